Context: an optimization exercise on an open-source flow, tuned for small area. The choices shown serve that exercise and are no tape-out recipe. Where RTL was checked, it was by simulation tests only, not by an equivalence proof against the original. The runs stand in the order in which they began. Some may have run side by side, so a run need not build on the results above it, and the first need not be the original design. Not every run is shown, and edits may drop behaviour that the tests do not exercise. Only the layout flow was run in runs 1 and 3 to 5; the RTL was not checked for function there.

==> flow/design.v <==
module zr_wave0 (
    input  wire [8:0]  k,
    output reg  [11:0] q
);
    always @(*) begin
        case (k)
            9'd0: q = 12'd0;
            9'd1: q = 12'd25;
            9'd2: q = 12'd50;
            9'd3: q = 12'd75;
            9'd4: q = 12'd100;
            9'd5: q = 12'd126;
            9'd6: q = 12'd151;
            9'd7: q = 12'd176;
            9'd8: q = 12'd201;
            9'd9: q = 12'd226;
            9'd10: q = 12'd251;
            9'd11: q = 12'd276;
            9'd12: q = 12'd301;
            9'd13: q = 12'd326;
            9'd14: q = 12'd351;
            9'd15: q = 12'd376;
            9'd16: q = 12'd401;
            9'd17: q = 12'd426;
            9'd18: q = 12'd451;
            9'd19: q = 12'd476;
            9'd20: q = 12'd501;
            9'd21: q = 12'd526;
            9'd22: q = 12'd551;
            9'd23: q = 12'd576;
            9'd24: q = 12'd601;
            9'd25: q = 12'd626;
            9'd26: q = 12'd651;
            9'd27: q = 12'd675;
            9'd28: q = 12'd700;
            9'd29: q = 12'd725;
            9'd30: q = 12'd750;
            9'd31: q = 12'd774;
            9'd32: q = 12'd799;
            9'd33: q = 12'd824;
            9'd34: q = 12'd848;
            9'd35: q = 12'd873;
            9'd36: q = 12'd897;
            9'd37: q = 12'd922;
            9'd38: q = 12'd946;
            9'd39: q = 12'd971;
            9'd40: q = 12'd995;
            9'd41: q = 12'd1019;
            9'd42: q = 12'd1044;
            9'd43: q = 12'd1068;
            9'd44: q = 12'd1092;
            9'd45: q = 12'd1116;
            9'd46: q = 12'd1141;
            9'd47: q = 12'd1165;
            9'd48: q = 12'd1189;
            9'd49: q = 12'd1213;
            9'd50: q = 12'd1237;
            9'd51: q = 12'd1261;
            9'd52: q = 12'd1285;
            9'd53: q = 12'd1308;
            9'd54: q = 12'd1332;
            9'd55: q = 12'd1356;
            9'd56: q = 12'd1380;
            9'd57: q = 12'd1403;
            9'd58: q = 12'd1427;
            9'd59: q = 12'd1450;
            9'd60: q = 12'd1474;
            9'd61: q = 12'd1497;
            9'd62: q = 12'd1521;
            9'd63: q = 12'd1544;
            9'd64: q = 12'd1567;
            9'd65: q = 12'd1590;
            9'd66: q = 12'd1613;
            9'd67: q = 12'd1636;
            9'd68: q = 12'd1659;
            9'd69: q = 12'd1682;
            9'd70: q = 12'd1705;
            9'd71: q = 12'd1728;
            9'd72: q = 12'd1751;
            9'd73: q = 12'd1774;
            9'd74: q = 12'd1796;
            9'd75: q = 12'd1819;
            9'd76: q = 12'd1841;
            9'd77: q = 12'd1864;
            9'd78: q = 12'd1886;
            9'd79: q = 12'd1908;
            9'd80: q = 12'd1930;
            9'd81: q = 12'd1952;
            9'd82: q = 12'd1975;
            9'd83: q = 12'd1997;
            9'd84: q = 12'd2018;
            9'd85: q = 12'd2040;
            9'd86: q = 12'd2062;
            9'd87: q = 12'd2084;
            9'd88: q = 12'd2105;
            9'd89: q = 12'd2127;
            9'd90: q = 12'd2148;
            9'd91: q = 12'd2170;
            9'd92: q = 12'd2191;
            9'd93: q = 12'd2212;
            9'd94: q = 12'd2233;
            9'd95: q = 12'd2254;
            9'd96: q = 12'd2275;
            9'd97: q = 12'd2296;
            9'd98: q = 12'd2317;
            9'd99: q = 12'd2337;
            9'd100: q = 12'd2358;
            9'd101: q = 12'd2378;
            9'd102: q = 12'd2399;
            9'd103: q = 12'd2419;
            9'd104: q = 12'd2439;
            9'd105: q = 12'd2460;
            9'd106: q = 12'd2480;
            9'd107: q = 12'd2500;
            9'd108: q = 12'd2519;
            9'd109: q = 12'd2539;
            9'd110: q = 12'd2559;
            9'd111: q = 12'd2578;
            9'd112: q = 12'd2598;
            9'd113: q = 12'd2617;
            9'd114: q = 12'd2636;
            9'd115: q = 12'd2656;
            9'd116: q = 12'd2675;
            9'd117: q = 12'd2694;
            9'd118: q = 12'd2713;
            9'd119: q = 12'd2731;
            9'd120: q = 12'd2750;
            9'd121: q = 12'd2769;
            9'd122: q = 12'd2787;
            9'd123: q = 12'd2805;
            9'd124: q = 12'd2824;
            9'd125: q = 12'd2842;
            9'd126: q = 12'd2860;
            9'd127: q = 12'd2878;
            9'd128: q = 12'd2896;
            9'd129: q = 12'd2913;
            9'd130: q = 12'd2931;
            9'd131: q = 12'd2948;
            9'd132: q = 12'd2966;
            9'd133: q = 12'd2983;
            9'd134: q = 12'd3000;
            9'd135: q = 12'd3017;
            9'd136: q = 12'd3034;
            9'd137: q = 12'd3051;
            9'd138: q = 12'd3068;
            9'd139: q = 12'd3084;
            9'd140: q = 12'd3101;
            9'd141: q = 12'd3117;
            9'd142: q = 12'd3133;
            9'd143: q = 12'd3149;
            9'd144: q = 12'd3165;
            9'd145: q = 12'd3181;
            9'd146: q = 12'd3197;
            9'd147: q = 12'd3213;
            9'd148: q = 12'd3228;
            9'd149: q = 12'd3244;
            9'd150: q = 12'd3259;
            9'd151: q = 12'd3274;
            9'd152: q = 12'd3289;
            9'd153: q = 12'd3304;
            9'd154: q = 12'd3319;
            9'd155: q = 12'd3333;
            9'd156: q = 12'd3348;
            9'd157: q = 12'd3362;
            9'd158: q = 12'd3377;
            9'd159: q = 12'd3391;
            9'd160: q = 12'd3405;
            9'd161: q = 12'd3419;
            9'd162: q = 12'd3433;
            9'd163: q = 12'd3446;
            9'd164: q = 12'd3460;
            9'd165: q = 12'd3473;
            9'd166: q = 12'd3486;
            9'd167: q = 12'd3499;
            9'd168: q = 12'd3512;
            9'd169: q = 12'd3525;
            9'd170: q = 12'd3538;
            9'd171: q = 12'd3551;
            9'd172: q = 12'd3563;
            9'd173: q = 12'd3575;
            9'd174: q = 12'd3588;
            9'd175: q = 12'd3600;
            9'd176: q = 12'd3611;
            9'd177: q = 12'd3623;
            9'd178: q = 12'd3635;
            9'd179: q = 12'd3646;
            9'd180: q = 12'd3658;
            9'd181: q = 12'd3669;
            9'd182: q = 12'd3680;
            9'd183: q = 12'd3691;
            9'd184: q = 12'd3702;
            9'd185: q = 12'd3713;
            9'd186: q = 12'd3723;
            9'd187: q = 12'd3733;
            9'd188: q = 12'd3744;
            9'd189: q = 12'd3754;
            9'd190: q = 12'd3764;
            9'd191: q = 12'd3774;
            9'd192: q = 12'd3783;
            9'd193: q = 12'd3793;
            9'd194: q = 12'd3802;
            9'd195: q = 12'd3811;
            9'd196: q = 12'd3821;
            9'd197: q = 12'd3830;
            9'd198: q = 12'd3838;
            9'd199: q = 12'd3847;
            9'd200: q = 12'd3856;
            9'd201: q = 12'd3864;
            9'd202: q = 12'd3872;
            9'd203: q = 12'd3880;
            9'd204: q = 12'd3888;
            9'd205: q = 12'd3896;
            9'd206: q = 12'd3904;
            9'd207: q = 12'd3911;
            9'd208: q = 12'd3919;
            9'd209: q = 12'd3926;
            9'd210: q = 12'd3933;
            9'd211: q = 12'd3940;
            9'd212: q = 12'd3947;
            9'd213: q = 12'd3953;
            9'd214: q = 12'd3960;
            9'd215: q = 12'd3966;
            9'd216: q = 12'd3972;
            9'd217: q = 12'd3978;
            9'd218: q = 12'd3984;
            9'd219: q = 12'd3990;
            9'd220: q = 12'd3996;
            9'd221: q = 12'd4001;
            9'd222: q = 12'd4006;
            9'd223: q = 12'd4011;
            9'd224: q = 12'd4016;
            9'd225: q = 12'd4021;
            9'd226: q = 12'd4026;
            9'd227: q = 12'd4030;
            9'd228: q = 12'd4035;
            9'd229: q = 12'd4039;
            9'd230: q = 12'd4043;
            9'd231: q = 12'd4047;
            9'd232: q = 12'd4051;
            9'd233: q = 12'd4054;
            9'd234: q = 12'd4058;
            9'd235: q = 12'd4061;
            9'd236: q = 12'd4064;
            9'd237: q = 12'd4067;
            9'd238: q = 12'd4070;
            9'd239: q = 12'd4073;
            9'd240: q = 12'd4075;
            9'd241: q = 12'd4078;
            9'd242: q = 12'd4080;
            9'd243: q = 12'd4082;
            9'd244: q = 12'd4084;
            9'd245: q = 12'd4086;
            9'd246: q = 12'd4087;
            9'd247: q = 12'd4089;
            9'd248: q = 12'd4090;
            9'd249: q = 12'd4091;
            9'd250: q = 12'd4092;
            9'd251: q = 12'd4093;
            9'd252: q = 12'd4094;
            9'd253: q = 12'd4094;
            9'd254: q = 12'd4095;
            9'd255: q = 12'd4095;
            9'd256: q = 12'd4095;
            default: q = 12'd0;
        endcase
    end
endmodule
module zr_coil (
    input  wire [9:0]  e,
    output wire [11:0] mag,
    output wire        pol
);
    wire [1:0] quad = e[9:8];
    wire [7:0] u    = e[7:0];
    wire [8:0] k    = quad[0] ? (9'd256 - {1'b0, u}) : {1'b0, u};
    zr_wave0 u_tab (.k(k), .q(mag));
    assign pol = quad[1];
endmodule
module zr_bandsel (
    input  wire [2:0]  band,    
    input  wire [31:0] s,       
    input  wire [15:0] v1,
    input  wire [15:0] v2,
    input  wire [15:0] v3,
    input  wire [15:0] v4,
    output reg  [2:0]  tgt
);
    function [39:0] th_of(input [15:0] v);
        reg [48:0] prod;
        begin
            prod  = {34'd0, v[14:0]} * 49'd11258999069;
            th_of = {18'd0, prod[47:26]};
        end
    endfunction
    wire [39:0] th1 = th_of(v1);
    wire [39:0] th2 = th_of(v2);
    wire [39:0] th3 = th_of(v3);
    wire [39:0] th4 = th_of(v4);
    wire [4:1] never = {v4 == 16'hFFFF, v3 == 16'hFFFF, v2 == 16'hFFFF, v1 == 16'hFFFF};
    wire [4:1] reach;
    assign reach[1] = !never[1] && ({8'd0, s} >= th1);
    assign reach[2] = !never[2] && ({8'd0, s} >= th2);
    assign reach[3] = !never[3] && ({8'd0, s} >= th3);
    assign reach[4] = !never[4] && ({8'd0, s} >= th4);
    wire [4:1] stay;
    assign stay[1] = !never[1] && ({8'd0, s} >= th1 - (th1 >> 3));
    assign stay[2] = !never[2] && ({8'd0, s} >= th2 - (th2 >> 3));
    assign stay[3] = !never[3] && ({8'd0, s} >= th3 - (th3 >> 3));
    assign stay[4] = !never[4] && ({8'd0, s} >= th4 - (th4 >> 3));
    integer i;
    always @(*) begin
        tgt = band;
        if (band < 3'd4 && reach[band + 3'd1]) begin
            for (i = 1; i <= 4; i = i + 1)
                if (i > band && reach[i])
                    tgt = i[2:0];
        end else if (band > 3'd0 && !stay[band]) begin
            tgt = 3'd0;
            for (i = 1; i <= 4; i = i + 1)
                if (i < band && stay[i])
                    tgt = i[2:0];
        end
    end
endmodule
module zr_microseq (
    input  wire        clk,
    input  wire        rst,       
    input  wire        tick,
    input  wire        en,        
    input  wire        halt,      
    input  wire        inv,       
    input  wire [39:0] pos,       
    input  wire [31:0] vel,       
    input  wire [15:0] v1,        
    input  wire [15:0] v2,
    input  wire [15:0] v3,
    input  wire [15:0] v4,
    output reg         done,
    output reg  [2:0]  band,
    output reg  [2:0]  tgt,
    output reg         pend,
    output reg  [9:0]  addr,
    output wire [11:0] mag_a,
    output wire        pol_a,
    output wire [11:0] mag_b,
    output wire        pol_b
);
    reg         active;           
    reg  [39:0] pprev;
    reg  [1:0]  vsign;            
    wire        vzero = (vel == 32'd0);
    wire [1:0]  sgn   = vzero ? 2'b00 : (vel[31] ? 2'b11 : 2'b01);
    wire        up    = !vel[31];
    wire [31:0] speed = vel[31] ? (32'd0 - vel) : vel;
    wire [2:0]  tgt_c;
    zr_bandsel u_bandsel (
        .band(band), .s(speed), .v1(v1), .v2(v2), .v3(v3), .v4(v4), .tgt(tgt_c)
    );
    function [39:0] trail(input [39:0] p, input [2:0] b, input dir_up);
        reg [39:0] q, off, m;
        begin
            case (b)
                3'd0:    q = 40'd1;
                3'd1:    q = 40'd4;
                3'd2:    q = 40'd16;
                3'd3:    q = 40'd64;
                default: q = 40'd256;
            endcase
            off = (b == 3'd4) ? 40'd128 : 40'd0;
            if (dir_up) begin
                m = (p - off) & (q - 40'd1);
                trail = p - m;
            end else begin
                m = (off - p) & (q - 40'd1);
                trail = p + m;
            end
        end
    endfunction
    wire [2:0]  coarse  = (tgt_c > band) ? tgt_c : band;
    wire [39:0] cpt     = trail(pos, coarse, up);
    wire        crossed = up ? ($signed(cpt) > $signed(pprev)) : ($signed(cpt) < $signed(pprev));
    wire [2:0]  band_n  = (tgt_c != band && crossed) ? tgt_c : band;
    wire [39:0] gpos    = trail(pos, band_n, up);
    reg  [39:0] g_sel;
    reg         restart;
    always @(*) begin
        restart = !active || vzero || (sgn != vsign);
        g_sel   = restart ? pos : gpos;
    end
    wire [39:0] g_dir = inv ? (40'd0 - g_sel) : g_sel;
    always @(posedge clk) begin
        if (rst) begin
            done   <= 1'b0;
            active <= 1'b0;
            pprev  <= 40'd0;
            vsign  <= 2'b00;
            band   <= 3'd0;
            tgt    <= 3'd0;
            pend   <= 1'b0;
            addr   <= 10'd0;
        end else begin
            done <= tick;
            if (tick) begin
                if (!en || halt) begin
                    active <= 1'b0;
                    band   <= 3'd0;
                    tgt    <= 3'd0;
                    pend   <= 1'b0;
                end else begin
                    active <= 1'b1;
                    pprev  <= pos;
                    addr   <= g_dir[9:0];
                    if (restart) begin
                        band  <= 3'd0;
                        tgt   <= 3'd0;
                        pend  <= 1'b0;
                        vsign <= active ? sgn : 2'b00;
                    end else begin
                        band  <= band_n;
                        tgt   <= tgt_c;
                        pend  <= (tgt_c != band_n);
                        vsign <= sgn;
                    end
                end
            end
        end
    end
    zr_coil u_coil_a (.e(addr), .mag(mag_a), .pol(pol_a));
    zr_coil u_coil_b (.e(addr + 10'd256), .mag(mag_b), .pol(pol_b));
endmodule
==> flow/run.sh <==
#!/bin/bash
# synth_recipe.tcl (not shown) runs the flow's synth.tcl, then flattens the netlist and writes it again
# the make line also repeats each setting of config.mk as NAME=value (left out here)
make -C /OpenROAD-flow-scripts/flow DESIGN_CONFIG=/design/flow/config.mk WORK_HOME=/design/flow/orfs CLKGATE_MAP_FILE= SYNTH_SCRIPT=/design/flow/synth_recipe.tcl finish
==> flow/config.mk <==
export PLATFORM = sky130hd
export DESIGN_NAME = zr_microseq
export DESIGN_NICKNAME = zr_microseq
export VERILOG_FILES = /design/flow/design.v
export SDC_FILE = /design/flow/constraint.sdc
export NUM_CORES = 4
export LEC_CHECK = 0
export CAP_MARGIN = 20
export CORE_MARGIN = 2
export CORE_UTILIZATION = 40
export SLEW_MARGIN = 20
export SYNTH_MEMORY_MAX_BITS = 16384
==> flow/constraint.sdc <==
create_clock -name core_clock -period 50.0 [get_ports {clk}]
set_input_delay 10.0000 -clock core_clock [delete_from_list [all_inputs] [get_ports {clk}]]
set_output_delay 10.0000 -clock core_clock [all_outputs]
set_load 0.01 [all_outputs]
==> results of run 1 <==
[state kept, by name (all words and copies together), names as in the netlist]
| register | count |
|---|---|
| pprev | 40 |
| pend | 1 |
| addr | 10 |
| active | 1 |
| done | 1 |
| vsign | 2 |
| band | 3 |
| tgt | 3 |
[kinds of logic after synthesis]
family          after synthesis  synth area share (%)
compound gates             1511                 18.35
flops                        61                 2.290
fa+ha+maj                  1795                 51.04
mux                          28                0.5984
xor+xnor                    303                 4.977
simple gates               1433                 12.92
buf+inv                    1391                 9.820
[layout make-up]
cell class | instances | area, um^2 | share of cell area [%]
multi-input cells | 5070 | 47020 | 81.57
inverters | 1185 | 4448 | 7.717
repair buffers | 253 | 2355 | 4.085
well taps | 1755 | 2196 | 3.810
flip-flops and latches | 61 | 1222 | 2.121
clock buffers | 9 | 225.2 | 0.3907
clock inverters | 7 | 146.4 | 0.2540
diodes | 13 | 32.53 | 0.05644
[critical path, delay by kind of cell]
kind,cells,cell delay (ps)
compound gates,64,15150
fa+ha+maj,15,5940
xor+xnor,5,890
buf+inv,9,1470
simple gates,21,4010
mux,3,580
[how the worst max path moves through the flow]
stage	from	end	cells past startpoint
3_5_place_dp	v3[12]	addr[9]$_SDFFE_PP0P_	118
2_1_floorplan	v1[12]	addr[9]$_SDFFE_PP0P_	116
5_1_grt	v1[13]	addr[9]$_SDFFE_PP0P_	119
4_1_cts	v3[4]	addr[9]$_SDFFE_PP0P_	117
3_3_place_gp	v1[12]	addr[9]$_SDFFE_PP0P_	119
6_report	v3[12]	addr[9]$_SDFFE_PP0P_	117
[placed cells by master (no fill, tap or decap), types with 83 or more instances in the layout]
cell type and n:
inv_1 1177, ha_1 1159, fa_1 634, nand2_1 436
a21oi_1 420, nor2_1 332, o21ai_0 329, xnor2_1 202
clkdlybuf4s50_1 183, a21o_1 167, nand3_1 134, nor3_1 118
xor2_1 88, nand4_1 83
[metal layers]
layer / GRT usage, % / share of wire, % / vias up
met5: 0 / 0.014 / -
met4: 5.965 / 2.4 / 4
met3: 2.585 / 5.6 / 258
met2: 40.76 / 47 / 1554
met1: 33.99 / 45 / 22640
li1: - / - / 22540
[stage by stage]
step,instance area [um^2],setup slack (ps)
global placement,57230,12760
detailed placement,57240,12290
finish,57640,12240
floorplan,53320,17140
global route,57640,9984
CTS,57610,12550
==> notes.md, run 1 <==
Worst Skew 3.465 ps; Final min period 37,760 ps; CTS root buffer clkbuf_16; Cells after Synth 6,522; Hold Path Origin pprev[36]$_SDFFE_PP0P_; CTS tree done; Post-synth ARST share 0%; Worst path slowest cell clkdlybuf4s50_1; main flop type after synthesis dfxtp_1; Buffers on Ports 185; Sink Count 61; # rows 133; endpoints failing hold 0; most used cell, CP o21ai_0; die height 369.1 um; mapped cell area 53,320 um^2; CP max stage delay 770 ps; number of buffers created by CTS 9; fin nets 8,515; Clock transition at path regs 60 ps; CP Data Required Time 50,240 ps; Final Cycle Share 75.52%; # H-tree levels 3; Finished Core Util 43.68%; top cell type's share of synthesized area 27.20%; hold worst-path end pprev[36]$_SDFFE_PP0P_; RSZ-0062 raised after global routing no; Hold Buf Count CTS 0; routed length per instance 20.18 um; YS warnings 3; Detailed Place HPWL 140.2 mm; #FFs+latches synth 61; share of layout cells above drive strength 1 2.536%; max cap viols 0; Yosys top cell by area ha_1; Post-Place Cells 8,324; Synth area leaders ha_1 27%, fa_1 24%, inv_1 8.3%; Bufs on Longest Clock Path 2; Fill cells 13,150; crit-path max FO 12; f_max 26.48 MHz; post-synthesis sequential area ratio 2.290%; Starting Density 40.41%; reg2reg start band[1]$_SDFFE_PP0P_; Final setup viols 0; final antenna-violating net count 0; Avg Vias per Cell 5.627; Syn Area/Cell 8.176 um^2; Crit. End Element flip-flop; Layout Cells excl Fill 8,353; setup TNS after final layout 0 ps; Worst Tran Pin Value 1118 ps; Post-synth EDFFs 0; crit path DAT 38,000 ps; largest net degree at the start of global routing 75; R2R Path End addr[9]$_SDFFE_PP0P_; Commonest cells post-synth 1,178 x inv_1, 1,159 x ha_1, 634 x fa_1; WS Path Type in2reg; gr usage total 24.53%; first-pass GRT wire length 267.4 mm; drt total wl 168.6 mm; PostCTS Resize Cnt 0; GP Congestion 0.9900; HP Class reg2reg; worst reg2reg setup slack 32,360 ps; DRC violations left 0; area grow syn2layout 8.103%; Clk Latency, worst-skew pair 340 ps; Die Span X 369.1 um; IO Count 186; Core ar. 132,000 um^2; via count 47,000; startpoint types input pin; Hold Path Stages 2; Pins Over Slew Limit 0; Post-CTS Setup Inserts 0; WHS 452.7 ps; vias in the first global route 46,990; Post-Syn Nets 8,457; first drt pass iteration count 6; antenna violations before repair 18; GRT overflow 0; relative slew slack 25.21%; full die area 136,200 um^2; status complete, no violations; Netlist cell types 103; DRC marker count from the first detailed-route iteration 4,253; cell with the most instances after synthesis inv_1; R2R cell count 77
Power of run 1 is left out: the tool's default activity adds up to more than one toggle a clock period on the data nets, which glitch-free logic cannot reach.
==> run 2: changes to the inputs <==
--- a/flow/design.v
+++ b/flow/design.v
@@ -266,61 +266,4 @@
     end
 endmodule
-module zr_coil (
-    input  wire [9:0]  e,
-    output wire [11:0] mag,
-    output wire        pol
-);
-    wire [1:0] quad = e[9:8];
-    wire [7:0] u    = e[7:0];
-    wire [8:0] k    = quad[0] ? (9'd256 - {1'b0, u}) : {1'b0, u};
-    zr_wave0 u_tab (.k(k), .q(mag));
-    assign pol = quad[1];
-endmodule
-module zr_bandsel (
-    input  wire [2:0]  band,    
-    input  wire [31:0] s,       
-    input  wire [15:0] v1,
-    input  wire [15:0] v2,
-    input  wire [15:0] v3,
-    input  wire [15:0] v4,
-    output reg  [2:0]  tgt
-);
-    function [39:0] th_of(input [15:0] v);
-        reg [48:0] prod;
-        begin
-            prod  = {34'd0, v[14:0]} * 49'd11258999069;
-            th_of = {18'd0, prod[47:26]};
-        end
-    endfunction
-    wire [39:0] th1 = th_of(v1);
-    wire [39:0] th2 = th_of(v2);
-    wire [39:0] th3 = th_of(v3);
-    wire [39:0] th4 = th_of(v4);
-    wire [4:1] never = {v4 == 16'hFFFF, v3 == 16'hFFFF, v2 == 16'hFFFF, v1 == 16'hFFFF};
-    wire [4:1] reach;
-    assign reach[1] = !never[1] && ({8'd0, s} >= th1);
-    assign reach[2] = !never[2] && ({8'd0, s} >= th2);
-    assign reach[3] = !never[3] && ({8'd0, s} >= th3);
-    assign reach[4] = !never[4] && ({8'd0, s} >= th4);
-    wire [4:1] stay;
-    assign stay[1] = !never[1] && ({8'd0, s} >= th1 - (th1 >> 3));
-    assign stay[2] = !never[2] && ({8'd0, s} >= th2 - (th2 >> 3));
-    assign stay[3] = !never[3] && ({8'd0, s} >= th3 - (th3 >> 3));
-    assign stay[4] = !never[4] && ({8'd0, s} >= th4 - (th4 >> 3));
-    integer i;
-    always @(*) begin
-        tgt = band;
-        if (band < 3'd4 && reach[band + 3'd1]) begin
-            for (i = 1; i <= 4; i = i + 1)
-                if (i > band && reach[i])
-                    tgt = i[2:0];
-        end else if (band > 3'd0 && !stay[band]) begin
-            tgt = 3'd0;
-            for (i = 1; i <= 4; i = i + 1)
-                if (i < band && stay[i])
-                    tgt = i[2:0];
-        end
-    end
-endmodule
 module zr_microseq (
     input  wire        clk,
@@ -346,85 +289,160 @@
     output wire        pol_b
 );
-    reg         active;           
+    reg  [5:0]  cnt;
+    reg  [1:0]  st;               
     reg  [39:0] pprev;
-    reg  [1:0]  vsign;            
-    wire        vzero = (vel == 32'd0);
-    wire [1:0]  sgn   = vzero ? 2'b00 : (vel[31] ? 2'b11 : 2'b01);
-    wire        up    = !vel[31];
-    wire [31:0] speed = vel[31] ? (32'd0 - vel) : vel;
-    wire [2:0]  tgt_c;
-    zr_bandsel u_bandsel (
-        .band(band), .s(speed), .v1(v1), .v2(v2), .v3(v3), .v4(v4), .tgt(tgt_c)
-    );
-    function [39:0] trail(input [39:0] p, input [2:0] b, input dir_up);
-        reg [39:0] q, off, m;
-        begin
-            case (b)
-                3'd0:    q = 40'd1;
-                3'd1:    q = 40'd4;
-                3'd2:    q = 40'd16;
-                3'd3:    q = 40'd64;
-                default: q = 40'd256;
-            endcase
-            off = (b == 3'd4) ? 40'd128 : 40'd0;
-            if (dir_up) begin
-                m = (p - off) & (q - 40'd1);
-                trail = p - m;
-            end else begin
-                m = (off - p) & (q - 40'd1);
-                trail = p + m;
-            end
-        end
-    endfunction
-    wire [2:0]  coarse  = (tgt_c > band) ? tgt_c : band;
-    wire [39:0] cpt     = trail(pos, coarse, up);
-    wire        crossed = up ? ($signed(cpt) > $signed(pprev)) : ($signed(cpt) < $signed(pprev));
-    wire [2:0]  band_n  = (tgt_c != band && crossed) ? tgt_c : band;
-    wire [39:0] gpos    = trail(pos, band_n, up);
-    reg  [39:0] g_sel;
-    reg         restart;
+    reg  [11:0] magb;
+    wire neg  = vel[31];
+    wire go   = tick & en & ~halt;
+    wire run  = (cnt != 6'd0) | go;
+    wire first = (cnt == 6'd0);
+    wire       ph_x  = (cnt <= 6'd39);                     
+    wire       ph_a  = (cnt >= 6'd48) && (cnt <= 6'd57);   
+    wire [5:0] pidx  = ph_a ? {2'b00, cnt[3:0]} : cnt;
+    wire       pbit  = pos[pidx];
+    wire [3:0] jj    = ph_a ? cnt[3:0] : cnt[3:0];
+    wire       offb  = ((ph_a ? (cnt[3:0] == 4'd0) : first) & neg) |
+                       (ph_a ? (cnt[3:0] == 4'd7) : (cnt == 6'd7));
+    reg        ba, bb, gt;
+    reg  [4:1] tk;
+    wire       ba0 = ba & ~first & ~(cnt == 6'd48);
+    wire       bb0 = bb & ~first & ~(cnt == 6'd48);
+    wire       gt0 = gt & ~first & ~(cnt == 6'd48);
+    wire       abit = pbit ^ offb ^ ba0;
+    wire       ba_n = (~pbit & (offb | ba0)) | (offb & ba0);
+    wire       pb   = pprev[0];
+    wire       bbit = pb ^ offb ^ bb0;
+    wire       bb_n = (~pb & (offb | bb0)) | (offb & bb0);
+    wire       dif  = abit ^ bbit;
+    wire [3:0] k2    = {band, 1'b0};
+    wire       mbit  = (cnt[3:0] < k2) ? 1'b0 : abit;
+    wire       addb  = (cnt[3:0] == 4'd7) | (neg & (cnt[3:0] == k2));
+    wire [1:0] gsum  = mbit + addb + bb0;
+    wire       gbit  = gsum[0];
+    wire       obit  = gbit ^ (inv & gt0);
+    reg  [2:0]  racc;
+    wire [1:0]  vp  = vel[{cnt[3:0], 1'b0} +: 2] ^ {2{neg}};
+    wire [2:0]  rprev = first ? 3'd0 : racc;
+    wire [4:0]  rsum  = {1'b0, rprev, 1'b0} + {3'd0, vp[0], 1'b0} + {2'd0, vp[1], 2'd0};
+    wire [2:0]  rnext = rsum % 5'd7;
+    wire [2:0]  rr    = (racc + {2'd0, neg}) % 3'd7;    
+    wire        p2   = (cnt >= 6'd13) && (cnt <= 6'd47);
+    wire [5:0]  j    = cnt - 6'd13;
+    wire        ubit = p2 && (j <= 6'd22) && (vel[j[4:0]] ^ neg);
+    wire [13:0] cconst = neg ? 14'd6250 : 14'd3125;    
+    wire        cb   = p2 && (j <= 6'd13) && cconst[j[3:0]];
+    reg  [10:0] dl;               
+    reg  [2:0]  mc;
+    wire [3:0]  msum = ubit + dl[1] + dl[3] + dl[4] + dl[9] + dl[10] + cb + mc;
+    wire        xr   = msum[0];
+    wire [15:0] kv   = 16'd3125 * ({1'b0, rr} + 4'd1);
+    wire        kb   = p2 && (j <= 6'd15) && kv[j[3:0]];
+    reg  [2:0]  pd;
+    reg         kc, pbw;
+    wire [1:0]  qsum = pd[2] + kb + kc;
+    wire        xs   = qsum[0];
+    wire [1:0]  psub = {1'b0, xs} - xr - pbw;
+    wire        seen_n;
+    reg         seen;
+    assign seen_n = p2 & (seen | ubit);
+    wire        hi   = cnt[5];    
+    wire [3:0]  vi   = cnt[3:0];
+    wire [4:1]  vb   = {hi & v4[vi], hi & v3[vi], hi & v2[vi], hi & v1[vi]};
+    reg  [4:1]  rch, sty;
+    wire [4:1]  rch_n, sty_n;
+    genvar gi;
+    generate for (gi = 1; gi <= 4; gi = gi + 1) begin : g_trk
+        assign rch_n[gi] = p2 & ((xr ^ vb[gi]) ? xr : rch[gi]);
+        assign sty_n[gi] = p2 & ((xs ^ vb[gi]) ? xs : sty[gi]);
+    end endgenerate
+    wire        sat   = neg ? ~&vel[30:22] : |vel[30:22];
+    wire [4:1]  never = {v4[15], v3[15], v2[15], v1[15]};
+    wire [4:1]  reach = sat ? ~never : rch_n;
+    wire [4:1]  stay  = sat ? ~never : sty_n;
+    wire        vzero = ~neg & ~sat & ~seen_n;
+    reg  [2:0]  tgt_c;
+    integer i;
     always @(*) begin
-        restart = !active || vzero || (sgn != vsign);
-        g_sel   = restart ? pos : gpos;
+        tgt_c = band;
+        if (band < 3'd4 && reach[band + 3'd1]) begin
+            for (i = 1; i <= 4; i = i + 1)
+                if (i > band && reach[i])
+                    tgt_c = i[2:0];
+        end else if (band > 3'd0 && !stay[band]) begin
+            tgt_c = 3'd0;
+            for (i = 1; i <= 4; i = i + 1)
+                if (i < band && stay[i])
+                    tgt_c = i[2:0];
+        end
     end
-    wire [39:0] g_dir = inv ? (40'd0 - g_sel) : g_sel;
+    wire [2:0] coarse  = (tgt_c > band) ? tgt_c : band;
+    wire [4:0] tk_all  = {tk, 1'b1};
+    wire       crossed = tk_all[coarse] & (gt == ~neg);
+    wire [2:0] band_n  = (tgt_c != band && crossed) ? tgt_c : band;
+    wire       restart = ~st[1] | vzero | (st[0] != neg);
+    wire cap = (cnt == 6'd58);
     always @(posedge clk) begin
+        dl   <= {dl[9:0], ubit};
+        mc   <= p2 ? msum[3:1] : 3'd0;
+        pd   <= {pd[1:0], p2 & psub[0]};
+        kc   <= p2 & qsum[1];
+        pbw  <= p2 & psub[1];
+        rch  <= rch_n;
+        sty  <= sty_n;
+        seen <= seen_n;
+        if (cnt <= 6'd11) racc <= rnext;
         if (rst) begin
-            done   <= 1'b0;
-            active <= 1'b0;
-            pprev  <= 40'd0;
-            vsign  <= 2'b00;
-            band   <= 3'd0;
-            tgt    <= 3'd0;
-            pend   <= 1'b0;
-            addr   <= 10'd0;
+            done <= 1'b0;
+            cnt  <= 6'd0;
+            st   <= 2'd0;
+            band <= 3'd0;
+            tgt  <= 3'd0;
+            pend <= 1'b0;
         end else begin
-            done <= tick;
-            if (tick) begin
-                if (!en || halt) begin
-                    active <= 1'b0;
-                    band   <= 3'd0;
-                    tgt    <= 3'd0;
-                    pend   <= 1'b0;
+            done <= 1'b0;
+            if (first && tick && !go) begin
+                done <= 1'b1;
+                st   <= 2'd0;
+                band <= 3'd0;
+                tgt  <= 3'd0;
+                pend <= 1'b0;
+            end
+            if (run) cnt <= cap ? 6'd0 : cnt + 6'd1;
+            if (cap) done <= 1'b1;
+            if (cnt == 6'd47) begin
+                if (restart) begin
+                    band <= 3'd0;
+                    tgt  <= 3'd0;
+                    pend <= 1'b0;
+                    st   <= (st == 2'd0 || vzero) ? 2'd1 : {1'b1, neg};
                 end else begin
-                    active <= 1'b1;
-                    pprev  <= pos;
-                    addr   <= g_dir[9:0];
-                    if (restart) begin
-                        band  <= 3'd0;
-                        tgt   <= 3'd0;
-                        pend  <= 1'b0;
-                        vsign <= active ? sgn : 2'b00;
-                    end else begin
-                        band  <= band_n;
-                        tgt   <= tgt_c;
-                        pend  <= (tgt_c != band_n);
-                        vsign <= sgn;
-                    end
+                    band <= band_n;
+                    tgt  <= tgt_c;
+                    pend <= (tgt_c != band_n);
                 end
             end
         end
+        if (run && (ph_x || ph_a)) begin
+            ba <= ba_n;
+            bb <= ph_a ? gsum[1] : bb_n;
+            gt <= ph_a ? (gt0 | gbit) : (dif ? ((cnt == 6'd39) ? bbit : abit) : gt0);
+        end
+        if (run && ph_x) begin
+            tk[1] <= (tk[1] & ~first) | (dif & (cnt >= 6'd2));
+            tk[2] <= (tk[2] & ~first) | (dif & (cnt >= 6'd4));
+            tk[3] <= (tk[3] & ~first) | (dif & (cnt >= 6'd6));
+            tk[4] <= (tk[4] & ~first) | (dif & (cnt >= 6'd8));
+            pprev <= {pbit, pprev[39:1]};
+        end
+        if (ph_a) addr <= {obit, addr[9:1]};
+        if (cap) magb <= qv;
     end
-    zr_coil u_coil_a (.e(addr), .mag(mag_a), .pol(pol_a));
-    zr_coil u_coil_b (.e(addr + 10'd256), .mag(mag_b), .pol(pol_b));
+    wire        qsel = addr[8] ^ cap;
+    wire [8:0]  kk   = qsel ? (9'd256 - {1'b0, addr[7:0]}) : {1'b0, addr[7:0]};
+    wire [11:0] qv;
+    zr_wave0 u_tab (.k(kk), .q(qv));
+    assign mag_a = qv;
+    assign pol_a = addr[9];
+    assign mag_b = magb;
+    assign pol_b = addr[9] ^ addr[8];
 endmodule
==> notes.md, run 2 <==
Detailed Place HPWL 29.07 mm; first drt pass iteration count 6; Pins Over Slew Limit 0; crit path DAT 21,430 ps; Final min period 21,150 ps; # rows 61; Core ar. 27,860 um^2; largest net degree at the start of global routing 68; cell with the most instances after synthesis nor2_1; CP Data Required Time 50,290 ps; status complete, no violations; number of buffers created by CTS 17; Worst path slowest cell a2111oi_1; full die area 29,720 um^2; Commonest cells post-synth 124 x nor2_1, 115 x nand2_1, 113 x a21oi_1; Sink Count 116; Hold Buf Count CTS 0; max cap viols 0; Final setup viols 0; drt total wl 40.07 mm; Worst Skew 7.238 ps; relative slew slack 27.27%; max FFs per register 40; Worst Tran Pin Value 1086 ps; most used cell, CP ha_1; fin nets 1,667; Bufs on Longest Clock Path 2; # H-tree levels 4; crit-path max FO 15; gr usage total 27.21%; Final Cycle Share 42.29%; Buffers on Ports 185; largest registers pprev: 40 flops, magb: 12 flops, dl: 11 flops; vias in the first global route 11,310; Post-Syn Nets 1,537; final antenna-violating net count 0; startpoint types input pin; Clock transition at path regs 60 ps; WS Path Type in2reg; HP Class reg2reg; die height 172.4 um; area grow syn2layout 24.50%; DRC violations left 0; most flop-heavy register pprev; CTS tree done; Synth area leaders edfxtp_1 19%, dfxtp_1 7.8%, ha_1 7.6%; DRC marker count from the first detailed-route iteration 1,506; Post-CTS Setup Inserts 0; Die Span X 172.4 um; Syn Area/Cell 8.626 um^2; via count 11,620; YS warnings 2; Fill cells 2,581; f_max 47.29 MHz; GRT overflow 0; Post-synth ARST share 0%; Netlist cell types 90; PostCTS Resize Cnt 0; CP top delay family compound AO/OA/AOI/OAI gates; share of layout cells above drive strength 1 10.22%; antenna violations before repair 0; main flop type after synthesis edfxtp_1; top cell type's share of synthesized area 19.06%; endpoints failing hold 0; CP max stage delay 860 ps; CTS root buffer clkbuf_16; #FFs+latches synth 116; first-pass GRT wire length 62.59 mm; mapped cell area 11,340 um^2; RSZ-0062 raised after global routing no; ANT cells 0; routed length per instance 21.83 um; Starting Density 40.72%; setup TNS after final layout 0 ps; GP Congestion 0.9771; Cells after Synth 1,315; IO Count 186; Yosys top cell by area edfxtp_1; Post-synth EDFFs 72; Avg Vias per Cell 6.331; commonest non-fill, non-tap cell in the layout clkdlybuf4s50_1; post-synthesis sequential area ratio 26.83%; Clk Latency, worst-skew pair 410 ps; most frequent cells in the layout 185 x clkdlybuf4s50_1, 124 x nor2_1, 115 x nand2_1; Critical path buffers and inverters 5; Crit. End Element flip-flop
==> run 2: cell count changes in the layout (fill, tap and decap cells not counted), moves of 72 or more <==
cell / change
edfxtp_1: +72
nor2_1: -208
o21ai_0: -230
nand4_1: -77
xnor2_1: -186
inv_1: -1133
nand3_1: -108
ha_1: -1090
nor3_1: -88
fa_1: -623
a21o_1: -161
a21oi_1: -309
nand2_1: -321
==> run 2: final cells by class <==
cell class	count	area, um^2	area share [%]
clock buffers	17	425.4	3.012
clock inverters	15	157.7	1.116
inverters	48	180.2	1.276
multi-input cells	1054	7815	55.34
flip-flops and latches	116	3047	21.57
well taps	378	473.0	3.349
repair buffers	208	2024	14.34
==> run 2: layer usage <==
layer / track usage, % / vias up / part of all wire, % / wire length (um)
li1: - / 5284 / - / -
met1: 33.84 / 5434 / 39 / 15820
met2: 44.92 / 757 / 47 / 18690
met3: 5.310 / 149 / 8.9 / 3565
met4: 13.85 / 0 / 5.0 / 2001
met5: 0 / - / 0 / 0
==> run 2: final timing paths <==
| path | start | to | slack, ps | depth (start not counted) |
|---|---|---|---|---|
| worst min-delay path | dl[5]$_DFF_P_ | dl[6]$_DFF_P_ | 330 | 0 |
| worst min register to register | dl[5]$_DFF_P_ | dl[6]$_DFF_P_ | 330 | 0 |
| worst max-delay path | vel[31] | band[1]$_SDFFE_PP0P_ | 28850 | 45 |
| worst max register to register | cnt[1]$_SDFFE_PP0P_ | band[1]$_SDFFE_PP0P_ | 38520 | 33 |
==> run 2: kinds of logic after synthesis <==
| family | count (synthesis) | synth area share, % |
|---|---|---|
| multiplexers | 85 | 11.79 |
| AO/OA/AOI/OAI | 450 | 26.73 |
| adder cells (fa/ha/maj) | 85 | 10.00 |
| AND/OR/NAND/NOR | 388 | 15.69 |
| buffers and inverters | 145 | 5.350 |
| flip-flops | 116 | 26.83 |
| XOR/XNOR | 46 | 3.618 |
==> run 2: worst register-to-register path, delay by kind of cell (launching register included) <==
family / cells / cell delay, ps
adders and majority gates: 6 / 2610
buffers and inverters: 5 / 1090
xor gates and xnor gates: 2 / 780
DFF: 1 / 320
AOI/OAI and AO/OA: 14 / 4560
and+or+nand+nor: 2 / 320
muxes: 4 / 1640
==> run 2: per-stage QoR <==
step | hold WS, ps | area [um^2] | util (%) | setup slack [ps] | instances
6_report | 325.8 | 14120 | 50.69 | 28850 | 1836
3_5_place_dp | 312.1 | 13520 | 48.55 | 28550 | 1804
3_3_place_gp | 310.4 | 13520 | 48.55 | 28940 | 1804
2_1_floorplan | 309.6 | 11340 | - | 30710 | 1315
4_1_cts | 326.1 | 14110 | 50.64 | 28990 | 1836
5_1_grt | 331.8 | 14120 | 50.69 | 27850 | 1836
Power of run 2 is not shown: the default activity estimate is doubtful for this run.
==> run 3: changes to the inputs <==
--- a/flow/design.v
+++ b/flow/design.v
@@ -291,105 +291,215 @@
     reg  [5:0]  cnt;
     reg  [1:0]  st;               
-    reg  [39:0] pprev;
+    reg  [38:0] pprev;            
     reg  [11:0] magb;
-    wire neg  = vel[31];
-    wire go   = tick & en & ~halt;
-    wire run  = (cnt != 6'd0) | go;
+    wire neg   = vel[31];
+    wire go    = tick & en & ~halt;
     wire first = (cnt == 6'd0);
-    wire       ph_x  = (cnt <= 6'd39);                     
-    wire       ph_a  = (cnt >= 6'd48) && (cnt <= 6'd57);   
-    wire [5:0] pidx  = ph_a ? {2'b00, cnt[3:0]} : cnt;
-    wire       pbit  = pos[pidx];
-    wire [3:0] jj    = ph_a ? cnt[3:0] : cnt[3:0];
-    wire       offb  = ((ph_a ? (cnt[3:0] == 4'd0) : first) & neg) |
-                       (ph_a ? (cnt[3:0] == 4'd7) : (cnt == 6'd7));
+    wire run   = ~first | go;
+    wire [5:0] cinc;
+    assign cinc[0] = ~cnt[0];
+    assign cinc[1] = cnt[1] ^ cnt[0];
+    assign cinc[2] = cnt[2] ^ (&cnt[1:0]);
+    assign cinc[3] = cnt[3] ^ (&cnt[2:0]);
+    assign cinc[4] = cnt[4] ^ (&cnt[3:0]);
+    assign cinc[5] = cnt[5] ^ (&cnt[4:0]);
+    wire c38   = (cnt == 6'd38);
+    wire c39   = (cnt == 6'd39);
+    wire c45   = (cnt == 6'd45);
+    wire c48   = (cnt == 6'd48);
+    wire cap   = (cnt == 6'd58);
+    wire ph_x  = ~cnt[5] | (cnt[5:3] == 3'b100);                   
+    wire ph_a  = (cnt[5:4] == 2'b11) & (~cnt[3] | (cnt[3:1] == 3'b100));  
+    wire ph_1  = (cnt[5:4] == 2'b00) & ~(cnt[3] & cnt[2]);         
+    wire ph_2  = ((cnt[5:4] == 2'b00) & cnt[3] & cnt[2]) | (cnt[5:4] == 2'b01) |
+                 ((cnt[5:4] == 2'b10) & ~(cnt[3] & cnt[2] & cnt[1]));   
+    wire ph_2u = ph_2 & ((cnt[5:4] != 2'b10) | (cnt[3:2] == 2'b00) |
+                         (cnt[3:0] == 4'b0100) | (cnt[3:0] == 4'b0101) |
+                         (cnt[3:0] == 4'b0110) | (cnt[3:0] == 4'b0111)) &
+             ~((cnt[5:4] == 2'b10) & cnt[2]);                       
+    reg pbit;
+    integer pi;
+    always @(*) begin
+        pbit = 1'b0;
+        for (pi = 0; pi < 39; pi = pi + 1)
+            pbit = pbit | (pos[pi] & ((cnt == pi) | ((pi < 10) && (cnt == pi + 48))));
+    end
+    wire [3:0] jj  = cnt[3:0];
+    wire       offb = (ph_a ? (jj == 4'd0) : first) & neg |
+                      (ph_a ? (jj == 4'd7) : (cnt == 6'd7));
     reg        ba, bb, gt;
     reg  [4:1] tk;
-    wire       ba0 = ba & ~first & ~(cnt == 6'd48);
-    wire       bb0 = bb & ~first & ~(cnt == 6'd48);
-    wire       gt0 = gt & ~first & ~(cnt == 6'd48);
-    wire       abit = pbit ^ offb ^ ba0;
-    wire       ba_n = (~pbit & (offb | ba0)) | (offb & ba0);
+    wire       clr  = first | c48;
+    wire       ba0  = ba & ~clr;
+    wire       bb0  = bb & ~clr;
+    wire       gt0  = gt & ~clr;
     wire       pb   = pprev[0];
-    wire       bbit = pb ^ offb ^ bb0;
-    wire       bb_n = (~pb & (offb | bb0)) | (offb & bb0);
+    wire       abit = c39 ? ba : (pbit ^ offb ^ ba0);
+    wire       bbit = c39 ? bb : (pb ^ offb ^ bb0);
+    wire       ba_n = c38 ? (pbit | ba0) : ((~pbit & (offb | ba0)) | (offb & ba0));
+    wire       bb_n = c38 ? (pb | bb0)   : ((~pb & (offb | bb0)) | (offb & bb0));
     wire       dif  = abit ^ bbit;
-    wire [3:0] k2    = {band, 1'b0};
-    wire       mbit  = (cnt[3:0] < k2) ? 1'b0 : abit;
-    wire       addb  = (cnt[3:0] == 4'd7) | (neg & (cnt[3:0] == k2));
-    wire [1:0] gsum  = mbit + addb + bb0;
-    wire       gbit  = gsum[0];
-    wire       obit  = gbit ^ (inv & gt0);
-    reg  [2:0]  racc;
-    wire [1:0]  vp  = vel[{cnt[3:0], 1'b0} +: 2] ^ {2{neg}};
-    wire [2:0]  rprev = first ? 3'd0 : racc;
-    wire [4:0]  rsum  = {1'b0, rprev, 1'b0} + {3'd0, vp[0], 1'b0} + {2'd0, vp[1], 2'd0};
-    wire [2:0]  rnext = rsum % 5'd7;
-    wire [2:0]  rr    = (racc + {2'd0, neg}) % 3'd7;    
-    wire        p2   = (cnt >= 6'd13) && (cnt <= 6'd47);
-    wire [5:0]  j    = cnt - 6'd13;
-    wire        ubit = p2 && (j <= 6'd22) && (vel[j[4:0]] ^ neg);
-    wire [13:0] cconst = neg ? 14'd6250 : 14'd3125;    
-    wire        cb   = p2 && (j <= 6'd13) && cconst[j[3:0]];
+    reg        lt2k, eq2k;
+    always @(*) begin
+        case (band)
+            3'd1:    begin lt2k = (jj[3:1] == 3'd0);  eq2k = (jj == 4'd2); end
+            3'd2:    begin lt2k = (jj[3:2] == 2'd0);  eq2k = (jj == 4'd4); end
+            3'd3:    begin lt2k = (jj[3:2] == 2'd0) | (jj[3:1] == 3'd2); eq2k = (jj == 4'd6); end
+            3'd4:    begin lt2k = ~jj[3];             eq2k = (jj == 4'd8); end
+            default: begin lt2k = 1'b0;               eq2k = (jj == 4'd0); end
+        endcase
+    end
+    wire       mbit = ~lt2k & abit;
+    wire       addb = (jj == 4'd7) | (neg & eq2k);
+    wire       gbit = mbit ^ addb ^ bb0;
+    wire       gcy  = (mbit & addb) | (mbit & bb0) | (addb & bb0);
+    wire       obit = gbit ^ (inv & gt0);
+    reg  [1:0] vp;
+    integer vi;
+    always @(*) begin
+        vp = 2'b00;
+        for (vi = 0; vi < 12; vi = vi + 1)
+            vp = vp | (vel[2*vi +: 2] & {2{(cnt == vi) || ((cnt >> 1) == vi + 6)}});
+    end
+    wire [1:0] up2  = vp ^ {2{neg}};
+    wire       ubit = ph_2u & (cnt[0] ? up2[1] : up2[0]);
+    reg  [2:0] racc;
+    wire [2:0] rprev = first ? {2'b00, neg} : racc;
+    reg  [2:0] rnext;
+    wire [4:0] rsum = {1'b0, rprev, 1'b0} + {3'b000, up2[0], 1'b0} + {2'b00, up2[1], 2'b00};
+    always @(*) begin
+        case (rsum)
+            5'd0: rnext = 3'd0;
+            5'd1: rnext = 3'd1;
+            5'd2: rnext = 3'd2;
+            5'd3: rnext = 3'd3;
+            5'd4: rnext = 3'd4;
+            5'd5: rnext = 3'd5;
+            5'd6: rnext = 3'd6;
+            5'd7: rnext = 3'd0;
+            5'd8: rnext = 3'd1;
+            5'd9: rnext = 3'd2;
+            5'd10: rnext = 3'd3;
+            5'd11: rnext = 3'd4;
+            5'd12: rnext = 3'd5;
+            5'd13: rnext = 3'd6;
+            5'd14: rnext = 3'd0;
+            5'd15: rnext = 3'd1;
+            5'd16: rnext = 3'd2;
+            5'd17: rnext = 3'd3;
+            5'd18: rnext = 3'd4;
+            default: rnext = 3'bxxx;
+        endcase
+    end
+    reg        cb;        
+    reg        kb;        
+    always @(*) begin
+        case (cnt)
+            6'd12: cb = ~neg;           
+            6'd13: cb = neg;
+            6'd14: cb = ~neg;
+            6'd15: cb = neg;
+            6'd16: cb = ~neg;
+            6'd17: cb = 1'b1;
+            6'd18: cb = neg;
+            6'd22: cb = ~neg;
+            6'd23: cb = 1'b1;
+            6'd24: cb = neg;
+            default: cb = 1'b0;
+        endcase
+    end
+    reg [14:0] kv;
+    integer ki2;
+    always @(*) begin
+        case (racc)
+            3'd0: kv = 15'd3125;
+            3'd1: kv = 15'd6250;
+            3'd2: kv = 15'd9375;
+            3'd3: kv = 15'd12500;
+            3'd4: kv = 15'd15625;
+            3'd5: kv = 15'd18750;
+            default: kv = 15'd21875;
+        endcase
+        kb = 1'b0;
+        for (ki2 = 0; ki2 < 15; ki2 = ki2 + 1)
+            kb = kb | (kv[ki2] & (cnt == ki2 + 12));
+    end
     reg  [10:0] dl;               
     reg  [2:0]  mc;
     wire [3:0]  msum = ubit + dl[1] + dl[3] + dl[4] + dl[9] + dl[10] + cb + mc;
     wire        xr   = msum[0];
-    wire [15:0] kv   = 16'd3125 * ({1'b0, rr} + 4'd1);
-    wire        kb   = p2 && (j <= 6'd15) && kv[j[3:0]];
     reg  [2:0]  pd;
     reg         kc, pbw;
-    wire [1:0]  qsum = pd[2] + kb + kc;
-    wire        xs   = qsum[0];
-    wire [1:0]  psub = {1'b0, xs} - xr - pbw;
-    wire        seen_n;
+    wire        xs   = pd[2] ^ kb ^ kc;
+    wire        kc_n = (pd[2] & kb) | (pd[2] & kc) | (kb & kc);
+    wire        pbit2 = xs ^ xr ^ pbw;
+    wire        pbw_n = (~xs & (xr | pbw)) | (xr & pbw);
     reg         seen;
-    assign seen_n = p2 & (seen | ubit);
-    wire        hi   = cnt[5];    
-    wire [3:0]  vi   = cnt[3:0];
-    wire [4:1]  vb   = {hi & v4[vi], hi & v3[vi], hi & v2[vi], hi & v1[vi]};
+    wire        seen_n = ph_2 & (seen | ubit);
+    wire        hi   = ph_2 & cinc[5];
+    wire [3:0]  vix  = cinc[3:0];
+    wire [4:1]  vb   = {hi & v4[vix], hi & v3[vix], hi & v2[vix], hi & v1[vix]};
     reg  [4:1]  rch, sty;
     wire [4:1]  rch_n, sty_n;
     genvar gi;
     generate for (gi = 1; gi <= 4; gi = gi + 1) begin : g_trk
-        assign rch_n[gi] = p2 & ((xr ^ vb[gi]) ? xr : rch[gi]);
-        assign sty_n[gi] = p2 & ((xs ^ vb[gi]) ? xs : sty[gi]);
+        assign rch_n[gi] = ph_2 & ((xr ^ vb[gi]) ? xr : rch[gi]);
+        assign sty_n[gi] = ph_2 & ((xs ^ vb[gi]) ? xs : sty[gi]);
     end endgenerate
     wire        sat   = neg ? ~&vel[30:22] : |vel[30:22];
     wire [4:1]  never = {v4[15], v3[15], v2[15], v1[15]};
-    wire [4:1]  reach = sat ? ~never : rch_n;
-    wire [4:1]  stay  = sat ? ~never : sty_n;
+    wire [4:1]  reach = ~never & ({4{sat}} | rch_n);
+    wire [4:1]  stay  = ~never & ({4{sat}} | sty_n);
     wire        vzero = ~neg & ~sat & ~seen_n;
     reg  [2:0]  tgt_c;
-    integer i;
+    reg         upw;
     always @(*) begin
-        tgt_c = band;
-        if (band < 3'd4 && reach[band + 3'd1]) begin
-            for (i = 1; i <= 4; i = i + 1)
-                if (i > band && reach[i])
-                    tgt_c = i[2:0];
-        end else if (band > 3'd0 && !stay[band]) begin
-            tgt_c = 3'd0;
-            for (i = 1; i <= 4; i = i + 1)
-                if (i < band && stay[i])
-                    tgt_c = i[2:0];
-        end
+        upw = 1'b0;
+        case (band)
+            3'd0: begin
+                upw = reach[1];
+                tgt_c = reach[4] ? 3'd4 : reach[3] ? 3'd3 : reach[2] ? 3'd2 : reach[1] ? 3'd1 : 3'd0;
+            end
+            3'd1: begin
+                upw = reach[2];
+                tgt_c = reach[4] ? 3'd4 : reach[3] ? 3'd3 : reach[2] ? 3'd2 : stay[1] ? 3'd1 : 3'd0;
+            end
+            3'd2: begin
+                upw = reach[3];
+                tgt_c = reach[4] ? 3'd4 : reach[3] ? 3'd3 : stay[2] ? 3'd2 : stay[1] ? 3'd1 : 3'd0;
+            end
+            3'd3: begin
+                upw = reach[4];
+                tgt_c = reach[4] ? 3'd4 : stay[3] ? 3'd3 : stay[2] ? 3'd2 : stay[1] ? 3'd1 : 3'd0;
+            end
+            default: begin
+                tgt_c = stay[4] ? 3'd4 : stay[3] ? 3'd3 : stay[2] ? 3'd2 : stay[1] ? 3'd1 : 3'd0;
+            end
+        endcase
+    end
+    wire [2:0] coarse  = upw ? tgt_c : band;
+    reg        tkc;
+    always @(*) begin
+        case (coarse)
+            3'd1:    tkc = tk[1];
+            3'd2:    tkc = tk[2];
+            3'd3:    tkc = tk[3];
+            default: tkc = tk[4];
+        endcase
     end
-    wire [2:0] coarse  = (tgt_c > band) ? tgt_c : band;
-    wire [4:0] tk_all  = {tk, 1'b1};
-    wire       crossed = tk_all[coarse] & (gt == ~neg);
-    wire [2:0] band_n  = (tgt_c != band && crossed) ? tgt_c : band;
-    wire       restart = ~st[1] | vzero | (st[0] != neg);
-    wire cap = (cnt == 6'd58);
+    wire       chg     = (tgt_c != band);
+    wire       crossed = tkc & (gt ^ neg);
+    wire [2:0] band_n  = (chg & crossed) ? tgt_c : band;
+    wire       restart = ~st[1] | vzero | (st[0] ^ neg);
     always @(posedge clk) begin
         dl   <= {dl[9:0], ubit};
-        mc   <= p2 ? msum[3:1] : 3'd0;
-        pd   <= {pd[1:0], p2 & psub[0]};
-        kc   <= p2 & qsum[1];
-        pbw  <= p2 & psub[1];
+        mc   <= ph_2 ? msum[3:1] : 3'd0;
+        pd   <= {pd[1:0], ph_2 & pbit2};
+        kc   <= ph_2 & kc_n;
+        pbw  <= ph_2 & pbw_n;
         rch  <= rch_n;
         sty  <= sty_n;
         seen <= seen_n;
-        if (cnt <= 6'd11) racc <= rnext;
+        if (ph_1) racc <= rnext;
         if (rst) begin
             done <= 1'b0;
@@ -400,7 +510,6 @@
             pend <= 1'b0;
         end else begin
-            done <= 1'b0;
-            if (first && tick && !go) begin
-                done <= 1'b1;
+            done <= cap | (first & tick & ~go);
+            if (first & tick & ~go) begin
                 st   <= 2'd0;
                 band <= 3'd0;
@@ -408,12 +517,11 @@
                 pend <= 1'b0;
             end
-            if (run) cnt <= cap ? 6'd0 : cnt + 6'd1;
-            if (cap) done <= 1'b1;
-            if (cnt == 6'd47) begin
+            cnt <= (cap | ~run) ? 6'd0 : cinc;
+            if (c45) begin
                 if (restart) begin
                     band <= 3'd0;
                     tgt  <= 3'd0;
                     pend <= 1'b0;
-                    st   <= (st == 2'd0 || vzero) ? 2'd1 : {1'b1, neg};
+                    st   <= (~|st | vzero) ? 2'd1 : {1'b1, neg};
                 end else begin
                     band <= band_n;
@@ -423,21 +531,28 @@
             end
         end
-        if (run && (ph_x || ph_a)) begin
+        if (run & (ph_x | ph_a)) begin
             ba <= ba_n;
-            bb <= ph_a ? gsum[1] : bb_n;
-            gt <= ph_a ? (gt0 | gbit) : (dif ? ((cnt == 6'd39) ? bbit : abit) : gt0);
+            bb <= ph_a ? gcy : bb_n;
+            gt <= ph_a ? (gt0 | gbit) : (dif ? (c39 ? bbit : abit) : gt0);
         end
-        if (run && ph_x) begin
-            tk[1] <= (tk[1] & ~first) | (dif & (cnt >= 6'd2));
-            tk[2] <= (tk[2] & ~first) | (dif & (cnt >= 6'd4));
-            tk[3] <= (tk[3] & ~first) | (dif & (cnt >= 6'd6));
-            tk[4] <= (tk[4] & ~first) | (dif & (cnt >= 6'd8));
-            pprev <= {pbit, pprev[39:1]};
+        if (run & ph_x) begin
+            tk[1] <= (tk[1] & ~first) | (dif & (cnt[5:1] != 5'd0));
+            tk[2] <= (tk[2] & ~first) | (dif & (cnt[5:2] != 4'd0));
+            tk[3] <= (tk[3] & ~first) | (dif & (cnt[5:2] != 4'd0) & (cnt[5:1] != 5'd2));
+            tk[4] <= (tk[4] & ~first) | (dif & (cnt[5:3] != 3'd0));
         end
+        if (run & ph_x & ~c39) pprev <= {pbit, pprev[38:1]};
         if (ph_a) addr <= {obit, addr[9:1]};
         if (cap) magb <= qv;
     end
     wire        qsel = addr[8] ^ cap;
-    wire [8:0]  kk   = qsel ? (9'd256 - {1'b0, addr[7:0]}) : {1'b0, addr[7:0]};
+    wire [7:0]  u8   = addr[7:0];
+    wire [8:0]  kk;
+    assign kk[0] = u8[0];
+    genvar ki;
+    generate for (ki = 1; ki < 8; ki = ki + 1) begin : g_neg
+        assign kk[ki] = u8[ki] ^ (qsel & |u8[ki-1:0]);
+    end endgenerate
+    assign kk[8] = qsel & ~|u8;
     wire [11:0] qv;
     zr_wave0 u_tab (.k(kk), .q(qv));
--- a/flow/config.mk
+++ b/flow/config.mk
@@ -6,7 +6,9 @@
 export NUM_CORES = 4
 export LEC_CHECK = 0
+export ABC_AREA = 1
 export CAP_MARGIN = 20
 export CORE_MARGIN = 2
 export CORE_UTILIZATION = 40
+export CTS_BUF_LIST = sky130_fd_sc_hd__clkbuf_4 sky130_fd_sc_hd__clkbuf_8
 export SLEW_MARGIN = 20
 export SYNTH_MEMORY_MAX_BITS = 16384
==> notes.md, run 3 <==
IO Count 186; # rows 56; design area 11,860 um^2; share of layout cells above drive strength 1 9.019%; Layout Cells excl Fill 1,838; pre-CTS WS 34,430 ps; first drt pass iteration count 6; Final setup viols 0; most used cell, CP inv_1; f_max 61.53 MHz; ANT cells 0; #FFs+latches synth 115; Syn Area/Cell 6.994 um^2; post-route setup slack 33,750 ps; RSZ-0062 raised after global routing no; Synth area leaders edfxtp_1 23%, nand2_1 14%, dfxtp_1 9.3%; routed length per instance 18.54 um; largest net degree at the start of global routing 51; Post-Place Cells 1,805; R2R Path End band[2]$_SDFFE_PP0P_; cell with the most instances after synthesis nand2_1; setup TNS after final layout 0 ps; vias in the first global route 9,737; Worst Tran Pin Value 975.9 ps; placed cell area 11,440 um^2; Fill cells 2,329; Die Span X 157.5 um; largest registers pprev: 39 flops, magb: 12 flops, dl: 11 flops; # H-tree levels 4; Post-CTS Setup Inserts 0; DRC marker count from the first detailed-route iteration 929; Buffers on Ports 184; most flop-heavy register pprev; Hold Buf Count CTS 0; Starting Density 40.50%; most frequent cells in the layout 360 x nand2_1, 184 x clkdlybuf4s50_1, 140 x inv_1; Detailed Place HPWL 25.85 mm; max cap viols 0; worst reg2reg setup slack 42,850 ps; HP Class reg2reg; fin nets 1,682; Sink Count 115; CP Data Required Time 40,000 ps; Final min period 16,250 ps; Crit. End Element output port; Worst path slowest cell inv_1; via count 10,100; full die area 24,800 um^2; R2R cell count 37; Avg Vias per Cell 5.492; commonest non-fill, non-tap cell in the layout nand2_1; Post-synth ARST share 0%; mapped cell area 9422 um^2; Post-synth EDFFs 71; crit path DAT 6250 ps; Pins Over Slew Limit 0; critical path, cell by cell buf_4, inv_1, ha_1, nand3_4, xnor2_4, nand2_1, xor2_2, inv_2, nor2_2, inv_1, a221oi_1, nor3_1, a21oi_1, clkdlybuf4s50_1; gr usage total 27.65%; post-synthesis sequential area ratio 31.98%; DRC violations left 0; area grow syn2layout 25.87%; first-pass GRT wire length 52.76 mm; CTS root buffer clkbuf_8; relative slew slack 34.87%; antenna violations before repair 0; Commonest cells post-synth 360 x nand2_1, 140 x inv_1, 137 x nand3_1; Hold Path Origin dl[6]$_DFF_P_; crit-path max FO 40; top cell type's share of synthesized area 22.63%; number of buffers created by CTS 17; CTS tree done; status complete, no violations; Clock transition at path regs 90 ps; CP max stage delay 760 ps; final antenna-violating net count 0; Clk Latency, worst-skew pair 470 ps; Bufs on Longest Clock Path 2; Worst Skew 17.85 ps; main flop type after synthesis edfxtp_1; Final Cycle Share 32.51%; hold worst-path end dl[7]$_DFF_P_; Cells after Synth 1,347; GRT overflow 0; endpoints failing hold 0; startpoint types flip-flop; YS warnings 2; WS Path Type reg2out; Core ar. 23,260 um^2; Post-Syn Nets 1,523; reg2reg start cnt[0]$_SDFF_PP0_; drt total wl 34.07 mm; Yosys top cell by area edfxtp_1; Hold Path Stages 0; die height 157.5 um; GP Congestion 1.009; max FFs per register 39; Netlist cell types 71; PostCTS Resize Cnt 0
## run 3: cell count changes in the layout (fill, tap and decap cells not counted), moves of 37 or more
cell,delta
a21oi_1,-42
ha_1,-45
inv_1,+96
mux4_2,-37
nand2_1,+245
nand3_1,+111
## run 3: through the flow
step,util (%),hold slack (ps)
floorplan,-,309.6
global placement,49.18,310.1
detailed placement,49.18,312.8
CTS,50.88,317.5
global route,50.98,314.5
finish,50.98,316.0
## run 3: kinds of logic after synthesis
logic type	after synthesis	synth area share, %
fa+ha+maj	34	5.312
buf+inv	222	9.854
flops	115	31.98
simple gates	707	33.45
xor+xnor	17	2.497
compound gates	252	16.91
## run 3: layer usage
metal	routed length, um	share of wire (%)	track usage (%)
met1	14100	41	34.51
met2	15590	46	45.02
met3	3007	8.8	6.470
met4	1380	4.1	13.20
met5	0	0	0
## run 3: how the worst max path moves through the flow
stage | from | to | cells after the start
2_1_floorplan | vel[3] | band[1]$_SDFFE_PP0P_ | 30
3_3_place_gp | cnt[0]$_SDFF_PP0_ | mag_a[3] | 14
3_5_place_dp | cnt[0]$_SDFF_PP0_ | mag_a[3] | 14
4_1_cts | cnt[0]$_SDFF_PP0_ | mag_a[3] | 14
5_1_grt | cnt[0]$_SDFF_PP0_ | mag_a[3] | 14
6_report | cnt[0]$_SDFF_PP0_ | mag_a[3] | 14
## run 3: final cells by class
type	count	area, um^2	area share [%]
multi-input cells	1010	5492	46.31
repair buffers	192	1914	16.14
clock buffers	17	234.0	1.973
well taps	319	399.1	3.366
inverters	170	645.6	5.444
clock inverters	15	161.4	1.361
flip-flops and latches	115	3013	25.41
## run 3: worst max-delay path: cells and delay by family (launching register included)
family | cells | cell delay (ps)
AO/OA/AOI/OAI | 2 | 510
adder cells (fa/ha/maj) | 1 | 600
flip-flops | 1 | 300
buffers and inverters | 5 | 2330
AND/OR/NAND/NOR | 4 | 990
XOR/XNOR | 2 | 1030
Power of run 3 is not shown: the default activity estimate is doubtful for this run.
==> run 4: changes to the inputs <==
==> flow/flow/run.sh (new file) <==
#!/bin/bash
# Standard layout, with the port buffers made from the smallest buffer cell.
set -euo pipefail
export BUFFER_PORTS_ARGS="-buffer_cell sky130_fd_sc_hd__buf_1"
bash standard.sh > standard_flow.log 2>&1
==> flow/standard.sh (new file) <==
#!/bin/bash
# synth_recipe.tcl (not shown) runs the flow's synth.tcl, then flattens the netlist and writes it again
# the make line also repeats each setting of config.mk as NAME=value (left out here)
make -C /OpenROAD-flow-scripts/flow DESIGN_CONFIG=/design/flow/config.mk WORK_HOME=/design/flow/orfs CLKGATE_MAP_FILE= SYNTH_SCRIPT=/design/flow/synth_recipe.tcl "${@:-finish}"
removed: flow/run.sh
==> notes.md, run 4 <==
Post-synth EDFFs 71; endpoints failing hold 0; DRC marker count from the first detailed-route iteration 1,075; most used cell, CP nor2_1; DRC violations left 0; largest registers pprev: 39 flops, magb: 12 flops, dl: 11 flops; startpoint types flip-flop; vias in the first global route 9,581; Register Area 3013 um^2; Clock transition at path regs 80 ps; WS Path Type reg2out; first drt pass iteration count 6; CTS root buffer clkbuf_8; IO Count 186; Bufs on Longest Clock Path 2; GP Congestion 1.019; setup TNS after final layout 0 ps; first-pass GRT wire length 50.23 mm; post-synthesis sequential area ratio 31.98%; die height 157.5 um; cell with the most instances after synthesis nand2_1; Buffers on Ports 184; GRT overflow 0; Crit. End Element output port; Avg Vias per Cell 5.523; Final Cycle Share 31.12%; Synth area leaders edfxtp_1 23%, nand2_1 14%, dfxtp_1 9.3%; # H-tree levels 4; most frequent cells in the layout 360 x nand2_1, 184 x buf_1, 140 x inv_1; #FFs+latches synth 115; multi-input logic area 5492 um^2; PostCTS Resize Cnt 0; Final min period 15,560 ps; number of buffers created by CTS 17; Detailed Place HPWL 24.07 mm; full die area 24,800 um^2; HP Class reg2reg; via count 10,140; Sink Count 115; fin nets 1,680; CTS tree done; commonest non-fill, non-tap cell in the layout nand2_1; relative slew slack 28.89%; Final setup viols 0; CP Data Required Time 40,000 ps; antenna violations before repair 0; crit path DAT 5560 ps; CP max stage delay 660 ps; most flop-heavy register pprev; Die Span X 157.5 um; Post-Syn Nets 1,523; Post-CTS Setup Inserts 0; Hold Buf Count CTS 0; final antenna-violating net count 0; YS warnings 2; CP top delay family simple AND/OR/NAND/NOR gates; Worst Tran Pin Value 1063 ps; Starting Density 40.50%; max cap viols 0; Cells after Synth 1,347; Clk Latency, worst-skew pair 450 ps; Netlist cell types 71; gr usage total 25.96%; Worst Skew 10.81 ps; Syn Area/Cell 6.994 um^2; RSZ-0062 raised after global routing no; routed length per instance 17.36 um; area grow syn2layout 13.55%; Core ar. 23,260 um^2; Critical path buffers and inverters 3; # rows 56; max FFs per register 39; share of layout cells above drive strength 1 8.833%; Commonest cells post-synth 360 x nand2_1, 140 x inv_1, 137 x nand3_1; critical path, cell by cell inv_1, ha_1, nand3_4, xor2_2, o21ai_1, nand2_1, inv_2, nand2_1, nor2_1, nor2_1, nor2_1, o21ai_0, a21oi_1, nor3_1, a22oi_1, buf_1; Yosys top cell by area edfxtp_1; largest net degree at the start of global routing 51; mapped cell area 9422 um^2; status complete, no violations; top cell type's share of synthesized area 22.63%; ANT cells 0; Worst path slowest cell inv_1; drt total wl 31.88 mm; Pins Over Slew Limit 0; Post-synth ARST share 0%; f_max 64.28 MHz; Fill cells 2,461; main flop type after synthesis edfxtp_1; crit-path max FO 33
==> run 4: per-stage QoR <==
step           cells  setup slack, ps  cell area, um^2  util [%]  hold WS (ps)
2_1_floorplan   1347            35800             9422         -         309.6
3_3_place_gp    1803            34810            10270     44.16         311.4
3_5_place_dp    1803            34770            10270     44.16         313.2
4_1_cts         1835            34510            10670     45.89         323.4
5_1_grt         1836            34130            10700     45.99         330.4
6_report        1836            34440            10700     45.99         322.8
==> run 4: logic make-up after synthesis <==
logic type | count (synthesis) | synth area share, %
xor gates and xnor gates | 17 | 2.497
buffers and inverters | 222 | 9.854
DFF | 115 | 31.98
adders and majority gates | 34 | 5.312
and+or+nand+nor | 707 | 33.45
AOI/OAI and AO/OA | 252 | 16.91
==> run 4: worst paths after layout <==
path,startpoint,slack [ps],to,depth (start not counted)
max,cnt[0]$_SDFF_PP0_,34440,mag_a[1],16
min,dl[0]$_DFF_P_,320,dl[1]$_DFF_P_,0
max reg2reg,cnt[0]$_SDFF_PP0_,43240,band[2]$_SDFFE_PP0P_,34
min reg2reg,dl[0]$_DFF_P_,320,dl[1]$_DFF_P_,0
==> run 4: final cells by class <==
class	count	share of cell area [%]
clock buffers	19	2.386
clock inverters	13	1.357
inverters	170	6.035
multi-input cells	1010	51.33
flip-flops and latches	115	28.16
well taps	319	3.731
repair buffers	190	6.994
==> run 4: worst register-to-register path: cells and delay by family (launching register included) <==
kind,cells,cell delay (ps)
flops,1,310
buf+inv,3,760
simple gates,21,2140
compound gates,4,630
fa+ha+maj,5,2520
xor+xnor,1,310
==> run 4: metal layers <==
layer | wire length [um] | GRT usage, % | share of wire (%) | up-vias
met4 | 1172 | 10.04 | 3.7 | 0
met3 | 2935 | 6.140 | 9.2 | 98
met5 | 0 | 0 | 0 | -
li1 | - | - | - | 4862
met2 | 14480 | 42.19 | 45 | 593
met1 | 13290 | 33.37 | 42 | 4587
Power of run 4 is not shown: the default activity estimate is doubtful for this run.
==> run 5: changes to the inputs <==
==> flow/flow/run.sh (replaced) <==
#!/bin/bash
# The standard layout with three changes, none of which touches the registers:
#  1. after the standard synthesis, its combinational cells are mapped again by ABC with an
#     area script (flow/area.abc); the registers keep their cells and names;
#  2. each cell is then swapped for the smallest cell of its family (the clock period leaves
#     tens of ns of slack; repair_design still fixes slew and load after placement);
#  3. the port buffers are the smallest buffer cell.
set -euo pipefail
export BUFFER_PORTS_ARGS="-buffer_cell sky130_fd_sc_hd__buf_1"
PLAT=$FLOW_HOME/platforms/$FLOW_PLATFORM
LIB=$PLAT/lib/sky130_fd_sc_hd__tt_025C_1v80.lib
RES=orfs/results/$FLOW_PLATFORM/zr_microseq/base
YOSYS=${YOSYS_EXE:-$(command -v yosys || echo /OpenROAD-flow-scripts/tools/install/yosys/bin/yosys)}

bash standard.sh synth > standard_synth.log 2>&1
cp $RES/1_2_yosys.v standard_synth_netlist.v

python3 flow/cellmap.py $LIB cellmap.v > cellmap.log 2>&1
DU=$(python3 - "$PLAT/config.mk" <<'PY'
import re, sys
t = open(sys.argv[1]).read().replace('\\\n', ' ')
cells = []
for m in re.finditer(r'^export\s+DONT_USE_CELLS\s*\+?=\s*(.*)$', t, re.M):
    cells += m.group(1).split()
print(' '.join('-dont_use ' + c for c in cells))
PY
)
cat > resyn.ys <<EOY
read_liberty -lib $LIB
read_verilog standard_synth_netlist.v
hierarchy -top $FLOW_TOP
techmap -map cellmap.v
techmap
opt -purge
abc -liberty $LIB $DU -script flow/area.abc
opt_clean -purge
hilomap -singleton -hicell sky130_fd_sc_hd__conb_1 HI -locell sky130_fd_sc_hd__conb_1 LO
stat -liberty $LIB
check -assert -mapped
write_verilog -noattr -nohex -nodec resyn_netlist.v
EOY
$YOSYS -s resyn.ys > resyn.log 2>&1
python3 flow/downsize.py resyn_netlist.v $LIB $PLAT/config.mk > downsize.log 2>&1
cp resyn_netlist.v $RES/1_2_yosys.v
bash standard.sh > standard_flow.log 2>&1
==> flow/flow/area.abc (new file) <==
strash
&get -n
&deepsyn -T 60
&dch -f
&nf -a -F 5 -A 5
&put
==> flow/flow/cellmap.py (new file) <==
#!/usr/bin/env python3
"""Write a Yosys techmap file that replaces each combinational cell of a liberty file by
its logic function, so a mapped netlist can be mapped again. Cells with a ff, latch or
statetable group (the registers) are left out and stay as they are."""
import re, sys
lib = open(sys.argv[1]).read()

def block(text, start):
    depth, i = 1, start
    while depth:
        c = text[i]
        if c == '{':
            depth += 1
        elif c == '}':
            depth -= 1
        i += 1
    return text[start:i]

def conv(f):
    f = f.replace('!', '~').replace('+', '|').replace('*', '&')
    return re.sub(r'(\w|\))\s+(?=[\w~(])', r'\1 & ', f)

out = []
for m in re.finditer(r'\n\s*cell\s*\(\s*"?(\w+)"?\s*\)\s*\{', lib):
    name, body = m.group(1), block(lib, m.end())
    if re.search(r'\b(ff|latch|statetable)\s*\(', body):
        continue
    pins = []
    for pm in re.finditer(r'\n\s*pin\s*\(\s*"?(\w+)"?\s*\)\s*\{', body):
        pb = block(body, pm.end())
        d = re.search(r'direction\s*:\s*"?(\w+)"?', pb)
        f = re.search(r'function\s*:\s*"([^"]*)"', pb)
        pins.append((pm.group(1), d.group(1) if d else None, f.group(1) if f else None))
    outs = [p for p in pins if p[1] == 'output']
    ins = [p for p in pins if p[1] == 'input']
    if not outs or any(p[2] is None for p in outs):
        continue
    s = f"module {name}({', '.join(p[0] for p in ins + outs)});\n"
    s += ''.join(f"  input {p[0]};\n" for p in ins)
    s += ''.join(f"  output {p[0]};\n  assign {p[0]} = {conv(p[2])};\n" for p in outs)
    out.append(s + "endmodule\n")
open(sys.argv[2], 'w').write(''.join(out))
==> flow/flow/downsize.py (new file) <==
#!/usr/bin/env python3
"""Swap each standard cell in a Yosys netlist for the smallest-area cell of the same
family (same name up to the drive-strength suffix, hence the same pins and function)."""
import re, sys
netlist, lib, cfg = sys.argv[1], sys.argv[2], sys.argv[3]
# the platform's don't-use cells, from its config.mk
text = open(cfg).read().replace('\\\n', ' ')
dont_use = set()
for m in re.finditer(r'^export\s+DONT_USE_CELLS\s*\+?=\s*(.*)$', text, re.M):
    dont_use.update(m.group(1).split())
area, cur = {}, None
for line in open(lib):
    m = re.match(r'\s*cell\s*\(\s*"?(\w+)"?\s*\)', line)
    if m:
        cur = m.group(1)
    m = re.match(r'\s*area\s*:\s*([\d.]+)', line)
    if m and cur and cur not in area:
        area[cur] = float(m.group(1))
fam = {}
for c, a in area.items():
    m = re.match(r'(sky130_fd_sc_hd__\w+?)_(\d+)$', c)
    if m and c not in dont_use:
        fam.setdefault(m.group(1), []).append((a, c))
best = {}
for f, lst in fam.items():
    lst.sort()
    for a, c in lst:
        best[c] = lst[0][1] if lst[0][0] < a else c
src = open(netlist).read()
n = 0
def sub(m):
    global n
    c = m.group(2)
    b = best.get(c, c)
    if b != c:
        n += 1
    return m.group(1) + b + m.group(3)
src = re.sub(r'^(\s*)(sky130_fd_sc_hd__\w+)(\s)', sub, src, flags=re.M)
open(netlist, 'w').write(src)
print(f"downsized {n} cells")
--- a/flow/config.mk
+++ b/flow/config.mk
@@ -10,5 +10,5 @@
 export CORE_MARGIN = 2
 export CORE_UTILIZATION = 40
-export CTS_BUF_LIST = sky130_fd_sc_hd__clkbuf_4 sky130_fd_sc_hd__clkbuf_8
+export CTS_BUF_LIST = sky130_fd_sc_hd__clkbuf_8
 export SLEW_MARGIN = 20
 export SYNTH_MEMORY_MAX_BITS = 16384
==> notes.md, run 5 <==
Setup crit start cnt[3]$_SDFF_PP0_; relative slew slack 21.40%; WS Path Type reg2out; gr usage total 28.46%; DRC violations left 0; routed length per instance 20.11 um; endpoints failing hold 0; HP Class reg2reg; commonest non-fill, non-tap cell in the layout buf_1; Bufs on Longest Clock Path 2; Final min period 16,720 ps; Die Span X 143.8 um; most flop-heavy register pprev; PostCTS Resize Cnt 0; max cap viols 0; die height 143.8 um; most frequent cells in the layout 184 x buf_1, 129 x nor2_1, 103 x nand2_1; status complete, no violations; Starting Density 40.41%; DRC marker count from the first detailed-route iteration 1,057; fin nets 1,311; multi-input logic area 4758 um^2; reg2reg start cnt[3]$_SDFF_PP0_; YS warnings 2; Cells after Synth 945; Buffers on Ports 184; Final Cycle Share 33.45%; largest registers pprev: 39 flops, magb: 12 flops, dl: 11 flops; first drt pass iteration count 6; mapped cell area 7812 um^2; Syn Area/Cell 8.267 um^2; Fill cells 1,913; Pins Over Slew Limit 0; antenna violations before repair 0; via count 8,982; f_max 59.80 MHz; share of layout cells above drive strength 1 4.907%; ANT cells 0; # rows 51; Crit. End Element output port; largest net degree at the start of global routing 40; IO Count 186; Post-Syn Nets 1,087; Clock transition at path regs 80 ps; final antenna-violating net count 0; crit-path max FO 28; # H-tree levels 4; WHS 331.5 ps; Sink Count 115; number of buffers created by CTS 17; CP Data Required Time 40,000 ps; first-pass GRT wire length 45.57 mm; CTS root buffer clkbuf_8; Detailed Place HPWL 20.99 mm; Hold Buf Count CTS 0; crit path DAT 6720 ps; RSZ-0062 raised after global routing no; setup TNS after final layout 0 ps; Clk Latency, worst-skew pair 450 ps; Avg Vias per Cell 6.207; area grow syn2layout 20.77%; vias in the first global route 8,421; Final setup viols 0; Core ar. 19,330 um^2; full die area 20,670 um^2; Hold Path Origin dl[6]$_DFF_P_; Post-CTS Setup Inserts 0; Worst Tran Pin Value 1163 ps; GRT overflow 0; Worst Skew 14.42 ps; Register Area 3013 um^2; startpoint types flip-flop; CTS tree done; GP Congestion 1.001; drt total wl 29.10 mm; max FFs per register 39
[run 5: layer usage]
layer / vias to the layer above / routed length (um) / part of all wire (%) / GRT usage [%]
met5: - / 0 / 0 / 0
met4: 0 / 1082 / 3.7 / 11.71
met3: 94 / 2573 / 8.8 / 6.198
met2: 546 / 13030 / 45 / 44.66
met1: 4187 / 12420 / 43 / 38.03
li1: 4155 / - / - / -
[run 5: per-stage QoR]
stage / worst slack (ps) / utilization [%] / instance area, um^2 / std cells
2_1_floorplan: 34780 / - / 7812 / 945
3_3_place_gp: 33790 / 46.63 / 9015 / 1415
3_5_place_dp: 33870 / 46.63 / 9015 / 1415
4_1_cts: 33350 / 48.80 / 9435 / 1447
5_1_grt: 32890 / 48.80 / 9435 / 1447
6_report: 33280 / 48.80 / 9435 / 1447
[run 5: area by class of cell]
cell class / count / area share, %
Clock buffer: 17 / 2.480
Clock inverter: 15 / 1.976
Inverter: 17 / 0.6763
Multi-Input combinational cell: 813 / 50.43
Sequential cell: 115 / 31.93
Tap cell: 265 / 3.514
Timing Repair Buffer: 205 / 8.991
[run 5: worst max-delay path, cell delays in order, from the launching register on]
cell and delay (ps):
dfxtp_1 920, nor4bb_1 1070, and3_1 260, buf_4 280, xnor2_1 300, nor2_1 160, xnor2_1 160, buf_4 270
nor2_1 70, buf_4 190, nor2_1 260, nor2_1 190, a21oi_1 520, nor3_1 110, o41ai_1 410, a31oi_1 110
or4b_1 560, nand3_1 110, o22a_1 150, buf_1 160
[run 5: worst paths after layout]
kind / end / slack, ps / cells past startpoint
worst max-delay path: mag_a[2] / 33280 / 19
worst min-delay path: dl[7]$_DFF_P_ / 330 / 0
worst max register to register: band[1]$_SDFFE_PP0P_ / 42940 / 19
worst min register to register: dl[7]$_DFF_P_ / 330 / 0
Power of run 5 is not shown: the default activity estimate is doubtful for this run.
==> run 6: changes to the inputs <==
--- a/flow/design.v
+++ b/flow/design.v
@@ -1,268 +1,243 @@
 module zr_wave0 (
     input  wire [8:0]  k,
-    output reg  [11:0] q
+    output wire [11:0] q
 );
+    reg [11:0] tb;
+    always @(*) begin
+        case (k[8:2])
+            7'd0: tb = 12'd0;
+            7'd1: tb = 12'd100;
+            7'd2: tb = 12'd201;
+            7'd3: tb = 12'd301;
+            7'd4: tb = 12'd401;
+            7'd5: tb = 12'd501;
+            7'd6: tb = 12'd601;
+            7'd7: tb = 12'd700;
+            7'd8: tb = 12'd799;
+            7'd9: tb = 12'd897;
+            7'd10: tb = 12'd995;
+            7'd11: tb = 12'd1092;
+            7'd12: tb = 12'd1189;
+            7'd13: tb = 12'd1285;
+            7'd14: tb = 12'd1380;
+            7'd15: tb = 12'd1474;
+            7'd16: tb = 12'd1567;
+            7'd17: tb = 12'd1659;
+            7'd18: tb = 12'd1751;
+            7'd19: tb = 12'd1841;
+            7'd20: tb = 12'd1930;
+            7'd21: tb = 12'd2018;
+            7'd22: tb = 12'd2105;
+            7'd23: tb = 12'd2191;
+            7'd24: tb = 12'd2275;
+            7'd25: tb = 12'd2358;
+            7'd26: tb = 12'd2439;
+            7'd27: tb = 12'd2519;
+            7'd28: tb = 12'd2598;
+            7'd29: tb = 12'd2675;
+            7'd30: tb = 12'd2750;
+            7'd31: tb = 12'd2824;
+            7'd32: tb = 12'd2896;
+            7'd33: tb = 12'd2966;
+            7'd34: tb = 12'd3034;
+            7'd35: tb = 12'd3101;
+            7'd36: tb = 12'd3165;
+            7'd37: tb = 12'd3228;
+            7'd38: tb = 12'd3289;
+            7'd39: tb = 12'd3348;
+            7'd40: tb = 12'd3405;
+            7'd41: tb = 12'd3460;
+            7'd42: tb = 12'd3512;
+            7'd43: tb = 12'd3563;
+            7'd44: tb = 12'd3611;
+            7'd45: tb = 12'd3658;
+            7'd46: tb = 12'd3702;
+            7'd47: tb = 12'd3744;
+            7'd48: tb = 12'd3783;
+            7'd49: tb = 12'd3821;
+            7'd50: tb = 12'd3856;
+            7'd51: tb = 12'd3888;
+            7'd52: tb = 12'd3919;
+            7'd53: tb = 12'd3947;
+            7'd54: tb = 12'd3972;
+            7'd55: tb = 12'd3996;
+            7'd56: tb = 12'd4016;
+            7'd57: tb = 12'd4035;
+            7'd58: tb = 12'd4051;
+            7'd59: tb = 12'd4064;
+            7'd60: tb = 12'd4075;
+            7'd61: tb = 12'd4084;
+            7'd62: tb = 12'd4090;
+            7'd63: tb = 12'd4094;
+            7'd64: tb = 12'd4095;
+            default: tb = 12'd0;
+        endcase
+    end
+    reg [6:0] td;
+    always @(*) begin
+        case (k[8:2])
+            7'd0: td = 7'd100;
+            7'd1: td = 7'd101;
+            7'd2: td = 7'd100;
+            7'd3: td = 7'd100;
+            7'd4: td = 7'd100;
+            7'd5: td = 7'd100;
+            7'd6: td = 7'd99;
+            7'd7: td = 7'd99;
+            7'd8: td = 7'd98;
+            7'd9: td = 7'd98;
+            7'd10: td = 7'd97;
+            7'd11: td = 7'd97;
+            7'd12: td = 7'd96;
+            7'd13: td = 7'd95;
+            7'd14: td = 7'd94;
+            7'd15: td = 7'd93;
+            7'd16: td = 7'd92;
+            7'd17: td = 7'd92;
+            7'd18: td = 7'd90;
+            7'd19: td = 7'd89;
+            7'd20: td = 7'd88;
+            7'd21: td = 7'd87;
+            7'd22: td = 7'd86;
+            7'd23: td = 7'd84;
+            7'd24: td = 7'd83;
+            7'd25: td = 7'd81;
+            7'd26: td = 7'd80;
+            7'd27: td = 7'd79;
+            7'd28: td = 7'd77;
+            7'd29: td = 7'd75;
+            7'd30: td = 7'd74;
+            7'd31: td = 7'd72;
+            7'd32: td = 7'd70;
+            7'd33: td = 7'd68;
+            7'd34: td = 7'd67;
+            7'd35: td = 7'd64;
+            7'd36: td = 7'd63;
+            7'd37: td = 7'd61;
+            7'd38: td = 7'd59;
+            7'd39: td = 7'd57;
+            7'd40: td = 7'd55;
+            7'd41: td = 7'd52;
+            7'd42: td = 7'd51;
+            7'd43: td = 7'd48;
+            7'd44: td = 7'd47;
+            7'd45: td = 7'd44;
+            7'd46: td = 7'd42;
+            7'd47: td = 7'd39;
+            7'd48: td = 7'd38;
+            7'd49: td = 7'd35;
+            7'd50: td = 7'd32;
+            7'd51: td = 7'd31;
+            7'd52: td = 7'd28;
+            7'd53: td = 7'd25;
+            7'd54: td = 7'd24;
+            7'd55: td = 7'd20;
+            7'd56: td = 7'd19;
+            7'd57: td = 7'd16;
+            7'd58: td = 7'd13;
+            7'd59: td = 7'd11;
+            7'd60: td = 7'd9;
+            7'd61: td = 7'd6;
+            7'd62: td = 7'd4;
+            7'd63: td = 7'd1;
+            7'd64: td = 7'd0;
+            default: td = 7'd0;
+        endcase
+    end
+    reg tr;
     always @(*) begin
         case (k)
-            9'd0: q = 12'd0;
-            9'd1: q = 12'd25;
-            9'd2: q = 12'd50;
-            9'd3: q = 12'd75;
-            9'd4: q = 12'd100;
-            9'd5: q = 12'd126;
-            9'd6: q = 12'd151;
-            9'd7: q = 12'd176;
-            9'd8: q = 12'd201;
-            9'd9: q = 12'd226;
-            9'd10: q = 12'd251;
-            9'd11: q = 12'd276;
-            9'd12: q = 12'd301;
-            9'd13: q = 12'd326;
-            9'd14: q = 12'd351;
-            9'd15: q = 12'd376;
-            9'd16: q = 12'd401;
-            9'd17: q = 12'd426;
-            9'd18: q = 12'd451;
-            9'd19: q = 12'd476;
-            9'd20: q = 12'd501;
-            9'd21: q = 12'd526;
-            9'd22: q = 12'd551;
-            9'd23: q = 12'd576;
-            9'd24: q = 12'd601;
-            9'd25: q = 12'd626;
-            9'd26: q = 12'd651;
-            9'd27: q = 12'd675;
-            9'd28: q = 12'd700;
-            9'd29: q = 12'd725;
-            9'd30: q = 12'd750;
-            9'd31: q = 12'd774;
-            9'd32: q = 12'd799;
-            9'd33: q = 12'd824;
-            9'd34: q = 12'd848;
-            9'd35: q = 12'd873;
-            9'd36: q = 12'd897;
-            9'd37: q = 12'd922;
-            9'd38: q = 12'd946;
-            9'd39: q = 12'd971;
-            9'd40: q = 12'd995;
-            9'd41: q = 12'd1019;
-            9'd42: q = 12'd1044;
-            9'd43: q = 12'd1068;
-            9'd44: q = 12'd1092;
-            9'd45: q = 12'd1116;
-            9'd46: q = 12'd1141;
-            9'd47: q = 12'd1165;
-            9'd48: q = 12'd1189;
-            9'd49: q = 12'd1213;
-            9'd50: q = 12'd1237;
-            9'd51: q = 12'd1261;
-            9'd52: q = 12'd1285;
-            9'd53: q = 12'd1308;
-            9'd54: q = 12'd1332;
-            9'd55: q = 12'd1356;
-            9'd56: q = 12'd1380;
-            9'd57: q = 12'd1403;
-            9'd58: q = 12'd1427;
-            9'd59: q = 12'd1450;
-            9'd60: q = 12'd1474;
-            9'd61: q = 12'd1497;
-            9'd62: q = 12'd1521;
-            9'd63: q = 12'd1544;
-            9'd64: q = 12'd1567;
-            9'd65: q = 12'd1590;
-            9'd66: q = 12'd1613;
-            9'd67: q = 12'd1636;
-            9'd68: q = 12'd1659;
-            9'd69: q = 12'd1682;
-            9'd70: q = 12'd1705;
-            9'd71: q = 12'd1728;
-            9'd72: q = 12'd1751;
-            9'd73: q = 12'd1774;
-            9'd74: q = 12'd1796;
-            9'd75: q = 12'd1819;
-            9'd76: q = 12'd1841;
-            9'd77: q = 12'd1864;
-            9'd78: q = 12'd1886;
-            9'd79: q = 12'd1908;
-            9'd80: q = 12'd1930;
-            9'd81: q = 12'd1952;
-            9'd82: q = 12'd1975;
-            9'd83: q = 12'd1997;
-            9'd84: q = 12'd2018;
-            9'd85: q = 12'd2040;
-            9'd86: q = 12'd2062;
-            9'd87: q = 12'd2084;
-            9'd88: q = 12'd2105;
-            9'd89: q = 12'd2127;
-            9'd90: q = 12'd2148;
-            9'd91: q = 12'd2170;
-            9'd92: q = 12'd2191;
-            9'd93: q = 12'd2212;
-            9'd94: q = 12'd2233;
-            9'd95: q = 12'd2254;
-            9'd96: q = 12'd2275;
-            9'd97: q = 12'd2296;
-            9'd98: q = 12'd2317;
-            9'd99: q = 12'd2337;
-            9'd100: q = 12'd2358;
-            9'd101: q = 12'd2378;
-            9'd102: q = 12'd2399;
-            9'd103: q = 12'd2419;
-            9'd104: q = 12'd2439;
-            9'd105: q = 12'd2460;
-            9'd106: q = 12'd2480;
-            9'd107: q = 12'd2500;
-            9'd108: q = 12'd2519;
-            9'd109: q = 12'd2539;
-            9'd110: q = 12'd2559;
-            9'd111: q = 12'd2578;
-            9'd112: q = 12'd2598;
-            9'd113: q = 12'd2617;
-            9'd114: q = 12'd2636;
-            9'd115: q = 12'd2656;
-            9'd116: q = 12'd2675;
-            9'd117: q = 12'd2694;
-            9'd118: q = 12'd2713;
-            9'd119: q = 12'd2731;
-            9'd120: q = 12'd2750;
-            9'd121: q = 12'd2769;
-            9'd122: q = 12'd2787;
-            9'd123: q = 12'd2805;
-            9'd124: q = 12'd2824;
-            9'd125: q = 12'd2842;
-            9'd126: q = 12'd2860;
-            9'd127: q = 12'd2878;
-            9'd128: q = 12'd2896;
-            9'd129: q = 12'd2913;
-            9'd130: q = 12'd2931;
-            9'd131: q = 12'd2948;
-            9'd132: q = 12'd2966;
-            9'd133: q = 12'd2983;
-            9'd134: q = 12'd3000;
-            9'd135: q = 12'd3017;
-            9'd136: q = 12'd3034;
-            9'd137: q = 12'd3051;
-            9'd138: q = 12'd3068;
-            9'd139: q = 12'd3084;
-            9'd140: q = 12'd3101;
-            9'd141: q = 12'd3117;
-            9'd142: q = 12'd3133;
-            9'd143: q = 12'd3149;
-            9'd144: q = 12'd3165;
-            9'd145: q = 12'd3181;
-            9'd146: q = 12'd3197;
-            9'd147: q = 12'd3213;
-            9'd148: q = 12'd3228;
-            9'd149: q = 12'd3244;
-            9'd150: q = 12'd3259;
-            9'd151: q = 12'd3274;
-            9'd152: q = 12'd3289;
-            9'd153: q = 12'd3304;
-            9'd154: q = 12'd3319;
-            9'd155: q = 12'd3333;
-            9'd156: q = 12'd3348;
-            9'd157: q = 12'd3362;
-            9'd158: q = 12'd3377;
-            9'd159: q = 12'd3391;
-            9'd160: q = 12'd3405;
-            9'd161: q = 12'd3419;
-            9'd162: q = 12'd3433;
-            9'd163: q = 12'd3446;
-            9'd164: q = 12'd3460;
-            9'd165: q = 12'd3473;
-            9'd166: q = 12'd3486;
-            9'd167: q = 12'd3499;
-            9'd168: q = 12'd3512;
-            9'd169: q = 12'd3525;
-            9'd170: q = 12'd3538;
-            9'd171: q = 12'd3551;
-            9'd172: q = 12'd3563;
-            9'd173: q = 12'd3575;
-            9'd174: q = 12'd3588;
-            9'd175: q = 12'd3600;
-            9'd176: q = 12'd3611;
-            9'd177: q = 12'd3623;
-            9'd178: q = 12'd3635;
-            9'd179: q = 12'd3646;
-            9'd180: q = 12'd3658;
-            9'd181: q = 12'd3669;
-            9'd182: q = 12'd3680;
-            9'd183: q = 12'd3691;
-            9'd184: q = 12'd3702;
-            9'd185: q = 12'd3713;
-            9'd186: q = 12'd3723;
-            9'd187: q = 12'd3733;
-            9'd188: q = 12'd3744;
-            9'd189: q = 12'd3754;
-            9'd190: q = 12'd3764;
-            9'd191: q = 12'd3774;
-            9'd192: q = 12'd3783;
-            9'd193: q = 12'd3793;
-            9'd194: q = 12'd3802;
-            9'd195: q = 12'd3811;
-            9'd196: q = 12'd3821;
-            9'd197: q = 12'd3830;
-            9'd198: q = 12'd3838;
-            9'd199: q = 12'd3847;
-            9'd200: q = 12'd3856;
-            9'd201: q = 12'd3864;
-            9'd202: q = 12'd3872;
-            9'd203: q = 12'd3880;
-            9'd204: q = 12'd3888;
-            9'd205: q = 12'd3896;
-            9'd206: q = 12'd3904;
-            9'd207: q = 12'd3911;
-            9'd208: q = 12'd3919;
-            9'd209: q = 12'd3926;
-            9'd210: q = 12'd3933;
-            9'd211: q = 12'd3940;
-            9'd212: q = 12'd3947;
-            9'd213: q = 12'd3953;
-            9'd214: q = 12'd3960;
-            9'd215: q = 12'd3966;
-            9'd216: q = 12'd3972;
-            9'd217: q = 12'd3978;
-            9'd218: q = 12'd3984;
-            9'd219: q = 12'd3990;
-            9'd220: q = 12'd3996;
-            9'd221: q = 12'd4001;
-            9'd222: q = 12'd4006;
-            9'd223: q = 12'd4011;
-            9'd224: q = 12'd4016;
-            9'd225: q = 12'd4021;
-            9'd226: q = 12'd4026;
-            9'd227: q = 12'd4030;
-            9'd228: q = 12'd4035;
-            9'd229: q = 12'd4039;
-            9'd230: q = 12'd4043;
-            9'd231: q = 12'd4047;
-            9'd232: q = 12'd4051;
-            9'd233: q = 12'd4054;
-            9'd234: q = 12'd4058;
-            9'd235: q = 12'd4061;
-            9'd236: q = 12'd4064;
-            9'd237: q = 12'd4067;
-            9'd238: q = 12'd4070;
-            9'd239: q = 12'd4073;
-            9'd240: q = 12'd4075;
-            9'd241: q = 12'd4078;
-            9'd242: q = 12'd4080;
-            9'd243: q = 12'd4082;
-            9'd244: q = 12'd4084;
-            9'd245: q = 12'd4086;
-            9'd246: q = 12'd4087;
-            9'd247: q = 12'd4089;
-            9'd248: q = 12'd4090;
-            9'd249: q = 12'd4091;
-            9'd250: q = 12'd4092;
-            9'd251: q = 12'd4093;
-            9'd252: q = 12'd4094;
-            9'd253: q = 12'd4094;
-            9'd254: q = 12'd4095;
-            9'd255: q = 12'd4095;
-            9'd256: q = 12'd4095;
-            default: q = 12'd0;
+            9'd5: tr = 1'b1;
+            9'd6: tr = 1'b1;
+            9'd7: tr = 1'b1;
+            9'd25: tr = 1'b1;
+            9'd26: tr = 1'b1;
+            9'd29: tr = 1'b1;
+            9'd30: tr = 1'b1;
+            9'd33: tr = 1'b1;
+            9'd35: tr = 1'b1;
+            9'd37: tr = 1'b1;
+            9'd39: tr = 1'b1;
+            9'd42: tr = 1'b1;
+            9'd43: tr = 1'b1;
+            9'd46: tr = 1'b1;
+            9'd47: tr = 1'b1;
+            9'd62: tr = 1'b1;
+            9'd63: tr = 1'b1;
+            9'd73: tr = 1'b1;
+            9'd75: tr = 1'b1;
+            9'd77: tr = 1'b1;
+            9'd78: tr = 1'b1;
+            9'd79: tr = 1'b1;
+            9'd82: tr = 1'b1;
+            9'd83: tr = 1'b1;
+            9'd85: tr = 1'b1;
+            9'd86: tr = 1'b1;
+            9'd87: tr = 1'b1;
+            9'd89: tr = 1'b1;
+            9'd91: tr = 1'b1;
+            9'd97: tr = 1'b1;
+            9'd98: tr = 1'b1;
+            9'd102: tr = 1'b1;
+            9'd103: tr = 1'b1;
+            9'd105: tr = 1'b1;
+            9'd106: tr = 1'b1;
+            9'd107: tr = 1'b1;
+            9'd109: tr = 1'b1;
+            9'd110: tr = 1'b1;
+            9'd115: tr = 1'b1;
+            9'd117: tr = 1'b1;
+            9'd118: tr = 1'b1;
+            9'd121: tr = 1'b1;
+            9'd137: tr = 1'b1;
+            9'd138: tr = 1'b1;
+            9'd145: tr = 1'b1;
+            9'd146: tr = 1'b1;
+            9'd147: tr = 1'b1;
+            9'd149: tr = 1'b1;
+            9'd150: tr = 1'b1;
+            9'd151: tr = 1'b1;
+            9'd153: tr = 1'b1;
+            9'd154: tr = 1'b1;
+            9'd158: tr = 1'b1;
+            9'd159: tr = 1'b1;
+            9'd161: tr = 1'b1;
+            9'd162: tr = 1'b1;
+            9'd169: tr = 1'b1;
+            9'd170: tr = 1'b1;
+            9'd171: tr = 1'b1;
+            9'd174: tr = 1'b1;
+            9'd175: tr = 1'b1;
+            9'd177: tr = 1'b1;
+            9'd178: tr = 1'b1;
+            9'd185: tr = 1'b1;
+            9'd189: tr = 1'b1;
+            9'd190: tr = 1'b1;
+            9'd191: tr = 1'b1;
+            9'd193: tr = 1'b1;
+            9'd197: tr = 1'b1;
+            9'd205: tr = 1'b1;
+            9'd206: tr = 1'b1;
+            9'd214: tr = 1'b1;
+            9'd215: tr = 1'b1;
+            9'd225: tr = 1'b1;
+            9'd226: tr = 1'b1;
+            9'd234: tr = 1'b1;
+            9'd235: tr = 1'b1;
+            9'd237: tr = 1'b1;
+            9'd238: tr = 1'b1;
+            9'd239: tr = 1'b1;
+            9'd241: tr = 1'b1;
+            9'd242: tr = 1'b1;
+            9'd243: tr = 1'b1;
+            9'd245: tr = 1'b1;
+            9'd247: tr = 1'b1;
+            9'd254: tr = 1'b1;
+            9'd255: tr = 1'b1;
+            default: tr = 1'b0;
         endcase
     end
+    wire [8:0] prod = (k[0] ? {2'b00, td} : 9'd0) + (k[1] ? {1'b0, td, 1'b0} : 9'd0);
+    assign q = tb + {5'b0, prod[8:2]} + {11'd0, tr};
 endmodule
 module zr_microseq (
@@ -440,15 +415,17 @@
     wire [3:0]  vix  = cinc[3:0];
     wire [4:1]  vb   = {hi & v4[vix], hi & v3[vix], hi & v2[vix], hi & v1[vix]};
-    reg  [4:1]  rch, sty;
-    wire [4:1]  rch_n, sty_n;
+    reg  [4:1]  trk;
+    wire [4:1]  trk_n;
+    wire [4:1]  useu = {~band[2], ~band[2] & ~(band[1] & band[0]), ~band[2] & ~band[1], band == 3'd0};
     genvar gi;
     generate for (gi = 1; gi <= 4; gi = gi + 1) begin : g_trk
-        assign rch_n[gi] = ph_2 & ((xr ^ vb[gi]) ? xr : rch[gi]);
-        assign sty_n[gi] = ph_2 & ((xs ^ vb[gi]) ? xs : sty[gi]);
+        wire x = useu[gi] ? xr : xs;
+        assign trk_n[gi] = ph_2 & ((x ^ vb[gi]) ? x : trk[gi]);
     end endgenerate
     wire        sat   = neg ? ~&vel[30:22] : |vel[30:22];
     wire [4:1]  never = {v4[15], v3[15], v2[15], v1[15]};
-    wire [4:1]  reach = ~never & ({4{sat}} | rch_n);
-    wire [4:1]  stay  = ~never & ({4{sat}} | sty_n);
+    wire [4:1]  cmp   = ~never & ({4{sat}} | trk_n);
+    wire [4:1]  reach = cmp;
+    wire [4:1]  stay  = cmp;
     wire        vzero = ~neg & ~sat & ~seen_n;
     reg  [2:0]  tgt_c;
@@ -498,6 +475,5 @@
         kc   <= ph_2 & kc_n;
         pbw  <= ph_2 & pbw_n;
-        rch  <= rch_n;
-        sty  <= sty_n;
+        trk  <= trk_n;
         seen <= seen_n;
         if (ph_1) racc <= rnext;
--- a/flow/config.mk
+++ b/flow/config.mk
@@ -9,6 +9,8 @@
 export CAP_MARGIN = 20
 export CORE_MARGIN = 2
-export CORE_UTILIZATION = 40
+export CORE_UTILIZATION = 60
 export CTS_BUF_LIST = sky130_fd_sc_hd__clkbuf_8
+export CTS_CLUSTER_DIAMETER = 60
+export CTS_CLUSTER_SIZE = 30
 export SLEW_MARGIN = 20
 export SYNTH_MEMORY_MAX_BITS = 16384
==> notes.md, run 6 <==
DRC marker count from the first detailed-route iteration 1,407; Clock transition at path regs 110 ps; IO Count 186; critical path, cell by cell nor4bb_1, buf_4, a31o_1, a31oi_1, nor2_1, nor2_1, o21ai_0, a21oi_1, or4_1, a311oi_1, o221ai_1, maj3_1, maj3_1, maj3_1, a211o_1, a21oi_1, o311ai_0, nor3_1, a311oi_1, nand2_1, buf_1; most flop-heavy register pprev; mapped cell area 7596 um^2; DRC violations left 0; Cells after Synth 888; reg2reg start cnt[3]$_SDFF_PP0_; startpoint types flip-flop; # rows 41; CTS tree done; setup TNS after final layout 0 ps; pre-CTS WS 32,490 ps; number of buffers created by CTS 9; max FFs per register 39; area grow syn2layout 16.82%; HP Class reg2reg; Core ar. 12,470 um^2; f_max 54.86 MHz; Hold Buf Count CTS 0; Setup crit start cnt[3]$_SDFF_PP0_; crit path DAT 8230 ps; CP Data Required Time 40,000 ps; Avg Vias per Cell 6.896; vias in the first global route 8,020; most frequent cells in the layout 184 x buf_1, 114 x nor2_1, 74 x nand2_1; Hold Path Origin dl[6]$_DFF_P_; drt total wl 26.28 mm; largest net degree at the start of global routing 40; Layout Cells excl Fill 1,273; Crit. End Element output port; Post-CTS Setup Inserts 0; commonest non-fill, non-tap cell in the layout buf_1; via count 8,778; GP Congestion 1.064; die height 116.5 um; first-pass GRT wire length 40.71 mm; ANT cells 0; full die area 13,580 um^2; Sink Count 111; Starting Density 60.94%; max cap viols 0; CP top delay family simple AND/OR/NAND/NOR gates; Worst Skew 19.13 ps; Final Cycle Share 36.46%; final antenna-violating net count 0; WS Path Type reg2out; Post-Syn Nets 1,030; first drt pass iteration count 7; status complete, no violations; post-route setup slack 31,770 ps; gr usage total 38.67%; endpoints failing hold 0; YS warnings 2; fin nets 1,238; Post-Place Cells 1,257; largest registers pprev: 39 flops, magb: 12 flops, dl: 11 flops; GRT overflow 0; Detailed Place HPWL 19.25 mm; crit-path max FO 28; Critical path buffers and inverters 2; CTS root buffer clkbuf_8; Final setup viols 0; most used cell, CP maj3_1; Worst path slowest cell dfxtp_1; antenna violations before repair 0; share of layout cells above drive strength 1 3.179%; Pins Over Slew Limit 0; Buffers on Ports 184; Die Span X 116.5 um; relative slew slack 29.49%; Clk Latency, worst-skew pair 400 ps; Final min period 18,230 ps; Worst Tran Pin Value 1055 ps; # H-tree levels 3; Fill cells 1,019; routed length per instance 20.64 um; Syn Area/Cell 8.554 um^2; PostCTS Resize Cnt 0; CP max stage delay 900 ps; RSZ-0062 raised after global routing no; Bufs on Longest Clock Path 2
## run 6: cell types whose count changed in the layout (fill, tap and decap cells not counted), sizes merged, moves of 13 or more
cell	change
xnor2	+15
o21ai	-37
a21oi	-13
nand2	-29
nor2	-15
## run 6: layout make-up
class | instances | area (um^2) | share of cell area, %
clock buffer | 9 | 123.9 | 1.396
clock inverter | 7 | 103.9 | 1.170
inverter | 20 | 75.07 | 0.8460
multi-input combinational | 757 | 4634 | 52.23
sequential | 111 | 2933 | 33.05
tap | 172 | 215.2 | 2.425
timing repair buffer | 197 | 788.3 | 8.883
## run 6: path summary, 6_finish.rpt
kind	end	slack [ps]	cells after the start
hold reg to reg	dl[7]$_DFF_P_	340	0
hold / removal	dl[7]$_DFF_P_	340	0
setup / recovery	mag_a[11]	31770	21
setup reg to reg	magb[11]$_DFFE_PP_	42180	20
## run 6: stage by stage
step / cell area [um^2] / hold WS, ps / utilization, %
after floorplan: 7596 / 309.6 / -
after global placement: 8633 / 310.6 / 69.26
after detailed placement: 8633 / 313.2 / 69.26
after CTS: 8861 / 338.3 / 71.08
after global routing: 8874 / 340.5 / 71.18
final: 8874 / 338.6 / 71.18
## run 6: routing by layer
metal	part of all wire (%)	global-route usage (%)	wire, um	vias to the layer above
li1	-	-	-	3935
met1	37	46.67	9625	4017
met2	46	62.48	11970	681
met3	11	7.680	2769	145
met4	7.3	26.43	1913	0
met5	0	0	0	-
## run 6: worst reg2reg max path, delay by kind of cell (launching register included)
kind	cells	cell delay (ps)
simple gates	6	2010
flops	1	900
xor+xnor	1	220
buf+inv	1	250
compound gates	12	4190
Power of run 6 is not shown: the default activity estimate is doubtful for this run.
==> run 7: changes to the inputs <==
==> flow/flow/area.abc (replaced) <==
strash
&get -n
&deepsyn -T 90
&dch -f
&nf -a -F 20 -A 20 -R 50
&put
--- a/flow/config.mk
+++ b/flow/config.mk
@@ -11,6 +11,5 @@
 export CORE_UTILIZATION = 60
 export CTS_BUF_LIST = sky130_fd_sc_hd__clkbuf_8
-export CTS_CLUSTER_DIAMETER = 60
-export CTS_CLUSTER_SIZE = 30
+export CTS_CLUSTER_SIZE = 8
 export SLEW_MARGIN = 20
 export SYNTH_MEMORY_MAX_BITS = 16384
==> notes.md, run 7 <==
Crit. End Element output port; WHS 338.1 ps; first drt pass iteration count 6; largest net degree at the start of global routing 40; # rows 40; Final min period 18,760 ps; commonest non-fill, non-tap cell in the layout buf_1; Post-CTS Setup Inserts 0; IO Count 186; fin nets 1,215; DRC violations left 0; YS warnings 2; RSZ-0062 raised after global routing no; GP Congestion 1.005; CTS root buffer clkbuf_8; crit-path max FO 22; full die area 13,000 um^2; Final Cycle Share 37.52%; max FFs per register 39; endpoints failing hold 0; # H-tree levels 3; Final setup viols 0; Avg Vias per Cell 6.559; CTS tree done; final antenna-violating net count 0; max cap viols 0; GRT overflow 0; area grow syn2layout 16.40%; most frequent cells in the layout 184 x buf_1, 116 x nand2_1, 114 x nor2_1; Pins Over Slew Limit 0; Worst Tran Pin Value 1029 ps; mapped cell area 7264 um^2; status complete, no violations; Clock transition at path regs 110 ps; crit path DAT 8760 ps; setup TNS after final layout 0 ps; most flop-heavy register pprev; Register Area 2933 um^2; startpoint types flip-flop; antenna violations before repair 0; Syn Area/Cell 8.398 um^2; CP Data Required Time 40,000 ps; die height 114.0 um; Detailed Place HPWL 17.25 mm; Bufs on Longest Clock Path 2; Die Span X 114.0 um; vias in the first global route 7,345; largest registers pprev: 39 flops, magb: 12 flops, dl: 11 flops; f_max 53.30 MHz; R2R cell count 26; routed length per instance 18.73 um; Core ar. 11,910 um^2; Buffers on Ports 184; relative slew slack 31.28%; PostCTS Resize Cnt 0; Fill cells 979; ANT cells 0; Clk Latency, worst-skew pair 390 ps; via count 8,035; Starting Density 60.99%; Post-Syn Nets 1,007; HP Class reg2reg; gr usage total 35.37%; share of layout cells above drive strength 1 3.154%; DRC marker count from the first detailed-route iteration 855; Hold Buf Count CTS 0; drt total wl 22.94 mm; Hold Path Stages 0; multi-input logic area 4280 um^2; first-pass GRT wire length 36.42 mm; WS Path Type reg2out; Worst Skew 11.86 ps; Cells after Synth 865; number of buffers created by CTS 9; Sink Count 111
run 7: layer usage:
| layer | up-vias | global-route usage [%] | wire (um) |
|---|---|---|---|
| met5 | - | 0 | 0 |
| li1 | 3721 | - | - |
| met2 | 578 | 58.73 | 10710 |
| met3 | 112 | 6.057 | 2278 |
| met1 | 3624 | 43.79 | 8649 |
| met4 | 0 | 19.67 | 1304 |
run 7: critical path, stage by stage, from the launching register on:
cell	delay, ps
dfxtp_1	810
nand2b_1	660
nor3_2	430
xnor2_1	350
nor2_1	170
xnor2_1	730
nand2_1	450
nand2_1	310
or2_0	170
a21oi_1	90
nor4_1	520
o21ai_0	250
o21ai_0	290
nand2b_1	140
o21ai_0	110
or2_0	240
a21o_1	180
nand2_1	90
xor2_1	210
a21boi_0	170
maj3_1	440
maj3_1	420
maj3_1	400
nand2_1	130
nor3_1	100
a311oi_1	260
nand2_1	100
buf_1	130
run 7: final cells by class:
class	instances	share of cell area, %
multi-input combinational	735	50.62
timing repair buffer	197	9.322
sequential	111	34.68
clock buffer	9	1.465
tap	147	2.175
clock inverter	7	0.8878
inverter	19	0.8434
run 7: path summary, 6_finish.rpt:
| check | from | end | slack (ps) |
|---|---|---|---|
| max | cnt[1]$_SDFF_PP0_ | mag_a[11] | 31240 |
| min reg2reg | dl[8]$_DFF_P_ | dl[9]$_DFF_P_ | 340 |
| min | dl[8]$_DFF_P_ | dl[9]$_DFF_P_ | 340 |
| max reg2reg | cnt[1]$_SDFF_PP0_ | magb[11]$_DFFE_PP_ | 41520 |
run 7: through the flow:
stage,worst slack [ps],instances,cell area [um^2],util [%]
after floorplan,32460,865,7264,-
after global placement,31950,1209,8257,69.32
after detailed placement,31810,1209,8257,69.32
after CTS,31330,1225,8456,70.99
after global routing,30580,1225,8456,70.99
final,31240,1225,8456,70.99
Power of run 7 is not shown: the default activity estimate is doubtful for this run.
==> run 8: changes to the inputs <==
--- a/flow/config.mk
+++ b/flow/config.mk
@@ -10,6 +10,7 @@
 export CORE_MARGIN = 2
 export CORE_UTILIZATION = 60
-export CTS_BUF_LIST = sky130_fd_sc_hd__clkbuf_8
-export CTS_CLUSTER_SIZE = 8
+export CTS_BUF_LIST = sky130_fd_sc_hd__clkbuf_16
+export CTS_CLUSTER_DIAMETER = 100
+export CTS_CLUSTER_SIZE = 30
 export SLEW_MARGIN = 20
 export SYNTH_MEMORY_MAX_BITS = 16384
==> notes.md, run 8 <==
status complete, no violations; Sink Count 111; GRT busiest layer met2; Post-CTS Setup Inserts 0; Hold Path Origin pd[1]$_DFF_P_; Die Span X 114.0 um; Post-Syn Nets 1,007; most frequent cells in the layout 184 x buf_1, 116 x nand2_1, 114 x nor2_1; worst reg2reg setup slack 41,510 ps; largest registers pprev: 39 flops, magb: 12 flops, dl: 11 flops; pre-CTS WS 31,810 ps; max cap viols 0; via count 8,039; Layout Cells excl Fill 1,225; relative slew slack 31.23%; CP max stage delay 800 ps; vias in the first global route 7,379; Post-Place Cells 1,209; final antenna-violating net count 0; Pins Over Slew Limit 0; RSZ-0062 raised after global routing no; met1 usage 43.60%; full die area 13,000 um^2; # rows 40; Worst Skew 9.764 ps; Hold Buf Count CTS 0; commonest non-fill, non-tap cell in the layout buf_1; Bufs on Longest Clock Path 2; crit-path max FO 22; area grow syn2layout 17.79%; DRC marker count from the first detailed-route iteration 849; CP Data Required Time 40,000 ps; Final min period 18,730 ps; # H-tree levels 3; post-route setup slack 31,270 ps; largest net degree at the start of global routing 40; Final setup viols 0; Worst Tran Pin Value 1029 ps; hold worst-path end pd[2]$_DFF_P_; fin nets 1,215; ANT cells 0; f_max 53.39 MHz; reg2reg start cnt[1]$_SDFF_PP0_; Starting Density 60.99%; Hold Path Stages 0; Fill cells 970; Detailed Place HPWL 17.25 mm; GRT overflow 0; Avg Vias per Cell 6.562; PostCTS Resize Cnt 0; crit path DAT 8730 ps; Syn Area/Cell 8.398 um^2; first-pass GRT wire length 36.47 mm; Clk Latency, worst-skew pair 360 ps; first drt pass iteration count 6; Buffers on Ports 184; die height 114.0 um; antenna violations before repair 0; CTS tree done; CTS root buffer clkbuf_16; Worst path slowest cell dfxtp_1; Crit. End Element output port; endpoints failing hold 0; setup TNS after final layout 0 ps; met3 Resource Use GR 6.057%; number of buffers created by CTS 9; GP Congestion 1.005; max FFs per register 39; startpoint types flip-flop; Core ar. 11,910 um^2; DRC violations left 0; gr usage total 35.51%; share of layout cells above drive strength 1 3.154%; most flop-heavy register pprev; Cells after Synth 865; most used cell, CP nand2_1; drt total wl 23.01 mm; HP Class reg2reg; R2R cell count 26; mapped cell area 7264 um^2; R2R Path End magb[11]$_DFFE_PP_; Final Cycle Share 37.46%; YS warnings 2; Clock transition at path regs 80 ps; IO Count 186; GR met2 Demand/Resource 58.77%; routed length per instance 18.78 um; WS Path Type reg2out
[run 8: layout make-up]
class | instances | area [um^2] | share of cell area (%)
multi-input combinational | 735 | 4280 | 50.02
sequential | 111 | 2933 | 34.27
timing repair buffer | 197 | 788.3 | 9.212
clock buffer | 9 | 225.2 | 2.632
tap | 147 | 183.9 | 2.149
clock inverter | 7 | 75.07 | 0.8773
inverter | 19 | 71.32 | 0.8335
[run 8: through the flow]
step                      hold slack [ps]  utilization (%)  instance area, um^2
after global placement              311.2            69.32                 8257
final                               334.5            71.84                 8557
after CTS                           337.7            71.84                 8557
after detailed placement            314.7            69.32                 8257
after floorplan                     309.6                -                 7264
after global routing                339.6            71.84                 8557
[run 8: per-layer routing]
metal	vias up	part of all wire (%)
met5	-	0
met4	0	5.9
met3	113	9.1
met2	553	47
met1	3651	38
li1	3722	-
[run 8: worst max-delay path, delay by kind of cell, from the launching register on]
| kind | cells | cell delay [ps] |
|---|---|---|
| AO/OA/AOI/OAI | 7 | 1350 |
| XOR/XNOR | 3 | 1290 |
| adder cells (fa/ha/maj) | 3 | 1260 |
| buffers and inverters | 1 | 130 |
| flip-flops | 1 | 800 |
| AND/OR/NAND/NOR | 13 | 3520 |
[run 8: how the worst max path moves through the flow]
stage	to	startpoint	slack, ps	cells after the start
floorplan	mag_a[11]	cnt[1]$_SDFF_PP0_	32460	26
global placement	mag_a[11]	cnt[0]$_SDFF_PP0_	31950	27
detailed placement	mag_a[11]	cnt[0]$_SDFF_PP0_	31810	27
CTS	mag_a[11]	cnt[0]$_SDFF_PP0_	31380	27
global route	mag_a[11]	cnt[0]$_SDFF_PP0_	30630	27
finish	mag_a[11]	cnt[1]$_SDFF_PP0_	31270	27
Power of run 8 is not shown: the default activity estimate is doubtful for this run.
==> run 9: changes to the inputs <==
==> flow/flow/area.abc (replaced) <==
strash
&get -n
&deepsyn -T 90
&dch -f
&nf -a -F 50 -A 50 -R 200 -C 32
&put
--- a/flow/config.mk
+++ b/flow/config.mk
@@ -10,7 +10,8 @@
 export CORE_MARGIN = 2
 export CORE_UTILIZATION = 60
-export CTS_BUF_LIST = sky130_fd_sc_hd__clkbuf_16
-export CTS_CLUSTER_DIAMETER = 100
-export CTS_CLUSTER_SIZE = 30
+export CTS_BUF_LIST = sky130_fd_sc_hd__clkbuf_8
+export CTS_CLUSTER_DIAMETER = 25
+export CTS_CLUSTER_SIZE = 8
+export GPL_TIMING_DRIVEN = 0
 export SLEW_MARGIN = 20
 export SYNTH_MEMORY_MAX_BITS = 16384
==> notes.md, run 9 <==
fin nets 1,212; die height 114.2 um; Crit. End Element output port; largest net degree at the start of global routing 32; Buffers on Ports 184; share of layout cells above drive strength 1 2.884%; routed length per instance 18.84 um; Clock transition at path regs 110 ps; PostCTS Resize Cnt 0; final antenna-violating net count 0; Cells after Synth 871; most flop-heavy register pprev; Hold Path Stages 0; setup TNS after final layout 0 ps; HP Class reg2reg; Bufs on Longest Clock Path 2; Pins Over Slew Limit 0; RSZ-0062 raised after global routing no; Detailed Place HPWL 17.40 mm; commonest non-fill, non-tap cell in the layout buf_1; Worst Skew 11.62 ps; Avg Vias per Cell 6.572; Post-Place Cells 1,206; Hold Buf Count CTS 0; mapped cell area 7281 um^2; Core ar. 11,910 um^2; CTS root buffer clkbuf_8; gr usage total 34.93%; most used cell, CP a21oi_1; f_max 51.90 MHz; status complete, no violations; number of buffers created by CTS 9; Worst path slowest cell dfxtp_1; Die Span X 114.2 um; worst reg2reg setup slack 41,010 ps; # rows 40; Clk Latency, worst-skew pair 390 ps; Setup crit start cnt[1]$_SDFF_PP0_; max FFs per register 39; largest registers pprev: 39 flops, magb: 12 flops, dl: 11 flops; Post-Syn Nets 1,013; placed cell area 8267 um^2; ANT cells 0; # H-tree levels 3; YS warnings 2; DRC violations left 0; relative slew slack 21.64%; GRT overflow 0; hold worst-path end dl[7]$_DFF_P_; Post-CTS Setup Inserts 0; GP Congestion 1.010; antenna violations before repair 0; CP Data Required Time 40,000 ps; Starting Density 61.12%; Worst Tran Pin Value 1167 ps; startpoint types flip-flop; crit path DAT 9270 ps; Hold Path Origin dl[6]$_DFF_P_; max cap viols 0; CTS tree done; crit-path max FO 22; full die area 13,030 um^2; first drt pass iteration count 9; Syn Area/Cell 8.359 um^2; CP max stage delay 840 ps; drt total wl 23.02 mm; IO Count 186; R2R cell count 27; vias in the first global route 7,378; via count 8,031; Layout Cells excl Fill 1,222; first-pass GRT wire length 35.92 mm; WS Path Type reg2out; Final Cycle Share 38.53%; most frequent cells in the layout 184 x buf_1, 110 x nand2_1, 109 x nor2_1; Sink Count 111; design area 8457 um^2; R2R Path End magb[11]$_DFFE_PP_; WHS 330.0 ps; DRC marker count from the first detailed-route iteration 958; endpoints failing hold 0; Final setup viols 0; area grow syn2layout 16.15%; reg2reg start cnt[1]$_SDFF_PP0_; Final min period 19,270 ps
run 9: changes by cell type in the layout (fill, tap and decap cells not counted), moves of 8 or more:
cell,before,now
a21oi_1,74,62
buf_4,13,1
clkbuf_8,0,10
nand3_1,27,37
clkbuf_16,9,0
o21ai_0,46,55
o311ai_0,2,11
xor2_1,31,22
and2_0,7,15
run 9: worst max-delay path, delay by kind of cell (launching register included):
kind	cells	cell delay, ps
AOI/OAI and AO/OA	8	1710
xor gates and xnor gates	4	1520
adders and majority gates	1	440
buffers and inverters	1	150
DFF	1	840
and+or+nand+nor	14	4200
run 9: cell type report:
| class | count | area [um^2] |
|---|---|---|
| clock buffer | 10 | 137.6 |
| clock inverter | 6 | 45.04 |
| fill | 947 | 3455 |
| inverter | 23 | 86.33 |
| multi-input combinational | 737 | 4330 |
| sequential | 111 | 2933 |
| tap | 147 | 183.9 |
| timing repair buffer | 188 | 740.7 |
run 9: worst max-delay path by stage:
stage	depth (start not counted)	to	slack [ps]
6_report	28	mag_a[11]	30730
4_1_cts	28	mag_a[11]	31100
5_1_grt	28	mag_a[11]	30260
3_3_place_gp	29	mag_a[11]	29630
2_1_floorplan	27	mag_a[11]	32440
3_5_place_dp	28	mag_a[11]	31520
run 9: through the flow:
step / worst slack [ps] / util [%]
floorplan: 32440 / -
global placement: 29630 / 68.47
detailed placement: 31520 / 69.40
CTS: 31100 / 70.93
global route: 30260 / 71.00
finish: 30730 / 71.00
run 9: layer usage:
layer / track usage (%) / vias up / wire [um]
li1: - / 3735 / -
met1: 40.75 / 3649 / 8493
met2: 60.04 / 534 / 11040
met3: 5.929 / 113 / 1931
met4: 21.46 / 0 / 1558
met5: 0 / - / 0
Power of run 9 is not shown: the default activity estimate is doubtful for this run.
==> run 10: changes to the inputs <==
--- a/flow/config.mk
+++ b/flow/config.mk
@@ -10,7 +10,7 @@
 export CORE_MARGIN = 2
 export CORE_UTILIZATION = 60
-export CTS_BUF_LIST = sky130_fd_sc_hd__clkbuf_8
-export CTS_CLUSTER_DIAMETER = 25
-export CTS_CLUSTER_SIZE = 8
+export CTS_BUF_LIST = sky130_fd_sc_hd__clkbuf_16
+export CTS_CLUSTER_DIAMETER = 100
+export CTS_CLUSTER_SIZE = 30
 export GPL_TIMING_DRIVEN = 0
 export SLEW_MARGIN = 20
==> notes.md, run 10 <==
crit-path max FO 22; RSZ-0062 raised after global routing no; Final Cycle Share 38.41%; status complete, no violations; Hold Path Origin dl[6]$_DFF_P_; Hold Buf Count CTS 0; endpoints failing hold 0; gr usage total 35.21%; full die area 13,030 um^2; Max Used Layer met4; first-pass GRT wire length 36.20 mm; IO Count 186; Final min period 19,200 ps; Buffers on Ports 184; area grow syn2layout 17.41%; Crit. End Element output port; mapped cell area 7281 um^2; CTS tree done; # H-tree levels 3; crit path DAT 9200 ps; Pins Over Slew Limit 0; Layout Cells excl Fill 1,222; HP Class reg2reg; Avg Vias per Cell 6.580; Die Span X 114.2 um; Cells after Synth 871; largest registers pprev: 39 flops, magb: 12 flops, dl: 11 flops; met3 WL post-DR 2.081 mm; CP Data Required Time 40,000 ps; Post-Place Cells 1,206; PostCTS Resize Cnt 0; startpoint types flip-flop; WHS 327.7 ps; Post-CTS Setup Inserts 0; WS Path Type reg2out; die height 114.2 um; Syn Area/Cell 8.359 um^2; via count 8,041; CTS root buffer clkbuf_16; # rows 40; max FFs per register 39; DRC marker count from the first detailed-route iteration 908; Sink Count 111; vias in the first global route 7,426; Fill cells 930; first drt pass iteration count 8; relative slew slack 21.93%; Clk Latency, worst-skew pair 350 ps; most used cell, CP a21oi_1; Hold Path Stages 0; worst reg2reg setup slack 41,040 ps; multi-input logic area 4330 um^2; routed length per instance 18.95 um; share of layout cells above drive strength 1 2.884%; met2 routed WL 11.06 mm; DRC violations left 0; hold worst-path end dl[7]$_DFF_P_; most flop-heavy register pprev; setup TNS after final layout 0 ps; Final setup viols 0; drt total wl 23.15 mm; Core ar. 11,910 um^2; f_max 52.08 MHz; R2R cell count 27; Clock transition at path regs 70 ps; CP max stage delay 830 ps; most frequent cells in the layout 184 x buf_1, 110 x nand2_1, 109 x nor2_1; final antenna-violating net count 0; largest net degree at the start of global routing 32; number of buffers created by CTS 9; commonest non-fill, non-tap cell in the layout buf_1; Worst path slowest cell dfxtp_1; Starting Density 61.12%; ANT cells 0; Bufs on Longest Clock Path 2; antenna violations before repair 0; Post-Syn Nets 1,013; WL met1 8.416 mm; GP Congestion 1.010; R2R Path End magb[11]$_DFFE_PP_; Worst Tran Pin Value 1163 ps; max cap viols 0; reg2reg start cnt[1]$_SDFF_PP0_; Register Area 2933 um^2; YS warnings 2; GRT overflow 0; Detailed Place HPWL 17.40 mm; Worst Skew 6.833 ps; fin nets 1,212
## run 10: changes by cell type in the layout (fill, tap and decap cells not counted)
cell	change
clkbuf_16	+9
clkbuf_8	-10
inv_2	+1
## run 10: cell type report
type	instances	area share [%]
Clock buffer	9	2.635
Clock inverter	7	0.5708
Inverter	23	1.010
Multi-Input combinational cell	737	50.66
Sequential cell	111	34.31
Tap cell	147	2.152
Timing Repair Buffer	188	8.665
## run 10: worst max-delay path by stage
stage / start / endpoint / slack (ps) / cells past startpoint
3_5_place_dp: cnt[1]$_SDFF_PP0_ / mag_a[11] / 31520 / 28
6_report: cnt[1]$_SDFF_PP0_ / mag_a[11] / 30800 / 28
5_1_grt: cnt[1]$_SDFF_PP0_ / mag_a[11] / 30290 / 28
2_1_floorplan: cnt[1]$_SDFF_PP0_ / mag_a[11] / 32440 / 27
3_3_place_gp: cnt[1]$_SDFF_PP0_ / mag_a[11] / 29630 / 29
4_1_cts: cnt[1]$_SDFF_PP0_ / mag_a[11] / 31140 / 28
## run 10: stage by stage
| step | area (um^2) | worst slack [ps] | utilization, % |
|---|---|---|---|
| 6_report | 8548 | 30800 | 71.76 |
| 5_1_grt | 8548 | 30290 | 71.76 |
| 4_1_cts | 8541 | 31140 | 71.70 |
| 3_5_place_dp | 8267 | 31520 | 69.40 |
| 3_3_place_gp | 8155 | 29630 | 68.47 |
| 2_1_floorplan | 7281 | 32440 | - |
## run 10: routing by layer
metal	vias to the layer above	GRT usage, %
met2	540	60.63
met1	3652	40.76
met4	0	23.09
li1	3734	-
met5	-	0
met3	115	5.400
## run 10: worst max-delay path: cells and delay by family, from the launching register on
| family | cells | cell delay, ps |
|---|---|---|
| AOI/OAI and AO/OA | 8 | 1700 |
| xor gates and xnor gates | 4 | 1530 |
| adders and majority gates | 1 | 440 |
| buffers and inverters | 1 | 150 |
| DFF | 1 | 830 |
| and+or+nand+nor | 14 | 4200 |
Power of run 10 is not shown: the default activity estimate is doubtful for this run.
==> run 11: changes to the inputs <==
--- a/flow/design.v
+++ b/flow/design.v
@@ -257,5 +257,5 @@
     output reg  [2:0]  band,
     output reg  [2:0]  tgt,
-    output reg         pend,
+    output wire        pend,
     output reg  [9:0]  addr,
     output wire [11:0] mag_a,
@@ -279,10 +279,11 @@
     assign cinc[4] = cnt[4] ^ (&cnt[3:0]);
     assign cinc[5] = cnt[5] ^ (&cnt[4:0]);
-    wire c38   = (cnt == 6'd38);
-    wire c39   = (cnt == 6'd39);
+    wire c6    = (cnt == 6'd6);
+    wire c44   = (cnt == 6'd44);
     wire c45   = (cnt == 6'd45);
     wire c48   = (cnt == 6'd48);
     wire cap   = (cnt == 6'd58);
-    wire ph_x  = ~cnt[5] | (cnt[5:3] == 3'b100);                   
+    wire ph_x  = ((cnt[5:4] == 2'b00) & (cnt[3] | (cnt[2] & cnt[1]))) | (cnt[5:4] == 2'b01) |
+                 ((cnt[5:4] == 2'b10) & ~(cnt[3] & cnt[2] & cnt[1]));   
     wire ph_a  = (cnt[5:4] == 2'b11) & (~cnt[3] | (cnt[3:1] == 3'b100));  
     wire ph_1  = (cnt[5:4] == 2'b00) & ~(cnt[3] & cnt[2]);         
@@ -298,21 +299,28 @@
         pbit = 1'b0;
         for (pi = 0; pi < 39; pi = pi + 1)
-            pbit = pbit | (pos[pi] & ((cnt == pi) | ((pi < 10) && (cnt == pi + 48))));
+            pbit = pbit | (pos[pi] & ((cnt == pi + 6) | ((pi < 10) && (cnt == pi + 48))));
     end
     wire [3:0] jj  = cnt[3:0];
-    wire       offb = (ph_a ? (jj == 4'd0) : first) & neg |
-                      (ph_a ? (jj == 4'd7) : (cnt == 6'd7));
+    wire       offb = (ph_a ? (jj == 4'd0) : c6) & neg |
+                      (ph_a ? (jj == 4'd7) : (cnt == 6'd13));
     reg        ba, bb, gt;
     reg  [4:1] tk;
-    wire       clr  = first | c48;
+    wire       clr  = c6 | c48;
     wire       ba0  = ba & ~clr;
     wire       bb0  = bb & ~clr;
     wire       gt0  = gt & ~clr;
     wire       pb   = pprev[0];
-    wire       abit = c39 ? ba : (pbit ^ offb ^ ba0);
-    wire       bbit = c39 ? bb : (pb ^ offb ^ bb0);
-    wire       ba_n = c38 ? (pbit | ba0) : ((~pbit & (offb | ba0)) | (offb & ba0));
-    wire       bb_n = c38 ? (pb | bb0)   : ((~pb & (offb | bb0)) | (offb & bb0));
+    wire       abit = c45 ? ba : (pbit ^ offb ^ ba0);
+    wire       bbit = c45 ? bb : (pb ^ offb ^ bb0);
+    wire       ba_n = c44 ? (pbit | ba0) : ((~pbit & (offb | ba0)) | (offb & ba0));
+    wire       bb_n = c44 ? (pb | bb0)   : ((~pb & (offb | bb0)) | (offb & bb0));
     wire       dif  = abit ^ bbit;
+    wire       gt_n = dif ? (c45 ? bbit : abit) : gt0;
+    wire [4:1] tk0  = tk & {4{~c6}};
+    wire [4:1] tk_n;
+    assign tk_n[1] = tk0[1] | (dif & (cnt >= 6'd8));
+    assign tk_n[2] = tk0[2] | (dif & (cnt >= 6'd10));
+    assign tk_n[3] = tk0[3] | (dif & (cnt >= 6'd12));
+    assign tk_n[4] = tk0[4] | (dif & (cnt >= 6'd14));
     reg        lt2k, eq2k;
     always @(*) begin
@@ -342,5 +350,6 @@
     wire [2:0] rprev = first ? {2'b00, neg} : racc;
     reg  [2:0] rnext;
-    wire [4:0] rsum = {1'b0, rprev, 1'b0} + {3'b000, up2[0], 1'b0} + {2'b00, up2[1], 2'b00};
+    wire [1:0] rin  = up2 & {2{ph_1}};
+    wire [4:0] rsum = {1'b0, rprev, 1'b0} + {3'b000, rin[0], 1'b0} + {2'b00, rin[1], 2'b00};
     always @(*) begin
         case (rsum)
@@ -384,19 +393,58 @@
         endcase
     end
-    reg [14:0] kv;
-    integer ki2;
     always @(*) begin
-        case (racc)
-            3'd0: kv = 15'd3125;
-            3'd1: kv = 15'd6250;
-            3'd2: kv = 15'd9375;
-            3'd3: kv = 15'd12500;
-            3'd4: kv = 15'd15625;
-            3'd5: kv = 15'd18750;
-            default: kv = 15'd21875;
+        case ({cnt, racc})
+            {6'd12, 3'd0}: kb = 1'b1;
+            {6'd12, 3'd2}: kb = 1'b1;
+            {6'd12, 3'd4}: kb = 1'b1;
+            {6'd12, 3'd6}: kb = 1'b1;
+            {6'd13, 3'd2}: kb = 1'b1;
+            {6'd13, 3'd3}: kb = 1'b1;
+            {6'd13, 3'd4}: kb = 1'b1;
+            {6'd13, 3'd5}: kb = 1'b1;
+            {6'd14, 3'd0}: kb = 1'b1;
+            {6'd14, 3'd1}: kb = 1'b1;
+            {6'd14, 3'd5}: kb = 1'b1;
+            {6'd14, 3'd6}: kb = 1'b1;
+            {6'd15, 3'd1}: kb = 1'b1;
+            {6'd15, 3'd2}: kb = 1'b1;
+            {6'd15, 3'd4}: kb = 1'b1;
+            {6'd15, 3'd5}: kb = 1'b1;
+            {6'd16, 3'd0}: kb = 1'b1;
+            {6'd16, 3'd3}: kb = 1'b1;
+            {6'd16, 3'd4}: kb = 1'b1;
+            {6'd16, 3'd5}: kb = 1'b1;
+            {6'd16, 3'd6}: kb = 1'b1;
+            {6'd17, 3'd0}: kb = 1'b1;
+            {6'd17, 3'd3}: kb = 1'b1;
+            {6'd17, 3'd4}: kb = 1'b1;
+            {6'd17, 3'd6}: kb = 1'b1;
+            {6'd18, 3'd1}: kb = 1'b1;
+            {6'd18, 3'd3}: kb = 1'b1;
+            {6'd18, 3'd6}: kb = 1'b1;
+            {6'd19, 3'd4}: kb = 1'b1;
+            {6'd19, 3'd6}: kb = 1'b1;
+            {6'd20, 3'd2}: kb = 1'b1;
+            {6'd20, 3'd3}: kb = 1'b1;
+            {6'd20, 3'd6}: kb = 1'b1;
+            {6'd22, 3'd0}: kb = 1'b1;
+            {6'd22, 3'd1}: kb = 1'b1;
+            {6'd22, 3'd4}: kb = 1'b1;
+            {6'd22, 3'd5}: kb = 1'b1;
+            {6'd23, 3'd0}: kb = 1'b1;
+            {6'd23, 3'd2}: kb = 1'b1;
+            {6'd23, 3'd4}: kb = 1'b1;
+            {6'd23, 3'd6}: kb = 1'b1;
+            {6'd24, 3'd1}: kb = 1'b1;
+            {6'd24, 3'd3}: kb = 1'b1;
+            {6'd24, 3'd4}: kb = 1'b1;
+            {6'd24, 3'd6}: kb = 1'b1;
+            {6'd25, 3'd1}: kb = 1'b1;
+            {6'd25, 3'd4}: kb = 1'b1;
+            {6'd25, 3'd6}: kb = 1'b1;
+            {6'd26, 3'd3}: kb = 1'b1;
+            {6'd26, 3'd6}: kb = 1'b1;
+            default: kb = 1'b0;
         endcase
-        kb = 1'b0;
-        for (ki2 = 0; ki2 < 15; ki2 = ki2 + 1)
-            kb = kb | (kv[ki2] & (cnt == ki2 + 12));
     end
     reg  [10:0] dl;               
@@ -459,12 +507,12 @@
     always @(*) begin
         case (coarse)
-            3'd1:    tkc = tk[1];
-            3'd2:    tkc = tk[2];
-            3'd3:    tkc = tk[3];
-            default: tkc = tk[4];
+            3'd1:    tkc = tk_n[1];
+            3'd2:    tkc = tk_n[2];
+            3'd3:    tkc = tk_n[3];
+            default: tkc = tk_n[4];
         endcase
     end
     wire       chg     = (tgt_c != band);
-    wire       crossed = tkc & (gt ^ neg);
+    wire       crossed = tkc & (gt_n ^ neg);
     wire [2:0] band_n  = (chg & crossed) ? tgt_c : band;
     wire       restart = ~st[1] | vzero | (st[0] ^ neg);
@@ -477,5 +525,5 @@
         trk  <= trk_n;
         seen <= seen_n;
-        if (ph_1) racc <= rnext;
+        racc <= rnext;
         if (rst) begin
             done <= 1'b0;
@@ -484,5 +532,4 @@
             band <= 3'd0;
             tgt  <= 3'd0;
-            pend <= 1'b0;
         end else begin
             done <= cap | (first & tick & ~go);
@@ -491,6 +538,5 @@
                 band <= 3'd0;
                 tgt  <= 3'd0;
-                pend <= 1'b0;
-            end
+                end
             cnt <= (cap | ~run) ? 6'd0 : cinc;
             if (c45) begin
@@ -498,25 +544,16 @@
                     band <= 3'd0;
                     tgt  <= 3'd0;
-                    pend <= 1'b0;
-                    st   <= (~|st | vzero) ? 2'd1 : {1'b1, neg};
+                            st   <= (~|st | vzero) ? 2'd1 : {1'b1, neg};
                 end else begin
                     band <= band_n;
                     tgt  <= tgt_c;
-                    pend <= (tgt_c != band_n);
                 end
             end
         end
-        if (run & (ph_x | ph_a)) begin
-            ba <= ba_n;
-            bb <= ph_a ? gcy : bb_n;
-            gt <= ph_a ? (gt0 | gbit) : (dif ? (c39 ? bbit : abit) : gt0);
-        end
-        if (run & ph_x) begin
-            tk[1] <= (tk[1] & ~first) | (dif & (cnt[5:1] != 5'd0));
-            tk[2] <= (tk[2] & ~first) | (dif & (cnt[5:2] != 4'd0));
-            tk[3] <= (tk[3] & ~first) | (dif & (cnt[5:2] != 4'd0) & (cnt[5:1] != 5'd2));
-            tk[4] <= (tk[4] & ~first) | (dif & (cnt[5:3] != 3'd0));
-        end
-        if (run & ph_x & ~c39) pprev <= {pbit, pprev[38:1]};
+        ba <= ba_n;
+        bb <= ph_a ? gcy : bb_n;
+        gt <= ph_a ? (gt0 | gbit) : gt_n;
+        tk <= tk_n;
+        if (ph_x & ~c45) pprev <= {pbit, pprev[38:1]};
         if (ph_a) addr <= {obit, addr[9:1]};
         if (cap) magb <= qv;
@@ -537,3 +574,4 @@
     assign mag_b = magb;
     assign pol_b = addr[9] ^ addr[8];
+    assign pend  = (tgt != band);
 endmodule
==> flow/flow/area.abc (replaced) <==
strash
&get -n
&deepsyn -T 90
&put
strash
&get -n
&deepsyn -T 90 -S 5
&put
strash
&get -n
&deepsyn -T 90 -S 9
&dch -f
&nf -a -p -F 50 -A 50 -R 200 -C 32
&put
--- a/flow/config.mk
+++ b/flow/config.mk
@@ -9,8 +9,8 @@
 export CAP_MARGIN = 20
 export CORE_MARGIN = 2
-export CORE_UTILIZATION = 60
-export CTS_BUF_LIST = sky130_fd_sc_hd__clkbuf_16
-export CTS_CLUSTER_DIAMETER = 100
-export CTS_CLUSTER_SIZE = 30
+export CORE_UTILIZATION = 45
+export CTS_BUF_LIST = sky130_fd_sc_hd__clkbuf_8
+export CTS_CLUSTER_DIAMETER = 25
+export CTS_CLUSTER_SIZE = 8
 export GPL_TIMING_DRIVEN = 0
 export SLEW_MARGIN = 20
==> notes.md, run 11 <==
status complete, no violations; Final Cycle Share 41.02%; Crit. End Element output port; relative slew slack 27.75%; Post-Place Cells 1,226; GRT overflow 0; WL met1 9.562 mm; area grow syn2layout 18.46%; startpoint types flip-flop; gr usage total 28.30%; drt total wl 23.75 mm; vias in the first global route 6,958; Max Used Layer met4; commonest non-fill, non-tap cell in the layout buf_1; Core ar. 15,260 um^2; routed length per instance 19.12 um; number of buffers created by CTS 9; Pins Over Slew Limit 0; Starting Density 46.15%; largest net degree at the start of global routing 24; mapped cell area 7042 um^2; CTS root buffer clkbuf_8; final antenna-violating net count 0; endpoints failing hold 0; first-pass GRT wire length 36.73 mm; Bufs on Longest Clock Path 2; Hold Path Stages 0; Layout Cells excl Fill 1,242; # rows 45; f_max 48.76 MHz; Worst Tran Pin Value 1080 ps; max cap viols 0; most used cell, CP nor2_1; YS warnings 2; met2 routed WL 11.10 mm; max FFs per register 39; antenna violations before repair 0; Detailed Place HPWL 17.90 mm; GP Congestion 0.9665; fin nets 1,168; R2R cell count 30; Avg Vias per Cell 6.192; largest registers pprev: 39 flops, magb: 12 flops, dl: 11 flops; IO Count 186; Worst Skew 19.71 ps; crit path DAT 10,510 ps; setup TNS after final layout 0 ps; Sink Count 110; met3 WL post-DR 1.898 mm; Buffers on Ports 184; Post-CTS Setup Inserts 0; Final min period 20,510 ps; Die Span X 129.1 um; HP Class reg2reg; WS Path Type reg2out; CTS tree done; Post-Syn Nets 970; ANT cells 0; Worst path slowest cell a2111oi_0; RSZ-0062 raised after global routing no; Syn Area/Cell 8.505 um^2; most flop-heavy register pprev; full die area 16,670 um^2; DRC marker count from the first detailed-route iteration 972; PostCTS Resize Cnt 0; crit-path max FO 18; die height 129.1 um; # H-tree levels 3; CP max stage delay 840 ps; Final setup viols 0; most frequent cells in the layout 184 x buf_1, 111 x nor2_1, 99 x nand2_1; first drt pass iteration count 8; Hold Buf Count CTS 0; Clk Latency, worst-skew pair 390 ps; via count 7,691; Clock transition at path regs 110 ps; Cells after Synth 828; CP Data Required Time 40,000 ps; share of layout cells above drive strength 1 2.813%; DRC violations left 0
## run 11: final cells by class
class,instances,area [um^2]
multi-input combinational,701,4247
clock buffer,9,123.9
tap,211,264.0
timing repair buffer,187,744.5
clock inverter,7,86.33
inverter,17,63.81
sequential,110,2813
fill,1503,6917
## run 11: path summary, 6_finish.rpt
check / startpoint / to / slack, ps
worst max-delay path: cnt[0]$_SDFF_PP0_ / mag_a[11] / 29490
worst min-delay path: dl[8]$_DFF_P_ / dl[9]$_DFF_P_ / 340
worst max register to register: cnt[0]$_SDFF_PP0_ / magb[10]$_DFFE_PP_ / 39830
worst min register to register: dl[8]$_DFF_P_ / dl[9]$_DFF_P_ / 340
## run 11: routing by layer
metal	track usage (%)	vias up
li1	-	3624
met1	36.08	3516
met2	46.28	471
met3	4.418	80
met4	15.47	0
met5	0	-
## run 11: worst max-delay path, delay by kind of cell (launching register included)
| kind | cells | cell delay [ps] |
|---|---|---|
| buffers and inverters | 2 | 740 |
| XOR/XNOR | 7 | 2500 |
| AND/OR/NAND/NOR | 16 | 3820 |
| adder cells (fa/ha/maj) | 2 | 640 |
| AO/OA/AOI/OAI | 5 | 1700 |
| flip-flops | 1 | 700 |
## run 11: metrics by stage
step | utilization, % | area (um^2) | hold WS [ps] | setup slack [ps]
6_report | 54.67 | 8342 | 336.5 | 29490
5_1_grt | 54.67 | 8342 | 342.7 | 28610
4_1_cts | 54.62 | 8334 | 338.6 | 29640
3_5_place_dp | 53.24 | 8124 | 312.1 | 30120
3_3_place_gp | 52.41 | 7996 | 311.1 | 29520
2_1_floorplan | - | 7042 | 309.6 | 32350
Power of run 11 is not shown: the default activity estimate is doubtful for this run.
==> run 12: changes to the inputs <==
--- a/flow/config.mk
+++ b/flow/config.mk
@@ -10,7 +10,7 @@
 export CORE_MARGIN = 2
 export CORE_UTILIZATION = 45
-export CTS_BUF_LIST = sky130_fd_sc_hd__clkbuf_8
-export CTS_CLUSTER_DIAMETER = 25
-export CTS_CLUSTER_SIZE = 8
+export CTS_BUF_LIST = sky130_fd_sc_hd__clkbuf_16
+export CTS_CLUSTER_DIAMETER = 100
+export CTS_CLUSTER_SIZE = 30
 export GPL_TIMING_DRIVEN = 0
 export SLEW_MARGIN = 20
==> notes.md, run 12 <==
Final min period 20,370 ps; Final setup viols 0; crit path DAT 10,370 ps; f_max 49.10 MHz; CTS root buffer clkbuf_16; endpoints failing hold 0; Avg Vias per Cell 6.192; Hold Buf Count CTS 0; pre-CTS WS 30,120 ps; YS warnings 2; max cap viols 0; mapped cell area 7042 um^2; RSZ-0062 raised after global routing no; status complete, no violations; ANT cells 0; Pins Over Slew Limit 0; Worst Skew 15.02 ps; Fill cells 1,492; Starting Density 46.15%; drt total wl 23.78 mm; crit-path max FO 18; most frequent cells in the layout 184 x buf_1, 111 x nor2_1, 99 x nand2_1; fin nets 1,168; startpoint types flip-flop; vias in the first global route 6,958; # rows 45; HP Class reg2reg; relative slew slack 28.34%; Post-Syn Nets 970; DRC marker count from the first detailed-route iteration 1,121; Detailed Place HPWL 17.90 mm; first-pass GRT wire length 36.78 mm; DRC violations left 0; CTS tree done; GRT overflow 0; reg2reg start cnt[0]$_SDFF_PP0_; Die Span X 129.1 um; IO Count 186; largest net degree at the start of global routing 24; Worst path slowest cell a2111oi_0; largest registers pprev: 39 flops, magb: 12 flops, dl: 11 flops; Crit. End Element output port; setup TNS after final layout 0 ps; Setup crit start cnt[0]$_SDFF_PP0_; # H-tree levels 3; gr usage total 28.40%; most used cell, CP nor2_1; Bufs on Longest Clock Path 2; WS Path Type reg2out; Sink Count 110; routed length per instance 19.15 um; CP max stage delay 820 ps; final antenna-violating net count 0; die height 129.1 um; CP Data Required Time 40,000 ps; PostCTS Resize Cnt 0; most flop-heavy register pprev; Post-CTS Setup Inserts 0; share of layout cells above drive strength 1 2.813%; Hold Path Origin dl[8]$_DFF_P_; full die area 16,670 um^2; commonest non-fill, non-tap cell in the layout buf_1; antenna violations before repair 0; Core ar. 15,260 um^2; Worst Tran Pin Value 1071 ps; Cells after Synth 828; max FFs per register 39; post-route setup slack 29,630 ps; number of buffers created by CTS 9; area grow syn2layout 19.90%; GP Congestion 0.9665; Clk Latency, worst-skew pair 360 ps; Final Cycle Share 40.74%; via count 7,691; Clock transition at path regs 70 ps; Syn Area/Cell 8.505 um^2; Buffers on Ports 184; first drt pass iteration count 8
run 12: worst max-delay path: cells and delay by family, from the launching register on:
family,cells,cell delay [ps]
DFF,1,700
adders and majority gates,2,640
and+or+nand+nor,16,3780
xor gates and xnor gates,7,2500
buffers and inverters,2,720
AOI/OAI and AO/OA,5,1680
run 12: routing by layer:
| layer | vias to the layer above | part of all wire [%] | GRT usage [%] |
|---|---|---|---|
| met5 | - | 0 | 0 |
| met4 | 0 | 4.9 | 15.28 |
| met3 | 71 | 7.7 | 4.789 |
| met2 | 458 | 47 | 46.09 |
| met1 | 3535 | 41 | 36.37 |
| li1 | 3627 | - | - |
run 12: through the flow:
stage,instances,hold WS [ps],utilization (%),area (um^2)
after floorplan,828,309.6,-,7042
after global placement,1223,311.1,52.41,7996
after detailed placement,1226,312.1,53.24,8124
after CTS,1242,330.4,55.29,8436
after global routing,1242,334.6,55.33,8443
final,1242,328.9,55.33,8443
run 12: final cells by class:
class,instances,area [um^2],share of cell area [%]
multi-input combinational,701,4247,50.30
sequential,110,2813,33.31
timing repair buffer,187,744.5,8.817
tap,211,264.0,3.127
clock buffer,9,225.2,2.667
clock inverter,7,86.33,1.023
inverter,17,63.81,0.7558
run 12: worst paths after layout:
| kind | end | slack, ps | depth (start not counted) |
|---|---|---|---|
| worst min register to register | dl[9]$_DFF_P_ | 330 | 0 |
| worst max-delay path | mag_a[11] | 29630 | 32 |
| worst max register to register | magb[10]$_DFFE_PP_ | 39930 | 30 |
| worst min-delay path | dl[9]$_DFF_P_ | 330 | 0 |
Power of run 12 is not shown: the default activity estimate is doubtful for this run.
==> run 13: changes to the inputs <==
--- a/flow/config.mk
+++ b/flow/config.mk
@@ -10,7 +10,7 @@
 export CORE_MARGIN = 2
 export CORE_UTILIZATION = 45
-export CTS_BUF_LIST = sky130_fd_sc_hd__clkbuf_16
-export CTS_CLUSTER_DIAMETER = 100
-export CTS_CLUSTER_SIZE = 30
+export CTS_BUF_LIST = sky130_fd_sc_hd__clkbuf_8
+export CTS_CLUSTER_DIAMETER = 20
+export CTS_CLUSTER_SIZE = 6
 export GPL_TIMING_DRIVEN = 0
 export SLEW_MARGIN = 20
==> notes.md, run 13 <==
fin nets 1,168; setup TNS after final layout 0 ps; Fill cells 1,503; Cells after Synth 828; full die area 16,670 um^2; Pins Over Slew Limit 0; PostCTS Resize Cnt 0; Post-Syn Nets 970; Avg Vias per Cell 6.192; CP max stage delay 840 ps; GP Congestion 0.9665; met2 routed WL 11.10 mm; post-route setup slack 29,490 ps; Worst path slowest cell a2111oi_0; crit path DAT 10,510 ps; Buffers on Ports 184; pre-CTS WS 30,120 ps; ANT cells 0; largest net degree at the start of global routing 24; CTS root buffer clkbuf_8; max cap viols 0; startpoint types flip-flop; Register Area 2813 um^2; share of layout cells above drive strength 1 2.813%; Worst Skew 19.71 ps; Hold Buf Count CTS 0; number of buffers created by CTS 9; f_max 48.76 MHz; met3 WL post-DR 1.898 mm; WL met1 9.562 mm; YS warnings 2; HP Class reg2reg; Sink Count 110; final antenna-violating net count 0; most frequent cells in the layout 184 x buf_1, 111 x nor2_1, 99 x nand2_1; # rows 45; WS Path Type reg2out; CTS tree done; Worst Tran Pin Value 1080 ps; Die Span X 129.1 um; gr usage total 28.30%; RSZ-0062 raised after global routing no; Final setup viols 0; largest registers pprev: 39 flops, magb: 12 flops, dl: 11 flops; Final Cycle Share 41.02%; first drt pass iteration count 8; relative slew slack 27.75%; Post-CTS Setup Inserts 0; most used cell, CP nor2_1; Clock transition at path regs 110 ps; first-pass GRT wire length 36.73 mm; crit-path max FO 18; area grow syn2layout 18.46%; Final min period 20,510 ps; Bufs on Longest Clock Path 2; status complete, no violations; Starting Density 46.15%; vias in the first global route 6,958; drt total wl 23.75 mm; Detailed Place HPWL 17.90 mm; mapped cell area 7042 um^2; die height 129.1 um; Max Used Layer met4; Core ar. 15,260 um^2; CP Data Required Time 40,000 ps; Crit. End Element output port; antenna violations before repair 0; commonest non-fill, non-tap cell in the layout buf_1; routed length per instance 19.12 um; DRC violations left 0; IO Count 186; DRC marker count from the first detailed-route iteration 972; via count 7,691; # H-tree levels 3; endpoints failing hold 0; GRT overflow 0; most flop-heavy register pprev; Clk Latency, worst-skew pair 390 ps; max FFs per register 39; Syn Area/Cell 8.505 um^2; multi-input logic area 4247 um^2
==> run 13: changes by cell type in the layout (fill, tap and decap cells not counted) <==
cell,before,now
clkbuf_8,0,9
clkbuf_16,9,0
==> run 13: metrics by stage <==
step	std cells	cell area, um^2	hold WS (ps)	util, %
6_report	1242	8342	336.5	54.67
5_1_grt	1242	8342	342.7	54.67
4_1_cts	1242	8334	338.6	54.62
3_5_place_dp	1226	8124	312.1	53.24
3_3_place_gp	1223	7996	311.1	52.41
2_1_floorplan	828	7042	309.6	-
==> run 13: path summary, 6_finish.rpt <==
path / startpoint / to / slack, ps / depth (start not counted)
worst max register to register: cnt[0]$_SDFF_PP0_ / magb[10]$_DFFE_PP_ / 39830 / 30
worst min-delay path: dl[8]$_DFF_P_ / dl[9]$_DFF_P_ / 340 / 0
worst max-delay path: cnt[0]$_SDFF_PP0_ / mag_a[11] / 29490 / 32
worst min register to register: dl[8]$_DFF_P_ / dl[9]$_DFF_P_ / 340 / 0
==> run 13: cell type report <==
| class | instances | share of cell area (%) |
|---|---|---|
| multi-input cells | 701 | 50.91 |
| flip-flops and latches | 110 | 33.72 |
| repair buffers | 187 | 8.925 |
| well taps | 211 | 3.165 |
| clock buffers | 9 | 1.485 |
| clock inverters | 7 | 1.035 |
| inverters | 17 | 0.7650 |
==> run 13: routing by layer <==
metal | vias up | global-route usage [%]
met5 | - | 0
met4 | 0 | 15.47
met1 | 3516 | 36.08
li1 | 3624 | -
met2 | 471 | 46.28
met3 | 80 | 4.418
==> run 13: worst max-delay path, delay by kind of cell (launching register included) <==
kind	cells	cell delay, ps
AND/OR/NAND/NOR	16	3820
AO/OA/AOI/OAI	5	1700
XOR/XNOR	7	2500
adder cells (fa/ha/maj)	2	640
flip-flops	1	700
buffers and inverters	2	740
Power of run 13 is not shown: the default activity estimate is doubtful for this run.
==> run 14: changes to the inputs <==
--- a/flow/flow/area.abc
+++ b/flow/flow/area.abc
@@ -10,4 +10,12 @@
 &get -n
 &deepsyn -T 90 -S 9
+&put
+strash
+&get -n
+&deepsyn -T 90 -S 13
+&put
+strash
+&get -n
+&deepsyn -T 90 -S 21
 &dch -f
 &nf -a -p -F 50 -A 50 -R 200 -C 32
--- a/flow/config.mk
+++ b/flow/config.mk
@@ -9,8 +9,8 @@
 export CAP_MARGIN = 20
 export CORE_MARGIN = 2
-export CORE_UTILIZATION = 45
+export CORE_UTILIZATION = 52
 export CTS_BUF_LIST = sky130_fd_sc_hd__clkbuf_8
-export CTS_CLUSTER_DIAMETER = 20
-export CTS_CLUSTER_SIZE = 6
+export CTS_CLUSTER_DIAMETER = 25
+export CTS_CLUSTER_SIZE = 8
 export GPL_TIMING_DRIVEN = 0
 export SLEW_MARGIN = 20
==> notes.md, run 14 <==
Starting Density 53.17%; most used cell, CP nor2_1; largest net degree at the start of global routing 26; Finished Core Util 62.78%; Hold Path Origin pd[1]$_DFF_P_; R2R cell count 30; PostCTS Resize Cnt 0; Clk Latency, worst-skew pair 380 ps; gr usage total 31.71%; RSZ-0062 raised after global routing no; CTS root buffer clkbuf_8; routed length per instance 19.18 um; Detailed Place HPWL 17.65 mm; Sink Count 110; area grow syn2layout 18.07%; commonest non-fill, non-tap cell in the layout buf_1; die height 120.4 um; Core ar. 13,240 um^2; Buffers on Ports 184; endpoints failing hold 0; max FFs per register 39; Setup crit start cnt[0]$_SDFF_PP0_; Hold Buf Count CTS 0; Syn Area/Cell 8.505 um^2; DRC violations left 0; WS Path Type reg2out; CP Data Required Time 40,000 ps; CTS tree done; relative slew slack 22.24%; Final min period 20,100 ps; Avg Vias per Cell 6.426; status complete, no violations; via count 7,769; number of buffers created by CTS 9; share of layout cells above drive strength 1 3.001%; Post-CTS Setup Inserts 0; Cells after Synth 828; Worst Skew 18.69 ps; crit path DAT 10,100 ps; first-pass GRT wire length 36.60 mm; most flop-heavy register pprev; first drt pass iteration count 8; IO Count 186; full die area 14,490 um^2; startpoint types flip-flop; GP Congestion 0.9865; setup TNS after final layout 0 ps; # H-tree levels 3; Crit. End Element output port; Final Cycle Share 40.20%; Post-Syn Nets 970; antenna violations before repair 0; HP Class reg2reg; ANT cells 0; GRT overflow 0; R2R Path End magb[10]$_DFFE_PP_; max cap viols 0; fin nets 1,170; f_max 49.75 MHz; Critical path buffers and inverters 2; DRC marker count from the first detailed-route iteration 969; worst reg2reg setup slack 40,250 ps; hold worst-path end pd[2]$_DFF_P_; CP top delay family simple AND/OR/NAND/NOR gates; crit-path max FO 18; mapped cell area 7042 um^2; Clock transition at path regs 120 ps; largest registers pprev: 39 flops, magb: 12 flops, dl: 11 flops; Worst Tran Pin Value 1162 ps; Worst path slowest cell a2111oi_0; Die Span X 120.4 um; Pins Over Slew Limit 0; reg2reg start cnt[0]$_SDFF_PP0_; YS warnings 2; WHS 326.4 ps; vias in the first global route 7,316; Final setup viols 0; drt total wl 23.19 mm; CP max stage delay 740 ps; Hold Path Stages 0; most frequent cells in the layout 184 x buf_1, 111 x nor2_1, 99 x nand2_1; Bufs on Longest Clock Path 2; # rows 42; final antenna-violating net count 0
run 14: how the worst max path moves through the flow:
stage | depth (start not counted) | to | slack, ps
floorplan | 30 | mag_a[10] | 32350
global placement | 34 | mag_a[10] | 30090
detailed placement | 31 | mag_a[10] | 30510
CTS | 31 | mag_a[10] | 30070
global route | 32 | mag_a[11] | 29160
finish | 32 | mag_a[11] | 29900
run 14: area by class of cell:
class | count | area [um^2]
Inverter | 17 | 63.81
Multi-Input combinational cell | 701 | 4239
Clock buffer | 9 | 123.9
Tap cell | 176 | 220.2
Sequential cell | 110 | 2813
Fill cell | 1221 | 4928
Timing Repair Buffer | 189 | 763.2
Clock inverter | 7 | 91.34
run 14: metal layers:
layer / share of wire (%) / vias to the layer above / GRT usage, %
met5: 0 / - / 0
met4: 4.9 / 0 / 17.15
met3: 8.6 / 82 / 4.057
met2: 48 / 503 / 54.20
met1: 39 / 3562 / 38.86
li1: - / 3622 / -
run 14: through the flow:
| step | std cells | instance area, um^2 | worst slack, ps |
|---|---|---|---|
| 2_1_floorplan | 828 | 7042 | 32350 |
| 3_3_place_gp | 1188 | 7953 | 30090 |
| 3_5_place_dp | 1193 | 8099 | 30510 |
| 4_1_cts | 1209 | 8314 | 30070 |
| 5_1_grt | 1209 | 8314 | 29160 |
| 6_report | 1209 | 8314 | 29900 |
Power of run 14 is not shown: the default activity estimate is doubtful for this run.
==> run 15: changes to the inputs <==
==> flow/flow/area.abc (replaced) <==
strash
&get -n
&deepsyn -T 90
&put
strash
&get -n
&deepsyn -T 90 -S 5
&put
strash
&get -n
&deepsyn -T 90 -S 9
&dch -f
&nf -a -p -F 50 -A 50 -R 200 -C 32
&put
--- a/flow/config.mk
+++ b/flow/config.mk
@@ -7,11 +7,11 @@
 export LEC_CHECK = 0
 export ABC_AREA = 1
-export CAP_MARGIN = 20
+export CAP_MARGIN = 10
 export CORE_MARGIN = 2
-export CORE_UTILIZATION = 52
+export CORE_UTILIZATION = 45
 export CTS_BUF_LIST = sky130_fd_sc_hd__clkbuf_8
 export CTS_CLUSTER_DIAMETER = 25
 export CTS_CLUSTER_SIZE = 8
 export GPL_TIMING_DRIVEN = 0
-export SLEW_MARGIN = 20
+export SLEW_MARGIN = 10
 export SYNTH_MEMORY_MAX_BITS = 16384
==> notes.md, run 15 <==
Avg Vias per Cell 6.212; f_max 49.03 MHz; Die Span X 129.1 um; antenna violations before repair 0; via count 7,721; number of buffers created by CTS 9; CTS root buffer clkbuf_8; Crit. End Element output port; Cells after Synth 828; drt total wl 24.05 mm; WHS 337.1 ps; WS Path Type reg2out; CP max stage delay 780 ps; GP Congestion 0.9665; post-route setup slack 29,610 ps; setup TNS after final layout 0 ps; crit path DAT 10,390 ps; CTS tree done; Worst Tran Pin Value 1285 ps; Final Cycle Share 40.79%; PostCTS Resize Cnt 0; Worst Skew 17.27 ps; most used cell, CP nor2_1; largest registers pprev: 39 flops, magb: 12 flops, dl: 11 flops; GRT overflow 0; vias in the first global route 6,974; Hold Buf Count CTS 0; Bufs on Longest Clock Path 2; R2R cell count 30; share of layout cells above drive strength 1 2.810%; first-pass GRT wire length 37.14 mm; full die area 16,670 um^2; CP Data Required Time 40,000 ps; Buffers on Ports 184; first drt pass iteration count 9; pre-CTS WS 30,100 ps; die height 129.1 um; gr usage total 28.53%; fin nets 1,169; max cap viols 0; Fill cells 1,494; Clk Latency, worst-skew pair 400 ps; Post-CTS Setup Inserts 0; DRC marker count from the first detailed-route iteration 951; Sink Count 110; HP Class reg2reg; status complete, no violations; Hold Path Stages 0; RSZ-0062 raised after global routing no; multi-input logic area 4232 um^2; endpoints failing hold 0; Worst path slowest cell xnor2_1; most frequent cells in the layout 184 x buf_1, 111 x nor2_1, 99 x nand2_1; most flop-heavy register pprev; Final setup viols 0; Starting Density 46.15%; IO Count 186; DRC violations left 0; # rows 45; largest net degree at the start of global routing 24; Syn Area/Cell 8.505 um^2; Final min period 20,390 ps; Pins Over Slew Limit 0; YS warnings 2; Post-Syn Nets 970; commonest non-fill, non-tap cell in the layout buf_1; area grow syn2layout 18.41%; Clock transition at path regs 110 ps; max FFs per register 39; routed length per instance 19.35 um; ANT cells 0; Detailed Place HPWL 18.06 mm; Register Area 2813 um^2; mapped cell area 7042 um^2; final antenna-violating net count 0; relative slew slack 14.31%; # H-tree levels 3; startpoint types flip-flop; crit-path max FO 18; Core ar. 15,260 um^2
-- run 15: cell type report --
type	count	area share, %
well taps	211	3.166
inverters	17	0.7653
multi-input cells	701	50.75
clock buffers	9	1.486
repair buffers	188	9.064
clock inverters	7	1.035
flip-flops and latches	110	33.73
-- run 15: path summary, 6_finish.rpt --
kind                              to  slack (ps)               from
setup reg to reg  magb[10]$_DFFE_PP_       39960  cnt[0]$_SDFF_PP0_
hold reg to reg        dl[8]$_DFF_P_         340      dl[7]$_DFF_P_
setup / recovery           mag_a[11]       29610  cnt[0]$_SDFF_PP0_
hold / removal         dl[8]$_DFF_P_         340      dl[7]$_DFF_P_
-- run 15: worst max-delay path: cells and delay by family (launching register included) --
kind                       cells  cell delay, ps
and+or+nand+nor               16            3790
AOI/OAI and AO/OA              5            1620
xor gates and xnor gates       7            2500
buffers and inverters          2             720
DFF                            1             710
adders and majority gates      2             630
-- run 15: per-stage QoR --
| stage | area (um^2) | std cells | utilization (%) |
|---|---|---|---|
| after floorplan | 7042 | 828 | - |
| after global placement | 7996 | 1223 | 52.41 |
| after detailed placement | 8128 | 1227 | 53.27 |
| after CTS | 8338 | 1243 | 54.65 |
| after global routing | 8338 | 1243 | 54.65 |
| final | 8338 | 1243 | 54.65 |
-- run 15: per-layer routing --
metal	vias up	wire length [um]	global-route usage, %	part of all wire (%)
li1	3627	-	-	-
met1	3555	9868	36.33	41
met2	465	11360	48.24	47
met3	74	1762	4.005	7.3
met4	0	1055	13.17	4.4
met5	-	0	0	0
Power of run 15 is not shown: the default activity estimate is doubtful for this run.

==> what the ideal ports hide <==
No port has a modelled driver above. Below, the same layouts with a new extraction and two added sets of constraints. Step 1 (the two cells are an assumption about what drives the block):
set clk [get_ports {clk}]
set_driving_cell -lib_cell sky130_fd_sc_hd__clkbuf_16 $clk
set_driving_cell -lib_cell sky130_fd_sc_hd__buf_2 [delete_from_list [all_inputs] $clk]
Step 2, shift: input delay + t, output delay - t, t = (earliest + latest rising clock arrival at the registers) / 2. This alone moves slack from input paths to output paths. a / b / c = ideal ports / drivers / drivers and shift; a / b = the first two.
run	t, ns	setup slack, ns	latest minus earliest clock arrival (ns)	worst data-port slew with drivers (ns)
run 1	0.380	12.239 / 12.258 / 11.878	0.005 / 0.004	0.14
run 2	0.460	28.853 / 28.871 / 28.411	0.007 / 0.008	0.07
run 3	0.504	33.747 / 33.702 / 34.207	0.019 / 0.019	0.06
run 4	0.489	34.442 / 34.395 / 34.704	0.011 / 0.011	0.06
run 5	0.479	33.276 / 33.235 / 33.714	0.018 / 0.018	0.04
run 6	0.433	31.772 / 31.732 / 32.165	0.020 / 0.020	0.05
run 7	0.425	31.238 / 31.200 / 31.625	0.012 / 0.012	0.06
run 8	0.398	31.270 / 31.224 / 31.622	0.010 / 0.010	0.06
run 9	0.418	30.733 / 30.695 / 31.113	0.012 / 0.012	0.06
run 10	0.394	30.797 / 30.754 / 31.148	0.008 / 0.008	0.07
run 11	0.417	29.490 / 29.451 / 29.868	0.022 / 0.022	0.06
run 12	0.399	29.632 / 29.587 / 29.986	0.016 / 0.016	0.06
run 13	0.417	29.490 / 29.451 / 29.868	0.022 / 0.022	0.06
run 14	0.415	29.901 / 29.861 / 30.276	0.019 / 0.020	0.05
run 15	0.429	29.606 / 29.567 / 29.997	0.017 / 0.017	0.06
After both steps every run listed still meets setup and hold. For run 2, which loses most, drivers alone change the setup slack by +0.018 ns; drivers and shift together by -0.442 ns.
